This design comes from an exercise in tuning for small area and a short achievable clock period on the open sky130 flow, not from production work.
At most, simulation tests tie the RTL to the original design; equivalence was not proved.
The runs stand in the order in which they began. Some may have run side by side, so a run need not build on the results above it, and the first need not be the original design.
The series may have gaps, and a smaller design here may also do less where the tests do not look.
Only the layout flow was run in runs 2 to 8; the RTL was not checked for function there.
No activity file was given, so power comes from the tool's default toggle rates.

<file path="design.v">
module knaha_alu (
    input  wire [7:0]  op,    
    input  wire [15:0] a,     
    input  wire [15:0] v,     
    output reg  [15:0] y
);
    localparam signed [16:0] QMAX = 17'sd32767;
    localparam signed [16:0] QMIN = -17'sd32768;
    wire signed [16:0] sa = {a[15], a};
    wire signed [16:0] sv = {v[15], v};
    wire signed [16:0] sum  = sa + sv;
    wire signed [16:0] diff = sa - sv;
    wire signed [16:0] negv = -sv;
    function [15:0] sat17(input signed [16:0] x);
        if (x > QMAX)      sat17 = 16'h7FFF;
        else if (x < QMIN) sat17 = 16'h8000;
        else               sat17 = x[15:0];
    endfunction
    always @(*) begin
        case (op)
            8'h19: y = v;
            8'h1A: y = a + v;
            8'h1B: y = a - v;
            8'h1C: y = sat17(sum);
            8'h1D: y = sat17(diff);
            8'h1E: y = a & v;
            8'h1F: y = a | v;
            8'h20: y = a ^ v;
            8'h21: y = a << v[3:0];
            8'h22: y = $signed(a) >>> v[3:0];
            8'h23: y = a >> v[3:0];
            8'h24: y = ($signed(a) < $signed(v)) ? a : v;
            8'h25: y = ($signed(a) > $signed(v)) ? a : v;
            8'h26: y = v[15] ? sat17(negv) : v;
            8'h27: y = sat17(negv);
            default: y = 16'h0000;
        endcase
    end
endmodule
module knaha_mac (
    input  wire        clk,
    input  wire        rst,
    input  wire        trig,      
    input  wire [7:0]  op,        
    input  wire [15:0] a,         
    input  wire [15:0] v,         
    input  wire [15:0] x,         
    input  wire [15:0] y,         
    output reg  [39:0] acc,
    output wire        ready,     
    output wire        ready_n,   
    output wire        ovf        
);
    localparam K_CLR  = 3'd0;    
    localparam K_LD   = 3'd1;    
    localparam K_SET  = 3'd2;    
    localparam K_NSET = 3'd3;    
    localparam K_ADD  = 3'd4;    
    localparam K_SUB  = 3'd5;    
    reg [2:0]  kind;
    reg [15:0] m1, m2;
    always @(*) begin
        m1 = a;
        m2 = v;
        case (op)
            8'h35: kind = K_SET;
            8'h36: kind = K_ADD;
            8'h37: kind = K_SUB;
            8'h38: begin
                m1 = x;
                m2 = y;
                case (v[5:4])
                    2'b00: kind = K_ADD;
                    2'b01: kind = K_SET;
                    2'b10: kind = K_SUB;
                    default: kind = K_NSET;
                endcase
            end
            8'h39: kind = K_LD;
            default: kind = K_CLR;
        endcase
    end
    reg        s1_v, s2_v;
    reg [2:0]  s1_k, s2_k;
    reg [15:0] s1_m1, s1_m2, s2_m1, s2_m2;
    assign ready   = ~s1_v & ~s2_v;
    assign ready_n = ~trig & ~s1_v;
    always @(posedge clk) begin
        if (rst) begin
            s1_v <= 1'b0;
            s2_v <= 1'b0;
        end else begin
            s1_v <= trig;
            s2_v <= s1_v;
        end
        s1_k  <= kind;
        s1_m1 <= m1;
        s1_m2 <= m2;
        s2_k  <= s1_k;
        s2_m1 <= s1_m1;
        s2_m2 <= s1_m2;
    end
    wire signed [31:0] prod = $signed(s2_m1) * $signed(s2_m2);
    wire signed [40:0] acc_x = {acc[39], acc};
    wire signed [40:0] prod_x = {{9{prod[31]}}, prod};
    wire signed [40:0] sum = (s2_k == K_SUB) ? acc_x - prod_x : acc_x + prod_x;
    wire sum_ovf = sum[40] != sum[39];
    wire [39:0] sum_sat = !sum_ovf ? sum[39:0] :
                          sum[40]  ? {1'b1, 39'h0} : {1'b0, {39{1'b1}}};
    reg [39:0] acc_n;
    always @(*) begin
        case (s2_k)
            K_CLR:  acc_n = 40'h0;
            K_LD:   acc_n = {{9{s2_m2[15]}}, s2_m2, 15'h0};
            K_SET:  acc_n = prod_x[39:0];
            K_NSET: acc_n = -prod_x[39:0];
            default: acc_n = sum_sat;
        endcase
    end
    assign ovf = s2_v && (s2_k == K_ADD || s2_k == K_SUB) && sum_ovf;
    always @(posedge clk) begin
        if (rst)
            acc <= 40'h0;
        else if (s2_v)
            acc <= acc_n;
    end
endmodule
module knaha_exec (
    input  wire        clk,
    input  wire        rst,         
    input  wire        mode_init,   
    input  wire [31:0] instr,       
    input  wire [15:0] ext_a,       
    input  wire [15:0] ext_b,       
    input  wire [15:0] dx,          
    input  wire [15:0] dy,          
    output wire        wa_en,       
    output wire [7:0]  wa_dst,
    output wire [15:0] wa_data,
    output wire        wb_en,       
    output wire [7:0]  wb_dst,
    output wire [15:0] wb_data,
    output wire        dmac_go,     
    output wire [3:0]  pred         
);
    reg [15:0] gp [0:15];
    reg [15:0] alu_a, alu_res;
    reg [15:0] cmp_a;
    reg [1:0]  cmp_p;
    reg [15:0] mac_a;
    reg [2:0]  g;            
    reg        g3;           
    reg        mode;         
    reg        st_drop, st_ovf;
    wire [39:0] acc;
    wire        mac_ready;
    wire g3_eff = mode ? mac_ready : g3;
    wire [3:0] gv = {g3_eff, g};
    assign pred = gv;
    wire        paired = instr[31];
    wire        imm    = ~paired & instr[26];
    wire [3:0]  guard_a = paired ? short_guard(instr[30:29]) : instr[30:27];
    wire [7:0]  src_a   = paired ? {2'b00, instr[28:23]} : instr[25:18];
    wire [7:0]  dst_a   = paired ? {1'b0, instr[22:16]}
                                 : (imm ? instr[9:2] : instr[17:10]);
    wire [3:0]  guard_b = short_guard(instr[15:14]);
    wire [7:0]  src_b   = {2'b00, instr[13:8]};
    wire [7:0]  dst_b   = {1'b0, instr[7:1]};
    wire exec_a = ~rst & guard_ok(guard_a, gv);
    wire exec_b = ~rst & paired & guard_ok(guard_b, gv);
    wire [15:0] val_a = imm ? instr[25:10] : src_val(src_a, ext_a);
    wire [15:0] val_b = src_val(src_b, ext_b);
    assign wa_en   = exec_a;
    assign wa_dst  = dst_a;
    assign wa_data = val_a;
    assign wb_en   = exec_b;
    assign wb_dst  = dst_b;
    assign wb_data = val_b;
    function [3:0] short_guard(input [1:0] c);
        case (c)
            2'd0: short_guard = 4'h0;
            2'd1: short_guard = 4'h1;
            2'd2: short_guard = 4'h2;
            default: short_guard = 4'h9;
        endcase
    endfunction
    function guard_ok(input [3:0] code, input [3:0] p);
        reg c;
        begin
            case (code[2:0])
                3'd0: c = 1'b1;
                3'd1: c = p[0];
                3'd2: c = p[1];
                3'd3: c = p[2];
                3'd4: c = p[3];
                3'd5: c = p[0] & p[1];
                3'd6: c = p[2] & p[3];
                default: c = p[0] | p[1];
            endcase
            guard_ok = code[3] ? ~c : c;
        end
    endfunction
    function [15:0] src_val(input [7:0] s, input [15:0] ext);
        begin
            if (s >= 8'h08 && s <= 8'h17)
                src_val = gp[s[3:0]];
            else case (s)
                8'h00: src_val = 16'h0000;
                8'h01: src_val = 16'h0001;
                8'h02: src_val = 16'hFFFF;
                8'h03: src_val = 16'h7FFF;
                8'h04: src_val = 16'h8000;
                8'h18: src_val = alu_res;
                8'h19: src_val = {12'h000, gv};
                8'h1A: src_val = acc[31:16];
                8'h1B: src_val = acc[15:0];
                8'h1C: src_val = mac_sat(acc);
                8'h1D: src_val = {{8{acc[39]}}, acc[39:32]};
                8'h1E, 8'h1F, 8'h20, 8'h21, 8'h22, 8'h23, 8'h24, 8'h25, 8'h26,
                8'h27, 8'h28, 8'h29, 8'h2A, 8'h2B, 8'h2C, 8'h2D, 8'h2E, 8'h2F,
                8'h30, 8'h32:
                       src_val = ext;
                8'h31: src_val = {12'h000, mac_ready, mode, st_drop, st_ovf};
                default: src_val = 16'h0000;
            endcase
        end
    endfunction
    function [15:0] mac_sat(input [39:0] a);
        reg [40:0] r;
        reg [25:0] q;
        begin
            r = {a[39], a} + 41'h4000;
            q = r[40:15];
            if ($signed(q) > 26'sd32767)
                mac_sat = 16'h7FFF;
            else if ($signed(q) < -26'sd32768)
                mac_sat = 16'h8000;
            else
                mac_sat = q[15:0];
        end
    endfunction
    wire wr_b = exec_b;
    wire wr_a = exec_a;
    wire [15:0] alu_a_n = (wr_b && dst_b == 8'h18) ? val_b :
                          (wr_a && dst_a == 8'h18) ? val_a : alu_a;
    wire [15:0] cmp_a_n = (wr_b && dst_b == 8'h28) ? val_b :
                          (wr_a && dst_a == 8'h28) ? val_a : cmp_a;
    wire [1:0]  cmp_p_n = (wr_b && dst_b == 8'h29) ? val_b[1:0] :
                          (wr_a && dst_a == 8'h29) ? val_a[1:0] : cmp_p;
    wire [15:0] mac_a_n = (wr_b && dst_b == 8'h34) ? val_b :
                          (wr_a && dst_a == 8'h34) ? val_a : mac_a;
    wire mode_wr_b = wr_b && dst_b == 8'h3B;
    wire mode_wr_a = wr_a && dst_a == 8'h3B;
    wire mode_n = mode_wr_b ? (val_b == 16'd1) :
                  mode_wr_a ? (val_a == 16'd1) : mode;
    wire alu_tb = wr_b && dst_b >= 8'h19 && dst_b <= 8'h27;
    wire alu_ta = wr_a && dst_a >= 8'h19 && dst_a <= 8'h27;
    wire        alu_t  = alu_tb | alu_ta;
    wire [7:0]  alu_op = alu_tb ? dst_b : dst_a;
    wire [15:0] alu_v  = alu_tb ? val_b : val_a;
    wire cmp_tb = wr_b && dst_b >= 8'h2A && dst_b <= 8'h33;
    wire cmp_ta = wr_a && dst_a >= 8'h2A && dst_a <= 8'h33;
    wire        cmp_t  = cmp_tb | cmp_ta;
    wire [7:0]  cmp_op = cmp_tb ? dst_b : dst_a;
    wire [15:0] cmp_v  = cmp_tb ? val_b : val_a;
    wire mac_tb = wr_b && dst_b >= 8'h35 && dst_b <= 8'h3A;
    wire mac_ta = wr_a && dst_a >= 8'h35 && dst_a <= 8'h3A;
    wire        mac_t  = mac_tb | mac_ta;
    wire [7:0]  mac_op = mac_tb ? dst_b : dst_a;
    wire [15:0] mac_v  = mac_tb ? val_b : val_a;
    wire [15:0] alu_y;
    knaha_alu u_alu (.op(alu_op), .a(alu_a_n), .v(alu_v), .y(alu_y));
    reg cmp_r;
    always @(*) begin
        case (cmp_op)
            8'h2A: cmp_r = $signed(cmp_a_n) <  $signed(cmp_v);
            8'h2B: cmp_r = $signed(cmp_a_n) <= $signed(cmp_v);
            8'h2C: cmp_r = cmp_a_n == cmp_v;
            8'h2D: cmp_r = cmp_a_n != cmp_v;
            8'h2E: cmp_r = $signed(cmp_a_n) >= $signed(cmp_v);
            8'h2F: cmp_r = $signed(cmp_a_n) >  $signed(cmp_v);
            8'h30: cmp_r = cmp_a_n <  cmp_v;
            8'h31: cmp_r = cmp_a_n >= cmp_v;
            default: cmp_r = cmp_v != 16'd0;       
        endcase
    end
    wire       pset = cmp_t && cmp_op == 8'h33;
    wire [3:0] pwr_en  = !cmp_t ? 4'b0000 :
                         pset   ? 4'b1111 : (4'b0001 << cmp_p_n);
    wire [3:0] pwr_val = pset ? cmp_v[3:0] : {4{cmp_r}};
    wire mac_drop = mac_t & mode & ~mac_ready;
    wire mac_acc  = mac_t & ~mac_drop;
    wire mac_ovf;
    wire ready_n;    
    assign dmac_go = mac_acc && mac_op == 8'h38;
    knaha_mac u_mac (
        .clk(clk), .rst(rst),
        .trig(mac_acc), .op(mac_op), .a(mac_a_n), .v(mac_v), .x(dx), .y(dy),
        .acc(acc), .ready(mac_ready), .ready_n(ready_n), .ovf(mac_ovf)
    );
    integer i;
    always @(posedge clk) begin
        if (rst) begin
            for (i = 0; i < 16; i = i + 1) gp[i] <= 16'h0000;
            alu_a   <= 16'h0000;
            alu_res <= 16'h0000;
            cmp_a   <= 16'h0000;
            cmp_p   <= 2'd0;
            mac_a   <= 16'h0000;
            g       <= 3'b000;
            g3      <= mode_init;    
            mode    <= mode_init;
            st_drop <= 1'b0;
            st_ovf  <= 1'b0;
        end else begin
            for (i = 0; i < 16; i = i + 1) begin
                if (wr_b && dst_b == 8'h08 + i)
                    gp[i] <= val_b;
                else if (wr_a && dst_a == 8'h08 + i)
                    gp[i] <= val_a;
            end
            alu_a <= alu_a_n;
            cmp_a <= cmp_a_n;
            cmp_p <= cmp_p_n;
            mac_a <= mac_a_n;
            if (alu_t)
                alu_res <= alu_y;
            for (i = 0; i < 3; i = i + 1)
                if (pwr_en[i])
                    g[i] <= pwr_val[i];
            if (mode_n)
                g3 <= ready_n;
            else if (!mode && pwr_en[3])
                g3 <= pwr_val[3];
            mode <= mode_n;
            if (mac_drop)
                st_drop <= 1'b1;
            if (mac_ovf)
                st_ovf <= 1'b1;
        end
    end
endmodule
</file>
<file path="run.sh">
#!/bin/bash
# synth_recipe.tcl (not shown) runs the flow's synth.tcl, then flattens the netlist and writes it again
# the make line also repeats each setting of config.mk as NAME=value (left out here)
make -C /OpenROAD-flow-scripts/flow DESIGN_CONFIG=/design/flow/config.mk WORK_HOME=/design/flow/orfs CLKGATE_MAP_FILE= SYNTH_SCRIPT=/design/flow/synth_recipe.tcl finish
</file>
<file path="config.mk">
export PLATFORM = sky130hd
export DESIGN_NAME = knaha_exec
export DESIGN_NICKNAME = knaha_exec
export VERILOG_FILES = /design/flow/design.v
export SDC_FILE = /design/flow/constraint.sdc
export NUM_CORES = 4
export LEC_CHECK = 0
export CAP_MARGIN = 20
export CORE_MARGIN = 2
export CORE_UTILIZATION = 30
export PLACE_DENSITY = 0.5
export SLEW_MARGIN = 20
</file>
<file path="constraint.sdc">
create_clock -name core_clock -period 11.0 [get_ports {clk}]
set_input_delay 2.2000 -clock core_clock [delete_from_list [all_inputs] [get_ports {clk}]]
set_output_delay 2.2000 -clock core_clock [all_outputs]
set_load 0.01 [all_outputs]
</file>
==> notes.md, run 1 <==
* Status: timing/DRC/antenna clean
* Drc violations at 0
* Post-DP HPWL at 208100 um
* Sw Pwr at 2.196 mW
* Pin count of the biggest net entering global routing at 85
* List of most frequent post-synthesis cells: nor2_1, nand2_1, inv_1, dfxtp_1, clkbuf_1
* Gate power share at 0.339
* Final period utilization at 0.9489
* DRT iter0 DRCs at 6796
* Main synth FF type: dfxtp_1
* Max VDD drop at 0.1208 mV
* Buffers on Ports at 151
* Clock power share at 0.373
* CTS buffer count at 57
* Internal power at 3.541 mW
* Pwr/cell area at 101.6 mW/mm^2
* Number of global-route vias before repair at 49700
* Area after DPL at 0.05412 sq mm
* Skew final at 0.04185 ns
* TritonCTS clock tree: done
* Setup ws final at 0.5617 ns
* H-tree depth at 2
* Buf+Inv Stages, Crit Path at 11
* Detailed-routing iteration count for the pre-antenna-repair pass at 10
* Overflow after GRT at 0
* WHS at 0.3066 ns
* Pre-CTS setup slack at 0.2356 ns
* Top cell type's share of synthesized area at 0.1864
* Clk root buf: clkbuf_16
* Routed len/inst at 31.28 um
* Layout Area Growth over Synthesis at 19.47%
* Avg Synthesized Cell Area at 7.571 sq um
* Die area at 0.1607 sq mm
* First-pass GRT wire length at 379500 um
* Starting Density at 0.3021
* Synth Warn # at 4
* #FFs+latches synth at 441
* CTS Sinks at 441
* Post-Syn Area at 0.04725 sq mm
* Reg2reg setup slack at 0.56 ns
* Sequential Power Share at 0.288
* RD Place Congestion at 1.053
* Post-synth ARST share at 0
* Crit-path most repeated cell: buf_4
* Setup TNS Final at 0 ns
* Boundary Pins at 154
* Fin. Hold Viols at 0
* Number of synthesized flops with an enable pin at 1
* P_leak at 23.59 nW
* DR vias at 52350
* Detailed-route wire length at 270200 um
* Syn_nets at 6799
* Global-route usage over all layers at 0.3235
* Largest delay share family, worst path: adder cells
* Die width at 400.9 um
* Share of post-route cells with drive strength above 1 at 0.1457
* Core Rows at 145
* Critical path class: reg2reg
* Nature of the critical path startpoint: register
* Crit-path max FO at 6
* Initial antenna violation count at 12
* Worst-margin pin slew at 1.198 ns
* Slew HR at 0.1938
* Post-route cell area at 0.05645 sq mm
* Clock Tree Buf Depth at 3
* Most frequent cell after synthesis: nor2_1
* Worst-skew pair later-pin latency at 0.71 ns
* Final setup viols at 0
* Synth cell types at 107
* Hold Crit Class: reg2reg
* Seq/Total Area, Yosys at 0.1871
* Fin crit period at 10.44 ns
* Slowest stage delay, CP at 0.54 ns
* Clk pin slew, worst setup/hold paths at 0.06 ns
* Maxcap violations at 0
* CP required at 11.65 ns
* Mapped Cells at 6241
* CP Capture Type: register
* Die Y at 400.9 um
* Switching share of power at 0.3828
* Antenna Violating Nets Remaining at 0
* Crit path DAT at 11.09 ns
* Vias per cell at 6.062
* CP max-delay cell: fa_1
* Max Slew Vio Count at 0
* F_max at 0.09580 GHz
* Synth top area cells: dfxtp_1, fa_1, nor2_1, ha_1, mux2i_1
* Core area at 0.1564 sq mm
* Hold-fix buffer count after cts at 0
* Final net count at 7083
* Post-synth top area cell: dfxtp_1
power groups by stage:
stage               logic [mW]  registers, mW  clock network, mW
finish                    1.94           1.65               2.14
global route              2.03           1.66               2.21
CTS                       1.87           1.65               2.16
detailed placement        1.86           1.69                  0
global placement          1.86           1.69                  0
floorplan                0.995           1.67                  0
flip-flops by register name (all words and copies together) (netlist names):
name and flops:
u_mac.s1_m2 16, alu_a 16, st_ovf 1, mac_a 16, gp 256, st_drop 1
u_mac.s1_v 1, u_mac.s2_v 1, u_mac.s2_m1 16, g 3, cmp_p 2, u_mac.s1_k 3
u_mac.s2_k 3, cmp_a 16, u_mac.acc 40, mode 1, alu_res 16, u_mac.s2_m2 16
g3 1, u_mac.s1_m1 16
final cells by class:
cell class,count,area [sq um]
fillers,16490,99940
multi-input cells,4830,35110
flip-flops and latches,441,8859
repair buffers,744,6115
well taps,2058,2575
inverters,451,1693
clock buffers,80,1643
clock inverters,28,446.7
diodes,4,10.01
final timing paths:
check	endpoint	startpoint	depth (start not counted)
max	u_mac.acc[17]$_SDFFE_PP0P_	u_mac.s2_m2[6]$_DFF_P_	44
min	u_mac.s2_k[0]$_DFF_P_	u_mac.s1_k[0]$_DFF_P_	0
max reg2reg	u_mac.acc[17]$_SDFFE_PP0P_	u_mac.s2_m2[6]$_DFF_P_	44
min reg2reg	u_mac.s2_k[0]$_DFF_P_	u_mac.s1_k[0]$_DFF_P_	0
stage by stage:
stage | util | std cells | total power [mW]
3_5_place_dp | 0.3461 | 8522 | 3.544
3_3_place_gp | 0.3461 | 8522 | 3.547
5_1_grt | 0.3609 | 8633 | 5.897
6_report | 0.3610 | 8636 | 5.736
4_1_cts | 0.3594 | 8630 | 5.678
2_1_floorplan | - | 6241 | 2.661
routing by layer:
metal,global-route usage,up-vias,wire [um]
met5,0.005947,-,163
met4,0.1351,6,12860
met3,0.07150,594,26280
met2,0.4738,3021,112300
met1,0.4542,25980,118600
li1,-,22750,-
worst reg2reg max path, delay by kind of cell, from the launching register on:
kind	cells	cell delay (ns)
xor+xnor	2	0.32
fa+ha+maj	8	3.55
compound gates	9	1.83
simple gates	14	2.97
buf+inv	11	1.36
flops	1	0.35
cell families after synthesis:
| kind of cell | Yosys count | share of synthesized area |
|---|---|---|
| buffers and inverters | 970 | 0.07973 |
| flip-flops | 441 | 0.1871 |
| XOR/XNOR | 172 | 0.03188 |
| multiplexers | 323 | 0.07189 |
| adder cells (fa/ha/maj) | 459 | 0.1636 |
| AND/OR/NAND/NOR | 2114 | 0.2104 |
| AO/OA/AOI/OAI | 1761 | 0.2553 |
| other | 1 | 0.00007936 |
placed cells by master (no fill, tap or decap), types with 27 or more instances in the layout:
cell type	netlist	layout
nor2_1	672	648
nand2_1	590	587
buf_4	15	581
inv_1	443	442
dfxtp_1	440	424
a21oi_1	376	365
o21ai_0	323	320
fa_1	265	263
a211oi_1	240	236
mux2i_1	239	236
nand3_1	199	199
ha_1	194	193
and2_1	166	165
clkdlybuf4s50_1	0	145
xnor2_1	113	111
nor3_1	97	88
mux2_2	78	78
and3_1	76	76
a22oi_1	62	62
a21o_1	60	60
xor2_1	59	59
a311oi_1	60	59
clkbuf_16	0	57
a31oi_1	59	55
a221oi_1	54	54
nand2b_1	46	46
o211ai_1	44	44
o21a_1	41	41
a22o_1	41	41
nor2b_1	44	41
nand4_1	36	36
o22ai_1	32	32
or3_1	30	30
o31ai_1	29	29
or2_2	27	27
a32oi_1	27	27
a222oi_1	27	27
repair_timing:
| item | in CTS | in global routing |
|---|---|---|
| gates resized for setup | 0 | 62 |
| endpoints found under the hold margin | 0 | 0 |
| setup endpoints to repair | 0 | 41 |
| setup buffers | 0 | 2 |
==> inputs of run 2 (changes only) <==
==> design.v (replaced) <==
module knaha_alu (
    input  wire [3:0]  op,    
    input  wire [15:0] a,     
    input  wire [15:0] v,     
    output reg  [15:0] y
);
    wire neg_ops = (op == 4'hE) | (op == 4'hF);              
    wire sub     = (op == 4'h3) | (op == 4'h5) | (op == 4'hC) | (op == 4'hD) | neg_ops;
    wire [15:0] x  = neg_ops ? 16'h0000 : a;
    wire [16:0] r  = {x[15], x} + ({v[15], v} ^ {17{sub}}) + {16'h0000, sub};
    wire        ov = r[16] ^ r[15];
    wire [15:0] rs = ov ? {r[16], {15{~r[16]}}} : r[15:0];
    wire        lt = r[16];                                   
    wire        shl = (op == 4'h9);
    wire        fill = (op == 4'hA) & a[15];
    wire [15:0] s0;
    genvar k;
    generate for (k = 0; k < 16; k = k + 1) begin : rev_in
        assign s0[k] = shl ? a[15-k] : a[k];
    end endgenerate
    wire [15:0] s1 = v[0] ? {fill, s0[15:1]} : s0;
    wire [15:0] s2 = v[1] ? {{2{fill}}, s1[15:2]} : s1;
    wire [15:0] s3 = v[2] ? {{4{fill}}, s2[15:4]} : s2;
    wire [15:0] s4 = v[3] ? {{8{fill}}, s3[15:8]} : s3;
    wire [15:0] sh;
    generate for (k = 0; k < 16; k = k + 1) begin : rev_out
        assign sh[k] = shl ? s4[15-k] : s4[k];
    end endgenerate
    always @(*) begin
        case (op)
            4'h1: y = v;
            4'h2, 4'h3: y = r[15:0];
            4'h4, 4'h5, 4'hF: y = rs;
            4'h6: y = a & v;
            4'h7: y = a | v;
            4'h8: y = a ^ v;
            4'h9, 4'hA, 4'hB: y = sh;
            4'hC: y = lt ? a : v;
            4'hD: y = lt ? v : a;
            4'hE: y = v[15] ? rs : v;
            default: y = 16'h0000;
        endcase
    end
endmodule
module knaha_mac (
    input  wire        clk,
    input  wire        rst,
    input  wire        trig,      
    input  wire        accum,     
    input  wire        neg,       
    input  wire [15:0] m1,
    input  wire [15:0] m2,
    output reg  [39:0] acc,
    output wire        ready,     
    output wire        ready_n,   
    output wire        ovf        
);
    reg        s1_v, s2_v;
    reg        s1_acc, s1_neg, s2_acc, s2_neg;
    reg [15:0] s1_m1, s1_m2;
    reg [31:0] s2_p;
    assign ready   = ~s1_v & ~s2_v;
    assign ready_n = ~trig & ~s1_v;
    wire [31:0] prod = $signed(s1_m1) * $signed(s1_m2);
    always @(posedge clk) begin
        if (rst) begin
            s1_v <= 1'b0;
            s2_v <= 1'b0;
        end else begin
            s1_v <= trig;
            s2_v <= s1_v;
        end
        s1_acc <= accum;
        s1_neg <= neg;
        s1_m1  <= m1;
        s1_m2  <= m2;
        s2_acc <= s1_acc;
        s2_neg <= s1_neg;
        s2_p   <= prod;
    end
    wire [39:0] xa = s2_acc ? acc : 40'h0;
    wire [39:0] pb = {{8{s2_p[31]}}, s2_p} ^ {40{s2_neg}};
    wire [40:0] sum = {xa[39], xa} + {pb[39], pb} + {40'h0, s2_neg};
    wire sum_ovf = sum[40] ^ sum[39];
    wire [39:0] sum_sat = sum_ovf ? {sum[40], {39{~sum[40]}}} : sum[39:0];
    assign ovf = s2_v & sum_ovf;
    always @(posedge clk) begin
        if (rst)
            acc <= 40'h0;
        else if (s2_v)
            acc <= sum_sat;
    end
endmodule
module knaha_exec (
    input  wire        clk,
    input  wire        rst,         
    input  wire        mode_init,   
    input  wire [31:0] instr,       
    input  wire [15:0] ext_a,       
    input  wire [15:0] ext_b,       
    input  wire [15:0] dx,          
    input  wire [15:0] dy,          
    output wire        wa_en,       
    output wire [7:0]  wa_dst,
    output wire [15:0] wa_data,
    output wire        wb_en,       
    output wire [7:0]  wb_dst,
    output wire [15:0] wb_data,
    output wire        dmac_go,     
    output wire [3:0]  pred         
);
    reg [15:0] gp [0:15];
    reg [15:0] alu_a, alu_res;
    reg [15:0] cmp_a;
    reg [1:0]  cmp_p;
    reg [15:0] mac_a;
    reg [2:0]  g;            
    reg        g3;           
    reg        mode;         
    reg        st_drop, st_ovf;
    wire [39:0] acc;
    wire        mac_ready;
    wire g3_eff = mode ? mac_ready : g3;
    wire [3:0] gv = {g3_eff, g};
    assign pred = gv;
    wire        paired = instr[31];
    wire        imm    = ~paired & instr[26];
    wire [7:0]  src_a = paired ? {2'b00, instr[28:23]} : instr[25:18];
    wire [7:0]  dst_a = paired ? {1'b0, instr[22:16]}
                               : (imm ? instr[9:2] : instr[17:10]);
    wire [5:0]  src_b = instr[13:8];
    wire [6:0]  dst_b = instr[7:1];
    reg ca;
    always @(*) begin
        case (instr[29:27])
            3'd0: ca = 1'b1;
            3'd1: ca = gv[0];
            3'd2: ca = gv[1];
            3'd3: ca = gv[2];
            3'd4: ca = gv[3];
            3'd5: ca = gv[0] & gv[1];
            3'd6: ca = gv[2] & gv[3];
            default: ca = gv[0] | gv[1];
        endcase
    end
    wire ga_long  = instr[30] ^ ca;
    wire ga_short = short_ok(instr[30:29], gv[1:0]);
    wire gb_short = short_ok(instr[15:14], gv[1:0]);
    function short_ok(input [1:0] c, input [1:0] p);
        case (c)
            2'd0: short_ok = 1'b1;
            2'd1: short_ok = p[0];
            2'd2: short_ok = p[1];
            default: short_ok = ~p[0];
        endcase
    endfunction
    wire exec_a = ~rst & (paired ? ga_short : ga_long);
    wire exec_b = ~rst & paired & gb_short;
    wire [15:0] val_a = imm ? instr[25:10] : src_val(src_a, ext_a);
    wire [15:0] val_b = src_val({2'b00, src_b}, ext_b);
    assign wa_en   = exec_a;
    assign wa_dst  = dst_a;
    assign wa_data = val_a;
    assign wb_en   = exec_b;
    assign wb_dst  = {1'b0, dst_b};
    assign wb_data = val_b;
    wire [26:0] sq = {acc[39], acc[39:14]} + 27'd1;   
    wire        sq_ok = (sq[26:17] == {10{sq[16]}});
    wire [15:0] mac_sat = sq_ok ? sq[16:1] : {sq[26], {15{~sq[26]}}};
    function [15:0] src_val(input [7:0] s, input [15:0] ext);
        begin
            if (s >= 8'h08 && s <= 8'h17)
                src_val = gp[s[3:0]];
            else case (s)
                8'h00: src_val = 16'h0000;
                8'h01: src_val = 16'h0001;
                8'h02: src_val = 16'hFFFF;
                8'h03: src_val = 16'h7FFF;
                8'h04: src_val = 16'h8000;
                8'h18: src_val = alu_res;
                8'h19: src_val = {12'h000, gv};
                8'h1A: src_val = acc[31:16];
                8'h1B: src_val = acc[15:0];
                8'h1C: src_val = mac_sat;
                8'h1D: src_val = {{8{acc[39]}}, acc[39:32]};
                8'h1E, 8'h1F, 8'h20, 8'h21, 8'h22, 8'h23, 8'h24, 8'h25, 8'h26,
                8'h27, 8'h28, 8'h29, 8'h2A, 8'h2B, 8'h2C, 8'h2D, 8'h2E, 8'h2F,
                8'h30, 8'h32:
                       src_val = ext;
                8'h31: src_val = {12'h000, mac_ready, mode, st_drop, st_ovf};
                default: src_val = 16'h0000;
            endcase
        end
    endfunction
    wire wr_b = exec_b;
    wire wr_a = exec_a;
    wire [15:0] alu_a_n = (wr_b && dst_b == 7'h18) ? val_b :
                          (wr_a && dst_a == 8'h18) ? val_a : alu_a;
    wire [15:0] cmp_a_n = (wr_b && dst_b == 7'h28) ? val_b :
                          (wr_a && dst_a == 8'h28) ? val_a : cmp_a;
    wire [1:0]  cmp_p_n = (wr_b && dst_b == 7'h29) ? val_b[1:0] :
                          (wr_a && dst_a == 8'h29) ? val_a[1:0] : cmp_p;
    wire [15:0] mac_a_n = (wr_b && dst_b == 7'h34) ? val_b :
                          (wr_a && dst_a == 8'h34) ? val_a : mac_a;
    wire mode_wr_b = wr_b && dst_b == 7'h3B;
    wire mode_wr_a = wr_a && dst_a == 8'h3B;
    wire mode_n = mode_wr_b ? (val_b == 16'd1) :
                  mode_wr_a ? (val_a == 16'd1) : mode;
    wire alu_tb = wr_b && dst_b >= 7'h19 && dst_b <= 7'h27;
    wire alu_ta = wr_a && dst_a >= 8'h19 && dst_a <= 8'h27;
    wire        alu_t  = alu_tb | alu_ta;
    wire [3:0]  alu_op = alu_tb ? {~dst_b[3], dst_b[2:0]} : {~dst_a[3], dst_a[2:0]};
    wire [15:0] alu_v  = alu_tb ? val_b : val_a;
    wire cmp_tb = wr_b && dst_b >= 7'h2A && dst_b <= 7'h33;
    wire cmp_ta = wr_a && dst_a >= 8'h2A && dst_a <= 8'h33;
    wire        cmp_t  = cmp_tb | cmp_ta;
    wire [5:0]  cmp_op = cmp_tb ? dst_b[5:0] : dst_a[5:0];
    wire [15:0] cmp_v  = cmp_tb ? val_b : val_a;
    wire mac_tb = wr_b && dst_b >= 7'h35 && dst_b <= 7'h3A;
    wire mac_ta = wr_a && dst_a >= 8'h35 && dst_a <= 8'h3A;
    wire        mac_t  = mac_tb | mac_ta;
    wire [2:0]  mac_op = mac_tb ? dst_b[2:0] : dst_a[2:0];    
    wire [15:0] mac_v  = mac_tb ? val_b : val_a;
    wire [15:0] alu_y;
    knaha_alu u_alu (.op(alu_op), .a(alu_a_n), .v(alu_v), .y(alu_y));
    wire [16:0] cd  = {1'b0, cmp_a_n} - {1'b0, cmp_v};
    wire        ltu = cd[16];
    wire        lts = (cmp_a_n[15] ^ cmp_v[15]) ? cmp_a_n[15] : ltu;
    wire        eq  = cmp_a_n == cmp_v;
    reg cmp_r;
    always @(*) begin
        case (cmp_op[3:0])
            4'hA: cmp_r = lts;
            4'hB: cmp_r = lts | eq;
            4'hC: cmp_r = eq;
            4'hD: cmp_r = ~eq;
            4'hE: cmp_r = ~lts;
            4'hF: cmp_r = ~(lts | eq);
            4'h0: cmp_r = ltu;
            4'h1: cmp_r = ~ltu;
            default: cmp_r = cmp_v != 16'd0;       
        endcase
    end
    wire       pset = cmp_t && cmp_op[3:0] == 4'h3;
    wire [3:0] pwr_en  = !cmp_t ? 4'b0000 :
                         pset   ? 4'b1111 : (4'b0001 << cmp_p_n);
    wire [3:0] pwr_val = pset ? cmp_v[3:0] : {4{cmp_r}};
    wire mac_drop = mac_t & mode & ~mac_ready;
    wire mac_acc  = mac_t & ~mac_drop;
    wire mac_ovf;
    wire ready_n;    
    wire op_dmac = mac_op == 3'd0;
    assign dmac_go = mac_acc && op_dmac;
    reg        k_acc, k_neg;
    reg [15:0] k_m1, k_m2;
    always @(*) begin
        k_m1 = mac_a_n;
        k_m2 = mac_v;
        case (mac_op)
            3'd5: begin k_acc = 1'b0; k_neg = 1'b0; end           
            3'd6: begin k_acc = 1'b1; k_neg = 1'b0; end           
            3'd7: begin k_acc = 1'b1; k_neg = 1'b1; end           
            3'd0: begin                                           
                k_m1 = dx; k_m2 = dy;
                k_acc = ~mac_v[4]; k_neg = mac_v[5];
            end
            3'd1: begin                                           
                k_m1 = 16'h8000; k_acc = 1'b0; k_neg = 1'b1;
            end
            default: begin                                        
                k_m2 = 16'h0000; k_acc = 1'b0; k_neg = 1'b0;
            end
        endcase
    end
    knaha_mac u_mac (
        .clk(clk), .rst(rst),
        .trig(mac_acc), .accum(k_acc), .neg(k_neg), .m1(k_m1), .m2(k_m2),
        .acc(acc), .ready(mac_ready), .ready_n(ready_n), .ovf(mac_ovf)
    );
    integer i;
    always @(posedge clk) begin
        if (rst) begin
            for (i = 0; i < 16; i = i + 1) gp[i] <= 16'h0000;
            alu_a   <= 16'h0000;
            alu_res <= 16'h0000;
            cmp_a   <= 16'h0000;
            cmp_p   <= 2'd0;
            mac_a   <= 16'h0000;
            g       <= 3'b000;
            g3      <= mode_init;    
            mode    <= mode_init;
            st_drop <= 1'b0;
            st_ovf  <= 1'b0;
        end else begin
            for (i = 0; i < 16; i = i + 1) begin
                if (wr_b && dst_b == 7'h08 + i)
                    gp[i] <= val_b;
                else if (wr_a && dst_a == 8'h08 + i)
                    gp[i] <= val_a;
            end
            alu_a <= alu_a_n;
            cmp_a <= cmp_a_n;
            cmp_p <= cmp_p_n;
            mac_a <= mac_a_n;
            if (alu_t)
                alu_res <= alu_y;
            for (i = 0; i < 3; i = i + 1)
                if (pwr_en[i])
                    g[i] <= pwr_val[i];
            if (mode_n)
                g3 <= ready_n;
            else if (!mode && pwr_en[3])
                g3 <= pwr_val[3];
            mode <= mode_n;
            if (mac_drop)
                st_drop <= 1'b1;
            if (mac_ovf)
                st_ovf <= 1'b1;
        end
    end
endmodule
==> run 2 against run 1 <==
  * Sequential power is 7% higher
  * Sequential cell count is 2 lower
  * Final cell count is 13% lower
  * Fmax is 3.2% higher
  * Register-to-register slack better by 0.98 ns
  * Largest cell class unchanged
  * Worst setup slack better by 0.33 ns
  * Global-route usage is 3.2 points lower
  * Critical endpoint is now alu_res[12]$_SDFFE_PP0P_
  * Die area is 7.9% lower
==> notes.md, run 2 <==
* Clk pin slew, worst setup/hold paths at 0.07 ns
* R2r worst-path depth at 29
* Slowest stage delay, CP at 0.82 ns
* Total power at 6.422 mW
* Hold Crit Class: reg2reg
* Status: timing/DRC/antenna clean
* Die width at 384.8 um
* CTS buffer count at 56
* Seq/Total Area, Yosys at 0.2022
* WHS at 0.3272 ns
* Core area at 0.1438 sq mm
* Area after DPL at 0.04746 sq mm
* Maxcap violations at 0
* Crit-path most repeated cell: a21oi_1
* Drc violations at 0
* CTS Sinks at 439
* First-pass GRT wire length at 314800 um
* Post-CTS setup buffer count at 0
* Mapped Cells at 5559
* H-tree depth at 2
* Final net count at 6080
* Detailed-routing iteration count for the pre-antenna-repair pass at 10
* Global-route usage over all layers at 0.2918
* Antenna Violating Nets Remaining at 0
* DRT iter0 DRCs at 6372
* Max Slew Vio Count at 0
* Commonest non-fill, non-tap cell in the layout: nand2_1
* Starting Density at 0.3025
* Final period utilization at 0.9193
* Synth Warn # at 4
* Die area at 0.1481 sq mm
* Max VDD drop at 0.1304 mV
* Critical path class: in2reg
* P_leak at 19.73 nW
* Initial antenna violation count at 20
* Clock Tree Buf Depth at 3
* Synth top area cells: dfxtp_1, fa_1, nand2_1, ha_1, nor2_1
* Clk root buf: clkbuf_16
* RD Place Congestion at 1.010
* Worst-margin pin slew at 1.218 ns
* Pin count of the biggest net entering global routing at 125
* Pwr/cell area at 129.6 mW/mm^2
* Syn_nets at 6110
* Most frequent cell after synthesis: nand2_1
* Largest delay share family, worst path: compound AO/OA/AOI/OAI gates
* Max FFs per register at 256
* Filler Cells Inserted at 15000
* Post-route cell area at 0.04954 sq mm
* TritonCTS clock tree: done
* Hold-fix buffer count after cts at 0
* Detailed-route wire length at 222400 um
* Core Rows at 139
* Post-synth top area cell: dfxtp_1
* Skew final at 0.05723 ns
* Fin. Hold Viols at 0
* Cells after DPL at 7371
* DR vias at 45170
* Post-synth ARST share at 0
* Commonest non-fill, non-tap cells in the layout: nand2_1, nor2_1, dfxtp_1, inv_1, fa_1
* #FFs+latches synth at 439
* Crit path depth at 27
* Top cell type's share of synthesized area at 0.2016
* Share of post-route cells with drive strength above 1 at 0.09849
* Setup ws final at 0.8877 ns
* Crit-path max FO at 17
* Boundary Pins at 154
* Setup TNS Final at 0 ns
* Fin crit period at 10.11 ns
* Final setup viols at 0
* Post_cts resized at 0
* Layout Area Growth over Synthesis at 13.87%
* RSZ-0062 raised after global routing: no
* Nature of the critical path startpoint: input pin
* Fin util at 0.3444
* Largest regs: gp (256), u_mac.acc (40), u_mac.s2_p (32)
* Non-filler cells, final at 7480
* F_max at 0.09889 GHz
* List of most frequent post-synthesis cells: nand2_1, nor2_1, dfxtp_1, inv_1, clkbuf_1
* Largest Register: gp
* Vias per cell at 6.038
* Die Y at 384.8 um
* Post-Syn Area at 0.04350 sq mm
* Worst-skew pair later-pin latency at 0.71 ns
* CP required at 11.55 ns
* Slew HR at 0.1849
* CP max-delay cell: clkdlybuf4s50_1
* Hold path cells at 0
* Number of synthesized flops with an enable pin at 1
* Routed len/inst at 29.73 um
* Pre-CTS setup slack at 0.6553 ns
* Main synth FF type: dfxtp_1
* Buffers on Ports at 151
* Number of global-route vias before repair at 42620
* Synth cell types at 125
* Avg Synthesized Cell Area at 7.826 sq um
* Crit path DAT at 10.66 ns
* Buf+Inv Stages, Crit Path at 4
* CP Capture Type: register
* Post-DP HPWL at 160800 um
* Overflow after GRT at 0
## run 2: cell types whose count changed after synthesis, sizes merged, moves of 69 or more
| cell | delta |
|---|---|
| clkbuf | -91 |
| inv | -73 |
| o21ai | -98 |
| nand2 | +69 |
| nand3 | -70 |
| a21oi | -140 |
## run 2: path summary, 6_finish.rpt
check	startpoint	to	slack [ns]
min	u_mac.s1_acc$_DFF_P_	u_mac.s2_acc$_DFF_P_	0.33
max	instr[26]	alu_res[12]$_SDFFE_PP0P_	0.89
min reg2reg	u_mac.s1_acc$_DFF_P_	u_mac.s2_acc$_DFF_P_	0.33
max reg2reg	u_mac.acc[15]$_SDFFE_PP0P_	alu_res[12]$_SDFFE_PP0P_	1.54
## run 2: area by class of cell
type                    count  area (sq um)  area share
inverters                 379          1424     0.02874
repair buffers            382          3291     0.06642
clock buffers              76          1588     0.03205
multi-input cells        4271         31620      0.6384
flip-flops and latches    439          8801      0.1777
well taps                1903          2381     0.04806
diodes                      3         7.507   0.0001515
clock inverters            27         424.2    0.008562
## run 2: where the power goes
part	total, mW	internal (mW)	switching, mW
Clock	2.07	1.21	0.866
Combinational	2.58	0.959	1.62
Sequential	1.77	1.67	0.0989
Total	6.42	3.83	2.59
## run 2: cells by family (layout without fill, tap and decap cells)
kind of cell	after synthesis	in the layout	synth area share
and+or+nand+nor	1958	1958	0.2093
AOI/OAI and AO/OA	1478	1478	0.2465
buffers and inverters	849	864	0.07947
adders and majority gates	460	460	0.1774
DFF	439	439	0.2022
muxes	222	222	0.05433
xor gates and xnor gates	152	152	0.03060
other	1	4	0.00008620
## run 2: routing by layer
metal | track usage | vias to the layer above | routed length, um
li1 | - | 19710 | -
met1 | 0.4038 | 22400 | 95080
met2 | 0.4259 | 2535 | 91800
met3 | 0.06873 | 525 | 23380
met4 | 0.1353 | 6 | 12080
met5 | 0 | - | 41
==> inputs of run 3 (changes only) <==
--- a/config.mk
+++ b/config.mk
@@ -5,8 +5,10 @@
 export SDC_FILE = /design/flow/constraint.sdc
 export NUM_CORES = 4
 export LEC_CHECK = 0
+export ABC_CLOCK_PERIOD_IN_PS = 6000
 export CAP_MARGIN = 20
 export CORE_MARGIN = 2
 export CORE_UTILIZATION = 30
 export PLACE_DENSITY = 0.5
+export SETUP_SLACK_MARGIN = 4.5
 export SLEW_MARGIN = 20
==> run 3 against run 2 <==
  * Still clean on timing, DRC and antenna
  * Sequential power about the same
  * Global-route usage grew 3.1 points
  * Wire length is 12% higher
==> notes.md, run 3 <==
* Status: timing/DRC/antenna clean
* Post-synth ARST share at 0
* Fin crit period at 7.767 ns
* Skew final at 0.09536 ns
* List of most frequent post-synthesis cells: nand2_1, nor2_1, dfxtp_1, inv_1, clkbuf_1
* CTS buffer count at 57
* Most frequent cell after synthesis: nand2_1
* Post-DP HPWL at 161900 um
* Global-route usage over all layers at 0.3231
* Switching share of power at 0.4052
* Detailed-routing iteration count for the pre-antenna-repair pass at 10
* Buffers on Ports at 151
* Clk pin slew, worst setup/hold paths at 0.06 ns
* CP max-delay cell: a222oi_1
* Pwr/cell area at 121.3 mW/mm^2
* Final setup viols at 0
* Post-Syn Area at 0.04350 sq mm
* RSZ-0062 raised after global routing: yes
* Worst-margin pin slew at 1.405 ns
* Sw Pwr at 2.874 mW
* Boundary Pins at 154
* First-pass GRT wire length at 343900 um
* Crit-path max FO at 6
* Maxcap violations at 0
* Crit path DAT at 8.32 ns
* Overflow after GRT at 0
* Pin count of the biggest net entering global routing at 159
* Avg Synthesized Cell Area at 7.826 sq um
* Largest Register: gp
* Hold Crit Class: reg2reg
* Clk root buf: clkbuf_16
* Initial antenna violation count at 17
* Setup TNS Final at 0 ns
* Gate power share at 0.453
* Largest regs: gp (256), u_mac.acc (40), u_mac.s2_p (32)
* Number of global-route vias before repair at 45530
* Share of post-route cells with drive strength above 1 at 0.2485
* DR vias at 48720
* Max FFs per register at 256
* Syn_nets at 6110
* TritonCTS clock tree: done
* Critical path endpoint: alu_res[1]$_SDFFE_PP0P_
* R2r worst-path depth at 31
* Critical path class: in2reg
* Reg2reg setup slack at 3.77 ns
* DRT iter0 DRCs at 7177
* F_max at 0.1287 GHz
* Synth cell types at 125
* Layout Area Growth over Synthesis at 34.41%
* Final period utilization at 0.7061
* CTS Sinks at 439
* Largest delay share family, worst path: compound AO/OA/AOI/OAI gates
* CP required at 11.55 ns
* Starting Density at 0.3025
* H-tree depth at 2
* Post-synth top area cell: dfxtp_1
* Routed len/inst at 31.13 um
* Detailed-route wire length at 248200 um
* CP Capture Type: register
* Clock power share at 0.298
* Number of synthesized flops with an enable pin at 1
* Post-route cell area at 0.05847 sq mm
* Internal power at 4.218 mW
* Area after DPL at 0.04783 sq mm
* Filler Cells Inserted at 14290
* Seq/Total Area, Yosys at 0.2022
* Post-synthesis mux area share at 0.05433
* Mapped Cells at 5559
* Commonest non-fill, non-tap cells in the layout: nand2_1, nor2_1, buf_4, dfxtp_1, inv_1
* Antenna Violating Nets Remaining at 0
* Worst-skew pair later-pin latency at 0.76 ns
* Synth top area cells: dfxtp_1, fa_1, nand2_1, ha_1, nor2_1
* Core area at 0.1438 sq mm
* Vias per cell at 6.112
* Die width at 384.8 um
* #FFs+latches synth at 439
* Die Y at 384.8 um
* Slowest stage delay, CP at 0.69 ns
* Final net count at 6570
* Max Slew Vio Count at 0
* Largest family of logic cells by synthesized area: compound AO/OA/AOI/OAI gates
* Crit path depth at 33
* Sequential Power Share at 0.249
* Post-synthesis xor/xnor area fraction at 0.03060
* Max VDD drop at 0.1207 mV
* Commonest non-fill, non-tap cell in the layout: nand2_1
* Core Rows at 139
* P_leak at 23.81 nW
* Hold-fix buffer count after cts at 0
* Critical Path Start: instr[31]
* Clock Tree Buf Depth at 3
* Fin util at 0.4066
* RD Place Congestion at 1.006
* Die area at 0.1481 sq mm
* WHS at 0.3256 ns
* Nature of the critical path startpoint: input pin
* Compound-Gate Fraction of Synth Area at 0.2465
* FF-to-FF End: alu_res[1]$_SDFFE_PP0P_
* Synth Warn # at 4
* Adder-cell share of the synthesized area at 0.1774
* Worst reg2reg startpoint: u_mac.acc[22]$_SDFFE_PP0P_
* Fin. Hold Viols at 0
* Hold path cells at 0
* Slew HR at 0.06218
* Post-synthesis simple-gate area fraction at 0.2093
* Drc violations at 0
* Top cell type's share of synthesized area at 0.2016
* Buf+Inv Stages, Crit Path at 8
* Main synth FF type: dfxtp_1
==> run 3: cell counts after synthesis <==
No cell type changed its count.
==> run 3: kinds of logic (layout without fill, tap and decap cells) <==
logic type,count (synthesis),in the layout
flops,439,439
buf+inv,849,1352
compound gates,1478,1478
other cells,1,6
fa+ha+maj,460,460
simple gates,1958,1960
mux,222,222
xor+xnor,152,152
==> run 3: metrics by stage <==
step	power, mW	instances	worst slack (ns)
floorplan	3.508	5559	3.026
global placement	4.353	7362	0.8307
detailed placement	4.366	7364	0.7910
CTS	6.871	7845	3.380
global route	7.381	7969	3.175
finish	7.091	7972	3.233
==> run 3: power by group through the flow <==
| stage | registers [mW] | logic (mW) | clock network (mW) |
|---|---|---|---|
| 6_report | 1.76 | 3.22 | 2.11 |
| 5_1_grt | 1.77 | 3.44 | 2.17 |
| 3_5_place_dp | 1.80 | 2.57 | 0 |
| 2_1_floorplan | 1.73 | 1.77 | 0 |
| 3_3_place_gp | 1.80 | 2.55 | 0 |
| 4_1_cts | 1.77 | 2.99 | 2.12 |
==> run 3: per-layer routing <==
layer	global-route usage	vias up	wire, um
met1	0.4105	23760	95410
met4	0.2067	14	19820
li1	-	20700	-
met2	0.4536	3447	98530
met3	0.1237	805	34250
met5	0.005523	-	143
==> run 3: final cells by class <==
| cell class | count | area, sq um | share of cell area |
|---|---|---|---|
| diodes | 5 | 12.51 | 0.0002140 |
| clock buffers | 77 | 1622 | 0.02773 |
| clock inverters | 27 | 444.2 | 0.007596 |
| inverters | 379 | 1479 | 0.02529 |
| multi-input cells | 4273 | 34370 | 0.5877 |
| flip-flops and latches | 439 | 8890 | 0.1520 |
| well taps | 1903 | 2381 | 0.04072 |
| repair buffers | 869 | 9280 | 0.1587 |
==> run 3: timing repair <==
action | CTS | global route
endpoints found under the setup margin | 74 | 59
gates cloned | 33 | 3
hold endpoints to repair | 0 | 0
pin swaps | 222 | 184
setup buffers | 344 | 118
resized for setup | 931 | 253
==> run 3: how the worst min path moves through the flow <==
| stage | startpoint | endpoint |
|---|---|---|
| 2_1_floorplan | u_mac.s1_acc$_DFF_P_ | u_mac.s2_acc$_DFF_P_ |
| 3_3_place_gp | u_mac.s1_neg$_DFF_P_ | u_mac.s2_neg$_DFF_P_ |
| 3_5_place_dp | u_mac.s1_acc$_DFF_P_ | u_mac.s2_acc$_DFF_P_ |
| 4_1_cts | u_mac.s1_acc$_DFF_P_ | u_mac.s2_acc$_DFF_P_ |
| 5_1_grt | u_mac.s1_acc$_DFF_P_ | u_mac.s2_acc$_DFF_P_ |
| 6_report | u_mac.s1_acc$_DFF_P_ | u_mac.s2_acc$_DFF_P_ |
==> run 3: worst reg2reg max path, delay by kind of cell, from the launching register on <==
family,cells,cell delay [ns]
and+or+nand+nor,7,1.65
AOI/OAI and AO/OA,16,2.98
adders and majority gates,2,0.65
DFF,1,0.64
buffers and inverters,4,0.66
muxes,2,0.50
==> inputs of run 4 (changes only) <==
--- a/design.v
+++ b/design.v
@@ -56,12 +56,13 @@
     output wire        ovf        
 );
     reg        s1_v, s2_v;
-    reg        s1_acc, s1_neg, s2_acc, s2_neg;
+    reg        s1_acc, s1_neg, s2_acc;
     reg [15:0] s1_m1, s1_m2;
     reg [31:0] s2_p;
     assign ready   = ~s1_v & ~s2_v;
     assign ready_n = ~trig & ~s1_v;
-    wire [31:0] prod = $signed(s1_m1) * $signed(s1_m2);
+    wire [31:0] prod;
+    knaha_booth u_mul (.a(s1_m1), .b(s1_m2), .neg(s1_neg), .p(prod));
     always @(posedge clk) begin
         if (rst) begin
             s1_v <= 1'b0;
@@ -75,12 +76,10 @@
         s1_m1  <= m1;
         s1_m2  <= m2;
         s2_acc <= s1_acc;
-        s2_neg <= s1_neg;
         s2_p   <= prod;
     end
     wire [39:0] xa = s2_acc ? acc : 40'h0;
-    wire [39:0] pb = {{8{s2_p[31]}}, s2_p} ^ {40{s2_neg}};
-    wire [40:0] sum = {xa[39], xa} + {pb[39], pb} + {40'h0, s2_neg};
+    wire [40:0] sum = {xa[39], xa} + {{9{s2_p[31]}}, s2_p};
     wire sum_ovf = sum[40] ^ sum[39];
     wire [39:0] sum_sat = sum_ovf ? {sum[40], {39{~sum[40]}}} : sum[39:0];
     assign ovf = s2_v & sum_ovf;
@@ -91,6 +90,33 @@
             acc <= sum_sat;
     end
 endmodule
+module knaha_booth (
+    input  wire [15:0] a,
+    input  wire [15:0] b,
+    input  wire        neg,
+    output wire [31:0] p
+);
+    wire [16:0] bx = {b, 1'b0};
+    wire [16:0] ax = {a[15], a};
+    reg  [31:0] pp [0:7];
+    reg  [15:0] nb;
+    reg         one, two, dn;
+    reg  [16:0] sel;
+    integer i;
+    always @(*) begin
+        nb = 16'h0;
+        for (i = 0; i < 8; i = i + 1) begin
+            one = bx[2*i] ^ bx[2*i+1];
+            two = (bx[2*i+2] & ~bx[2*i+1] & ~bx[2*i]) | (~bx[2*i+2] & bx[2*i+1] & bx[2*i]);
+            dn  = bx[2*i+2] ^ neg;
+            sel = (({17{one}} & ax) | ({17{two}} & {ax[15:0], 1'b0})) ^ {17{dn}};
+            pp[i] = {15'b0, ~sel[16], sel[15:0]} << (2*i);
+            nb[2*i] = dn;
+        end
+    end
+    assign p = 32'haaab0000 + pp[0] + pp[1] + pp[2] + pp[3] + pp[4] + pp[5]
+             + pp[6] + pp[7] + {16'h0, nb};
+endmodule
 module knaha_exec (
     input  wire        clk,
     input  wire        rst,         
@@ -110,7 +136,11 @@
     output wire [3:0]  pred         
 );
     reg [15:0] gp [0:15];
-    reg [15:0] alu_a, alu_res;
+    reg [15:0] alu_a;
+    reg [3:0]  alu_op_r;     
+    reg [15:0] alu_a_r;      
+    reg [15:0] alu_v_r;
+    wire [15:0] alu_res;
     reg [15:0] cmp_a;
     reg [1:0]  cmp_p;
     reg [15:0] mac_a;
@@ -221,8 +251,7 @@
     wire        mac_t  = mac_tb | mac_ta;
     wire [2:0]  mac_op = mac_tb ? dst_b[2:0] : dst_a[2:0];    
     wire [15:0] mac_v  = mac_tb ? val_b : val_a;
-    wire [15:0] alu_y;
-    knaha_alu u_alu (.op(alu_op), .a(alu_a_n), .v(alu_v), .y(alu_y));
+    knaha_alu u_alu (.op(alu_op_r), .a(alu_a_r), .v(alu_v_r), .y(alu_res));
     wire [16:0] cd  = {1'b0, cmp_a_n} - {1'b0, cmp_v};
     wire        ltu = cd[16];
     wire        lts = (cmp_a_n[15] ^ cmp_v[15]) ? cmp_a_n[15] : ltu;
@@ -282,7 +311,7 @@
         if (rst) begin
             for (i = 0; i < 16; i = i + 1) gp[i] <= 16'h0000;
             alu_a   <= 16'h0000;
-            alu_res <= 16'h0000;
+            alu_op_r <= 4'h0;        
             cmp_a   <= 16'h0000;
             cmp_p   <= 2'd0;
             mac_a   <= 16'h0000;
@@ -302,8 +331,11 @@
             cmp_a <= cmp_a_n;
             cmp_p <= cmp_p_n;
             mac_a <= mac_a_n;
-            if (alu_t)
-                alu_res <= alu_y;
+            if (alu_t) begin
+                alu_op_r <= alu_op;
+                alu_a_r  <= alu_a_n;
+                alu_v_r  <= alu_v;
+            end
             for (i = 0; i < 3; i = i + 1)
                 if (pwr_en[i])
                     g[i] <= pwr_val[i];
==> config.mk (replaced) <==
export PLATFORM = sky130hd
export DESIGN_NAME = knaha_exec
export DESIGN_NICKNAME = knaha_exec
export VERILOG_FILES = /design/flow/design.v
export SDC_FILE = /design/flow/constraint.sdc
export NUM_CORES = 4
export LEC_CHECK = 0
export CAP_MARGIN = 20
export CORE_MARGIN = 2
export CORE_UTILIZATION = 50
export PLACE_DENSITY = 0.65
export SETUP_SLACK_MARGIN = 3.5
export SLEW_MARGIN = 20
==> run 4 against run 3 <==
  * Clock-buffer cell count decreased by 4
  * Wire length decreased by 13%
  * Register-to-register slack got worse by 0.22 ns
  * Largest cell class unchanged
  * Highest routed layer unchanged
==> notes.md, run 4 <==
* Status: timing/DRC/antenna clean
* Commonest non-fill, non-tap cell in the layout: nor2_1
* Die area at 0.08836 sq mm
* Detailed-routing iteration count for the pre-antenna-repair pass at 11
* DRT iter0 DRCs at 7715
* DR vias at 48950
* Total power at 12.49 mW
* Layout Area Growth over Synthesis at 18.53%
* Critical path class: in2out
* Slew HR at 0.1041
* Synth cell types at 92
* Fin crit period at 7.678 ns
* RSZ-0062 raised after global routing: yes
* TritonCTS clock tree: done
* Post-synth ARST share at 0
* Number of synthesized flops with an enable pin at 33
* Die Y at 297.3 um
* Boundary Pins at 154
* CP required at 8.80 ns
* Post-synth top area cell: dfxtp_1
* CTS Sinks at 458
* RD Place Congestion at 1.064
* Post-DP HPWL at 147300 um
* Buffers on Ports at 151
* Detailed-route wire length at 215900 um
* Syn_nets at 6184
* Drc violations at 0
* Antenna Violating Nets Remaining at 0
* Number of global-route vias before repair at 43410
* Clk root buf: clkbuf_16
* Clk pin slew, worst setup/hold paths at 0.06 ns
* Crit path DAT at 5.48 ns
* Maxcap violations at 0
* Synth top area cells: dfxtp_1, nor2_1, nand2_1, ha_1, clkbuf_1
* Commonest non-fill, non-tap cells in the layout: nor2_1, nand2_1, dfxtp_1, a21oi_1
* P_leak at 19.51 nW
* First-pass GRT wire length at 305900 um
* Routed len/inst at 30.74 um
* CP cell instances: buf_2, buf_12, nor4bb_4, buf_4, a22o_1, a221oi_1, nand3_1, a21oi_1, nand4_1, a21boi_1, o2111a_1, o21a_4, inv_2, dlygate4sd2_1
* Seq/Total Area, Yosys at 0.2209
* Nature of the critical path startpoint: input pin
* Die width at 297.3 um
* Worst-skew pair later-pin latency at 0.67 ns
* Initial antenna violation count at 21
* Core area at 0.08515 sq mm
* CP Capture Type: primary output
* Global-route usage over all layers at 0.4636
* CP max-delay cell: nand4_1
* Largest Register: gp
* Starting Density at 0.5050
* Post-route cell area at 0.05097 sq mm
* Mapped Cells at 5813
* Vias per cell at 6.967
* Main synth FF type: dfxtp_1
* F_max at 0.1302 GHz
* WHS at 0.3313 ns
* Crit-path max FO at 13
* Max FFs per register at 256
* Post-Syn Area at 0.04300 sq mm
* H-tree depth at 2
* Pwr/cell area at 245.0 mW/mm^2
* Max VDD drop at 0.6532 mV
* List of most frequent post-synthesis cells: nor2_1, nand2_1, clkbuf_1, dfxtp_1, a21oi_1
* Largest regs: gp (256), u_mac.acc (40), u_mac.s2_p (32)
* Clock Tree Buf Depth at 3
* Final period utilization at 0.6980
* Overflow after GRT at 0
* #FFs+latches synth at 458
* Top cell type's share of synthesized area at 0.1979
* Fin. Hold Viols at 0
* Pin count of the biggest net entering global routing at 105
* Reg2reg setup slack at 3.55 ns
* Final net count at 6196
* Slowest stage delay, CP at 0.58 ns
* Most frequent cell after synthesis: nor2_1
* CTS buffer count at 54
* Area after DPL at 0.04571 sq mm
* Share of post-route cells with drive strength above 1 at 0.1456
* Core Rows at 107
* Worst-margin pin slew at 1.342 ns
* Synth Warn # at 6
* Hold Crit Class: reg2reg
* Max Slew Vio Count at 0
* Setup TNS Final at 0 ns
* Avg Synthesized Cell Area at 7.397 sq um
* Skew final at 0.07795 ns
* Final setup viols at 0
[run 4: kinds of logic (layout without fill, tap and decap cells)]
logic type,count (synthesis),count (layout),synth area share
xor+xnor,276,276,0.05622
fa+ha+maj,321,321,0.1056
other cells,1,17,0.00008721
buf+inv,759,810,0.06766
simple gates,1985,1985,0.2058
compound gates,1820,1821,0.2917
flops,458,458,0.2209
mux,193,193,0.05206
[run 4: critical path, delay by kind of cell]
kind                   cells  cell delay, ns
buffers and inverters      5            0.91
AND/OR/NAND/NOR            3            0.88
AO/OA/AOI/OAI              6            1.43
[run 4: power breakdown]
part | total [mW] | internal [mW] | leakage [nW] | switching [mW]
logic | 8.56 | 3.41 | 14.9 | 5.15
registers | 2.00 | 1.89 | 3.73 | 0.109
clock network | 1.92 | 1.11 | 0.918 | 0.814
total | 12.5 | 6.41 | 19.5 | 6.07
[run 4: final timing paths]
kind	startpoint	end	cells after the start
worst min register to register	u_mac.s1_acc$_DFF_P_	u_mac.s2_acc$_DFF_P_	0
worst max register to register	alu_op_r[1]$_SDFFE_PP0N_	g3$_DFFE_PP_	40
worst max-delay path	instr[8]	wb_data[10]	14
worst min-delay path	u_mac.s1_acc$_DFF_P_	u_mac.s2_acc$_DFF_P_	0
[run 4: final cells by class]
type / count / area [sq um]
Clock inverter: 23 / 297.8
Fill cell: 7817 / 34180
Clock buffer: 73 / 1554
Tap cell: 1144 / 1431
Timing Repair Buffer: 532 / 5055
Multi-Input combinational cell: 4597 / 32340
Antenna cell: 16 / 40.04
Sequential cell: 458 / 9533
Inverter: 182 / 718.2
[run 4: per-stage QoR]
step | setup WS [ns] | std cells | utilization
6_report | 3.322 | 7025 | 0.5986
5_1_grt | 3.308 | 7013 | 0.5982
4_1_cts | 3.403 | 6931 | 0.5830
3_5_place_dp | 1.448 | 6734 | 0.5368
3_3_place_gp | 1.329 | 6731 | 0.5361
2_1_floorplan | 3.500 | 5813 | -
[run 4: layer usage]
layer  share of wire  vias to the layer above  global-route usage
li1                -                    21270                   -
met1            0.39                    22990              0.6169
met2            0.39                     3707              0.6212
met3            0.15                      950              0.1855
met4           0.073                       28              0.2742
met5          0.0027                        -             0.02597
[run 4: what timing repair did]
item / in CTS / in global routing
pin swaps: 66 / 85
setup buffers: 98 / 69
cloned: 3 / 6
gates resized for setup: 350 / 169
endpoints found under the setup margin: 53 / 42
hold buffers: 0 / 0
==> inputs of run 5 (changes only) <==
--- a/design.v
+++ b/design.v
@@ -138,9 +138,8 @@
     reg [15:0] gp [0:15];
     reg [15:0] alu_a;
     reg [3:0]  alu_op_r;     
-    reg [15:0] alu_a_r;      
+    reg [15:0] alu_a_r;
     reg [15:0] alu_v_r;
-    wire [15:0] alu_res;
     reg [15:0] cmp_a;
     reg [1:0]  cmp_p;
     reg [15:0] mac_a;
@@ -150,6 +149,7 @@
     reg        st_drop, st_ovf;
     wire [39:0] acc;
     wire        mac_ready;
+    wire [15:0] alu_res;
     wire g3_eff = mode ? mac_ready : g3;
     wire [3:0] gv = {g3_eff, g};
     assign pred = gv;
@@ -186,71 +186,72 @@
     endfunction
     wire exec_a = ~rst & (paired ? ga_short : ga_long);
     wire exec_b = ~rst & paired & gb_short;
+    wire [26:0] sq = {acc[39], acc[39:14]} + 27'd1;   
+    wire        sq_ok = (sq[26:17] == {10{sq[16]}});
+    wire [15:0] mac_sat = sq_ok ? sq[16:1] : {sq[26], {15{~sq[26]}}};
+    wire [15:0] mac_stat = {12'h000, mac_ready, mode, st_drop, st_ovf};
     wire [15:0] val_a = imm ? instr[25:10] : src_val(src_a, ext_a);
     wire [15:0] val_b = src_val({2'b00, src_b}, ext_b);
+    function [15:0] src_val(input [7:0] s, input [15:0] ext);
+        reg hi0;
+        integer j;
+        begin
+            hi0 = s[7:6] == 2'b00;
+            src_val = 16'h0000;
+            src_val[0]    = hi0 && s[5:2] == 4'h0 && (s[1:0] != 2'b00);
+            src_val[14:1] = {14{hi0 && s[5:1] == 5'b00001}};
+            src_val[15]   = hi0 && (s[5:0] == 6'h02 || s[5:0] == 6'h04);
+            for (j = 0; j < 16; j = j + 1)
+                src_val = src_val | (gp[j] & {16{(s == 8'h08 + ((j - 8) & 15))}});
+            src_val = src_val
+                | (alu_res               & {16{s == 8'h18}})
+                | ({12'h000, gv}         & {16{s == 8'h19}})
+                | (acc[31:16]            & {16{s == 8'h1A}})
+                | (acc[15:0]             & {16{s == 8'h1B}})
+                | (mac_sat               & {16{s == 8'h1C}})
+                | ({{8{acc[39]}}, acc[39:32]} & {16{s == 8'h1D}})
+                | (ext & {16{(s >= 8'h1E && s <= 8'h30) || s == 8'h32}})
+                | (mac_stat              & {16{s == 8'h31}});
+        end
+    endfunction
     assign wa_en   = exec_a;
     assign wa_dst  = dst_a;
     assign wa_data = val_a;
     assign wb_en   = exec_b;
     assign wb_dst  = {1'b0, dst_b};
     assign wb_data = val_b;
-    wire [26:0] sq = {acc[39], acc[39:14]} + 27'd1;   
-    wire        sq_ok = (sq[26:17] == {10{sq[16]}});
-    wire [15:0] mac_sat = sq_ok ? sq[16:1] : {sq[26], {15{~sq[26]}}};
-    function [15:0] src_val(input [7:0] s, input [15:0] ext);
-        begin
-            if (s >= 8'h08 && s <= 8'h17)
-                src_val = gp[s[3:0]];
-            else case (s)
-                8'h00: src_val = 16'h0000;
-                8'h01: src_val = 16'h0001;
-                8'h02: src_val = 16'hFFFF;
-                8'h03: src_val = 16'h7FFF;
-                8'h04: src_val = 16'h8000;
-                8'h18: src_val = alu_res;
-                8'h19: src_val = {12'h000, gv};
-                8'h1A: src_val = acc[31:16];
-                8'h1B: src_val = acc[15:0];
-                8'h1C: src_val = mac_sat;
-                8'h1D: src_val = {{8{acc[39]}}, acc[39:32]};
-                8'h1E, 8'h1F, 8'h20, 8'h21, 8'h22, 8'h23, 8'h24, 8'h25, 8'h26,
-                8'h27, 8'h28, 8'h29, 8'h2A, 8'h2B, 8'h2C, 8'h2D, 8'h2E, 8'h2F,
-                8'h30, 8'h32:
-                       src_val = ext;
-                8'h31: src_val = {12'h000, mac_ready, mode, st_drop, st_ovf};
-                default: src_val = 16'h0000;
-            endcase
-        end
+    function wsel_b(input [7:0] d);
+        wsel_b = exec_b && {1'b0, dst_b} == d;
+    endfunction
+    function wsel_a(input [7:0] d);
+        wsel_a = exec_a && dst_a == d && !(exec_b && {1'b0, dst_b} == d);
     endfunction
-    wire wr_b = exec_b;
-    wire wr_a = exec_a;
-    wire [15:0] alu_a_n = (wr_b && dst_b == 7'h18) ? val_b :
-                          (wr_a && dst_a == 8'h18) ? val_a : alu_a;
-    wire [15:0] cmp_a_n = (wr_b && dst_b == 7'h28) ? val_b :
-                          (wr_a && dst_a == 8'h28) ? val_a : cmp_a;
-    wire [1:0]  cmp_p_n = (wr_b && dst_b == 7'h29) ? val_b[1:0] :
-                          (wr_a && dst_a == 8'h29) ? val_a[1:0] : cmp_p;
-    wire [15:0] mac_a_n = (wr_b && dst_b == 7'h34) ? val_b :
-                          (wr_a && dst_a == 8'h34) ? val_a : mac_a;
-    wire mode_wr_b = wr_b && dst_b == 7'h3B;
-    wire mode_wr_a = wr_a && dst_a == 8'h3B;
+    function [15:0] wr16(input [15:0] q, input sb, input sa);
+        wr16 = (q & {16{~(sb | sa)}}) | (val_b & {16{sb}}) | (val_a & {16{sa}});
+    endfunction
+    wire [15:0] alu_a_n = wr16(alu_a, wsel_b(8'h18), wsel_a(8'h18));
+    wire [15:0] cmp_a_n = wr16(cmp_a, wsel_b(8'h28), wsel_a(8'h28));
+    wire [15:0] mac_a_n = wr16(mac_a, wsel_b(8'h34), wsel_a(8'h34));
+    wire [15:0] cmp_p_w = wr16({14'h0, cmp_p}, wsel_b(8'h29), wsel_a(8'h29));
+    wire [1:0]  cmp_p_n = cmp_p_w[1:0];
+    wire mode_wr_b = wsel_b(8'h3B);
+    wire mode_wr_a = wsel_a(8'h3B);
     wire mode_n = mode_wr_b ? (val_b == 16'd1) :
                   mode_wr_a ? (val_a == 16'd1) : mode;
-    wire alu_tb = wr_b && dst_b >= 7'h19 && dst_b <= 7'h27;
-    wire alu_ta = wr_a && dst_a >= 8'h19 && dst_a <= 8'h27;
+    wire alu_tb = exec_b && dst_b >= 7'h19 && dst_b <= 7'h27;
+    wire alu_ta = exec_a && dst_a >= 8'h19 && dst_a <= 8'h27 && !alu_tb;
     wire        alu_t  = alu_tb | alu_ta;
     wire [3:0]  alu_op = alu_tb ? {~dst_b[3], dst_b[2:0]} : {~dst_a[3], dst_a[2:0]};
-    wire [15:0] alu_v  = alu_tb ? val_b : val_a;
-    wire cmp_tb = wr_b && dst_b >= 7'h2A && dst_b <= 7'h33;
-    wire cmp_ta = wr_a && dst_a >= 8'h2A && dst_a <= 8'h33;
+    wire cmp_tb = exec_b && dst_b >= 7'h2A && dst_b <= 7'h33;
+    wire cmp_ta = exec_a && dst_a >= 8'h2A && dst_a <= 8'h33 && !cmp_tb;
     wire        cmp_t  = cmp_tb | cmp_ta;
-    wire [5:0]  cmp_op = cmp_tb ? dst_b[5:0] : dst_a[5:0];
-    wire [15:0] cmp_v  = cmp_tb ? val_b : val_a;
-    wire mac_tb = wr_b && dst_b >= 7'h35 && dst_b <= 7'h3A;
-    wire mac_ta = wr_a && dst_a >= 8'h35 && dst_a <= 8'h3A;
+    wire [3:0]  cmp_op = cmp_tb ? dst_b[3:0] : dst_a[3:0];
+    wire [15:0] cmp_v  = (val_b & {16{cmp_tb}}) | (val_a & {16{~cmp_tb}});
+    wire mac_tb = exec_b && dst_b >= 7'h35 && dst_b <= 7'h3A;
+    wire mac_ta = exec_a && dst_a >= 8'h35 && dst_a <= 8'h3A && !mac_tb;
     wire        mac_t  = mac_tb | mac_ta;
     wire [2:0]  mac_op = mac_tb ? dst_b[2:0] : dst_a[2:0];    
-    wire [15:0] mac_v  = mac_tb ? val_b : val_a;
+    wire [15:0] mac_v  = (val_b & {16{mac_tb}}) | (val_a & {16{~mac_tb}});
     knaha_alu u_alu (.op(alu_op_r), .a(alu_a_r), .v(alu_v_r), .y(alu_res));
     wire [16:0] cd  = {1'b0, cmp_a_n} - {1'b0, cmp_v};
     wire        ltu = cd[16];
@@ -258,7 +259,7 @@
     wire        eq  = cmp_a_n == cmp_v;
     reg cmp_r;
     always @(*) begin
-        case (cmp_op[3:0])
+        case (cmp_op)
             4'hA: cmp_r = lts;
             4'hB: cmp_r = lts | eq;
             4'hC: cmp_r = eq;
@@ -270,7 +271,7 @@
             default: cmp_r = cmp_v != 16'd0;       
         endcase
     end
-    wire       pset = cmp_t && cmp_op[3:0] == 4'h3;
+    wire       pset = cmp_t && cmp_op == 4'h3;
     wire [3:0] pwr_en  = !cmp_t ? 4'b0000 :
                          pset   ? 4'b1111 : (4'b0001 << cmp_p_n);
     wire [3:0] pwr_val = pset ? cmp_v[3:0] : {4{cmp_r}};
@@ -308,34 +309,25 @@
     );
     integer i;
     always @(posedge clk) begin
-        if (rst) begin
-            for (i = 0; i < 16; i = i + 1) gp[i] <= 16'h0000;
-            alu_a   <= 16'h0000;
+        for (i = 0; i < 16; i = i + 1)
+            gp[i] <= wr16(gp[i] & {16{~rst}}, wsel_b(8'h08 + i), wsel_a(8'h08 + i));
+        alu_a <= alu_a_n & {16{~rst}};
+        cmp_a <= cmp_a_n & {16{~rst}};
+        cmp_p <= cmp_p_n & {2{~rst}};
+        mac_a <= mac_a_n & {16{~rst}};
+        if (rst)
             alu_op_r <= 4'h0;        
-            cmp_a   <= 16'h0000;
-            cmp_p   <= 2'd0;
-            mac_a   <= 16'h0000;
+        else if (alu_t)
+            alu_op_r <= alu_op;
+        alu_a_r <= (alu_a_r & {16{~alu_t}}) | (alu_a_n & {16{alu_t}});
+        alu_v_r <= (alu_v_r & {16{~alu_t}}) | (val_b & {16{alu_tb}}) | (val_a & {16{alu_ta}});
+        if (rst) begin
             g       <= 3'b000;
             g3      <= mode_init;    
             mode    <= mode_init;
             st_drop <= 1'b0;
             st_ovf  <= 1'b0;
         end else begin
-            for (i = 0; i < 16; i = i + 1) begin
-                if (wr_b && dst_b == 7'h08 + i)
-                    gp[i] <= val_b;
-                else if (wr_a && dst_a == 8'h08 + i)
-                    gp[i] <= val_a;
-            end
-            alu_a <= alu_a_n;
-            cmp_a <= cmp_a_n;
-            cmp_p <= cmp_p_n;
-            mac_a <= mac_a_n;
-            if (alu_t) begin
-                alu_op_r <= alu_op;
-                alu_a_r  <= alu_a_n;
-                alu_v_r  <= alu_v;
-            end
             for (i = 0; i < 3; i = i + 1)
                 if (pwr_en[i])
                     g[i] <= pwr_val[i];
--- a/config.mk
+++ b/config.mk
@@ -5,9 +5,10 @@
 export SDC_FILE = /design/flow/constraint.sdc
 export NUM_CORES = 4
 export LEC_CHECK = 0
+export ABC_CLOCK_PERIOD_IN_PS = 3000
 export CAP_MARGIN = 20
 export CORE_MARGIN = 2
 export CORE_UTILIZATION = 50
 export PLACE_DENSITY = 0.65
-export SETUP_SLACK_MARGIN = 3.5
+export SETUP_SLACK_MARGIN = 4.5
 export SLEW_MARGIN = 20
==> run 5 against run 4 <==
  * Still clean on timing, DRC and antenna
  * Clock-buffer cell count is 1 lower
  * Worst hold slack worse by 0.0030 ns
  * Final area is 9.6% higher
  * Utilization is 5.5 points higher
  * Sequential power is 3% higher
  * Clock skew is 0.030 ns lower
  * Power is 12% higher
  * Clock power is 9% higher
  * Fmax is 2.2% lower
  * Sequential cell count stayed put
  * Non-clock buffer count is 284 higher
  * Die area is 0.57% higher
  * Critical endpoint is now wa_data[7]
  * Highest routed layer unchanged
==> notes.md, run 5 <==
* RD Place Congestion at 1.150
* H-tree depth at 2
* Max FFs per register at 256
* Area after DPL at 0.04624 sq mm
* DR vias at 52920
* Clock Tree Buf Depth at 3
* Largest family of logic cells by synthesized area: compound AO/OA/AOI/OAI gates
* Gate power share at 0.704
* Die width at 298.1 um
* Layout Area Growth over Synthesis at 29.16%
* Synth cell types at 108
* Final net count at 6456
* P_leak at 22.44 nW
* Drc violations at 0
* Die Y at 298.1 um
* Filler Cells Inserted at 7254
* Overflow after GRT at 0
* DRT iter0 DRCs at 8833
* Post-synth ARST share at 0
* CP Capture Type: primary output
* Max Slew Vio Count at 0
* Worst-margin pin slew at 1.271 ns
* Sequential Power Share at 0.146
* Met1 Use GR at 0.6145
* Boundary Pins at 154
* Routed len/inst at 33.57 um
* Clock power share at 0.149
* Hold Crit Class: reg2reg
* F_max at 0.1273 GHz
* Post-route cell area at 0.05585 sq mm
* Crit-path max FO at 9
* Avg Synthesized Cell Area at 7.457 sq um
* Slew HR at 0.1480
* Antenna Violating Nets Remaining at 0
* Detailed-route wire length at 244800 um
* Commonest non-fill, non-tap cells in the layout: nand2_1, a21oi_1, buf_4, o21ai_0, dfxtp_1
* Switching share of power at 0.4734
* Adder-cell share of the synthesized area at 0.1061
* Seq/Total Area, Yosys at 0.2160
* Mapped Cells at 5799
* Clk root buf: clkbuf_16
* GR Layer Usage met3 at 0.2331
* First-pass GRT wire length at 338200 um
* Core area at 0.08541 sq mm
* Post-synthesis simple-gate area fraction at 0.1972
* #FFs+latches synth at 458
* Maxcap violations at 0
* Largest Register: gp
* Hold path cells at 0
* Most frequent cell after synthesis: nand2_1
* Sw Pwr at 6.626 mW
* Post-synth top area cell: dfxtp_1
* Top cell type's share of synthesized area at 0.2042
* Commonest non-fill, non-tap cell in the layout: nand2_1
* Post-Syn Area at 0.04324 sq mm
* Pin count of the biggest net entering global routing at 193
* Post-synthesis xor/xnor area fraction at 0.05549
* WHS at 0.3283 ns
* TritonCTS clock tree: done
* Compound-Gate Fraction of Synth Area at 0.3105
* CTS Sinks at 458
* Core Rows at 107
* Nature of the critical path startpoint: input pin
* Detailed-routing iteration count for the pre-antenna-repair pass at 16
* Fin. Hold Viols at 0
* Vias per cell at 7.258
* Setup TNS Final at 0 ns
* Fin util at 0.6539
* Skew final at 0.04750 ns
* Number of global-route vias before repair at 47340
* Starting Density at 0.5063
* RSZ-0062 raised after global routing: yes
* Clk pin slew, worst setup/hold paths at 0.06 ns
* Internal power at 7.371 mW
* Synth top area cells: dfxtp_1, a21oi_1, o21ai_0, ha_1, nand2_1
* R2r worst-path depth at 37
* Fin crit period at 7.855 ns
* Largest regs: gp (256), u_mac.acc (40), u_mac.s2_p (32)
* Pwr/cell area at 250.6 mW/mm^2
* Buffers on Ports at 151
* Post-synthesis mux area share at 0.04534
* Synth Warn # at 6
* Initial antenna violation count at 25
* Worst-skew pair later-pin latency at 0.69 ns
* M2 GR Usage at 0.7150
* Final setup viols at 0
* Crit path DAT at 5.65 ns
* List of most frequent post-synthesis cells: nand2_1, a21oi_1, clkbuf_1, o21ai_0, dfxtp_1
* Die area at 0.08886 sq mm
* CTS buffer count at 53
* CP required at 8.80 ns
* Max VDD drop at 0.6374 mV
* Syn_nets at 6170
* Status: timing/DRC/antenna clean
* Final period utilization at 0.7141
* Number of synthesized flops with an enable pin at 17
* Global-route usage over all layers at 0.5179
* Share of post-route cells with drive strength above 1 at 0.2378
* Critical path class: in2out
* Main synth FF type: dfxtp_1
* Total power at 14.00 mW
* Post-DP HPWL at 153900 um
* GR peak layer: met2
## run 5: layout make-up
type,instances,area [sq um],area share
Antenna cell,18,45.04,0.0008065
Clock buffer,72,1549,0.02773
Clock inverter,28,479.2,0.008580
Inverter,185,795.8,0.01425
Multi-Input combinational cell,4568,34210,0.6126
Sequential cell,458,9397,0.1682
Tap cell,1144,1431,0.02563
Timing Repair Buffer,816,7916,0.1417
Timing Repair inverter,3,26.28,0.0004704
## run 5: what timing repair did
item | CTS | global route
setup endpoints to repair | 365 | 55
setup buffers | 372 | 75
hold buffers | 0 | 0
resized for setup | 857 | 246
gates cloned | 13 | 4
pin swaps | 213 | 127
## run 5: metrics by stage
step / cells / worst slack, ns
global placement: 6710 / 1.273
finish: 7292 / 3.145
CTS: 7195 / 3.628
detailed placement: 6710 / 1.236
global route: 7275 / 3.240
floorplan: 5799 / 3.999
## run 5: final timing paths
kind                                               start                   end  slack (ns)
worst min register to register      u_mac.s1_acc$_DFF_P_  u_mac.s2_acc$_DFF_P_        0.33
worst max register to register  alu_op_r[2]$_SDFFE_PP0P_          g3$_DFFE_PP_        3.54
worst min-delay path                u_mac.s1_acc$_DFF_P_  u_mac.s2_acc$_DFF_P_        0.33
worst max-delay path                           instr[25]            wa_data[7]        3.15
## run 5: worst max-delay path: stages
cell and delay [ns]:
buf_8 0.15, inv_1 0.08, a32o_4 0.39, buf_6 0.14, and3_4 0.23, buf_4 0.16
buf_6 0.11, a22oi_2 0.14, nand2_1 0.09, a221oi_2 0.17, nand4_1 0.65, a211oi_2 0.45
o221ai_2 0.22, o21ai_2 0.19, inv_2 0.11, buf_6 0.14
## run 5: logic make-up (layout without fill, tap and decap cells)
kind of cell | Yosys count | in the layout
AO/OA/AOI/OAI | 2041 | 2041
XOR/XNOR | 274 | 274
adder cells (fa/ha/maj) | 326 | 326
buffers and inverters | 774 | 1104
flip-flops | 458 | 458
multiplexers | 164 | 164
other | 1 | 19
AND/OR/NAND/NOR | 1761 | 1762
## run 5: per-layer routing
metal	wire length [um]	part of all wire
met5	469	0.0019
met4	25030	0.10
met3	38490	0.16
met2	96000	0.39
met1	84820	0.35
## run 5: power groups by stage
stage	Clock, mW	Sequential [mW]	Combinational [mW]
after CTS	2.07	2.03	8.92
final	2.09	2.05	9.86
after floorplan	0	1.98	6.13
after global routing	2.14	2.05	10.7
after global placement	0	2.07	8.05
after detailed placement	0	2.07	8.20
==> inputs of run 6 (changes only) <==
--- a/design.v
+++ b/design.v
@@ -1,44 +1,43 @@
 module knaha_alu (
     input  wire [3:0]  op,    
-    input  wire [15:0] a,     
-    input  wire [15:0] v,     
-    output reg  [15:0] y
+    input  wire        sub,   
+    input  wire [15:0] x,
+    input  wire [15:0] y,
+    output reg  [15:0] res
 );
-    wire neg_ops = (op == 4'hE) | (op == 4'hF);              
-    wire sub     = (op == 4'h3) | (op == 4'h5) | (op == 4'hC) | (op == 4'hD) | neg_ops;
-    wire [15:0] x  = neg_ops ? 16'h0000 : a;
-    wire [16:0] r  = {x[15], x} + ({v[15], v} ^ {17{sub}}) + {16'h0000, sub};
+    wire [16:0] r  = {x[15], x} + {y[15], y} + {16'h0000, sub};
     wire        ov = r[16] ^ r[15];
     wire [15:0] rs = ov ? {r[16], {15{~r[16]}}} : r[15:0];
     wire        lt = r[16];                                   
+    wire [15:0] nv = ~y;                                      
     wire        shl = (op == 4'h9);
-    wire        fill = (op == 4'hA) & a[15];
+    wire        fill = (op == 4'hA) & x[15];
     wire [15:0] s0;
     genvar k;
     generate for (k = 0; k < 16; k = k + 1) begin : rev_in
-        assign s0[k] = shl ? a[15-k] : a[k];
+        assign s0[k] = shl ? x[15-k] : x[k];
     end endgenerate
-    wire [15:0] s1 = v[0] ? {fill, s0[15:1]} : s0;
-    wire [15:0] s2 = v[1] ? {{2{fill}}, s1[15:2]} : s1;
-    wire [15:0] s3 = v[2] ? {{4{fill}}, s2[15:4]} : s2;
-    wire [15:0] s4 = v[3] ? {{8{fill}}, s3[15:8]} : s3;
+    wire [15:0] s1 = y[0] ? {fill, s0[15:1]} : s0;
+    wire [15:0] s2 = y[1] ? {{2{fill}}, s1[15:2]} : s1;
+    wire [15:0] s3 = y[2] ? {{4{fill}}, s2[15:4]} : s2;
+    wire [15:0] s4 = y[3] ? {{8{fill}}, s3[15:8]} : s3;
     wire [15:0] sh;
     generate for (k = 0; k < 16; k = k + 1) begin : rev_out
         assign sh[k] = shl ? s4[15-k] : s4[k];
     end endgenerate
     always @(*) begin
         case (op)
-            4'h1: y = v;
-            4'h2, 4'h3: y = r[15:0];
-            4'h4, 4'h5, 4'hF: y = rs;
-            4'h6: y = a & v;
-            4'h7: y = a | v;
-            4'h8: y = a ^ v;
-            4'h9, 4'hA, 4'hB: y = sh;
-            4'hC: y = lt ? a : v;
-            4'hD: y = lt ? v : a;
-            4'hE: y = v[15] ? rs : v;
-            default: y = 16'h0000;
+            4'h1: res = y;
+            4'h2, 4'h3: res = r[15:0];
+            4'h4, 4'h5, 4'hF: res = rs;
+            4'h6: res = x & y;
+            4'h7: res = x | y;
+            4'h8: res = x ^ y;
+            4'h9, 4'hA, 4'hB: res = sh;
+            4'hC: res = lt ? x : nv;
+            4'hD: res = lt ? nv : x;
+            4'hE: res = y[15] ? nv : rs;
+            default: res = 16'h0000;
         endcase
     end
 endmodule
@@ -56,13 +55,13 @@
     output wire        ovf        
 );
     reg        s1_v, s2_v;
-    reg        s1_acc, s1_neg, s2_acc;
+    reg        s1_acc, s1_neg, s2_acc, s2_neg;
     reg [15:0] s1_m1, s1_m2;
     reg [31:0] s2_p;
     assign ready   = ~s1_v & ~s2_v;
     assign ready_n = ~trig & ~s1_v;
     wire [31:0] prod;
-    knaha_booth u_mul (.a(s1_m1), .b(s1_m2), .neg(s1_neg), .p(prod));
+    knaha_booth u_mul (.a(s1_m1), .b(s1_m2), .p(prod));
     always @(posedge clk) begin
         if (rst) begin
             s1_v <= 1'b0;
@@ -76,10 +75,11 @@
         s1_m1  <= m1;
         s1_m2  <= m2;
         s2_acc <= s1_acc;
-        s2_p   <= prod;
+        s2_neg <= s1_neg;
+        s2_p   <= prod ^ {32{s1_neg}};
     end
     wire [39:0] xa = s2_acc ? acc : 40'h0;
-    wire [40:0] sum = {xa[39], xa} + {{9{s2_p[31]}}, s2_p};
+    wire [40:0] sum = {xa[39], xa} + {{9{s2_p[31]}}, s2_p} + {40'h0, s2_neg};
     wire sum_ovf = sum[40] ^ sum[39];
     wire [39:0] sum_sat = sum_ovf ? {sum[40], {39{~sum[40]}}} : sum[39:0];
     assign ovf = s2_v & sum_ovf;
@@ -93,7 +93,6 @@
 module knaha_booth (
     input  wire [15:0] a,
     input  wire [15:0] b,
-    input  wire        neg,
     output wire [31:0] p
 );
     wire [16:0] bx = {b, 1'b0};
@@ -108,7 +107,7 @@
         for (i = 0; i < 8; i = i + 1) begin
             one = bx[2*i] ^ bx[2*i+1];
             two = (bx[2*i+2] & ~bx[2*i+1] & ~bx[2*i]) | (~bx[2*i+2] & bx[2*i+1] & bx[2*i]);
-            dn  = bx[2*i+2] ^ neg;
+            dn  = bx[2*i+2];
             sel = (({17{one}} & ax) | ({17{two}} & {ax[15:0], 1'b0})) ^ {17{dn}};
             pp[i] = {15'b0, ~sel[16], sel[15:0]} << (2*i);
             nb[2*i] = dn;
@@ -138,8 +137,9 @@
     reg [15:0] gp [0:15];
     reg [15:0] alu_a;
     reg [3:0]  alu_op_r;     
-    reg [15:0] alu_a_r;
-    reg [15:0] alu_v_r;
+    reg        alu_sub_r;
+    reg [15:0] alu_x_r;
+    reg [15:0] alu_y_r;
     reg [15:0] cmp_a;
     reg [1:0]  cmp_p;
     reg [15:0] mac_a;
@@ -190,30 +190,52 @@
     wire        sq_ok = (sq[26:17] == {10{sq[16]}});
     wire [15:0] mac_sat = sq_ok ? sq[16:1] : {sq[26], {15{~sq[26]}}};
     wire [15:0] mac_stat = {12'h000, mac_ready, mode, st_drop, st_ovf};
-    wire [15:0] val_a = imm ? instr[25:10] : src_val(src_a, ext_a);
-    wire [15:0] val_b = src_val({2'b00, src_b}, ext_b);
-    function [15:0] src_val(input [7:0] s, input [15:0] ext);
-        reg hi0;
+    localparam NS = 29;
+    function [NS-1:0] src_dec(input [7:0] s);
         integer j;
+        reg hi0;
         begin
             hi0 = s[7:6] == 2'b00;
-            src_val = 16'h0000;
-            src_val[0]    = hi0 && s[5:2] == 4'h0 && (s[1:0] != 2'b00);
-            src_val[14:1] = {14{hi0 && s[5:1] == 5'b00001}};
-            src_val[15]   = hi0 && (s[5:0] == 6'h02 || s[5:0] == 6'h04);
             for (j = 0; j < 16; j = j + 1)
-                src_val = src_val | (gp[j] & {16{(s == 8'h08 + ((j - 8) & 15))}});
-            src_val = src_val
-                | (alu_res               & {16{s == 8'h18}})
-                | ({12'h000, gv}         & {16{s == 8'h19}})
-                | (acc[31:16]            & {16{s == 8'h1A}})
-                | (acc[15:0]             & {16{s == 8'h1B}})
-                | (mac_sat               & {16{s == 8'h1C}})
-                | ({{8{acc[39]}}, acc[39:32]} & {16{s == 8'h1D}})
-                | (ext & {16{(s >= 8'h1E && s <= 8'h30) || s == 8'h32}})
-                | (mac_stat              & {16{s == 8'h31}});
+                src_dec[j] = s == 8'h08 + ((j - 8) & 15);    
+            src_dec[16] = s == 8'h18;                         
+            src_dec[17] = s == 8'h19;                         
+            src_dec[18] = s == 8'h1A;                         
+            src_dec[19] = s == 8'h1B;                         
+            src_dec[20] = s == 8'h1C;                         
+            src_dec[21] = s == 8'h1D;                         
+            src_dec[22] = (s >= 8'h1E && s <= 8'h30) || s == 8'h32;   
+            src_dec[23] = s == 8'h31;                         
+            src_dec[24] = hi0 && s[5:2] == 4'h0 && (s[1:0] != 2'b00);  
+            src_dec[25] = hi0 && s[5:1] == 5'b00001;          
+            src_dec[26] = hi0 && (s[5:0] == 6'h02 || s[5:0] == 6'h04);  
+            src_dec[27] = 1'b0;
+            src_dec[28] = 1'b0;
         end
     endfunction
+    function [15:0] src_mux(input [NS-1:0] d, input [15:0] ext);
+        integer j;
+        begin
+            src_mux = 16'h0000;
+            for (j = 0; j < 16; j = j + 1)
+                src_mux = src_mux | (gp[j] & {16{d[j]}});
+            src_mux = src_mux
+                | (alu_res               & {16{d[16]}})
+                | ({12'h000, gv}         & {16{d[17]}})
+                | (acc[31:16]            & {16{d[18]}})
+                | (acc[15:0]             & {16{d[19]}})
+                | (mac_sat               & {16{d[20]}})
+                | ({{8{acc[39]}}, acc[39:32]} & {16{d[21]}})
+                | (ext                   & {16{d[22]}})
+                | (mac_stat              & {16{d[23]}})
+                | {d[26], {14{d[25]}}, d[24]};
+        end
+    endfunction
+    wire [NS-1:0] sd_long  = src_dec(instr[25:18]);
+    wire [NS-1:0] sd_short = src_dec({2'b00, instr[28:23]});
+    wire [NS-1:0] sd_a = paired ? sd_short : (sd_long & {NS{~instr[26]}});
+    wire [15:0] val_a = src_mux(sd_a, ext_a) | (instr[25:10] & {16{imm}});
+    wire [15:0] val_b = src_mux(src_dec({2'b00, src_b}), ext_b);
     assign wa_en   = exec_a;
     assign wa_dst  = dst_a;
     assign wa_data = val_a;
@@ -252,11 +274,30 @@
     wire        mac_t  = mac_tb | mac_ta;
     wire [2:0]  mac_op = mac_tb ? dst_b[2:0] : dst_a[2:0];    
     wire [15:0] mac_v  = (val_b & {16{mac_tb}}) | (val_a & {16{~mac_tb}});
-    knaha_alu u_alu (.op(alu_op_r), .a(alu_a_r), .v(alu_v_r), .y(alu_res));
-    wire [16:0] cd  = {1'b0, cmp_a_n} - {1'b0, cmp_v};
-    wire        ltu = cd[16];
-    wire        lts = (cmp_a_n[15] ^ cmp_v[15]) ? cmp_a_n[15] : ltu;
-    wire        eq  = cmp_a_n == cmp_v;
+    knaha_alu u_alu (.op(alu_op_r), .sub(alu_sub_r), .x(alu_x_r), .y(alu_y_r),
+                     .res(alu_res));
+    wire alu_neg = (alu_op == 4'hE) | (alu_op == 4'hF);     
+    wire alu_sub = (alu_op == 4'h3) | (alu_op == 4'h5) | (alu_op == 4'hC) |
+                   (alu_op == 4'hD) | alu_neg;
+    wire [15:0] alu_v = (val_b & {16{alu_tb}}) | (val_a & {16{~alu_tb}});
+    wire [15:0] alu_x = alu_a_n & {16{~alu_neg}};
+    wire [15:0] alu_y = alu_v ^ {16{alu_sub}};
+    reg [15:0] tl, tg;
+    integer t, u;
+    always @(*) begin
+        tl = {1'b0, ~cmp_a_n[14:0] & cmp_v[14:0]};
+        tg = {1'b0, cmp_a_n[14:0] & ~cmp_v[14:0]};
+        for (t = 8; t >= 1; t = t / 2)
+            for (u = 0; u < t; u = u + 1) begin
+                tl[u] = tl[2*u+1] | (~tg[2*u+1] & tl[2*u]);
+                tg[u] = tg[2*u+1] | (~tl[2*u+1] & tg[2*u]);
+            end
+    end
+    wire        l15 = ~cmp_a_n[15] & cmp_v[15];
+    wire        g15 = cmp_a_n[15] & ~cmp_v[15];
+    wire        ltu = l15 | (~g15 & tl[0]);
+    wire        lts = g15 | (~l15 & tl[0]);
+    wire        eq  = ~(l15 | g15 | tl[0] | tg[0]);
     reg cmp_r;
     always @(*) begin
         case (cmp_op)
@@ -319,8 +360,11 @@
             alu_op_r <= 4'h0;        
         else if (alu_t)
             alu_op_r <= alu_op;
-        alu_a_r <= (alu_a_r & {16{~alu_t}}) | (alu_a_n & {16{alu_t}});
-        alu_v_r <= (alu_v_r & {16{~alu_t}}) | (val_b & {16{alu_tb}}) | (val_a & {16{alu_ta}});
+        if (alu_t) begin
+            alu_sub_r <= alu_sub;
+            alu_x_r   <= alu_x;
+            alu_y_r   <= alu_y;
+        end
         if (rst) begin
             g       <= 3'b000;
             g3      <= mode_init;    
--- a/config.mk
+++ b/config.mk
@@ -5,10 +5,9 @@
 export SDC_FILE = /design/flow/constraint.sdc
 export NUM_CORES = 4
 export LEC_CHECK = 0
-export ABC_CLOCK_PERIOD_IN_PS = 3000
 export CAP_MARGIN = 20
 export CORE_MARGIN = 2
 export CORE_UTILIZATION = 50
 export PLACE_DENSITY = 0.65
-export SETUP_SLACK_MARGIN = 4.5
+export SETUP_SLACK_MARGIN = 3.5
 export SLEW_MARGIN = 20
==> run 6 against run 5 <==
  * Still clean on timing, DRC and antenna
  * Clock-buffer cell count shrank 1
  * Power is 32% lower
  * Clock skew up 0.041 ns
  * Final cell count up 2.1%
  * Clock power shrank 4%
  * Critical path depth shrank 5
  * Fmax up 2.6%
  * Sequential share of layout area is 1.3 points higher
  * Synthesized area is 5.0% higher
  * Via count up 2.2%
  * Worst hold slack better by 0.0077 ns
  * Die area is 5.0% higher
==> notes.md, run 6 <==
* Status: timing/DRC/antenna clean
* Synth Warn # at 6
* Fin crit period at 7.658 ns
* Internal power at 5.356 mW
* Post-synth ARST share at 0
* Clock Tree Buf Depth at 3
* Compound-Gate Fraction of Synth Area at 0.3391
* Hold Crit Start: u_mac.s1_acc$_DFF_P_
* Mapped Cells at 6235
* Worst-skew pair later-pin latency at 0.74 ns
* Drc violations at 0
* CTS buffer count at 54
* Share of post-route cells with drive strength above 1 at 0.1392
* Area after DPL at 0.04790 sq mm
* Final setup viols at 0
* Adder-cell share of the synthesized area at 0.1019
* Largest regs: gp (256), u_mac.acc (40), u_mac.s2_p (32)
* Core Rows at 110
* CP Capture Type: primary output
* Die area at 0.09328 sq mm
* Filler Cells Inserted at 8343
* RSZ-0062 raised after global routing: yes
* Die Y at 305.4 um
* Gate power share at 0.588
* Detailed-route wire length at 244900 um
* Fin. Hold Viols at 0
* Worst-margin pin slew at 1.313 ns
* Synth top area cells: dfxtp_1, o21ai_0, clkbuf_1, ha_1, nand2_1
* Largest family of logic cells by synthesized area: compound AO/OA/AOI/OAI gates
* R2r worst-path depth at 24
* Crit-path max FO at 17
* Hold EP: u_mac.s2_acc$_DFF_P_
* Die width at 305.4 um
* Switching share of power at 0.4411
* List of most frequent post-synthesis cells: o21ai_0, clkbuf_1, nand2_1, nor2_1, dfxtp_1
* Post-synth top area cell: dfxtp_1
* RD Place Congestion at 1.142
* Clock power share at 0.210
* WHS at 0.3360 ns
* Commonest non-fill, non-tap cell in the layout: o21ai_0
* Sequential Power Share at 0.202
* Post-synthesis mux area share at 0.04319
* Hold-fix buffer count after cts at 0
* Syn_nets at 6579
* Starting Density at 0.5047
* Main synth FF type: dfxtp_1
* Final period utilization at 0.6962
* Reg2reg setup slack at 3.73 ns
* Avg Synthesized Cell Area at 7.285 sq um
* CTS Sinks at 460
* Routed len/inst at 32.91 um
* Pin count of the biggest net entering global routing at 233
* Max VDD drop at 1.058 mV
* FF-to-FF End: u_mac.s2_p[30]$_DFF_P_
* F_max at 0.1306 GHz
* Clk root buf: clkbuf_16
* Post-route cell area at 0.05284 sq mm
* Antenna Violating Nets Remaining at 0
* Final net count at 6547
* Buffers on Ports at 151
* Max FFs per register at 256
* Number of synthesized flops with an enable pin at 34
* Number of global-route vias before repair at 48390
* TritonCTS clock tree: done
* Skew final at 0.08813 ns
* Non-filler cells, final at 7443
* DRT iter0 DRCs at 9449
* Global-route usage over all layers at 0.5029
* Core area at 0.09001 sq mm
* Total power at 9.583 mW
* Vias per cell at 7.267
* Post-synthesis xor/xnor area fraction at 0.02989
* First-pass GRT wire length at 345300 um
* #FFs+latches synth at 460
* Crit path DAT at 5.46 ns
* Synth cell types at 110
* Detailed-routing iteration count for the pre-antenna-repair pass at 20
* Initial antenna violation count at 17
* Post-DP HPWL at 168100 um
* Boundary Pins at 154
* Nature of the critical path startpoint: input pin
* Pwr/cell area at 181.4 mW/mm^2
* Critical path class: in2out
* Commonest non-fill, non-tap cells in the layout: o21ai_0, nand2_1, nor2_1, dfxtp_1, inv_1
* Post-Syn Area at 0.04542 sq mm
* Cells after DPL at 7164
* DR vias at 54090
* Largest Register: gp
* Hold path cells at 0
* Most frequent cell after synthesis: o21ai_0
* Top cell type's share of synthesized area at 0.1877
* Hold Crit Class: reg2reg
* Slew HR at 0.1185
* Max Slew Vio Count at 0
* Setup TNS Final at 0 ns
* Overflow after GRT at 0
* H-tree depth at 2
* Post-synthesis simple-gate area fraction at 0.1876
* Maxcap violations at 0
* Clk pin slew, worst setup/hold paths at 0.06 ns
* Seq/Total Area, Yosys at 0.2102
* Worst reg2reg startpoint: u_mac.s1_m2[8]$_DFF_P_
* Sw Pwr at 4.227 mW
* CP required at 8.80 ns
* P_leak at 19.24 nW
* Layout Area Growth over Synthesis at 16.33%
[run 6: logic make-up after synthesis]
| family | count (synthesis) |
|---|---|
| and+or+nand+nor | 1743 |
| AOI/OAI and AO/OA | 2321 |
| muxes | 177 |
| DFF | 460 |
| adders and majority gates | 335 |
| other | 1 |
| buffers and inverters | 1043 |
| xor gates and xnor gates | 155 |
[run 6: layer usage]
metal  global-route usage  routed length, um  share of wire  vias to the layer above
li1                     -                  -              -                    22910
met1               0.6167              89020           0.36                    25540
met2               0.6906              95170           0.39                     4394
met3               0.2384              39360           0.16                     1234
met4               0.3409              21280          0.087                       12
met5              0.01240                105        0.00043                        -
[run 6: layout make-up]
cell class / instances / area, sq um / area share
antenna: 18 / 45.04 / 0.0008524
timing repair buffer: 535 / 4902 / 0.09277
sequential: 460 / 9573 / 0.1812
tap: 1176 / 1471 / 0.02785
clock inverter: 31 / 459.2 / 0.008690
inverter: 420 / 1613 / 0.03052
multi-input combinational: 4732 / 33280 / 0.6299
clock buffer: 71 / 1495 / 0.02830
[run 6: worst max-delay path by stage]
stage / start / slack [ns] / endpoint / cells after the start
floorplan: instr[23] / 3.55 / wa_data[3] / 12
global placement: instr[31] / 1.41 / wa_data[3] / 13
detailed placement: instr[31] / 1.45 / wa_data[3] / 13
CTS: instr[8] / 3.44 / wb_data[7] / 12
global route: instr[26] / 3.42 / wa_data[1] / 11
finish: instr[26] / 3.34 / wa_data[1] / 11
[run 6: power by group through the flow]
stage          registers (mW)  clock network, mW  logic (mW)
6_report                 1.93               2.01        5.64
5_1_grt                  1.94               2.07        6.08
4_1_cts                  1.93               2.00        5.47
3_5_place_dp             1.96                  0        5.29
3_3_place_gp             1.96                  0        5.18
2_1_floorplan            1.92                  0        3.82
[run 6: through the flow]
stage	setup WS, ns	util
final	3.342	0.5870
after global routing	3.416	0.5867
after CTS	3.444	0.5795
after detailed placement	1.450	0.5321
after global placement	1.414	0.5321
after floorplan	3.554	-
[run 6: critical path, cell delays in order]
cell and delay [ns]:
clkdlybuf4s15_2 0.24, bufbuf_16 0.33, nor2b_1 0.15, buf_6 0.21
a32oi_4 0.26, nand4_1 0.35, a2111oi_4 0.34, and4_1 0.29
o2111ai_2 0.25, or3_4 0.49, dlygate4sd2_1 0.31
[run 6: what timing repair did]
item,4_1_cts,5_1_grt
endpoints found under the setup margin,42,41
setup buffers,118,36
gates resized for setup,395,102
gates cloned,4,1
pin swaps,64,43
==> inputs of run 7 (changes only) <==
--- a/design.v
+++ b/design.v
@@ -79,7 +79,8 @@
         s2_p   <= prod ^ {32{s1_neg}};
     end
     wire [39:0] xa = s2_acc ? acc : 40'h0;
-    wire [40:0] sum = {xa[39], xa} + {{9{s2_p[31]}}, s2_p} + {40'h0, s2_neg};
+    wire [40:0] sum;
+    knaha_add #(41) u_acc_add (.a({xa[39], xa}), .b({{9{s2_p[31]}}, s2_p}), .ci(s2_neg), .s(sum));
     wire sum_ovf = sum[40] ^ sum[39];
     wire [39:0] sum_sat = sum_ovf ? {sum[40], {39{~sum[40]}}} : sum[39:0];
     assign ovf = s2_v & sum_ovf;
@@ -97,24 +98,294 @@
 );
     wire [16:0] bx = {b, 1'b0};
     wire [16:0] ax = {a[15], a};
-    reg  [31:0] pp [0:7];
-    reg  [15:0] nb;
-    reg         one, two, dn;
-    reg  [16:0] sel;
-    integer i;
+    wire [17:0] ay = {a[15], a, 1'b0};    
+    wire one0 = bx[0] ^ bx[1];
+    wire two0 = (bx[2] & ~bx[1] & ~bx[0]) | (~bx[2] & bx[1] & bx[0]);
+    wire dn0 = bx[2];
+    wire [16:0] sel0 = (({17{one0}} & ax) | ({17{two0}} & ay[16:0])) ^ {17{dn0}};
+    wire one1 = bx[2] ^ bx[3];
+    wire two1 = (bx[4] & ~bx[3] & ~bx[2]) | (~bx[4] & bx[3] & bx[2]);
+    wire dn1 = bx[4];
+    wire [16:0] sel1 = (({17{one1}} & ax) | ({17{two1}} & ay[16:0])) ^ {17{dn1}};
+    wire one2 = bx[4] ^ bx[5];
+    wire two2 = (bx[6] & ~bx[5] & ~bx[4]) | (~bx[6] & bx[5] & bx[4]);
+    wire dn2 = bx[6];
+    wire [16:0] sel2 = (({17{one2}} & ax) | ({17{two2}} & ay[16:0])) ^ {17{dn2}};
+    wire one3 = bx[6] ^ bx[7];
+    wire two3 = (bx[8] & ~bx[7] & ~bx[6]) | (~bx[8] & bx[7] & bx[6]);
+    wire dn3 = bx[8];
+    wire [16:0] sel3 = (({17{one3}} & ax) | ({17{two3}} & ay[16:0])) ^ {17{dn3}};
+    wire one4 = bx[8] ^ bx[9];
+    wire two4 = (bx[10] & ~bx[9] & ~bx[8]) | (~bx[10] & bx[9] & bx[8]);
+    wire dn4 = bx[10];
+    wire [16:0] sel4 = (({17{one4}} & ax) | ({17{two4}} & ay[16:0])) ^ {17{dn4}};
+    wire one5 = bx[10] ^ bx[11];
+    wire two5 = (bx[12] & ~bx[11] & ~bx[10]) | (~bx[12] & bx[11] & bx[10]);
+    wire dn5 = bx[12];
+    wire [16:0] sel5 = (({17{one5}} & ax) | ({17{two5}} & ay[16:0])) ^ {17{dn5}};
+    wire one6 = bx[12] ^ bx[13];
+    wire two6 = (bx[14] & ~bx[13] & ~bx[12]) | (~bx[14] & bx[13] & bx[12]);
+    wire dn6 = bx[14];
+    wire [16:0] sel6 = (({17{one6}} & ax) | ({17{two6}} & ay[16:0])) ^ {17{dn6}};
+    wire one7 = bx[14] ^ bx[15];
+    wire two7 = (bx[16] & ~bx[15] & ~bx[14]) | (~bx[16] & bx[15] & bx[14]);
+    wire dn7 = bx[16];
+    wire [16:0] sel7 = (({17{one7}} & ax) | ({17{two7}} & ay[16:0])) ^ {17{dn7}};
+    wire hs0 = sel0[10] ^ sel1[8];
+    wire hc0 = sel0[10] & sel1[8];
+    wire hs1 = sel0[11] ^ sel1[9];
+    wire hc1 = sel0[11] & sel1[9];
+    wire fs2 = sel0[12] ^ sel1[10] ^ sel2[8];
+    wire fc2 = (sel0[12] & sel1[10]) | (sel0[12] & sel2[8]) | (sel1[10] & sel2[8]);
+    wire hs3 = sel3[6] ^ sel4[4];
+    wire hc3 = sel3[6] & sel4[4];
+    wire fs4 = sel0[13] ^ sel1[11] ^ sel2[9];
+    wire fc4 = (sel0[13] & sel1[11]) | (sel0[13] & sel2[9]) | (sel1[11] & sel2[9]);
+    wire hs5 = sel3[7] ^ sel4[5];
+    wire hc5 = sel3[7] & sel4[5];
+    wire fs6 = sel0[14] ^ sel1[12] ^ sel2[10];
+    wire fc6 = (sel0[14] & sel1[12]) | (sel0[14] & sel2[10]) | (sel1[12] & sel2[10]);
+    wire fs7 = sel3[8] ^ sel4[6] ^ sel5[4];
+    wire fc7 = (sel3[8] & sel4[6]) | (sel3[8] & sel5[4]) | (sel4[6] & sel5[4]);
+    wire hs8 = sel6[2] ^ sel7[0];
+    wire hc8 = sel6[2] & sel7[0];
+    wire fs9 = sel0[15] ^ sel1[13] ^ sel2[11];
+    wire fc9 = (sel0[15] & sel1[13]) | (sel0[15] & sel2[11]) | (sel1[13] & sel2[11]);
+    wire fs10 = sel3[9] ^ sel4[7] ^ sel5[5];
+    wire fc10 = (sel3[9] & sel4[7]) | (sel3[9] & sel5[5]) | (sel4[7] & sel5[5]);
+    wire hs11 = sel6[3] ^ sel7[1];
+    wire hc11 = sel6[3] & sel7[1];
+    wire fs12 = sel0[16] ^ sel1[14] ^ sel2[12];
+    wire fc12 = (sel0[16] & sel1[14]) | (sel0[16] & sel2[12]) | (sel1[14] & sel2[12]);
+    wire fs13 = sel3[10] ^ sel4[8] ^ sel5[6];
+    wire fc13 = (sel3[10] & sel4[8]) | (sel3[10] & sel5[6]) | (sel4[8] & sel5[6]);
+    wire hs14 = sel6[4] ^ sel7[2];
+    wire hc14 = sel6[4] & sel7[2];
+    wire fs15 = sel0[16] ^ sel1[15] ^ sel2[13];
+    wire fc15 = (sel0[16] & sel1[15]) | (sel0[16] & sel2[13]) | (sel1[15] & sel2[13]);
+    wire fs16 = sel3[11] ^ sel4[9] ^ sel5[7];
+    wire fc16 = (sel3[11] & sel4[9]) | (sel3[11] & sel5[7]) | (sel4[9] & sel5[7]);
+    wire hs17 = sel6[5] ^ sel7[3];
+    wire hc17 = sel6[5] & sel7[3];
+    wire fs18 = ~sel0[16] ^ ~sel1[16] ^ sel2[14];
+    wire fc18 = (~sel0[16] & ~sel1[16]) | (~sel0[16] & sel2[14]) | (~sel1[16] & sel2[14]);
+    wire fs19 = sel3[12] ^ sel4[10] ^ sel5[8];
+    wire fc19 = (sel3[12] & sel4[10]) | (sel3[12] & sel5[8]) | (sel4[10] & sel5[8]);
+    wire hs20 = sel6[6] ^ sel7[4];
+    wire hc20 = sel6[6] & sel7[4];
+    wire fs21 = 1'b1 ^ sel2[15] ^ sel3[13];
+    wire fc21 = (1'b1 & sel2[15]) | (1'b1 & sel3[13]) | (sel2[15] & sel3[13]);
+    wire fs22 = sel4[11] ^ sel5[9] ^ sel6[7];
+    wire fc22 = (sel4[11] & sel5[9]) | (sel4[11] & sel6[7]) | (sel5[9] & sel6[7]);
+    wire fs23 = ~sel2[16] ^ sel3[14] ^ sel4[12];
+    wire fc23 = (~sel2[16] & sel3[14]) | (~sel2[16] & sel4[12]) | (sel3[14] & sel4[12]);
+    wire hs24 = 1'b1 ^ sel3[15];
+    wire hc24 = 1'b1 & sel3[15];
+    wire hs25 = sel0[6] ^ sel1[4];
+    wire hc25 = sel0[6] & sel1[4];
+    wire hs26 = sel0[7] ^ sel1[5];
+    wire hc26 = sel0[7] & sel1[5];
+    wire fs27 = sel0[8] ^ sel1[6] ^ sel2[4];
+    wire fc27 = (sel0[8] & sel1[6]) | (sel0[8] & sel2[4]) | (sel1[6] & sel2[4]);
+    wire hs28 = sel3[2] ^ sel4[0];
+    wire hc28 = sel3[2] & sel4[0];
+    wire fs29 = sel0[9] ^ sel1[7] ^ sel2[5];
+    wire fc29 = (sel0[9] & sel1[7]) | (sel0[9] & sel2[5]) | (sel1[7] & sel2[5]);
+    wire hs30 = sel3[3] ^ sel4[1];
+    wire hc30 = sel3[3] & sel4[1];
+    wire fs31 = hs0 ^ sel2[6] ^ sel3[4];
+    wire fc31 = (hs0 & sel2[6]) | (hs0 & sel3[4]) | (sel2[6] & sel3[4]);
+    wire fs32 = sel4[2] ^ sel5[0] ^ dn5;
+    wire fc32 = (sel4[2] & sel5[0]) | (sel4[2] & dn5) | (sel5[0] & dn5);
+    wire fs33 = hs1 ^ sel2[7] ^ sel3[5];
+    wire fc33 = (hs1 & sel2[7]) | (hs1 & sel3[5]) | (sel2[7] & sel3[5]);
+    wire fs34 = sel4[3] ^ sel5[1] ^ hc0;
+    wire fc34 = (sel4[3] & sel5[1]) | (sel4[3] & hc0) | (sel5[1] & hc0);
+    wire fs35 = fs2 ^ hs3 ^ sel5[2];
+    wire fc35 = (fs2 & hs3) | (fs2 & sel5[2]) | (hs3 & sel5[2]);
+    wire fs36 = sel6[0] ^ dn6 ^ hc1;
+    wire fc36 = (sel6[0] & dn6) | (sel6[0] & hc1) | (dn6 & hc1);
+    wire fs37 = fs4 ^ hs5 ^ sel5[3];
+    wire fc37 = (fs4 & hs5) | (fs4 & sel5[3]) | (hs5 & sel5[3]);
+    wire fs38 = sel6[1] ^ fc2 ^ hc3;
+    wire fc38 = (sel6[1] & fc2) | (sel6[1] & hc3) | (fc2 & hc3);
+    wire fs39 = fs6 ^ fs7 ^ hs8;
+    wire fc39 = (fs6 & fs7) | (fs6 & hs8) | (fs7 & hs8);
+    wire fs40 = dn7 ^ fc4 ^ hc5;
+    wire fc40 = (dn7 & fc4) | (dn7 & hc5) | (fc4 & hc5);
+    wire fs41 = fs9 ^ fs10 ^ hs11;
+    wire fc41 = (fs9 & fs10) | (fs9 & hs11) | (fs10 & hs11);
+    wire fs42 = fc6 ^ fc7 ^ hc8;
+    wire fc42 = (fc6 & fc7) | (fc6 & hc8) | (fc7 & hc8);
+    wire fs43 = fs12 ^ fs13 ^ hs14;
+    wire fc43 = (fs12 & fs13) | (fs12 & hs14) | (fs13 & hs14);
+    wire fs44 = fc9 ^ fc10 ^ hc11;
+    wire fc44 = (fc9 & fc10) | (fc9 & hc11) | (fc10 & hc11);
+    wire fs45 = fs15 ^ fs16 ^ hs17;
+    wire fc45 = (fs15 & fs16) | (fs15 & hs17) | (fs16 & hs17);
+    wire fs46 = fc12 ^ fc13 ^ hc14;
+    wire fc46 = (fc12 & fc13) | (fc12 & hc14) | (fc13 & hc14);
+    wire fs47 = fs18 ^ fs19 ^ hs20;
+    wire fc47 = (fs18 & fs19) | (fs18 & hs20) | (fs19 & hs20);
+    wire fs48 = fc15 ^ fc16 ^ hc17;
+    wire fc48 = (fc15 & fc16) | (fc15 & hc17) | (fc16 & hc17);
+    wire fs49 = fs21 ^ fs22 ^ sel7[5];
+    wire fc49 = (fs21 & fs22) | (fs21 & sel7[5]) | (fs22 & sel7[5]);
+    wire fs50 = fc18 ^ fc19 ^ hc20;
+    wire fc50 = (fc18 & fc19) | (fc18 & hc20) | (fc19 & hc20);
+    wire fs51 = fs23 ^ sel5[10] ^ sel6[8];
+    wire fc51 = (fs23 & sel5[10]) | (fs23 & sel6[8]) | (sel5[10] & sel6[8]);
+    wire fs52 = sel7[6] ^ fc21 ^ fc22;
+    wire fc52 = (sel7[6] & fc21) | (sel7[6] & fc22) | (fc21 & fc22);
+    wire fs53 = hs24 ^ sel4[13] ^ sel5[11];
+    wire fc53 = (hs24 & sel4[13]) | (hs24 & sel5[11]) | (sel4[13] & sel5[11]);
+    wire fs54 = sel6[9] ^ sel7[7] ^ fc23;
+    wire fc54 = (sel6[9] & sel7[7]) | (sel6[9] & fc23) | (sel7[7] & fc23);
+    wire fs55 = ~sel3[16] ^ sel4[14] ^ sel5[12];
+    wire fc55 = (~sel3[16] & sel4[14]) | (~sel3[16] & sel5[12]) | (sel4[14] & sel5[12]);
+    wire fs56 = sel6[10] ^ sel7[8] ^ hc24;
+    wire fc56 = (sel6[10] & sel7[8]) | (sel6[10] & hc24) | (sel7[8] & hc24);
+    wire fs57 = 1'b1 ^ sel4[15] ^ sel5[13];
+    wire fc57 = (1'b1 & sel4[15]) | (1'b1 & sel5[13]) | (sel4[15] & sel5[13]);
+    wire hs58 = sel6[11] ^ sel7[9];
+    wire hc58 = sel6[11] & sel7[9];
+    wire fs59 = ~sel4[16] ^ sel5[14] ^ sel6[12];
+    wire fc59 = (~sel4[16] & sel5[14]) | (~sel4[16] & sel6[12]) | (sel5[14] & sel6[12]);
+    wire hs60 = 1'b1 ^ sel5[15];
+    wire hc60 = 1'b1 & sel5[15];
+    wire hs61 = sel0[4] ^ sel1[2];
+    wire hc61 = sel0[4] & sel1[2];
+    wire hs62 = sel0[5] ^ sel1[3];
+    wire hc62 = sel0[5] & sel1[3];
+    wire fs63 = hs25 ^ sel2[2] ^ sel3[0];
+    wire fc63 = (hs25 & sel2[2]) | (hs25 & sel3[0]) | (sel2[2] & sel3[0]);
+    wire fs64 = hs26 ^ sel2[3] ^ sel3[1];
+    wire fc64 = (hs26 & sel2[3]) | (hs26 & sel3[1]) | (sel2[3] & sel3[1]);
+    wire fs65 = fs27 ^ hs28 ^ dn4;
+    wire fc65 = (fs27 & hs28) | (fs27 & dn4) | (hs28 & dn4);
+    wire fs66 = fs29 ^ hs30 ^ fc27;
+    wire fc66 = (fs29 & hs30) | (fs29 & fc27) | (hs30 & fc27);
+    wire fs67 = fs31 ^ fs32 ^ fc29;
+    wire fc67 = (fs31 & fs32) | (fs31 & fc29) | (fs32 & fc29);
+    wire fs68 = fs33 ^ fs34 ^ fc31;
+    wire fc68 = (fs33 & fs34) | (fs33 & fc31) | (fs34 & fc31);
+    wire fs69 = fs35 ^ fs36 ^ fc33;
+    wire fc69 = (fs35 & fs36) | (fs35 & fc33) | (fs36 & fc33);
+    wire fs70 = fs37 ^ fs38 ^ fc35;
+    wire fc70 = (fs37 & fs38) | (fs37 & fc35) | (fs38 & fc35);
+    wire fs71 = fs39 ^ fs40 ^ fc37;
+    wire fc71 = (fs39 & fs40) | (fs39 & fc37) | (fs40 & fc37);
+    wire fs72 = fs41 ^ fs42 ^ fc39;
+    wire fc72 = (fs41 & fs42) | (fs41 & fc39) | (fs42 & fc39);
+    wire fs73 = fs43 ^ fs44 ^ fc41;
+    wire fc73 = (fs43 & fs44) | (fs43 & fc41) | (fs44 & fc41);
+    wire fs74 = fs45 ^ fs46 ^ fc43;
+    wire fc74 = (fs45 & fs46) | (fs45 & fc43) | (fs46 & fc43);
+    wire fs75 = fs47 ^ fs48 ^ fc45;
+    wire fc75 = (fs47 & fs48) | (fs47 & fc45) | (fs48 & fc45);
+    wire fs76 = fs49 ^ fs50 ^ fc47;
+    wire fc76 = (fs49 & fs50) | (fs49 & fc47) | (fs50 & fc47);
+    wire fs77 = fs51 ^ fs52 ^ fc49;
+    wire fc77 = (fs51 & fs52) | (fs51 & fc49) | (fs52 & fc49);
+    wire fs78 = fs53 ^ fs54 ^ fc51;
+    wire fc78 = (fs53 & fs54) | (fs53 & fc51) | (fs54 & fc51);
+    wire fs79 = fs55 ^ fs56 ^ fc53;
+    wire fc79 = (fs55 & fs56) | (fs55 & fc53) | (fs56 & fc53);
+    wire fs80 = fs57 ^ hs58 ^ fc55;
+    wire fc80 = (fs57 & hs58) | (fs57 & fc55) | (hs58 & fc55);
+    wire fs81 = fs59 ^ sel7[10] ^ fc57;
+    wire fc81 = (fs59 & sel7[10]) | (fs59 & fc57) | (sel7[10] & fc57);
+    wire fs82 = hs60 ^ sel6[13] ^ sel7[11];
+    wire fc82 = (hs60 & sel6[13]) | (hs60 & sel7[11]) | (sel6[13] & sel7[11]);
+    wire fs83 = ~sel5[16] ^ sel6[14] ^ sel7[12];
+    wire fc83 = (~sel5[16] & sel6[14]) | (~sel5[16] & sel7[12]) | (sel6[14] & sel7[12]);
+    wire hs84 = 1'b1 ^ sel6[15];
+    wire hc84 = 1'b1 & sel6[15];
+    wire hs85 = sel0[2] ^ sel1[0];
+    wire hc85 = sel0[2] & sel1[0];
+    wire hs86 = sel0[3] ^ sel1[1];
+    wire hc86 = sel0[3] & sel1[1];
+    wire fs87 = hs61 ^ sel2[0] ^ dn2;
+    wire fc87 = (hs61 & sel2[0]) | (hs61 & dn2) | (sel2[0] & dn2);
+    wire fs88 = hs62 ^ sel2[1] ^ hc61;
+    wire fc88 = (hs62 & sel2[1]) | (hs62 & hc61) | (sel2[1] & hc61);
+    wire fs89 = fs63 ^ dn3 ^ hc62;
+    wire fc89 = (fs63 & dn3) | (fs63 & hc62) | (dn3 & hc62);
+    wire fs90 = fs64 ^ hc25 ^ fc63;
+    wire fc90 = (fs64 & hc25) | (fs64 & fc63) | (hc25 & fc63);
+    wire fs91 = fs65 ^ hc26 ^ fc64;
+    wire fc91 = (fs65 & hc26) | (fs65 & fc64) | (hc26 & fc64);
+    wire fs92 = fs66 ^ hc28 ^ fc65;
+    wire fc92 = (fs66 & hc28) | (fs66 & fc65) | (hc28 & fc65);
+    wire fs93 = fs67 ^ hc30 ^ fc66;
+    wire fc93 = (fs67 & hc30) | (fs67 & fc66) | (hc30 & fc66);
+    wire fs94 = fs68 ^ fc32 ^ fc67;
+    wire fc94 = (fs68 & fc32) | (fs68 & fc67) | (fc32 & fc67);
+    wire fs95 = fs69 ^ fc34 ^ fc68;
+    wire fc95 = (fs69 & fc34) | (fs69 & fc68) | (fc34 & fc68);
+    wire fs96 = fs70 ^ fc36 ^ fc69;
+    wire fc96 = (fs70 & fc36) | (fs70 & fc69) | (fc36 & fc69);
+    wire fs97 = fs71 ^ fc38 ^ fc70;
+    wire fc97 = (fs71 & fc38) | (fs71 & fc70) | (fc38 & fc70);
+    wire fs98 = fs72 ^ fc40 ^ fc71;
+    wire fc98 = (fs72 & fc40) | (fs72 & fc71) | (fc40 & fc71);
+    wire fs99 = fs73 ^ fc42 ^ fc72;
+    wire fc99 = (fs73 & fc42) | (fs73 & fc72) | (fc42 & fc72);
+    wire fs100 = fs74 ^ fc44 ^ fc73;
+    wire fc100 = (fs74 & fc44) | (fs74 & fc73) | (fc44 & fc73);
+    wire fs101 = fs75 ^ fc46 ^ fc74;
+    wire fc101 = (fs75 & fc46) | (fs75 & fc74) | (fc46 & fc74);
+    wire fs102 = fs76 ^ fc48 ^ fc75;
+    wire fc102 = (fs76 & fc48) | (fs76 & fc75) | (fc48 & fc75);
+    wire fs103 = fs77 ^ fc50 ^ fc76;
+    wire fc103 = (fs77 & fc50) | (fs77 & fc76) | (fc50 & fc76);
+    wire fs104 = fs78 ^ fc52 ^ fc77;
+    wire fc104 = (fs78 & fc52) | (fs78 & fc77) | (fc52 & fc77);
+    wire fs105 = fs79 ^ fc54 ^ fc78;
+    wire fc105 = (fs79 & fc54) | (fs79 & fc78) | (fc54 & fc78);
+    wire fs106 = fs80 ^ fc56 ^ fc79;
+    wire fc106 = (fs80 & fc56) | (fs80 & fc79) | (fc56 & fc79);
+    wire fs107 = fs81 ^ hc58 ^ fc80;
+    wire fc107 = (fs81 & hc58) | (fs81 & fc80) | (hc58 & fc80);
+    wire fs108 = fs82 ^ fc59 ^ fc81;
+    wire fc108 = (fs82 & fc59) | (fs82 & fc81) | (fc59 & fc81);
+    wire fs109 = fs83 ^ hc60 ^ fc82;
+    wire fc109 = (fs83 & hc60) | (fs83 & fc82) | (hc60 & fc82);
+    wire fs110 = hs84 ^ sel7[13] ^ fc83;
+    wire fc110 = (hs84 & sel7[13]) | (hs84 & fc83) | (sel7[13] & fc83);
+    wire fs111 = ~sel6[16] ^ sel7[14] ^ hc84;
+    wire fc111 = (~sel6[16] & sel7[14]) | (~sel6[16] & hc84) | (sel7[14] & hc84);
+    wire hs112 = 1'b1 ^ sel7[15];
+    wire hc112 = 1'b1 & sel7[15];
+    wire [31:0] ra = {1'b1, ~sel7[16], hs112, fs111, fs110, fs109, fs108, fs107, fs106, fs105, fs104, fs103, fs102, fs101, fs100, fs99, fs98, fs97, fs96, fs95, fs94, fs93, fs92, fs91, fs90, fs89, fs88, fs87, hs86, hs85, sel0[1], sel0[0]};
+    wire [31:0] rb = {1'b0, hc112, fc111, fc110, fc109, fc108, fc107, fc106, fc105, fc104, fc103, fc102, fc101, fc100, fc99, fc98, fc97, fc96, fc95, fc94, fc93, fc92, fc91, fc90, fc89, fc88, fc87, hc86, hc85, dn1, 1'b0, dn0};
+    assign p = ra + rb;
+endmodule
+module knaha_add #(parameter W = 8) (
+    input  wire [W-1:0] a,
+    input  wire [W-1:0] b,
+    input  wire         ci,
+    output wire [W-1:0] s
+);
+    localparam integer DS = (1 << $clog2(W)) / 2;    
+    reg [W-1:0] g, p;
+    integer d, i;
     always @(*) begin
-        nb = 16'h0;
-        for (i = 0; i < 8; i = i + 1) begin
-            one = bx[2*i] ^ bx[2*i+1];
-            two = (bx[2*i+2] & ~bx[2*i+1] & ~bx[2*i]) | (~bx[2*i+2] & bx[2*i+1] & bx[2*i]);
-            dn  = bx[2*i+2];
-            sel = (({17{one}} & ax) | ({17{two}} & {ax[15:0], 1'b0})) ^ {17{dn}};
-            pp[i] = {15'b0, ~sel[16], sel[15:0]} << (2*i);
-            nb[2*i] = dn;
-        end
+        p = a ^ b;
+        g = a & b;
+        g[0] = g[0] | (p[0] & ci);
+        for (d = 1; d < W; d = d * 2)
+            for (i = 2 * d - 1; i < W; i = i + 2 * d) begin
+                g[i] = g[i] | (p[i] & g[i-d]);
+                p[i] = p[i] & p[i-d];
+            end
+        for (d = DS; d >= 1; d = d / 2)
+            for (i = 3 * d - 1; i < W; i = i + 2 * d) begin
+                g[i] = g[i] | (p[i] & g[i-d]);
+                p[i] = p[i] & p[i-d];
+            end
     end
-    assign p = 32'haaab0000 + pp[0] + pp[1] + pp[2] + pp[3] + pp[4] + pp[5]
-             + pp[6] + pp[7] + {16'h0, nb};
+    assign s = (a ^ b) ^ {g[W-2:0], ci};
 endmodule
 module knaha_exec (
     input  wire        clk,
@@ -186,7 +457,8 @@
     endfunction
     wire exec_a = ~rst & (paired ? ga_short : ga_long);
     wire exec_b = ~rst & paired & gb_short;
-    wire [26:0] sq = {acc[39], acc[39:14]} + 27'd1;   
+    wire [26:0] sq;                                     
+    knaha_add #(27) u_sat_inc (.a({acc[39], acc[39:14]}), .b(27'd0), .ci(1'b1), .s(sq));
     wire        sq_ok = (sq[26:17] == {10{sq[16]}});
     wire [15:0] mac_sat = sq_ok ? sq[16:1] : {sq[26], {15{~sq[26]}}};
     wire [15:0] mac_stat = {12'h000, mac_ready, mode, st_drop, st_ovf};
--- a/config.mk
+++ b/config.mk
@@ -5,6 +5,7 @@
 export SDC_FILE = /design/flow/constraint.sdc
 export NUM_CORES = 4
 export LEC_CHECK = 0
+export ABC_AREA = 1
 export CAP_MARGIN = 20
 export CORE_MARGIN = 2
 export CORE_UTILIZATION = 50
==> run 7 against run 6 <==
  * Clock skew decreased by 0.029 ns
  * Clock power fell by 4%
  * Sequential share of layout area grew 3.3 points
  * Sequential cell count unchanged
  * Critical path type unchanged
==> notes.md, run 7 <==
* Synth top area cells: dfxtp_1, nand2_1, inv_1, fa_1, o221ai_1
* Global-route usage over all layers at 0.5256
* Fin crit period at 7.657 ns
* RSZ-0062 raised after global routing: yes
* Top cell type's share of synthesized area at 0.2244
* Worst reg2reg startpoint: u_mac.s1_m2[7]$_DFF_P_
* Nature of the critical path startpoint: input pin
* Skew final at 0.05920 ns
* Fin util at 0.5914
* Post-synth top area cell: dfxtp_1
* Main synth FF type: dfxtp_1
* Die Y at 279.7 um
* Status: timing/DRC/antenna clean
* Post-DP HPWL at 155600 um
* Core Rows at 101
* Final net count at 6120
* Final setup viols at 0
* Max FFs per register at 256
* H-tree depth at 2
* DRT iter0 DRCs at 7758
* Crit-path most repeated cell: nand2_1
* Post-Syn Area at 0.03800 sq mm
* Area of the multi-input gates at 0.02557 sq mm
* Pwr/cell area at 184.9 mW/mm^2
* Detailed-route wire length at 214500 um
* Crit-path max FO at 11
* Starting Density at 0.5029
* Register area at 0.009563 sq mm
* Share of post-route cells with drive strength above 1 at 0.1176
* Crit path DAT at 5.46 ns
* CP cell instances: clkdlybuf4s18_2, inv_1, nand2_1, inv_1, nand2_1, o22ai_4, nand2_1, nand4_1, nor2_1, nand2_1, nor2_1, nand2_2, inv_1, nand2_1, buf_4, clkdlybuf4s50_1
* Hold-fix buffer count after cts at 0
* Initial antenna violation count at 26
* Largest regs: gp (256), u_mac.acc (40), u_mac.s2_p (32)
* Most frequent cell after synthesis: nand2_1
* Layout Area Growth over Synthesis at 17.60%
* Max Slew Vio Count at 0
* Pin count of the biggest net entering global routing at 64
* TritonCTS clock tree: done
* Worst-skew pair later-pin latency at 0.67 ns
* Slowest stage delay, CP at 0.62 ns
* Worst-margin pin slew at 1.340 ns
* Hold Crit Class: reg2reg
* Critical Path Start: instr[20]
* F_max at 0.1306 GHz
* Overflow after GRT at 0
* Die area at 0.07823 sq mm
* Number of synthesized flops with an enable pin at 34
* Final period utilization at 0.6960
* Maxcap violations at 0
* #FFs+latches synth at 460
* Clk root buf: clkbuf_16
* CP Capture Type: primary output
* Synth Warn # at 6
* Hold Crit Start: u_mac.s1_acc$_DFF_P_
* Detailed-routing iteration count for the pre-antenna-repair pass at 9
* Syn_nets at 5938
* Clk pin slew, worst setup/hold paths at 0.06 ns
* Fin. Hold Viols at 0
* Filler Cells Inserted at 7253
* Commonest non-fill, non-tap cell in the layout: nand2_1
* CTS Sinks at 460
* CP max-delay cell: o22ai_4
* Seq/Total Area, Yosys at 0.2513
* Synth cell types at 80
* CTS buffer count at 53
* Die width at 279.7 um
* Commonest non-fill, non-tap cells in the layout: nand2_1, inv_1, dfxtp_1, nor2_1, nand3_1
* Avg Synthesized Cell Area at 6.796 sq um
* Slew HR at 0.09875
* DR vias at 46100
* Boundary Pins at 154
* Critical path class: in2out
* Largest Register: gp
* Post-synth ARST share at 0
* Max VDD drop at 0.3160 mV
* Drc violations at 0
* List of most frequent post-synthesis cells: nand2_1, inv_1, dfxtp_1, nor2_1, nand3_1
* Setup TNS Final at 0 ns
* Antenna Violating Nets Remaining at 0
* Core area at 0.07557 sq mm
* Routed len/inst at 31.46 um
* Number of global-route vias before repair at 41470
* First-pass GRT wire length at 295300 um
* RD Place Congestion at 1.126
* Mapped Cells at 5592
* CP required at 8.80 ns
* Buffers on Ports at 151
* Clock Tree Buf Depth at 3
* Vias per cell at 6.763
* P_leak at 19.40 nW
-- run 7: metal layers --
metal	GRT usage	share of wire	vias to the layer above	wire [um]
met2	0.7209	0.38	4121	82040
met5	0.002502	0.0016	-	338
met3	0.2394	0.17	1098	36040
li1	-	-	19350	-
met1	0.6447	0.35	21500	75840
met4	0.3783	0.094	24	20190
-- run 7: kinds of logic after synthesis --
family | Yosys count | synth area share
AO/OA/AOI/OAI | 1153 | 0.2090
XOR/XNOR | 246 | 0.05670
adder cells (fa/ha/maj) | 247 | 0.1029
buffers and inverters | 1025 | 0.1065
flip-flops | 460 | 0.2513
multiplexers | 2 | 0.0005268
other | 1 | 0.00009868
AND/OR/NAND/NOR | 2458 | 0.2731
-- run 7: final timing paths --
check | to | slack [ns] | cells after the start
max | wa_data[2] | 3.34 | 16
min | u_mac.s2_acc$_DFF_P_ | 0.33 | 0
max reg2reg | u_mac.s2_p[30]$_DFF_P_ | 3.92 | 22
min reg2reg | u_mac.s2_acc$_DFF_P_ | 0.33 | 0
-- run 7: critical path, delay by kind of cell --
kind	cells	cell delay (ns)
buf+inv	6	1.56
compound gates	1	0.62
simple gates	9	1.04
-- run 7: cell type report --
class	instances	area share
repair buffers	387	0.07755
clock inverters	33	0.008063
clock buffers	66	0.03326
multi-input cells	4111	0.5721
flip-flops and latches	460	0.2140
well taps	978	0.02738
repair inverters	3	0.0003360
inverters	758	0.06624
diodes	20	0.001120
-- run 7: power breakdown --
group          internal [mW]  switching (mW)  leakage, nW
sequential              1.84           0.109         3.74
clock                   1.10           0.824        0.913
combinational           1.61            2.78         14.7
total                   4.55            3.71         19.4
-- run 7: per-stage QoR --
step	hold slack [ns]	cell area (sq um)	total power [mW]	setup slack, ns	std cells
2_1_floorplan	0.3096	38000	4.897	4.584	5592
3_3_place_gp	0.3136	40430	6.051	1.620	6556
5_1_grt	0.3448	44640	8.761	3.370	6797
3_5_place_dp	0.3128	40450	6.122	1.658	6557
4_1_cts	0.3279	43620	8.070	3.487	6729
6_report	0.3286	44690	8.263	3.343	6816
-- run 7: repair_timing --
| item | 4_1_cts | 5_1_grt |
|---|---|---|
| gates resized for setup | 216 | 144 |
| setup buffers | 69 | 62 |
| endpoints found under the hold margin | 0 | 0 |
| endpoints found under the setup margin | 35 | 35 |
| gates cloned | 4 | 4 |
| pin swaps | 32 | 31 |
==> inputs of run 8 (changes only) <==
==> flow/run.sh (new file) <==
#!/bin/bash
# The standard layout, with the resizer free to change a cell's footprint
# (so port buffers and other cells can be resized to any buffer/drive).
# The synthesis is the standard one, run unchanged.
set -euo pipefail
bash standard.sh synth > synth_run.log 2>&1
bash standard.sh MATCH_CELL_FOOTPRINT=0 finish > finish_run.log 2>&1
==> standard.sh (new file) <==
#!/bin/bash
# synth_recipe.tcl (not shown) runs the flow's synth.tcl, then flattens the netlist and writes it again
# the make line also repeats each setting of config.mk as NAME=value (left out here)
make -C /OpenROAD-flow-scripts/flow DESIGN_CONFIG=/design/flow/config.mk WORK_HOME=/design/flow/orfs CLKGATE_MAP_FILE= SYNTH_SCRIPT=/design/flow/synth_recipe.tcl "${@:-finish}"
removed: run.sh
==> run 8 against run 7 <==
  * Final cell count fell by 0.43%
  * Via count fell by 0.16%
  * Critical path depth did not move
  * Global-route usage barely moved
  * Still clean on timing, DRC and antenna
==> notes.md, run 8 <==
* Die area at 0.07823 sq mm
* Hold-fix buffer count after cts at 0
* Area of the multi-input gates at 0.02543 sq mm
* Final net count at 6098
* Filler Cells Inserted at 7297
* Top cell type's share of synthesized area at 0.2244
* Antenna Violating Nets Remaining at 0
* Die Y at 279.7 um
* Critical path class: in2out
* Starting Density at 0.5029
* Slowest stage delay, CP at 0.56 ns
* Nature of the critical path startpoint: input pin
* Post-route cell area at 0.04437 sq mm
* RD Place Congestion at 1.126
* F_max at 0.1301 GHz
* Gate power share at 0.530
* Post-synthesis xor/xnor area fraction at 0.05670
* Final setup viols at 0
* Synth Warn # at 6
* Most frequent cell after synthesis: nand2_1
* WHS at 0.3281 ns
* Detailed-routing iteration count for the pre-antenna-repair pass at 11
* Skew final at 0.05545 ns
* Maxcap violations at 0
* Largest Register: gp
* DR vias at 46020
* Drc violations at 0
* Core Rows at 101
* Avg Synthesized Cell Area at 6.796 sq um
* Post-synthesis mux area share at 0.0005268
* Post-synth ARST share at 0
* Clk root buf: clkbuf_16
* TritonCTS clock tree: done
* First-pass GRT wire length at 295300 um
* Fin. Hold Viols at 0
* Die width at 279.7 um
* Layout Area Growth over Synthesis at 16.75%
* Buffers on Ports at 151
* Main synth FF type: dfxtp_1
* Overflow after GRT at 0
* Compound-Gate Fraction of Synth Area at 0.2090
* Clock Tree Buf Depth at 3
* Initial antenna violation count at 21
* CP max-delay cell: clkdlybuf4s50_1
* Final period utilization at 0.6987
* Area after DPL at 0.04044 sq mm
* Max Slew Vio Count at 0
* Routed len/inst at 31.50 um
* Worst-margin pin slew at 1.377 ns
* Synth cell types at 80
* Post-synth top area cell: dfxtp_1
* Crit-path most repeated cell: nand2_1
* Seq/Total Area, Yosys at 0.2513
* CTS Sinks at 460
* Slew HR at 0.07403
* Post-synthesis simple-gate area fraction at 0.2731
* Detailed-route wire length at 213800 um
* H-tree depth at 2
* Synth top area cells: dfxtp_1, nand2_1, inv_1, fa_1, o221ai_1
* Syn_nets at 5938
* Worst-skew pair later-pin latency at 0.67 ns
* CP Capture Type: primary output
* Commonest non-fill, non-tap cells in the layout: nand2_1, inv_1, dfxtp_1, nor2_1, nand3_1
* Max FFs per register at 256
* Number of global-route vias before repair at 41580
* Fin crit period at 7.686 ns
* Mapped Cells at 5592
* CTS buffer count at 53
* Largest regs: gp (256), u_mac.acc (40), u_mac.s2_p (32)
* Switching share of power at 0.4466
* Vias per cell at 6.781
* DRT iter0 DRCs at 7946
* RSZ-0062 raised after global routing: yes
* Hold Crit Class: reg2reg
* Crit path DAT at 5.49 ns
* Adder-cell share of the synthesized area at 0.1029
* Largest family of logic cells by synthesized area: simple AND/OR/NAND/NOR gates
* Setup TNS Final at 0 ns
* Post-Syn Area at 0.03800 sq mm
* Core area at 0.07557 sq mm
* Clock power share at 0.235
* Global-route usage over all layers at 0.5260
* P_leak at 19.38 nW
* Number of synthesized flops with an enable pin at 34
* CP required at 8.80 ns
* Total power at 8.299 mW
* Sw Pwr at 3.706 mW
* Crit-path max FO at 7
* List of most frequent post-synthesis cells: nand2_1, inv_1, dfxtp_1, nor2_1, nand3_1
* Pwr/cell area at 187.0 mW/mm^2
* Commonest non-fill, non-tap cell in the layout: nand2_1
* Share of post-route cells with drive strength above 1 at 0.1099
* Post-DP HPWL at 155600 um
* Status: timing/DRC/antenna clean
* CP cell instances: clkbuf_2, inv_1, nand2_1, nor2_1, inv_1, o22ai_2, nand2_1, o2111ai_1, nor2_1, nand2_1, nor2_1, nand2_2, inv_1, nand2_1, buf_4, clkdlybuf4s50_1
* Boundary Pins at 154
* Internal power at 4.593 mW
* Max VDD drop at 0.3186 mV
* Pin count of the biggest net entering global routing at 64
* Register area at 0.009562 sq mm
* Clk pin slew, worst setup/hold paths at 0.06 ns
* Sequential Power Share at 0.235
* #FFs+latches synth at 460
run 8: cell count changes in the layout (fill, tap and decap cells not counted), moves of 5 or more:
cell and delta:
buf_4 -16, dlymetal6s2s_1 +11, diode_2 -6, inv_4 -6, nand2_1 +6, nand2_2 -6
nor2_2 +6, nor2_4 -6, clkbuf_2 +5, dlygate4sd2_1 -5, inv_2 +5
run 8: critical path, delay by kind of cell:
family,cells,cell delay (ns)
buffers and inverters,6,1.43
AND/OR/NAND/NOR,8,1.22
AO/OA/AOI/OAI,2,0.61
run 8: layer usage:
layer	GRT usage	wire [um]
met1	0.6447	75880
met2	0.7190	81250
met3	0.2379	35730
met4	0.3809	20420
met5	0.03440	494
run 8: through the flow:
stage	instances	worst slack, ns	utilization
global route	6774	3.326	0.5867
CTS	6723	3.460	0.5763
detailed placement	6557	1.656	0.5352
floorplan	5592	4.584	-
global placement	6556	1.620	0.5350
finish	6787	3.314	0.5871
run 8: layout make-up:
type,instances,area share
inverter,758,0.06591
timing repair buffer,366,0.07437
clock inverter,25,0.006909
clock buffer,73,0.03551
timing repair inverter,3,0.0003384
multi-input combinational,4110,0.5731
antenna,14,0.0007896
sequential,460,0.2155
tap,978,0.02758
run 8: final timing paths:
kind / slack, ns / startpoint / endpoint / cells past startpoint
setup / recovery: 3.31 / instr[21] / wa_data[2] / 16
hold / removal: 0.33 / u_mac.s1_acc$_DFF_P_ / u_mac.s2_acc$_DFF_P_ / 0
setup reg to reg: 3.93 / u_mac.s1_m2[1]$_DFF_P_ / u_mac.s2_p[30]$_DFF_P_ / 26
hold reg to reg: 0.33 / u_mac.s1_acc$_DFF_P_ / u_mac.s2_acc$_DFF_P_ / 0
run 8: cells by family after synthesis:
logic type / after synthesis
other: 1
buffers and inverters: 1025
AO/OA/AOI/OAI: 1153
AND/OR/NAND/NOR: 2458
adder cells (fa/ha/maj): 247
flip-flops: 460
XOR/XNOR: 246
multiplexers: 2
run 8: what timing repair did:
| action | 4_1_cts | 5_1_grt |
|---|---|---|
| cloned | 3 | 4 |
| pin swaps | 26 | 27 |
| setup buffers | 65 | 46 |
| setup endpoints to repair | 35 | 34 |
| resized for setup | 188 | 96 |
run 8: power by group through the flow:
stage | Clock, mW | Combinational (mW) | Sequential (mW)
6_report | 1.95 | 4.40 | 1.95
3_5_place_dp | 0 | 4.15 | 1.98
5_1_grt | 1.99 | 4.85 | 1.96
4_1_cts | 1.93 | 4.22 | 1.94
2_1_floorplan | 0 | 2.97 | 1.93
3_3_place_gp | 0 | 4.07 | 1.98
==> inputs of run 9 (changes only) <==
--- a/design.v
+++ b/design.v
@@ -359,7 +359,7 @@
     wire hc112 = 1'b1 & sel7[15];
     wire [31:0] ra = {1'b1, ~sel7[16], hs112, fs111, fs110, fs109, fs108, fs107, fs106, fs105, fs104, fs103, fs102, fs101, fs100, fs99, fs98, fs97, fs96, fs95, fs94, fs93, fs92, fs91, fs90, fs89, fs88, fs87, hs86, hs85, sel0[1], sel0[0]};
     wire [31:0] rb = {1'b0, hc112, fc111, fc110, fc109, fc108, fc107, fc106, fc105, fc104, fc103, fc102, fc101, fc100, fc99, fc98, fc97, fc96, fc95, fc94, fc93, fc92, fc91, fc90, fc89, fc88, fc87, hc86, hc85, dn1, 1'b0, dn0};
-    assign p = ra + rb;
+    knaha_add #(32) u_cpa (.a(ra), .b(rb), .ci(1'b0), .s(p));
 endmodule
 module knaha_add #(parameter W = 8) (
     input  wire [W-1:0] a,
@@ -367,7 +367,15 @@
     input  wire         ci,
     output wire [W-1:0] s
 );
-    localparam integer DS = (1 << $clog2(W)) / 2;    
+    function integer half_pow2(input integer n);     
+        integer k;
+        begin
+            half_pow2 = 1;
+            for (k = 1; k < n; k = k * 2)
+                half_pow2 = k;
+        end
+    endfunction
+    localparam integer DS = half_pow2(W);              
     reg [W-1:0] g, p;
     integer d, i;
     always @(*) begin
==> flow/run.sh (replaced) <==
#!/bin/bash
# The standard layout with a freer resizer: cells may change footprint, port
# buffers start as buf_2 and delay cells are not used. The synthesis is the
# standard one, run unchanged.
set -euo pipefail
DU="$(sed -n '/^export DONT_USE_CELLS += /,/^#/p' $FLOW_HOME/platforms/sky130hd/config.mk | grep -o 'sky130_fd_sc_hd__[a-z0-9_]*' | tr '\n' ' ')"
DU="$DU sky130_fd_sc_hd__clkdlybuf4s15_1 sky130_fd_sc_hd__clkdlybuf4s15_2 sky130_fd_sc_hd__clkdlybuf4s18_1 sky130_fd_sc_hd__clkdlybuf4s18_2 sky130_fd_sc_hd__clkdlybuf4s25_1 sky130_fd_sc_hd__clkdlybuf4s25_2 sky130_fd_sc_hd__clkdlybuf4s50_1 sky130_fd_sc_hd__clkdlybuf4s50_2 sky130_fd_sc_hd__dlygate4sd1_1 sky130_fd_sc_hd__dlygate4sd2_1 sky130_fd_sc_hd__dlygate4sd3_1 sky130_fd_sc_hd__dlymetal6s2s_1 sky130_fd_sc_hd__dlymetal6s4s_1 sky130_fd_sc_hd__dlymetal6s6s_1"
echo "DONT_USE_CELLS=$DU" > dont_use.log
bash standard.sh synth > synth_run.log 2>&1
bash standard.sh MATCH_CELL_FOOTPRINT=0 "DONT_USE_CELLS=$DU" \
    "BUFFER_PORTS_ARGS=-buffer_cell sky130_fd_sc_hd__buf_2" finish > finish_run.log 2>&1
--- a/config.mk
+++ b/config.mk
@@ -10,5 +10,5 @@
 export CORE_MARGIN = 2
 export CORE_UTILIZATION = 50
 export PLACE_DENSITY = 0.65
-export SETUP_SLACK_MARGIN = 3.5
+export SETUP_SLACK_MARGIN = 4.0
 export SLEW_MARGIN = 20
==> run 9 against run 8 <==
  * Sequential share of layout area rose by 0.41 points
  * Synthesized area fell by 0.58%
  * Die area fell by 0.57%
  * Highest routed layer unchanged
==> notes.md, run 9 <==
* Global-route usage over all layers at 0.5563
* Post-synth ARST share at 0
* CTS buffer count at 55
* Layout Area Growth over Synthesis at 15.46%
* Boundary Pins at 154
* F_max at 0.1387 GHz
* RSZ-0062 raised after global routing: yes
* Nature of the critical path startpoint: input pin
* Skew final at 0.02982 ns
* CP max-delay cell: o211ai_1
* Hold Crit Start: u_mac.s1_acc$_DFF_P_
* Share of post-route cells with drive strength above 1 at 0.1353
* Commonest non-fill, non-tap cell in the layout: nand2_1
* Routed len/inst at 32.96 um
* Worst-skew pair later-pin latency at 0.66 ns
* Vias per cell at 6.821
* Detailed-route wire length at 224000 um
* Maxcap violations at 0
* Pin count of the biggest net entering global routing at 67
* Top cell type's share of synthesized area at 0.2257
* Core area at 0.07457 sq mm
* Filler Cells Inserted at 7031
* Post-synth top area cell: dfxtp_1
* Top sig layer: met5
* Fin crit period at 7.210 ns
* Critical path class: in2out
* CP Capture Type: primary output
* Register area at 0.009580 sq mm
* Clk root buf: clkbuf_16
* Avg Synthesized Cell Area at 6.834 sq um
* CP cell instances: buf_2, nor2_2, nand4_1, o211ai_1, nor3_4, nand3_2, buf_2
* Mapped Cells at 5529
* Drc violations at 0
* Post-Syn Area at 0.03778 sq mm
* FF-to-FF End: g3$_DFFE_PP_
* DR vias at 46370
* List of most frequent post-synthesis cells: nand2_1, inv_1, dfxtp_1, nor2_1, nand3_1
* RD Place Congestion at 1.228
* Routed wire length on met3 at 39450 um
* CP required at 8.80 ns
* P_leak at 19.10 nW
* Buffers on Ports at 151
* Largest Register: gp
* Number of global-route vias before repair at 40790
* Largest regs: gp (256), u_mac.acc (40), u_mac.s2_p (32)
* Crit-path max FO at 8
* Max VDD drop at 1.620 mV
* Synth top area cells: dfxtp_1, nand2_1, inv_1, fa_1, xor2_1
* Final period utilization at 0.6555
* Met2 Routed Length at 84060 um
* Clk pin slew, worst setup/hold paths at 0.06 ns
* Initial antenna violation count at 31
* Die area at 0.07778 sq mm
* Antenna Violating Nets Remaining at 0
* Hold Crit Class: reg2reg
* Final net count at 6124
* Core Rows at 100
* Pwr/cell area at 198.1 mW/mm^2
* Most frequent cell after synthesis: nand2_1
* Die width at 278.9 um
* First-pass GRT wire length at 306700 um
* Number of synthesized flops with an enable pin at 34
* Status: timing/DRC/antenna clean
* Post-DP HPWL at 162000 um
* Pre-CTS setup slack at 1.546 ns
* Slew HR at 0.04049
* #FFs+latches synth at 460
* Crit-path most repeated cell: buf_2
* Metal-1 WL at 77410 um
* Max Slew Vio Count at 0
* Setup ws final at 3.790 ns
* H-tree depth at 2
* Starting Density at 0.5067
* Die Y at 278.9 um
* R2r worst-path depth at 25
* Reg2reg setup slack at 4.17 ns
* Main synth FF type: dfxtp_1
* TritonCTS clock tree: done
* Commonest non-fill, non-tap cells in the layout: nand2_1, inv_1, dfxtp_1, nor2_1, nand3_1
* Syn_nets at 5887
* Fin. Hold Viols at 0
* Hold path cells at 0
* Overflow after GRT at 0
* Worst reg2reg startpoint: alu_x_r[0]$_DFFE_PP_
* Seq/Total Area, Yosys at 0.2527
* Synth Warn # at 7
* Synth cell types at 82
* Slowest stage delay, CP at 0.86 ns
* Clock Tree Buf Depth at 3
* Max FFs per register at 256
* Hold EP: u_mac.s2_acc$_DFF_P_
* Detailed-routing iteration count for the pre-antenna-repair pass at 12
* Worst-margin pin slew at 1.433 ns
* Setup TNS Final at 0 ns
* Area of the multi-input gates at 0.02550 sq mm
* DRT iter0 DRCs at 8048
* Final setup viols at 0
* CTS Sinks at 460
* Crit path DAT at 5.01 ns
## run 9: cell types whose count changed in the layout (fill, tap and decap cells not counted), moves of 18 or more
cell | previous run | this run
inv_1 | 660 | 678
o221ai_1 | 236 | 158
a22oi_1 | 48 | 108
buf_1 | 0 | 116
buf_4 | 195 | 21
buf_2 | 1 | 254
nand2_1 | 1473 | 1422
o21ai_0 | 220 | 249
dlymetal6s2s_1 | 24 | 0
nor2_1 | 344 | 320
nand3_1 | 317 | 287
clkdlybuf4s50_1 | 115 | 0
## run 9: how the worst max path moves through the flow
stage | startpoint | end | slack (ns) | cells after the start
after floorplan | instr[31] | dmac_go | 4.08 | 14
after global placement | rst | dmac_go | 1.66 | 13
after detailed placement | rst | dmac_go | 1.55 | 13
after CTS | instr[4] | dmac_go | 3.68 | 16
after global routing | instr[10] | g3$_DFFE_PP_ | 3.92 | 33
final | instr[10] | wb_data[6] | 3.79 | 7
## run 9: metrics by stage
step	util	cells	hold slack, ns	area (sq um)	power, mW
after floorplan	-	5529	0.3096	37780	4.654
after global placement	0.5261	6494	0.3929	39230	6.260
after detailed placement	0.5262	6494	0.3787	39240	6.348
after CTS	0.5704	6688	0.3958	42540	8.396
after global routing	0.5846	6786	0.3943	43590	8.952
final	0.5850	6798	0.3968	43620	8.641
## run 9: repair_timing
action,4_1_cts,5_1_grt
setup endpoints to repair,75,65
resized for setup,218,164
cloned,2,1
hold endpoints to repair,0,0
setup buffers,91,88
hold buffers,0,0
pin swaps,27,29
## run 9: cells by family (layout without fill, tap and decap cells)
logic type | after synthesis | after routing | synth area share
DFF | 460 | 460 | 0.2527
muxes | 4 | 4 | 0.001060
buffers and inverters | 1043 | 1322 | 0.1078
and+or+nand+nor | 2348 | 2350 | 0.2614
other | 1 | 20 | 0.00009925
xor gates and xnor gates | 235 | 235 | 0.05448
AOI/OAI and AO/OA | 1179 | 1179 | 0.2120
adders and majority gates | 259 | 259 | 0.1104
## run 9: final cells by class
class | count | share of cell area
timing repair buffer | 452 | 0.05547
clock inverter | 32 | 0.008289
sequential | 460 | 0.2196
timing repair inverter | 1 | 0.0001147
inverter | 768 | 0.06867
antenna | 19 | 0.001090
tap | 969 | 0.02779
multi-input combinational | 4028 | 0.5846
clock buffer | 69 | 0.03436
## run 9: metal layers
| layer | up-vias | global-route usage |
|---|---|---|
| met4 | 38 | 0.4018 |
| li1 | 19150 | - |
| met1 | 21530 | 0.6581 |
| met5 | - | 0.01751 |
| met2 | 4421 | 0.7470 |
| met3 | 1238 | 0.3109 |
## run 9: worst max-delay path, delay by kind of cell
kind | cells | cell delay, ns
AND/OR/NAND/NOR | 4 | 1.59
buffers and inverters | 2 | 0.33
AO/OA/AOI/OAI | 1 | 0.86
## run 9: where the power goes
part	switching, mW	internal [mW]
combinational	3.08	1.62
sequential	0.140	1.84
clock	0.850	1.11
total	4.07	4.57
==> inputs of run 10 (changes only) <==
==> run.sh (new file) <==
#!/bin/bash
# synth_recipe.tcl (not shown) runs the flow's synth.tcl, then flattens the netlist and writes it again
# the make line also repeats each setting of config.mk as NAME=value (left out here)
make -C /OpenROAD-flow-scripts/flow DESIGN_CONFIG=/design/flow/config.mk WORK_HOME=/design/flow/orfs CLKGATE_MAP_FILE= SYNTH_SCRIPT=/design/flow/synth_recipe.tcl finish
removed: flow/run.sh
removed: standard.sh
==> run 10 against run 9 <==
  * Still clean on timing, DRC and antenna
  * First-iteration DRC count is 8.2% higher
  * Wire length up 0.58%
  * Clock skew grew 0.025 ns
  * Worst hold slack got worse by 0.064 ns
  * Sequential cell count is the same
  * Utilization increased by 3.2 points
  * Sequential share of layout area decreased by 1.1 points
  * Register-to-register slack got worse by 0.05 ns
  * Fmax barely moved
  * Final cell count grew 0.26%
  * Die area unchanged
  * Clock power barely moved
  * Critical endpoint is now wb_data[8]
  * Largest power group unchanged
==> notes.md, run 10 <==
* Synth top area cells: dfxtp_1, nand2_1, inv_1, fa_1, xor2_1
* P_leak at 19.96 nW
* Final net count at 6143
* Avg Synthesized Cell Area at 6.834 sq um
* Synth cell types at 82
* CTS buffer count at 53
* F_max at 0.1386 GHz
* Largest regs: gp (256), u_mac.acc (40), u_mac.s2_p (32)
* CP max-delay cell: a211oi_4
* Post-synthesis xor/xnor area fraction at 0.05448
* CP Capture Type: primary output
* Syn_nets at 5887
* Commonest non-fill, non-tap cells in the layout: nand2_1, inv_1, dfxtp_1, nor2_1, nand3_1
* Die width at 278.9 um
* Clk pin slew, worst setup/hold paths at 0.06 ns
* Fin crit period at 7.213 ns
* Worst-skew pair later-pin latency at 0.68 ns
* RD Place Congestion at 1.223
* First-pass GRT wire length at 309900 um
* Slowest stage delay, CP at 0.57 ns
* Setup TNS Final at 0 ns
* Compound-Gate Fraction of Synth Area at 0.2120
* Met1 Use GR at 0.6503
* Switching share of power at 0.4725
* CTS Sinks at 460
* Status: timing/DRC/antenna clean
* Core area at 0.07457 sq mm
* Core Rows at 100
* Die area at 0.07778 sq mm
* Gate power share at 0.564
* Commonest non-fill, non-tap cell in the layout: nand2_1
* Number of global-route vias before repair at 41310
* Global-route usage over all layers at 0.5616
* Sequential Power Share at 0.218
* GR Layer Usage met3 at 0.3249
* Boundary Pins at 154
* Overflow after GRT at 0
* Critical path class: in2out
* Vias per cell at 6.837
* Number of synthesized flops with an enable pin at 34
* Non-filler cells, final at 6816
* Clock Tree Buf Depth at 3
* Top cell type's share of synthesized area at 0.2257
* List of most frequent post-synthesis cells: nand2_1, inv_1, dfxtp_1, nor2_1, nand3_1
* Largest family of logic cells by synthesized area: simple AND/OR/NAND/NOR gates
* Synth Warn # at 7
* Starting Density at 0.5067
* Skew final at 0.05435 ns
* Post-Syn Area at 0.03778 sq mm
* Antenna Violating Nets Remaining at 0
* Nature of the critical path startpoint: input pin
* TritonCTS clock tree: done
* Fin. Hold Viols at 0
* Main synth FF type: dfxtp_1
* Initial antenna violation count at 24
* Drc violations at 0
* H-tree depth at 2
* Sw Pwr at 4.261 mW
* CP required at 8.80 ns
* RSZ-0062 raised after global routing: yes
* Detailed-routing iteration count for the pre-antenna-repair pass at 30
* Pin count of the biggest net entering global routing at 67
* Adder-cell share of the synthesized area at 0.1104
* GR peak layer: met2
* Total power at 9.018 mW
* Hold Crit Class: reg2reg
* Post-synthesis simple-gate area fraction at 0.2614
* Maxcap violations at 0
* Slew HR at 0.1330
* Max FFs per register at 256
* Clock power share at 0.218
* Worst-margin pin slew at 1.292 ns
* Crit path DAT at 5.01 ns
* Crit-path max FO at 7
* Mapped Cells at 5529
* Share of post-route cells with drive strength above 1 at 0.1562
* Buffers on Ports at 151
* CP cell instances: buf_2, inv_1, nand2_2, nor2_1, nand2_2, clkinvlp_4, buf_4, nand2_1, o21ai_0, a211oi_4, nand4_1, nor2_1, nand3_1, buf_12, dlygate4sd2_1
* Clk root buf: clkbuf_16
* Largest Register: gp
* Final setup viols at 0
* Max VDD drop at 1.479 mV
* Post-DP HPWL at 158600 um
* Post-synth top area cell: dfxtp_1
* M2 GR Usage at 0.7432
* Hold-fix buffer count after cts at 0
* Die Y at 278.9 um
* Routed len/inst at 33.06 um
* Cells after DPL at 6496
* Post-synth ARST share at 0
* Seq/Total Area, Yosys at 0.2527
* DRT iter0 DRCs at 8711
* Final period utilization at 0.6557
* Internal power at 4.757 mW
* DR vias at 46600
* Post-synthesis mux area share at 0.001060
* Layout Area Growth over Synthesis at 21.69%
* Pwr/cell area at 196.1 mW/mm^2
* Max Slew Vio Count at 0
* Detailed-route wire length at 225300 um
* Most frequent cell after synthesis: nand2_1
* #FFs+latches synth at 460
* Filler Cells Inserted at 6869
## run 10: cell types whose count changed in the layout (fill, tap and decap cells not counted), sizes merged, moves of 2 or more
| cell | change |
|---|---|
| clkdlybuf4s50 | +90 |
| buf | -85 |
| clkbuf | -10 |
| clkdlybuf4s15 | +9 |
| dlygate4sd2 | +9 |
| inv | -9 |
| dlymetal6s2s | +4 |
| clkdlybuf4s18 | +2 |
| clkinv | +2 |
| clkinvlp | +2 |
## run 10: repair_timing
action                     CTS  global route
setup endpoints to repair   56            43
setup buffers              151            41
pin swaps                   78            55
cloned                       7             0
gates resized for setup    493           190
## run 10: path summary, 6_finish.rpt
path	slack (ns)	end	from	cells after the start
max	3.79	wb_data[8]	instr[8]	15
min	0.33	u_mac.s2_acc$_DFF_P_	u_mac.s1_acc$_DFF_P_	0
max reg2reg	4.12	g3$_DFFE_PP_	u_mac.acc[14]$_SDFFE_PP0P_	28
min reg2reg	0.33	u_mac.s2_acc$_DFF_P_	u_mac.s1_acc$_DFF_P_	0
## run 10: power by group through the flow
stage	clock network (mW)	logic, mW	registers, mW
global route	2.00	5.33	1.98
global placement	0	4.45	2.00
CTS	1.93	4.77	1.96
finish	1.97	5.08	1.97
floorplan	0	2.72	1.93
detailed placement	0	4.55	2.00
## run 10: layout make-up
cell class,instances,area [sq um],share of cell area
Antenna cell,20,50.05,0.001089
Clock buffer,70,1521,0.03309
Clock inverter,27,356.6,0.007756
Inverter,768,3049,0.06632
Multi-Input combinational cell,4030,25990,0.5652
Sequential cell,460,9575,0.2083
Tap cell,969,1212,0.02637
Timing Repair Buffer,470,4214,0.09165
Timing Repair inverter,2,11.26,0.0002449
## run 10: worst max-delay path: cells and delay by family
family          cells  cell delay (ns)
simple gates        7             0.98
buf+inv             6             1.06
compound gates      2             0.72
## run 10: cell families after synthesis
| logic type | Yosys count |
|---|---|
| compound gates | 1179 |
| simple gates | 2348 |
| flops | 460 |
| fa+ha+maj | 259 |
| buf+inv | 1043 |
| xor+xnor | 235 |
| other cells | 1 |
| mux | 4 |
## run 10: through the flow
step / area [sq um] / hold slack (ns) / util / worst slack, ns
finish: 45980 / 0.3325 / 0.6166 / 3.787
detailed placement: 40400 / 0.3175 / 0.5418 / 1.623
global placement: 40380 / 0.3170 / 0.5415 / 1.708
global route: 45960 / 0.3435 / 0.6163 / 3.841
CTS: 45160 / 0.3368 / 0.6057 / 3.761
floorplan: 37780 / 0.3096 / - / 4.083
## run 10: per-layer routing
layer / vias to the layer above / share of wire
li1: 19180 / -
met3: 1287 / 0.17
met2: 4264 / 0.37
met4: 36 / 0.11
met5: - / 0.0056
met1: 21830 / 0.34
==> inputs of run 11 (changes only) <==
==> flow/run.sh (new file) <==
#!/bin/bash
# The standard layout with a freer resizer: cells may change footprint, port
# buffers start as buf_2 and delay cells are not used. The synthesis is the
# standard one, run unchanged.
set -euo pipefail
DU="$(sed -n '/^export DONT_USE_CELLS += /,/^#/p' $FLOW_HOME/platforms/sky130hd/config.mk | grep -o 'sky130_fd_sc_hd__[a-z0-9_]*' | tr '\n' ' ')"
DU="$DU sky130_fd_sc_hd__clkdlybuf4s15_1 sky130_fd_sc_hd__clkdlybuf4s15_2 sky130_fd_sc_hd__clkdlybuf4s18_1 sky130_fd_sc_hd__clkdlybuf4s18_2 sky130_fd_sc_hd__clkdlybuf4s25_1 sky130_fd_sc_hd__clkdlybuf4s25_2 sky130_fd_sc_hd__clkdlybuf4s50_1 sky130_fd_sc_hd__clkdlybuf4s50_2 sky130_fd_sc_hd__dlygate4sd1_1 sky130_fd_sc_hd__dlygate4sd2_1 sky130_fd_sc_hd__dlygate4sd3_1 sky130_fd_sc_hd__dlymetal6s2s_1 sky130_fd_sc_hd__dlymetal6s4s_1 sky130_fd_sc_hd__dlymetal6s6s_1"
echo "DONT_USE_CELLS=$DU" > dont_use.log
bash standard.sh synth > synth_run.log 2>&1
bash standard.sh MATCH_CELL_FOOTPRINT=0 "DONT_USE_CELLS=$DU" \
    "BUFFER_PORTS_ARGS=-buffer_cell sky130_fd_sc_hd__buf_2" finish > finish_run.log 2>&1
==> standard.sh (new file) <==
#!/bin/bash
# synth_recipe.tcl (not shown) runs the flow's synth.tcl, then flattens the netlist and writes it again
# the make line also repeats each setting of config.mk as NAME=value (left out here)
make -C /OpenROAD-flow-scripts/flow DESIGN_CONFIG=/design/flow/config.mk WORK_HOME=/design/flow/orfs CLKGATE_MAP_FILE= SYNTH_SCRIPT=/design/flow/synth_recipe.tcl "${@:-finish}"
--- a/config.mk
+++ b/config.mk
@@ -6,9 +6,9 @@
 export NUM_CORES = 4
 export LEC_CHECK = 0
 export ABC_AREA = 1
-export CAP_MARGIN = 20
+export CAP_MARGIN = 30
 export CORE_MARGIN = 2
 export CORE_UTILIZATION = 50
-export PLACE_DENSITY = 0.65
+export PLACE_DENSITY = 0.6
 export SETUP_SLACK_MARGIN = 4.0
-export SLEW_MARGIN = 20
+export SLEW_MARGIN = 30
removed: run.sh
==> run 11 against run 10 <==
  * Final cell count fell by 0.48%
  * Still clean
  * Sequential cell count did not move
  * Largest power group unchanged
  * Critical path depth decreased by 2
  * Die area stayed put
  * Synthesized area did not move
==> notes.md, run 11 <==
* R2r worst-path depth at 34
* TritonCTS clock tree: done
* Slew HR at 0.1583
* Crit path DAT at 5.02 ns
* Setup TNS Final at 0 ns
* List of most frequent post-synthesis cells: nand2_1, inv_1, dfxtp_1, nor2_1, nand3_1
* Detailed-route wire length at 222000 um
* WHS at 0.4138 ns
* Share of post-route cells with drive strength above 1 at 0.1374
* Status: timing/DRC/antenna clean
* Boundary Pins at 154
* Compound-Gate Fraction of Synth Area at 0.2120
* RSZ-0062 raised after global routing: yes
* Adder-cell share of the synthesized area at 0.1104
* CP required at 8.80 ns
* CTS Sinks at 460
* Top cell type's share of synthesized area at 0.2257
* Pwr/cell area at 202.6 mW/mm^2
* Skew final at 0.06904 ns
* Core area at 0.07457 sq mm
* CP Capture Type: primary output
* CTS buffer count at 53
* Final setup viols at 0
* Most frequent cell after synthesis: nand2_1
* RD Place Congestion at 1.192
* Seq/Total Area, Yosys at 0.2527
* Hold path cells at 0
* Hold Crit Class: reg2reg
* Worst reg2reg startpoint: u_mac.acc[17]$_SDFFE_PP0P_
* Fin. Hold Viols at 0
* Die Y at 278.9 um
* Routed len/inst at 32.73 um
* Post-synthesis simple-gate area fraction at 0.2614
* Worst-margin pin slew at 1.263 ns
* Fin crit period at 7.221 ns
* DRT iter0 DRCs at 8494
* Total power at 8.833 mW
* Setup ws final at 3.779 ns
* Post-DP HPWL at 161500 um
* Buffers on Ports at 151
* Pre-CTS setup slack at 1.229 ns
* Crit-path max FO at 9
* Post-synth top area cell: dfxtp_1
* Max FFs per register at 256
* Starting Density at 0.5067
* Area after DPL at 0.03928 sq mm
* F_max at 0.1385 GHz
* DR vias at 45900
* Avg Synthesized Cell Area at 6.834 sq um
* Synth top area cells: dfxtp_1, nand2_1, inv_1, fa_1, xor2_1
* Synth cell types at 82
* Antenna Violating Nets Remaining at 0
* Syn_nets at 5887
* Post-Syn Area at 0.03778 sq mm
* Number of synthesized flops with an enable pin at 34
* Largest family of logic cells by synthesized area: simple AND/OR/NAND/NOR gates
* Core Rows at 100
* Synth Warn # at 7
* Area of the multi-input gates at 0.02542 sq mm
* Final period utilization at 0.6565
* Worst-skew pair later-pin latency at 0.68 ns
* Commonest non-fill, non-tap cells in the layout: nand2_1, inv_1, dfxtp_1, nor2_1, nand3_1
* Overflow after GRT at 0
* Mapped Cells at 5529
* Critical path class: in2out
* Drc violations at 0
* Die width at 278.9 um
* Post-synthesis xor/xnor area fraction at 0.05448
* Largest regs: gp (256), u_mac.acc (40), u_mac.s2_p (32)
* Critical Path Start: instr[13]
* Post-route cell area at 0.04360 sq mm
* Clk pin slew, worst setup/hold paths at 0.06 ns
* Register area at 0.009575 sq mm
* Filler Cells Inserted at 7212
* Detailed-routing iteration count for the pre-antenna-repair pass at 10
* Initial antenna violation count at 27
* H-tree depth at 2
* Number of global-route vias before repair at 40920
* Layout Area Growth over Synthesis at 15.40%
* Clk root buf: clkbuf_16
* Maxcap violations at 0
* Clock Tree Buf Depth at 3
* First-pass GRT wire length at 305200 um
* Max VDD drop at 1.030 mV
* Die area at 0.07778 sq mm
* FF-to-FF End: g3$_DFFE_PP_
* Non-filler cells, final at 6783
* Post-synthesis mux area share at 0.001060
* Final net count at 6115
* Vias per cell at 6.767
* Nature of the critical path startpoint: input pin
* Fin util at 0.5847
* Largest Register: gp
* Commonest non-fill, non-tap cell in the layout: nand2_1
* #FFs+latches synth at 460
* Cells after DPL at 6495
* Critical path endpoint: wb_data[9]
* P_leak at 19.03 nW
* Global-route usage over all layers at 0.5519
* Max Slew Vio Count at 0
* Pin count of the biggest net entering global routing at 67
* Post-synth ARST share at 0
* Main synth FF type: dfxtp_1
* Reg2reg setup slack at 4.29 ns
## run 11: cell count changes in the layout (fill, tap and decap cells not counted), moves of 22 or more
| cell | delta |
|---|---|
| nor2_1 | +23 |
| nand2_1 | +23 |
| buf_4 | -263 |
| nor2_4 | -22 |
| buf_12 | -24 |
| inv_1 | +22 |
| buf_1 | +99 |
| clkdlybuf4s50_1 | -90 |
| buf_2 | +259 |
## run 11: kinds of logic after synthesis
family	count (synthesis)
adder cells (fa/ha/maj)	259
AO/OA/AOI/OAI	1179
XOR/XNOR	235
multiplexers	4
flip-flops	460
AND/OR/NAND/NOR	2348
buffers and inverters	1043
other	1
## run 11: worst max-delay path, stage by stage
cell and delay, ns:
buf_2 0.17, inv_1 0.13, nand2_4 0.15, nor2_1 0.11, nand2_1 0.15, inv_1 0.20, nand2_2 0.17, o21ai_0 0.15
a221oi_2 0.70, o2111ai_2 0.27, nor2_2 0.19, nand3_4 0.21, buf_2 0.22
## run 11: how the worst min path moves through the flow
stage                          from                    to  slack, ns
2_1_floorplan  u_mac.s1_acc$_DFF_P_  u_mac.s2_acc$_DFF_P_       0.31
3_3_place_gp   u_mac.s1_acc$_DFF_P_  u_mac.s2_acc$_DFF_P_       0.43
3_5_place_dp   u_mac.s1_acc$_DFF_P_  u_mac.s2_acc$_DFF_P_       0.42
4_1_cts        u_mac.s1_acc$_DFF_P_  u_mac.s2_acc$_DFF_P_       0.41
5_1_grt        u_mac.s1_acc$_DFF_P_  u_mac.s2_acc$_DFF_P_       0.41
6_report       u_mac.s1_acc$_DFF_P_  u_mac.s2_acc$_DFF_P_       0.41
## run 11: metal layers
| metal | wire length (um) | up-vias | track usage | share of wire |
|---|---|---|---|---|
| met2 | 82830 | 4155 | 0.7368 | 0.37 |
| met4 | 22970 | 36 | 0.4269 | 0.10 |
| met1 | 76440 | 21400 | 0.6515 | 0.34 |
| met3 | 38880 | 1189 | 0.2951 | 0.18 |
| li1 | - | 19120 | - | - |
| met5 | 862 | - | 0.04565 | 0.0039 |
## run 11: what timing repair did
item,4_1_cts,5_1_grt
hold buffers,0,0
hold endpoints to repair,0,0
gates cloned,3,0
gates resized for setup,232,128
setup endpoints to repair,76,45
setup buffers,94,77
pin swaps,33,23
## run 11: power by group
| part | total (mW) | switching (mW) | leakage [nW] | internal (mW) |
|---|---|---|---|---|
| registers | 1.99 | 0.149 | 3.75 | 1.84 |
| clock network | 2.08 | 0.849 | 0.965 | 1.23 |
| logic | 4.76 | 3.13 | 14.3 | 1.63 |
| total | 8.83 | 4.13 | 19.0 | 4.71 |
## run 11: final cells by class
class / count / area share
Antenna cell: 13 / 0.0007461
Clock buffer: 62 / 0.03237
Timing Repair Buffer: 445 / 0.05375
Sequential cell: 460 / 0.2196
Timing Repair inverter: 2 / 0.0002296
Multi-Input combinational cell: 4027 / 0.5829
Inverter: 768 / 0.06910
Tap cell: 969 / 0.02781
Clock inverter: 37 / 0.01346
==> inputs of run 12 (changes only) <==
--- a/design.v
+++ b/design.v
@@ -511,9 +511,7 @@
                 | {d[26], {14{d[25]}}, d[24]};
         end
     endfunction
-    wire [NS-1:0] sd_long  = src_dec(instr[25:18]);
-    wire [NS-1:0] sd_short = src_dec({2'b00, instr[28:23]});
-    wire [NS-1:0] sd_a = paired ? sd_short : (sd_long & {NS{~instr[26]}});
+    wire [NS-1:0] sd_a = src_dec(src_a) & {NS{~imm}};
     wire [15:0] val_a = src_mux(sd_a, ext_a) | (instr[25:10] & {16{imm}});
     wire [15:0] val_b = src_mux(src_dec({2'b00, src_b}), ext_b);
     assign wa_en   = exec_a;
==> run 12 against run 11 <==
  * Wire length grew 5.9%
  * Synthesized area shrank 0.93%
  * Sequential cell count is the same
  * Register-to-register slack lost 0.28 ns
  * Final cell count grew 1.5%
  * Worst setup slack lost 0.12 ns
  * Sequential share of layout area shrank 0.65 points
  * Clock-buffer cell count grew 17
  * Clock skew shrank 0.020 ns
  * Non-clock buffer count grew 92
  * Still clean
==> notes.md, run 12 <==
* H-tree depth at 2
* Largest family of logic cells by synthesized area: simple AND/OR/NAND/NOR gates
* Final period utilization at 0.6671
* Die area at 0.07707 sq mm
* Cells after DPL at 6479
* Antenna Violating Nets Remaining at 0
* Non-filler cells, final at 6888
* Final setup viols at 0
* Skew final at 0.04924 ns
* Worst-margin pin slew at 1.271 ns
* Main synth FF type: dfxtp_1
* Setup TNS Final at 0 ns
* Slew HR at 0.1488
* RD Place Congestion at 1.278
* Most frequent cell after synthesis: nand2_1
* Pin count of the biggest net entering global routing at 57
* Max Slew Vio Count at 0
* Routed len/inst at 34.14 um
* Top cell type's share of synthesized area at 0.2278
* Pwr/cell area at 184.3 mW/mm^2
* Buffers on Ports at 151
* TritonCTS clock tree: done
* Critical path class: in2out
* Commonest non-fill, non-tap cells in the layout: nand2_1, inv_1, dfxtp_1, nor2_1, nand3_1
* Fin. Hold Viols at 0
* RSZ-0062 raised after global routing: yes
* Post-DP HPWL at 171000 um
* CTS buffer count at 54
* Nature of the critical path startpoint: input pin
* Share of post-route cells with drive strength above 1 at 0.1535
* Crit path DAT at 5.14 ns
* GR peak layer: met2
* Hold-fix buffer count after cts at 0
* Hold path cells at 0
* Post-synthesis mux area share at 0.0005348
* Hold Crit Class: reg2reg
* Vias per cell at 6.933
* P_leak at 19.15 nW
* Drc violations at 0
* CTS Sinks at 460
* Synth Warn # at 7
* Seq/Total Area, Yosys at 0.2551
* Post-synth ARST share at 0
* Crit-path max FO at 9
* DRT iter0 DRCs at 9390
* Detailed-route wire length at 235200 um
* CP Capture Type: primary output
* List of most frequent post-synthesis cells: nand2_1, inv_1, dfxtp_1, nor2_1, nand3_1
* R2r worst-path depth at 36
* Synth cell types at 66
* Overflow after GRT at 0
* CP required at 8.80 ns
* DR vias at 47760
* Die width at 277.6 um
* Initial antenna violation count at 30
* Adder-cell share of the synthesized area at 0.1121
* Post-Syn Area at 0.03743 sq mm
* Die Y at 277.6 um
* Max FFs per register at 256
* Clock Tree Buf Depth at 3
* Clk pin slew, worst setup/hold paths at 0.06 ns
* Post-synthesis xor/xnor area fraction at 0.05382
* Global-route usage over all layers at 0.5867
* Maxcap violations at 0
* Fin crit period at 7.338 ns
* F_max at 0.1363 GHz
* Layout Area Growth over Synthesis at 20.01%
* Met1 Use GR at 0.6932
* Worst-skew pair later-pin latency at 0.68 ns
* Number of global-route vias before repair at 41640
* GR Layer Usage met3 at 0.3383
* Avg Synthesized Cell Area at 6.790 sq um
* M2 GR Usage at 0.7658
* First-pass GRT wire length at 318800 um
* #FFs+latches synth at 460
* Clk root buf: clkbuf_16
* Compound-Gate Fraction of Synth Area at 0.2131
* Largest Register: gp
* Commonest non-fill, non-tap cell in the layout: nand2_1
* Final net count at 6199
* Status: timing/DRC/antenna clean
* Synth top area cells: dfxtp_1, nand2_1, inv_1, fa_1, ha_1
* Post-synth top area cell: dfxtp_1
* Syn_nets at 5873
* Boundary Pins at 154
* Post-synthesis simple-gate area fraction at 0.2535
* Detailed-routing iteration count for the pre-antenna-repair pass at 11
* Number of synthesized flops with an enable pin at 34
* Largest regs: gp (256), u_mac.acc (40), u_mac.s2_p (32)
* Core area at 0.07432 sq mm
* Starting Density at 0.5037
* Core Rows at 100
* Max VDD drop at 0.8178 mV
* Mapped Cells at 5513
-- run 12: cell types whose count changed after synthesis, moves of 35 or more --
cell	before	now
inv_1	704	744
a22oi_1	108	62
o22ai_1	192	240
nand2_1	1459	1342
nand3_1	305	340
-- run 12: worst max-delay path: stages --
cell      delay, ns
buf_2          0.17
o21ai_2        0.25
nand2_2        0.15
nor2_8         0.19
buf_8          0.13
nand2_8        0.08
inv_8          0.15
nand2_8        0.11
o211ai_1       1.01
nor2_1         0.22
nand3_4        0.27
buf_2          0.18
-- run 12: power breakdown --
part           switching [mW]  internal [mW]  leakage (nW)
Clock                   0.839           1.11         0.895
Sequential              0.126           1.83          3.77
Combinational            2.93           1.45          14.5
-- run 12: final cells by class --
class                      instances  area, sq um
antenna                           36        90.09
clock buffer                      79         1556
clock inverter                    21        290.3
fill                            6925        29400
inverter                         809         3258
multi-input combinational       3974        25850
sequential                       460         9575
tap                              969         1212
timing repair buffer             537         3072
timing repair inverter             3        15.01
-- run 12: final timing paths --
path                       startpoint                   end  slack [ns]
max                         instr[24]            wa_data[3]        3.66
min              u_mac.s1_acc$_DFF_P_  u_mac.s2_acc$_DFF_P_        0.33
max reg2reg  alu_op_r[1]$_SDFFE_PP0P_          g3$_DFFE_PP_        4.01
min reg2reg      u_mac.s1_acc$_DFF_P_  u_mac.s2_acc$_DFF_P_        0.33
-- run 12: cell families after synthesis --
group,Yosys count
simple gates,2271
compound gates,1206
buf+inv,1082
flops,460
fa+ha+maj,261
xor+xnor,230
mux,2
other cells,1
-- run 12: stage by stage --
stage | setup slack (ns) | hold WS [ns] | util | total power [mW] | instance area (sq um)
floorplan | 4.282 | 0.3096 | - | 4.301 | 37430
global placement | 1.987 | 0.3121 | 0.5231 | 5.631 | 38880
detailed placement | 1.903 | 0.3154 | 0.5244 | 5.764 | 38970
CTS | 3.895 | 0.3285 | 0.5819 | 7.811 | 43250
global route | 3.857 | 0.3377 | 0.6036 | 8.550 | 44860
finish | 3.662 | 0.3299 | 0.6044 | 8.280 | 44920
-- run 12: metal layers --
metal / wire [um] / share of wire / vias to the layer above
met3: 43990 / 0.19 / 1441
met4: 24510 / 0.10 / 32
met1: 79710 / 0.34 / 22020
met2: 85130 / 0.36 / 4963
met5: 1834 / 0.0078 / -
li1: - / - / 19300
-- run 12: repair_timing --
| item | CTS | global route |
|---|---|---|
| endpoints found under the setup margin | 160 | 81 |
| resized for setup | 395 | 228 |
| setup buffers | 135 | 130 |
| cloned | 4 | 2 |
| pin swaps | 51 | 79 |

==> static timing again, ports no longer ideal <==
Ports are ideal in the flow. The routed layouts listed here were re-timed in OpenROAD.
Step 1 assumes that a clkbuf_16 drives the clock port and a buf_2 every other input.
Step 2, shift: input delay + t, output delay - t, t = (earliest + latest rising clock arrival at the registers) / 2. This alone moves slack from input paths to output paths.
Three values: no drivers, after step 1, after step 2; two values: the first two.
run | t (ns) | setup slack, ns | latest minus earliest clock arrival (ns) | slew at the worst register clock pin (ns)
run 1 | 0.769 | 0.562 / 0.562 / -0.087 | 0.043 / 0.042 | 0.07 / 0.07
run 2 | 0.764 | 0.888 / 0.945 / 0.181 | 0.058 / 0.058 | 0.07 / 0.07
run 3 | 0.797 | 3.233 / 3.133 / 2.335 | 0.096 / 0.095 | 0.07 / 0.07
run 4 | 0.714 | 3.322 / 3.253 / 2.712 | 0.078 / 0.078 | 0.07 / 0.07
run 5 | 0.742 | 3.145 / 2.861 / 2.274 | 0.049 / 0.048 | 0.08 / 0.08
run 6 | 0.768 | 3.342 / 3.318 / 2.950 | 0.088 / 0.089 | 0.07 / 0.07
run 7 | 0.711 | 3.343 / 3.317 / 3.317 | 0.059 / 0.060 | 0.07 / 0.07
run 8 | 0.712 | 3.314 / 3.290 / 3.290 | 0.056 / 0.056 | 0.07 / 0.07
run 9 | 0.719 | 3.790 / 3.766 / 3.180 | 0.030 / 0.030 | 0.08 / 0.08
run 10 | 0.725 | 3.787 / 3.748 / 3.244 | 0.054 / 0.054 | 0.08 / 0.08
run 11 | 0.722 | 3.779 / 3.751 / 3.479 | 0.069 / 0.069 | 0.07 / 0.07
run 12 | 0.723 | 3.662 / 3.576 / 3.127 | 0.053 / 0.052 | 0.07 / 0.07
With both steps, setup timing fails in run 1, where it was met with ideal ports. The setup slack of run 3, which loses most, moves by -0.100 ns with the drivers and by -0.898 ns with both steps.
